Source: an optimization exercise on an open RTL-to-GDS flow (aim: small area, a short achievable clock period and few clock cycles per item). Production flows keep margins and buffers that such runs may drop. RTL that was checked went through simulation tests only; none was proved equivalent to the original. Runs are listed by start time; runs that overlapped did not see each other's results, and the first one shown may already differ from the original design. Some runs may be left out. An edit can pass the tests and still lose a function that they never use. Function not checked in run 3: the RTL went through the layout flow alone.

==> design.v <==
module se_mix (
    input  wire [63:0] x,
    output wire [63:0] y
);
    localparam [63:0] K = 64'hA24B_1F6D_9C35_E817;
    wire [63:0] m1 = x * K;
    wire [63:0] s1 = m1 ^ (m1 >> 29);
    assign y = s1 * K;
endmodule
module se_crc (
    input  wire [31:0] crc_in,
    input  wire [63:0] data,
    input  wire [3:0]  n,
    output reg  [31:0] crc_out
);
    localparam [31:0] POLY = 32'h82F6_3B78;
    integer i, b;
    reg [31:0] c;
    always @* begin
        c = crc_in;
        for (i = 0; i < 8; i = i + 1) begin
            if (i < n) begin
                c = c ^ {24'd0, data[8*i +: 8]};
                for (b = 0; b < 8; b = b + 1)
                    c = (c >> 1) ^ (c[0] ? POLY : 32'd0);
            end
        end
        crc_out = c;
    end
endmodule
module se_alu (
    input  wire        clk,
    input  wire        rst,           
    input  wire        in_valid,
    output wire        in_ready,
    input  wire [31:0] in_insn,       
    input  wire [63:0] in_a,          
    input  wire [63:0] in_b,          
    output reg         out_valid,
    input  wire        out_ready,
    output reg  [63:0] out_result,
    output reg         out_illegal
);
    localparam [5:0] OP_ADD  = 6'h00, OP_SUB  = 6'h01, OP_AND  = 6'h02,
                     OP_OR   = 6'h03, OP_XOR  = 6'h04, OP_SLL  = 6'h05,
                     OP_SRL  = 6'h06, OP_SRA  = 6'h07, OP_MUL  = 6'h08,
                     OP_SLT  = 6'h0A, OP_SLTU = 6'h0B, OP_HASH = 6'h0C,
                     OP_CRC  = 6'h0D,
                     OP_ADDI = 6'h10, OP_ANDI = 6'h11, OP_ORI  = 6'h12,
                     OP_XORI = 6'h13, OP_SLLI = 6'h14, OP_SRLI = 6'h15,
                     OP_SRAI = 6'h16, OP_LUI  = 6'h17;
    wire [5:0]  op     = in_insn[31:26];
    wire [4:0]  rs1_f  = in_insn[20:16];
    wire [10:0] fn     = in_insn[10:0];
    wire [15:0] imm16  = in_insn[15:0];
    wire [63:0] imm_s  = {{48{imm16[15]}}, imm16};
    wire [63:0] imm_z  = {48'd0, imm16};
    wire [63:0] imm_hi = {{32{imm16[15]}}, imm16, 16'd0};
    wire [63:0] prod = in_a * in_b;
    wire [63:0] hash;
    se_mix u_mix (.x(in_a ^ in_b), .y(hash));
    wire [31:0] crc;
    se_crc u_crc (.crc_in(in_a[31:0]), .data(in_b), .n(fn[3:0]), .crc_out(crc));
    reg [63:0] result;
    reg        illegal;
    always @* begin
        result  = 64'd0;
        illegal = 1'b0;
        case (op)
            OP_ADD:  result = in_a + in_b;
            OP_SUB:  result = in_a - in_b;
            OP_AND:  result = in_a & in_b;
            OP_OR:   result = in_a | in_b;
            OP_XOR:  result = in_a ^ in_b;
            OP_SLL:  result = in_a << in_b[5:0];
            OP_SRL:  result = in_a >> in_b[5:0];
            OP_SRA:  result = $signed(in_a) >>> in_b[5:0];
            OP_MUL:  result = prod;
            OP_SLT:  result = {63'd0, $signed(in_a) < $signed(in_b)};
            OP_SLTU: result = {63'd0, in_a < in_b};
            OP_HASH: result = hash;
            OP_CRC:  result = {32'd0, crc};
            OP_ADDI: result = in_a + imm_s;
            OP_ANDI: result = in_a & imm_z;
            OP_ORI:  result = in_a | imm_z;
            OP_XORI: result = in_a ^ imm_z;
            OP_SLLI: result = in_a << imm16[5:0];
            OP_SRLI: result = in_a >> imm16[5:0];
            OP_SRAI: result = $signed(in_a) >>> imm16[5:0];
            OP_LUI:  result = imm_hi;
            default: illegal = 1'b1;
        endcase
        if (op <= OP_HASH && fn != 11'd0)
            illegal = 1'b1;
        if (op == OP_CRC && (fn == 11'd0 || fn > 11'd8))
            illegal = 1'b1;
        if (op == OP_LUI && rs1_f != 5'd0)
            illegal = 1'b1;
        if (illegal)
            result = 64'd0;
    end
    assign in_ready = !out_valid || out_ready;
    always @(posedge clk) begin
        if (rst) begin
            out_valid <= 1'b0;
        end else if (in_ready) begin
            out_valid <= in_valid;
        end
        if (in_ready && in_valid) begin
            out_result  <= result;
            out_illegal <= illegal;
        end
    end
endmodule
==> run.sh <==
#!/bin/bash
# synth_recipe.tcl (not shown) runs the flow's synth.tcl, then flattens the netlist and writes it again
# the make line also repeats each setting of config.mk as NAME=value (left out here)
make -C /OpenROAD-flow-scripts/flow DESIGN_CONFIG=/design/flow/config.mk WORK_HOME=/design/flow/orfs CLKGATE_MAP_FILE= SYNTH_SCRIPT=/design/flow/synth_recipe.tcl finish
==> config.mk <==
export PLATFORM = sky130hd
export DESIGN_NAME = se_alu
export DESIGN_NICKNAME = se_alu
export VERILOG_FILES = /design/flow/design.v
export SDC_FILE = /design/flow/constraint.sdc
export NUM_CORES = 4
export LEC_CHECK = 0
export CAP_MARGIN = 20
export CORE_MARGIN = 2
export CORE_UTILIZATION = 40
export SETUP_SLACK_MARGIN = 1.0
export SLEW_MARGIN = 20
==> constraint.sdc <==
create_clock -name core_clock -period 26.0 [get_ports {clk}]
set_input_delay 5.2000 -clock core_clock [delete_from_list [all_inputs] [get_ports {clk}]]
set_output_delay 5.2000 -clock core_clock [all_outputs]
set_load 0.01 [all_outputs]
==> reports/results.ini, run 1 <==
[placement]
port-buffer-count = 225
globalplace.congestion = 1.100
placed_cells = 23940
dp_slack_ns = -0.3187
hpwlAfterDp_um = 776400

[sta]
max_freq_ghz = 0.04069
tightest_slew_ns = 1.346
hold_viol_final = 0
min_period_over_period = 0.9451
fin_crit_ns = 24.57
finalWorstSetupSlack_ns = 1.426
setup_violations = 0
fin_hold_ws_ns = 0.5377
rsz0062_at_grt = no
finClkSkew_ns = 0.04516
drv_slew = 0
relSlewSlack = 0.09628

[logic_synthesis]
synth-edff-count = 65
ys.flop_type = edfxtp_1
synthCells = 18150
yosysUniqueCellTypes = 107
yosysSeqAreaShare = 0.01229
avgSynthCellArea_um2 = 8.845
syn_area_um2 = 160500
synth-seq-cells = 66
yosysWarnings = 2
synthArstFlopShare = 0

[cts]
numCtsBuffers = 9
root_buffer = clkbuf_16
cts_max_level = 3
clkLatencyLatePin_ns = 0.44
cts_tree = done
cts.sinks = 66
clk_pin_slew_ns = 0.07
cts_buffer_depth = 2

[finish]
drive_above_1_share = 0.08547
fin_cells = 24040
area_growth_pct = 9.798
final_common_cell = inv_1
mostFrequentLayoutCells = inv_1 (4321), fa_1 (3441), nand2_1 (2060)
final_nets = 24070

[detailed_routing]
drt_iter0_markers = 18720
drc_errors = 0
drt_pass1_iterations = 9
wl_per_cell_um = 38.94
drtAntennaViolNets = 0
totalWireLength_um = 936100
vias = 140700
via_per_inst = 5.853

[worst_setup_path]
cpMostUsedCell = fa_1
critPathSlowestCell = fa_1
crit_path_end_kind = flop
cp_max_fo = 5
path_class = primary input to flop
cp-start-kind = primary input
cp_slowest_stage_delay_ns = 0.65
required_ns = 26.11
crit_arrival_ns = 24.68

[global_routing]
grt_pass1_wl_um = 1248000
track_usage = 0.4580
grt_antenna_before_repair = 132
grt_pass1_vias = 140700
globalRouteOverflowTotal = 0
grt_max_degree = 121

[floorplan]
core-area_um2 = 399400
dieArea_um2 = 406300
die_w_um = 637.4
rows = 232
ios = 231
initial_core_util = 0.4018
die_y_um = 637.4

[hold_path]
min_path_type = flop to flop

[status]
status = finished clean

[job]
drv_cap = 0

cell type report:
cell class | instances | area (um2)
antenna | 66 | 165.2
clock buffer | 10 | 229.0
clock inverter | 6 | 41.29
fill | 40280 | 223200
inverter | 4369 | 16410
multi-input combinational | 12870 | 139900
sequential | 66 | 1972
tap | 5265 | 6588
timing repair buffer | 1386 | 10940
state kept, by name, indices dropped and copies added, names as in the netlist:
name,flops
out_illegal,1
out_result,64
out_valid,1
metrics by stage:
step / area (um2) / util / TNS, ns
global placement: 175200 / 0.4385 / -0.4679
global route: 176100 / 0.4408 / 0
finish: 176200 / 0.4412 / 0
CTS: 175600 / 0.4395 / 0
floorplan: 160500 / - / 0
detailed placement: 175200 / 0.4386 / -0.4768
worst paths after layout:
| kind | start | to | slack (ns) | cells past startpoint |
|---|---|---|---|---|
| setup / recovery | in_b[20] | out_result[57] | 1.43 | 75 |
| setup reg to reg | out_valid | out_result[48] | 23.95 | 3 |
| hold reg to reg | out_valid | out_valid | 0.54 | 2 |
| hold / removal | out_valid | out_valid | 0.54 | 2 |
synth_stat cells (51+ instances only):
cell type	number	area, um2
edfxtp_1	65	1952
fa_1	3442	68910
o21bai_1	56	420.4
nor2_1	1116	4189
a221oi_1	64	560.5
mux2i_1	474	4745
nand3_1	101	505.5
o221ai_1	60	525.5
nor3_1	97	485.5
mux4_2	53	1194
nand2b_1	61	381.6
a31oi_1	52	325.3
inv_1	4327	16240
a21boi_0	51	382.9
and3_1	61	381.6
clkbuf_1	599	2248
xnor3_1	75	1689
ha_1	1761	22030
a211oi_1	111	833.3
o22ai_1	70	437.9
nand2_1	2062	7740
o211ai_1	67	503.0
xor2_1	297	2601
buf_1	222	833.3
o21ai_0	342	1712
a21o_1	154	1156
a21oi_1	744	3724
xnor2_1	920	8058
worst max-delay path, delay by kind of cell:
family,cells,cell delay (ns)
adders and majority gates,22,9.86
buffers and inverters,19,2.48
and+or+nand+nor,3,0.63
xor gates and xnor gates,4,1.22
AOI/OAI and AO/OA,27,5.24
cell families (layout without fill, tap and decap cells):
| kind of cell | Yosys count | after routing | synth area share |
|---|---|---|---|
| buffers and inverters | 5207 | 5771 | 0.1220 |
| adders and majority gates | 5205 | 5205 | 0.5668 |
| and+or+nand+nor | 3732 | 3732 | 0.09515 |
| AOI/OAI and AO/OA | 2035 | 2035 | 0.08031 |
| xor gates and xnor gates | 1359 | 1359 | 0.08535 |
| muxes | 541 | 541 | 0.03814 |
| DFF | 66 | 66 | 0.01229 |
| other | 0 | 66 | 0 |
routing by layer:
layer | wire length [um] | part of all wire | global-route usage
met4 | 80890 | 0.086 | 0.3138
met1 | 370900 | 0.40 | 0.6091
met3 | 115000 | 0.12 | 0.1479
met2 | 369200 | 0.39 | 0.6284
met5 | 213 | 0.00023 | 0
what timing repair did:
item | in CTS | in global routing
setup buffers | 1 | 15
gates resized for setup | 24 | 91
pin swaps | 4 | 29
hold buffers | 0 | 0
hold endpoints to repair | 0 | 0
setup endpoints to repair | 15 | 33
Testbench counts, summed over its fixed seeds: cycles 24,008, items 24,000.
Power of run 1 is not shown: default switching activity piles up to over one toggle a cycle in this logic, so the estimate is an artifact.
--- run 2: outline of the changes from run 1 ---
design.v: 114 -> 5615 lines; modules unchanged: 0
  se_mul_cs: new, 4201 lines, shown in part
  se_kmul_cs: new, 1184 lines, not shown
  se_fa: new, 4 lines
  se_ha: new, 4 lines
  se_bsel: new, 3 lines
  se_crc_mat: new, 37 lines
  se_alu: edited, 84 -> 182 lines
  removed: se_mix, se_crc
==> module se_mul_cs as of run 2, first 46 of 4201 lines <==
module se_mul_cs (
    input  wire [63:0] x,
    input  wire [63:0] y,
    output wire [63:0] s,
    output wire [63:0] c
);
    wire one0 = y[0] ^ 1'b0;
    wire two0 = (y[1] & ~y[0] & ~1'b0) | (~y[1] & y[0] & 1'b0);
    wire neg0 = y[1];
    wire one1 = y[2] ^ y[1];
    wire two1 = (y[3] & ~y[2] & ~y[1]) | (~y[3] & y[2] & y[1]);
    wire neg1 = y[3];
    wire one2 = y[4] ^ y[3];
    wire two2 = (y[5] & ~y[4] & ~y[3]) | (~y[5] & y[4] & y[3]);
    wire neg2 = y[5];
    wire one3 = y[6] ^ y[5];
    wire two3 = (y[7] & ~y[6] & ~y[5]) | (~y[7] & y[6] & y[5]);
    wire neg3 = y[7];
    wire one4 = y[8] ^ y[7];
    wire two4 = (y[9] & ~y[8] & ~y[7]) | (~y[9] & y[8] & y[7]);
    wire neg4 = y[9];
    wire one5 = y[10] ^ y[9];
    wire two5 = (y[11] & ~y[10] & ~y[9]) | (~y[11] & y[10] & y[9]);
    wire neg5 = y[11];
    wire one6 = y[12] ^ y[11];
    wire two6 = (y[13] & ~y[12] & ~y[11]) | (~y[13] & y[12] & y[11]);
    wire neg6 = y[13];
    wire one7 = y[14] ^ y[13];
    wire two7 = (y[15] & ~y[14] & ~y[13]) | (~y[15] & y[14] & y[13]);
    wire neg7 = y[15];
    wire one8 = y[16] ^ y[15];
    wire two8 = (y[17] & ~y[16] & ~y[15]) | (~y[17] & y[16] & y[15]);
    wire neg8 = y[17];
    wire one9 = y[18] ^ y[17];
    wire two9 = (y[19] & ~y[18] & ~y[17]) | (~y[19] & y[18] & y[17]);
    wire neg9 = y[19];
    wire one10 = y[20] ^ y[19];
    wire two10 = (y[21] & ~y[20] & ~y[19]) | (~y[21] & y[20] & y[19]);
    wire neg10 = y[21];
    wire one11 = y[22] ^ y[21];
    wire two11 = (y[23] & ~y[22] & ~y[21]) | (~y[23] & y[22] & y[21]);
    wire neg11 = y[23];
    wire one12 = y[24] ^ y[23];
    wire two12 = (y[25] & ~y[24] & ~y[23]) | (~y[25] & y[24] & y[23]);
    wire neg12 = y[25];
    wire one13 = y[26] ^ y[25];
==> module se_fa as of run 2 <==
module se_fa (input wire a, input wire b, input wire c, output wire s, output wire co);
    assign s  = a ^ b ^ c;
    assign co = (a & b) | (a & c) | (b & c);
endmodule
==> module se_ha as of run 2 <==
module se_ha (input wire a, input wire b, output wire s, output wire co);
    assign s  = a ^ b;
    assign co = a & b;
endmodule
==> module se_bsel as of run 2 <==
module se_bsel (input wire one, input wire two, input wire neg, input wire x, input wire xl, output wire p);
    assign p = ((one & x) | (two & xl)) ^ neg;
endmodule
==> module se_crc_mat as of run 2 <==
module se_crc_mat (
    input  wire [63:0] v,
    output wire [31:0] m
);
    assign m[0] = v[0] ^ v[2] ^ v[5] ^ v[10] ^ v[11] ^ v[13] ^ v[16] ^ v[17] ^ v[18] ^ v[19] ^ v[21] ^ v[22] ^ v[27] ^ v[28] ^ v[29] ^ v[33] ^ v[34] ^ v[36] ^ v[37] ^ v[38] ^ v[39] ^ v[41] ^ v[43] ^ v[46] ^ v[47] ^ v[48] ^ v[52] ^ v[55] ^ v[56] ^ v[57] ^ v[58] ^ v[59] ^ v[60];
    assign m[1] = v[0] ^ v[1] ^ v[3] ^ v[6] ^ v[11] ^ v[12] ^ v[14] ^ v[17] ^ v[18] ^ v[19] ^ v[20] ^ v[22] ^ v[23] ^ v[28] ^ v[29] ^ v[30] ^ v[34] ^ v[35] ^ v[37] ^ v[38] ^ v[39] ^ v[40] ^ v[42] ^ v[44] ^ v[47] ^ v[48] ^ v[49] ^ v[53] ^ v[56] ^ v[57] ^ v[58] ^ v[59] ^ v[60] ^ v[61];
    assign m[2] = v[0] ^ v[1] ^ v[2] ^ v[4] ^ v[7] ^ v[12] ^ v[13] ^ v[15] ^ v[18] ^ v[19] ^ v[20] ^ v[21] ^ v[23] ^ v[24] ^ v[29] ^ v[30] ^ v[31] ^ v[35] ^ v[36] ^ v[38] ^ v[39] ^ v[40] ^ v[41] ^ v[43] ^ v[45] ^ v[48] ^ v[49] ^ v[50] ^ v[54] ^ v[57] ^ v[58] ^ v[59] ^ v[60] ^ v[61] ^ v[62];
    assign m[3] = v[1] ^ v[2] ^ v[3] ^ v[5] ^ v[8] ^ v[13] ^ v[14] ^ v[16] ^ v[19] ^ v[20] ^ v[21] ^ v[22] ^ v[24] ^ v[25] ^ v[30] ^ v[31] ^ v[32] ^ v[36] ^ v[37] ^ v[39] ^ v[40] ^ v[41] ^ v[42] ^ v[44] ^ v[46] ^ v[49] ^ v[50] ^ v[51] ^ v[55] ^ v[58] ^ v[59] ^ v[60] ^ v[61] ^ v[62] ^ v[63];
    assign m[4] = v[3] ^ v[4] ^ v[5] ^ v[6] ^ v[9] ^ v[10] ^ v[11] ^ v[13] ^ v[14] ^ v[15] ^ v[16] ^ v[18] ^ v[19] ^ v[20] ^ v[23] ^ v[25] ^ v[26] ^ v[27] ^ v[28] ^ v[29] ^ v[31] ^ v[32] ^ v[34] ^ v[36] ^ v[39] ^ v[40] ^ v[42] ^ v[45] ^ v[46] ^ v[48] ^ v[50] ^ v[51] ^ v[55] ^ v[57] ^ v[58] ^ v[61] ^ v[62] ^ v[63];
    assign m[5] = v[0] ^ v[2] ^ v[4] ^ v[6] ^ v[7] ^ v[12] ^ v[13] ^ v[14] ^ v[15] ^ v[18] ^ v[20] ^ v[22] ^ v[24] ^ v[26] ^ v[30] ^ v[32] ^ v[34] ^ v[35] ^ v[36] ^ v[38] ^ v[39] ^ v[40] ^ v[48] ^ v[49] ^ v[51] ^ v[55] ^ v[57] ^ v[60] ^ v[62] ^ v[63];
    assign m[6] = v[1] ^ v[2] ^ v[3] ^ v[7] ^ v[8] ^ v[10] ^ v[11] ^ v[14] ^ v[15] ^ v[17] ^ v[18] ^ v[22] ^ v[23] ^ v[25] ^ v[28] ^ v[29] ^ v[31] ^ v[34] ^ v[35] ^ v[38] ^ v[40] ^ v[43] ^ v[46] ^ v[47] ^ v[48] ^ v[49] ^ v[50] ^ v[55] ^ v[57] ^ v[59] ^ v[60] ^ v[61] ^ v[63];
    assign m[7] = v[3] ^ v[4] ^ v[5] ^ v[8] ^ v[9] ^ v[10] ^ v[12] ^ v[13] ^ v[15] ^ v[17] ^ v[21] ^ v[22] ^ v[23] ^ v[24] ^ v[26] ^ v[27] ^ v[28] ^ v[30] ^ v[32] ^ v[33] ^ v[34] ^ v[35] ^ v[37] ^ v[38] ^ v[43] ^ v[44] ^ v[46] ^ v[49] ^ v[50] ^ v[51] ^ v[52] ^ v[55] ^ v[57] ^ v[59] ^ v[61] ^ v[62];
    assign m[8] = v[0] ^ v[4] ^ v[5] ^ v[6] ^ v[9] ^ v[10] ^ v[11] ^ v[13] ^ v[14] ^ v[16] ^ v[18] ^ v[22] ^ v[23] ^ v[24] ^ v[25] ^ v[27] ^ v[28] ^ v[29] ^ v[31] ^ v[33] ^ v[34] ^ v[35] ^ v[36] ^ v[38] ^ v[39] ^ v[44] ^ v[45] ^ v[47] ^ v[50] ^ v[51] ^ v[52] ^ v[53] ^ v[56] ^ v[58] ^ v[60] ^ v[62] ^ v[63];
    assign m[9] = v[1] ^ v[2] ^ v[6] ^ v[7] ^ v[12] ^ v[13] ^ v[14] ^ v[15] ^ v[16] ^ v[18] ^ v[21] ^ v[22] ^ v[23] ^ v[24] ^ v[25] ^ v[26] ^ v[27] ^ v[30] ^ v[32] ^ v[33] ^ v[35] ^ v[38] ^ v[40] ^ v[41] ^ v[43] ^ v[45] ^ v[47] ^ v[51] ^ v[53] ^ v[54] ^ v[55] ^ v[56] ^ v[58] ^ v[60] ^ v[61] ^ v[63];
    assign m[10] = v[0] ^ v[3] ^ v[5] ^ v[7] ^ v[8] ^ v[10] ^ v[11] ^ v[14] ^ v[15] ^ v[18] ^ v[21] ^ v[23] ^ v[24] ^ v[25] ^ v[26] ^ v[29] ^ v[31] ^ v[37] ^ v[38] ^ v[42] ^ v[43] ^ v[44] ^ v[47] ^ v[54] ^ v[58] ^ v[60] ^ v[61] ^ v[62];
    assign m[11] = v[0] ^ v[1] ^ v[4] ^ v[6] ^ v[8] ^ v[9] ^ v[11] ^ v[12] ^ v[15] ^ v[16] ^ v[19] ^ v[22] ^ v[24] ^ v[25] ^ v[26] ^ v[27] ^ v[30] ^ v[32] ^ v[38] ^ v[39] ^ v[43] ^ v[44] ^ v[45] ^ v[48] ^ v[55] ^ v[59] ^ v[61] ^ v[62] ^ v[63];
    assign m[12] = v[0] ^ v[1] ^ v[7] ^ v[9] ^ v[11] ^ v[12] ^ v[18] ^ v[19] ^ v[20] ^ v[21] ^ v[22] ^ v[23] ^ v[25] ^ v[26] ^ v[29] ^ v[31] ^ v[34] ^ v[36] ^ v[37] ^ v[38] ^ v[40] ^ v[41] ^ v[43] ^ v[44] ^ v[45] ^ v[47] ^ v[48] ^ v[49] ^ v[52] ^ v[55] ^ v[57] ^ v[58] ^ v[59] ^ v[62] ^ v[63];
    assign m[13] = v[0] ^ v[1] ^ v[5] ^ v[8] ^ v[11] ^ v[12] ^ v[16] ^ v[17] ^ v[18] ^ v[20] ^ v[23] ^ v[24] ^ v[26] ^ v[28] ^ v[29] ^ v[30] ^ v[32] ^ v[33] ^ v[34] ^ v[35] ^ v[36] ^ v[42] ^ v[43] ^ v[44] ^ v[45] ^ v[47] ^ v[49] ^ v[50] ^ v[52] ^ v[53] ^ v[55] ^ v[57] ^ v[63];
    assign m[14] = v[0] ^ v[1] ^ v[5] ^ v[6] ^ v[9] ^ v[10] ^ v[11] ^ v[12] ^ v[16] ^ v[22] ^ v[24] ^ v[25] ^ v[28] ^ v[30] ^ v[31] ^ v[35] ^ v[38] ^ v[39] ^ v[41] ^ v[44] ^ v[45] ^ v[47] ^ v[50] ^ v[51] ^ v[52] ^ v[53] ^ v[54] ^ v[55] ^ v[57] ^ v[59] ^ v[60];
    assign m[15] = v[1] ^ v[2] ^ v[6] ^ v[7] ^ v[10] ^ v[11] ^ v[12] ^ v[13] ^ v[17] ^ v[23] ^ v[25] ^ v[26] ^ v[29] ^ v[31] ^ v[32] ^ v[36] ^ v[39] ^ v[40] ^ v[42] ^ v[45] ^ v[46] ^ v[48] ^ v[51] ^ v[52] ^ v[53] ^ v[54] ^ v[55] ^ v[56] ^ v[58] ^ v[60] ^ v[61];
    assign m[16] = v[2] ^ v[3] ^ v[7] ^ v[8] ^ v[11] ^ v[12] ^ v[13] ^ v[14] ^ v[18] ^ v[24] ^ v[26] ^ v[27] ^ v[30] ^ v[32] ^ v[33] ^ v[37] ^ v[40] ^ v[41] ^ v[43] ^ v[46] ^ v[47] ^ v[49] ^ v[52] ^ v[53] ^ v[54] ^ v[55] ^ v[56] ^ v[57] ^ v[59] ^ v[61] ^ v[62];
    assign m[17] = v[3] ^ v[4] ^ v[8] ^ v[9] ^ v[12] ^ v[13] ^ v[14] ^ v[15] ^ v[19] ^ v[25] ^ v[27] ^ v[28] ^ v[31] ^ v[33] ^ v[34] ^ v[38] ^ v[41] ^ v[42] ^ v[44] ^ v[47] ^ v[48] ^ v[50] ^ v[53] ^ v[54] ^ v[55] ^ v[56] ^ v[57] ^ v[58] ^ v[60] ^ v[62] ^ v[63];
    assign m[18] = v[0] ^ v[2] ^ v[4] ^ v[9] ^ v[11] ^ v[14] ^ v[15] ^ v[17] ^ v[18] ^ v[19] ^ v[20] ^ v[21] ^ v[22] ^ v[26] ^ v[27] ^ v[32] ^ v[33] ^ v[35] ^ v[36] ^ v[37] ^ v[38] ^ v[41] ^ v[42] ^ v[45] ^ v[46] ^ v[47] ^ v[49] ^ v[51] ^ v[52] ^ v[54] ^ v[60] ^ v[61] ^ v[63];
    assign m[19] = v[0] ^ v[1] ^ v[2] ^ v[3] ^ v[11] ^ v[12] ^ v[13] ^ v[15] ^ v[17] ^ v[20] ^ v[23] ^ v[29] ^ v[41] ^ v[42] ^ v[50] ^ v[53] ^ v[56] ^ v[57] ^ v[58] ^ v[59] ^ v[60] ^ v[61] ^ v[62];
    assign m[20] = v[0] ^ v[1] ^ v[2] ^ v[3] ^ v[4] ^ v[12] ^ v[13] ^ v[14] ^ v[16] ^ v[18] ^ v[21] ^ v[24] ^ v[30] ^ v[42] ^ v[43] ^ v[51] ^ v[54] ^ v[57] ^ v[58] ^ v[59] ^ v[60] ^ v[61] ^ v[62] ^ v[63];
    assign m[21] = v[0] ^ v[1] ^ v[3] ^ v[4] ^ v[10] ^ v[11] ^ v[14] ^ v[15] ^ v[16] ^ v[18] ^ v[21] ^ v[25] ^ v[27] ^ v[28] ^ v[29] ^ v[31] ^ v[33] ^ v[34] ^ v[36] ^ v[37] ^ v[38] ^ v[39] ^ v[41] ^ v[44] ^ v[46] ^ v[47] ^ v[48] ^ v[56] ^ v[57] ^ v[61] ^ v[62] ^ v[63];
    assign m[22] = v[1] ^ v[4] ^ v[10] ^ v[12] ^ v[13] ^ v[15] ^ v[18] ^ v[21] ^ v[26] ^ v[27] ^ v[30] ^ v[32] ^ v[33] ^ v[35] ^ v[36] ^ v[40] ^ v[41] ^ v[42] ^ v[43] ^ v[45] ^ v[46] ^ v[49] ^ v[52] ^ v[55] ^ v[56] ^ v[59] ^ v[60] ^ v[62] ^ v[63];
    assign m[23] = v[10] ^ v[14] ^ v[17] ^ v[18] ^ v[21] ^ v[29] ^ v[31] ^ v[38] ^ v[39] ^ v[42] ^ v[44] ^ v[48] ^ v[50] ^ v[52] ^ v[53] ^ v[55] ^ v[58] ^ v[59] ^ v[61] ^ v[63];
    assign m[24] = v[0] ^ v[2] ^ v[5] ^ v[10] ^ v[13] ^ v[15] ^ v[16] ^ v[17] ^ v[21] ^ v[27] ^ v[28] ^ v[29] ^ v[30] ^ v[32] ^ v[33] ^ v[34] ^ v[36] ^ v[37] ^ v[38] ^ v[40] ^ v[41] ^ v[45] ^ v[46] ^ v[47] ^ v[48] ^ v[49] ^ v[51] ^ v[52] ^ v[53] ^ v[54] ^ v[55] ^ v[57] ^ v[58] ^ v[62];
    assign m[25] = v[1] ^ v[3] ^ v[6] ^ v[11] ^ v[14] ^ v[16] ^ v[17] ^ v[18] ^ v[22] ^ v[28] ^ v[29] ^ v[30] ^ v[31] ^ v[33] ^ v[34] ^ v[35] ^ v[37] ^ v[38] ^ v[39] ^ v[41] ^ v[42] ^ v[46] ^ v[47] ^ v[48] ^ v[49] ^ v[50] ^ v[52] ^ v[53] ^ v[54] ^ v[55] ^ v[56] ^ v[58] ^ v[59] ^ v[63];
    assign m[26] = v[4] ^ v[5] ^ v[7] ^ v[10] ^ v[11] ^ v[12] ^ v[13] ^ v[15] ^ v[16] ^ v[21] ^ v[22] ^ v[23] ^ v[27] ^ v[28] ^ v[30] ^ v[31] ^ v[32] ^ v[33] ^ v[35] ^ v[37] ^ v[40] ^ v[41] ^ v[42] ^ v[46] ^ v[49] ^ v[50] ^ v[51] ^ v[52] ^ v[53] ^ v[54] ^ v[58];
    assign m[27] = v[0] ^ v[5] ^ v[6] ^ v[8] ^ v[11] ^ v[12] ^ v[13] ^ v[14] ^ v[16] ^ v[17] ^ v[22] ^ v[23] ^ v[24] ^ v[28] ^ v[29] ^ v[31] ^ v[32] ^ v[33] ^ v[34] ^ v[36] ^ v[38] ^ v[41] ^ v[42] ^ v[43] ^ v[47] ^ v[50] ^ v[51] ^ v[52] ^ v[53] ^ v[54] ^ v[55] ^ v[59];
    assign m[28] = v[1] ^ v[6] ^ v[7] ^ v[9] ^ v[12] ^ v[13] ^ v[14] ^ v[15] ^ v[17] ^ v[18] ^ v[23] ^ v[24] ^ v[25] ^ v[29] ^ v[30] ^ v[32] ^ v[33] ^ v[34] ^ v[35] ^ v[37] ^ v[39] ^ v[42] ^ v[43] ^ v[44] ^ v[48] ^ v[51] ^ v[52] ^ v[53] ^ v[54] ^ v[55] ^ v[56] ^ v[60];
    assign m[29] = v[2] ^ v[7] ^ v[8] ^ v[10] ^ v[13] ^ v[14] ^ v[15] ^ v[16] ^ v[18] ^ v[19] ^ v[24] ^ v[25] ^ v[26] ^ v[30] ^ v[31] ^ v[33] ^ v[34] ^ v[35] ^ v[36] ^ v[38] ^ v[40] ^ v[43] ^ v[44] ^ v[45] ^ v[49] ^ v[52] ^ v[53] ^ v[54] ^ v[55] ^ v[56] ^ v[57] ^ v[61];
    assign m[30] = v[0] ^ v[3] ^ v[8] ^ v[9] ^ v[11] ^ v[14] ^ v[15] ^ v[16] ^ v[17] ^ v[19] ^ v[20] ^ v[25] ^ v[26] ^ v[27] ^ v[31] ^ v[32] ^ v[34] ^ v[35] ^ v[36] ^ v[37] ^ v[39] ^ v[41] ^ v[44] ^ v[45] ^ v[46] ^ v[50] ^ v[53] ^ v[54] ^ v[55] ^ v[56] ^ v[57] ^ v[58] ^ v[62];
    assign m[31] = v[1] ^ v[4] ^ v[9] ^ v[10] ^ v[12] ^ v[15] ^ v[16] ^ v[17] ^ v[18] ^ v[20] ^ v[21] ^ v[26] ^ v[27] ^ v[28] ^ v[32] ^ v[33] ^ v[35] ^ v[36] ^ v[37] ^ v[38] ^ v[40] ^ v[42] ^ v[45] ^ v[46] ^ v[47] ^ v[51] ^ v[54] ^ v[55] ^ v[56] ^ v[57] ^ v[58] ^ v[59] ^ v[63];
endmodule
==> module se_alu as of run 2 <==
module se_alu (
    input  wire        clk,
    input  wire        rst,           
    input  wire        in_valid,
    output wire        in_ready,
    input  wire [31:0] in_insn,       
    input  wire [63:0] in_a,          
    input  wire [63:0] in_b,          
    output reg         out_valid,
    input  wire        out_ready,
    output reg  [63:0] out_result,
    output reg         out_illegal
);
    localparam [63:0] K = 64'hA24B_1F6D_9C35_E817;
    reg adv;
    assign in_ready = adv;
    reg        v0;
    reg [5:0]  op0;
    reg [15:0] imm0;       
    reg        rs1nz0;     
    reg [63:0] a0, b0;
    always @(posedge clk) begin
        if (rst)
            v0 <= 1'b0;
        else if (adv)
            v0 <= in_valid;
        if (adv) begin
            op0    <= in_insn[31:26];
            imm0   <= in_insn[15:0];
            rs1nz0 <= |in_insn[20:16];
            a0     <= in_a;
            b0     <= in_b;
        end
    end
    wire [10:0] fn0     = imm0[10:0];
    wire        fn_zero = (fn0 == 11'd0);
    wire        crc_n_ok = !fn_zero && (fn0 <= 11'd8);
    reg d_add, d_sub, d_and, d_or, d_xor, d_sll, d_srl, d_sra, d_mul,
        d_slt, d_sltu, d_hash, d_crc, d_lui, d_ok;
    always @* begin
        {d_add, d_sub, d_and, d_or, d_xor, d_sll, d_srl, d_sra, d_mul,
         d_slt, d_sltu, d_hash, d_crc, d_lui} = 14'd0;
        d_ok = 1'b1;
        case (op0)
            6'h00: d_add  = 1'b1;
            6'h01: d_sub  = 1'b1;
            6'h02: d_and  = 1'b1;
            6'h03: d_or   = 1'b1;
            6'h04: d_xor  = 1'b1;
            6'h05: d_sll  = 1'b1;
            6'h06: d_srl  = 1'b1;
            6'h07: d_sra  = 1'b1;
            6'h08: d_mul  = 1'b1;
            6'h0A: d_slt  = 1'b1;
            6'h0B: d_sltu = 1'b1;
            6'h0C: d_hash = 1'b1;
            6'h0D: d_crc  = 1'b1;
            6'h10: d_add  = 1'b1;
            6'h11: d_and  = 1'b1;
            6'h12: d_or   = 1'b1;
            6'h13: d_xor  = 1'b1;
            6'h14: d_sll  = 1'b1;
            6'h15: d_srl  = 1'b1;
            6'h16: d_sra  = 1'b1;
            6'h17: d_lui  = 1'b1;
            default: d_ok = 1'b0;
        endcase
    end
    wire legal = d_ok
               && !(op0 <= 6'h0C && !fn_zero)
               && !(d_crc && !crc_n_ok)
               && !(d_lui && rs1nz0);
    wire        use_imm = op0[4];
    wire        imm_sx  = imm0[15] && (op0[2:0] == 3'd0);
    wire [63:0] opb     = use_imm ? {{48{imm_sx}}, imm0} : b0;
    wire        sub   = d_sub | d_slt | d_sltu;
    wire [64:0] sum65 = {1'b0, a0} + {1'b0, opb ^ {64{sub}}} + {64'd0, sub};
    wire        lt_u  = ~sum65[64];
    wire        lt_s  = (a0[63] ^ b0[63]) ? a0[63] : sum65[63];
    wire        sh_left = d_sll;
    wire        sh_fill = d_sra & a0[63];
    wire [5:0]  sh_amt  = opb[5:0];
    reg  [63:0] sh_in, sh_out;
    integer i;
    always @* begin
        for (i = 0; i < 64; i = i + 1)
            sh_in[i] = sh_left ? a0[63 - i] : a0[i];
    end
    wire [63:0] sh1 = sh_amt[0] ? {{ 1{sh_fill}}, sh_in[63:1]}  : sh_in;
    wire [63:0] sh2 = sh_amt[1] ? {{ 2{sh_fill}}, sh1[63:2]}    : sh1;
    wire [63:0] sh3 = sh_amt[2] ? {{ 4{sh_fill}}, sh2[63:4]}    : sh2;
    wire [63:0] sh4 = sh_amt[3] ? {{ 8{sh_fill}}, sh3[63:8]}    : sh3;
    wire [63:0] sh5 = sh_amt[4] ? {{16{sh_fill}}, sh4[63:16]}   : sh4;
    wire [63:0] sh6 = sh_amt[5] ? {{32{sh_fill}}, sh5[63:32]}   : sh5;
    always @* begin
        for (i = 0; i < 64; i = i + 1)
            sh_out[i] = sh_left ? sh6[63 - i] : sh6[i];
    end
    wire [3:0]  crc_n   = fn0[3:0];
    wire [2:0]  crc_pad = 3'd0 - crc_n[2:0];           
    wire [63:0] crc_w   = b0 ^ {32'd0, a0[31:0]};
    wire [63:0] crc_w1  = crc_pad[0] ? {crc_w[55:0],  8'd0}  : crc_w;
    wire [63:0] crc_w2  = crc_pad[1] ? {crc_w1[47:0], 16'd0} : crc_w1;
    wire [63:0] crc_v   = crc_pad[2] ? {crc_w2[31:0], 32'd0} : crc_w2;
    wire [31:0] crc_m;
    se_crc_mat u_crc (.v(crc_v), .m(crc_m));
    wire [31:0] crc_tail = (crc_n == 4'd1) ? {8'd0,  a0[31:8]}  :
                           (crc_n == 4'd2) ? {16'd0, a0[31:16]} :
                           (crc_n == 4'd3) ? {24'd0, a0[31:24]} : 32'd0;
    wire [31:0] crc = crc_m ^ crc_tail;
    wire [63:0] alu_res =
          ({64{legal & d_add}}            & sum65[63:0])
        | ({64{legal & d_sub}}            & sum65[63:0])
        | ({64{legal & d_and}}            & (a0 & opb))
        | ({64{legal & d_or}}             & (a0 | opb))
        | ({64{legal & d_xor}}            & (a0 ^ opb))
        | ({64{legal & (d_sll | d_srl | d_sra)}} & sh_out)
        | {63'd0, legal & ((d_slt & lt_s) | (d_sltu & lt_u))}
        | ({64{legal & d_crc}}            & {32'd0, crc})
        | ({64{legal & d_lui}}            & {{32{imm0[15]}}, imm0, 16'd0});
    wire [63:0] mul_x = a0 ^ (b0 & {64{d_hash}});
    wire [63:0] mul_y = d_hash ? K : b0;
    wire [63:0] mul_s, mul_c;
    se_mul_cs u_mul (.x(mul_x), .y(mul_y), .s(mul_s), .c(mul_c));
    wire        mul_sel = legal & (d_mul | d_hash);
    reg        v1, hash1, ill1;
    reg [63:0] s1, c1;       
    always @(posedge clk) begin
        if (rst)
            v1 <= 1'b0;
        else if (adv)
            v1 <= v0;
        if (adv) begin
            hash1 <= legal & d_hash;
            ill1  <= ~legal;
            s1    <= mul_sel ? mul_s : alu_res;
            c1    <= mul_sel ? mul_c : 64'd0;
        end
    end
    wire [63:0] p1 = s1 + c1;
    reg        v2, hash2, ill2;
    reg [63:0] r2;
    always @(posedge clk) begin
        if (rst)
            v2 <= 1'b0;
        else if (adv)
            v2 <= v1;
        if (adv) begin
            hash2 <= hash1;
            ill2  <= ill1;
            r2    <= hash1 ? (p1 ^ {29'd0, p1[63:29]}) : p1;
        end
    end
    wire [63:0] k_s, k_c;
    se_kmul_cs u_kmul (.x(r2), .s(k_s), .c(k_c));
    wire [63:0] k_p = k_s + k_c;
    wire [63:0] y   = hash2 ? k_p : r2;
    reg        sk_valid, sk_illegal;
    reg [63:0] sk_result;
    wire push  = adv & v2;
    wire pop   = out_valid & out_ready;
    wire hold  = out_valid & ~out_ready;
    always @(posedge clk) begin
        if (rst) begin
            out_valid <= 1'b0;
            sk_valid  <= 1'b0;
            adv       <= 1'b1;
        end else begin
            out_valid <= hold | sk_valid | push;
            sk_valid  <= sk_valid ? hold : (push & hold);
            adv       <= ~((sk_valid | (out_valid & push)) & ~pop);
        end
        if (!hold) begin
            out_result  <= sk_valid ? sk_result  : y;
            out_illegal <= sk_valid ? sk_illegal : ill2;
        end
        if (!sk_valid) begin
            sk_result  <= y;
            sk_illegal <= ill2;
        end
    end
endmodule
--- a/config.mk
+++ b/config.mk
@@ -10,3 +10,4 @@
 export CORE_UTILIZATION = 40
 export SETUP_SLACK_MARGIN = 1.0
 export SLEW_MARGIN = 20
+export SYNTH_HIERARCHICAL = 1
==> reports/results.ini, run 2 <==
[cts]
cts_max_level = 2  ; -1
cts.sinks = 498  ; +650%
clkLatencyLatePin_ns = 0.73  ; +0.29 ns
ctsHoldBuffers = 0  ; unchanged
cts_setup_buffers = 0  ; -1
numCtsBuffers = 58  ; +49
cts_buffer_depth = 3  ; +1
root_buffer = clkbuf_16
cts_tree = done
clk_pin_slew_ns = 0.06  ; about the same
cts_repair_resize_count = 0  ; -100%

[sta]
finClkSkew_ns = 0.02631  ; -0.01885 ns
min_period_over_period = 0.3756  ; -0.5695
fin_crit_ns = 9.767  ; -14.81 ns
rsz0062_at_grt = no
max_freq_ghz = 0.1024  ; +150%
setup_violations = 0  ; unchanged
setup_tns_ns = 0  ; unchanged
relSlewSlack = 0.1695  ; +0.07319
drv_slew = 0  ; unchanged
hold_viol_final = 0  ; unchanged
tightest_slew_ns = 1.246  ; -0.1001 ns

[global_routing]
grt_max_degree = 83  ; -31%
grt_antenna_before_repair = 26  ; -80%
grt_pass1_vias = 85280  ; -39%
track_usage = 0.3595  ; -0.09849
grt_pass1_wl_um = 670500  ; -46%
globalRouteOverflowTotal = 0  ; unchanged

[worst_setup_path]
path_cells = buf_4 -> nand2b_4 -> buf_4 -> and2_4 -> nand2b_1 -> o21ai_4 -> buf_4 -> a22oi_2 -> xnor2_1 -> ha_1 -> fa_1 -> fa_1 -> fa_1 -> fa_1 -> fa_1 -> fa_1 -> fa_1 -> nor2_1 -> a31oi_1
cp-start-kind = flop
crit_path_end_kind = flop
cpMostUsedCell = fa_1
required_ns = 26.45  ; +0.34 ns
path_class = flop to flop
cp_max_fo = 39  ; +34
critPathSlowestCell = o21ai_4
crit_arrival_ns = 10.21  ; -14.47 ns
cp_slowest_stage_delay_ns = 0.81  ; +0.16 ns

[logic_synthesis]
yosysTopAreaCell = fa_1
ys_top_cells_by_count = xnor2_1 (1639), fa_1 (1493), a22oi_2 (1056)
synth-edff-count = 412  ; +530%
synthArstFlopShare = 0  ; unchanged
synth.most_common_cell = xnor2_1
yosysWarnings = 7  ; +5
ys.flop_type = edfxtp_1
avgSynthCellArea_um2 = 11.10  ; +26%
synthCells = 9340  ; -49%
yosysTopAreaCellShare = 0.2882  ; -0.1411
syn_area_um2 = 103700  ; -35%
yosysSeqAreaShare = 0.1359  ; +0.1236
yosysUniqueCellTypes = 97  ; -9.3%
synth-seq-cells = 498  ; +650%
synth_area_leaders = fa_1 (29%), xnor2_1 (14%), a22oi_2 (13%)

[finish]
final_common_cell = xnor2_1
multiInputGateArea_um2 = 86700  ; -38%
drive_above_1_share = 0.1900  ; +0.1045
final_nets = 11500  ; -52%
fin_cells = 12860  ; -47%
fillCellCount = 24110  ; -40%
layout.area.seq_um2 = 14100  ; +620%
mostFrequentLayoutCells = xnor2_1 (1586), fa_1 (1493), a22oi_2 (1056)
utilization = 0.4393  ; -0.001922
final_area_um2 = 113100  ; -36%
area_growth_pct = 9.021

[detailed_routing]
dr_wl_met3_um = 56400  ; -51%
highest-signal-layer = met5
drt_pass1_iterations = 7  ; -2
wirelength_met1_um = 180800  ; -51%
totalWireLength_um = 482900  ; -48%
drc_errors = 0  ; unchanged
drtAntennaViolNets = 0  ; unchanged
met2_wirelength_um = 204600  ; -45%
drt_iter0_markers = 11140  ; -41%
via_per_inst = 6.539  ; +12%
vias = 84100  ; -40%
wl_per_cell_um = 37.55  ; -3.6%

[placement]
port-buffer-count = 225  ; unchanged
place_area_um2 = 111100  ; -37%
placed_cells = 12750  ; -47%
hpwlAfterDp_um = 352900  ; -55%
globalplace.congestion = 1.052  ; -4.3%

[status]
status = finished clean

[floorplan]
die_w_um = 513.2  ; -19%
rows = 186  ; -20%
initial_core_util = 0.4029  ; +0.001099
core-area_um2 = 257400  ; -36%
die_y_um = 513.2  ; -19%
dieArea_um2 = 263400  ; -35%
ios = 231  ; unchanged

[hold_path]
min_path_type = flop to flop

[job]
drv_cap = 0  ; unchanged

## run 2: worst paths after layout
check | start | end | slack, ns | cells after the start
setup / recovery | op0[5] | s1[63] | 16.23 | 19
setup reg to reg | op0[5] | s1[63] | 16.23 | 19
hold / removal | ill1 | ill2 | 0.42 | 0
hold reg to reg | ill1 | ill2 | 0.42 | 0
## run 2: routing by layer
metal | global-route usage | vias to the layer above
met5 | 0.004018 | -
met4 | 0.2420 | 30
met3 | 0.1111 | 1755
met2 | 0.5325 | 6170
met1 | 0.4489 | 43010
li1 | - | 33140
## run 2: modules after synthesis, one instance, submodules excluded
| module | cells inside | area (um2) | times used |
|---|---|---|---|
| se_alu | 4725 | 42250 | 1 |
| se_crc_mat | 478 | 5035 | 1 |
| se_bsel | 2 | 21.27 | 1056 |
| se_ha | 1 | 12.51 | 90 |
| se_kmul_cs | 191 | 1186 | 1 |
| se_fa | 1 | 20.02 | 1490 |
| se_mul_cs | 254 | 1822 | 1 |
## run 2: kinds of logic after synthesis
| family | Yosys count | synth area share |
|---|---|---|
| compound gates | 2468 | 0.2131 |
| xor+xnor | 1910 | 0.1712 |
| fa+ha+maj | 1912 | 0.3388 |
| buf+inv | 879 | 0.04224 |
| flops | 498 | 0.1359 |
| mux | 316 | 0.03743 |
| other cells | 3 | 0.0001086 |
| simple gates | 1354 | 0.06131 |
## run 2: worst max-delay path, delay by kind of cell (launching register included)
family / cells / cell delay (ns)
simple gates: 4 / 1.42
buf+inv: 3 / 1.54
compound gates: 3 / 1.48
fa+ha+maj: 8 / 4.38
xor+xnor: 1 / 0.19
flops: 1 / 0.33
## run 2: cell type report
class,count,share of cell area
timing repair buffer,598,0.04524
multi-input combinational,8007,0.7669
sequential,498,0.1247
tap,3384,0.03745
antenna,4,0.00008853
inverter,262,0.008720
clock buffer,70,0.01369
clock inverter,38,0.003220
## run 2: per-stage QoR
stage,hold WS [ns],setup slack [ns]
6_report,0.4199,16.23
5_1_grt,0.4425,16.24
4_1_cts,0.4201,16.50
3_5_place_dp,0.4045,16.57
3_3_place_gp,0.4038,16.53
2_1_floorplan,0.4003,11.27
Testbench counts for the RTL of run 2, summed over its fixed seeds: cycles 24,032, items 24,000.
Power of run 2 is left out for the same reason.
==> run 3: changes to the inputs <==
--- a/design.v
+++ b/design.v
@@ -5447,7 +5447,9 @@
     localparam [63:0] K = 64'hA24B_1F6D_9C35_E817;
     reg adv;
     assign in_ready = adv;
+    wire       in_hash = (in_insn[31:26] == 6'h0C);
     reg        v0;
+    reg        hash0;      
     reg [5:0]  op0;
     reg [15:0] imm0;       
     reg        rs1nz0;     
@@ -5461,8 +5463,9 @@
             op0    <= in_insn[31:26];
             imm0   <= in_insn[15:0];
             rs1nz0 <= |in_insn[20:16];
-            a0     <= in_a;
-            b0     <= in_b;
+            hash0  <= in_hash;
+            a0     <= in_a ^ (in_b & {64{in_hash}});
+            b0     <= in_hash ? K : in_b;
         end
     end
     wire [10:0] fn0     = imm0[10:0];
@@ -5486,7 +5489,7 @@
             6'h08: d_mul  = 1'b1;
             6'h0A: d_slt  = 1'b1;
             6'h0B: d_sltu = 1'b1;
-            6'h0C: d_hash = 1'b1;
+            6'h0C: d_hash = hash0;
             6'h0D: d_crc  = 1'b1;
             6'h10: d_add  = 1'b1;
             6'h11: d_and  = 1'b1;
@@ -5506,10 +5509,8 @@
     wire        use_imm = op0[4];
     wire        imm_sx  = imm0[15] && (op0[2:0] == 3'd0);
     wire [63:0] opb     = use_imm ? {{48{imm_sx}}, imm0} : b0;
-    wire        sub   = d_sub | d_slt | d_sltu;
-    wire [64:0] sum65 = {1'b0, a0} + {1'b0, opb ^ {64{sub}}} + {64'd0, sub};
-    wire        lt_u  = ~sum65[64];
-    wire        lt_s  = (a0[63] ^ b0[63]) ? a0[63] : sum65[63];
+    wire        sub     = d_sub | d_slt | d_sltu;
+    wire        add_sel = legal & (d_add | d_sub | d_slt | d_sltu);
     wire        sh_left = d_sll;
     wire        sh_fill = d_sra & a0[63];
     wire [5:0]  sh_amt  = opb[5:0];
@@ -5542,21 +5543,17 @@
                            (crc_n == 4'd3) ? {24'd0, a0[31:24]} : 32'd0;
     wire [31:0] crc = crc_m ^ crc_tail;
     wire [63:0] alu_res =
-          ({64{legal & d_add}}            & sum65[63:0])
-        | ({64{legal & d_sub}}            & sum65[63:0])
+          ({64{add_sel}}                  & a0)
         | ({64{legal & d_and}}            & (a0 & opb))
         | ({64{legal & d_or}}             & (a0 | opb))
         | ({64{legal & d_xor}}            & (a0 ^ opb))
         | ({64{legal & (d_sll | d_srl | d_sra)}} & sh_out)
-        | {63'd0, legal & ((d_slt & lt_s) | (d_sltu & lt_u))}
         | ({64{legal & d_crc}}            & {32'd0, crc})
         | ({64{legal & d_lui}}            & {{32{imm0[15]}}, imm0, 16'd0});
-    wire [63:0] mul_x = a0 ^ (b0 & {64{d_hash}});
-    wire [63:0] mul_y = d_hash ? K : b0;
     wire [63:0] mul_s, mul_c;
-    se_mul_cs u_mul (.x(mul_x), .y(mul_y), .s(mul_s), .c(mul_c));
+    se_mul_cs u_mul (.x(a0), .y(b0), .s(mul_s), .c(mul_c));
     wire        mul_sel = legal & (d_mul | d_hash);
-    reg        v1, hash1, ill1;
+    reg        v1, hash1, ill1, cin1, slt1, sltu1;
     reg [63:0] s1, c1;       
     always @(posedge clk) begin
         if (rst)
@@ -5566,11 +5563,17 @@
         if (adv) begin
             hash1 <= legal & d_hash;
             ill1  <= ~legal;
+            cin1  <= add_sel & sub;
+            slt1  <= legal & d_slt;
+            sltu1 <= legal & d_sltu;
             s1    <= mul_sel ? mul_s : alu_res;
-            c1    <= mul_sel ? mul_c : 64'd0;
+            c1    <= mul_sel ? mul_c : ({64{add_sel}} & (opb ^ {64{sub}}));
         end
     end
-    wire [63:0] p1 = s1 + c1;
+    wire [64:0] p65 = {1'b0, s1} + {1'b0, c1} + {64'd0, cin1};
+    wire [63:0] p1  = p65[63:0];
+    wire        lt_u = ~p65[64];
+    wire        lt_s = (s1[63] ^ ~c1[63]) ? s1[63] : p1[63];
     reg        v2, hash2, ill2;
     reg [63:0] r2;
     always @(posedge clk) begin
@@ -5581,7 +5584,8 @@
         if (adv) begin
             hash2 <= hash1;
             ill2  <= ill1;
-            r2    <= hash1 ? (p1 ^ {29'd0, p1[63:29]}) : p1;
+            r2    <= hash1 ? (p1 ^ {29'd0, p1[63:29]}) :
+                     (slt1 | sltu1) ? {63'd0, slt1 ? lt_s : lt_u} : p1;
         end
     end
     wire [63:0] k_s, k_c;
==> flow/run.sh (new file) <==
#!/bin/bash
# Layout flow: the standard ORFS flow (standard.sh, unchanged synthesis),
# run with a larger setup margin so that repair_timing works towards a clock
# period well below the design's 26 ns (the SDC itself is unchanged).
set -euo pipefail
MARGIN=$(cat flow/setup_margin.txt)
sed "s/SETUP_SLACK_MARGIN=[0-9.]*/SETUP_SLACK_MARGIN=${MARGIN}/" standard.sh > standard_margin.sh
bash standard_margin.sh > standard.log 2>&1
==> flow/setup_margin.txt (new file) <==
18
==> standard.sh (new file) <==
#!/bin/bash
# synth_recipe.tcl (not shown) runs the flow's synth.tcl, then flattens the netlist and writes it again
# the make line also repeats each setting of config.mk as NAME=value (left out here)
make -C /OpenROAD-flow-scripts/flow DESIGN_CONFIG=/design/flow/config.mk WORK_HOME=/design/flow/orfs CLKGATE_MAP_FILE= SYNTH_SCRIPT=/design/flow/synth_recipe.tcl "${@:-finish}"
removed: run.sh
==> reports/results.ini, run 3 <==
[worst_setup_path]
r2r-end = s1[63]
rrSetupSlack_ns = 18.02  ; +1.79 ns
crit_path_end_kind = flop
rr_startpoint = b0[27]
crit_arrival_ns = 8.42  ; -1.79 ns
ff2ff_path_depth = 16  ; -3
required_ns = 26.44  ; about the same
cp-start-kind = flop
path_class = flop to flop
cp_max_fo = 35  ; -10%

[hold_path]
hold_start = ill1
hold_end = ill2
min_path_cells = 0  ; unchanged
min_path_type = flop to flop

[logic_synthesis]
syn_area_um2 = 101200  ; -2.4%
yosysWarnings = 7  ; unchanged
synth_area_leaders = fa_1 (30%), xnor2_1 (13%), a22oi_2 (13%)
ys_top_cells_by_count = xnor2_1 (1527), fa_1 (1494), a22oi_2 (1056)
avgSynthCellArea_um2 = 11.11  ; about the same
yosysTopAreaCellShare = 0.2956  ; +0.007408
synth.most_common_cell = xnor2_1
synth-seq-cells = 487  ; -2.2%
synth-edff-count = 416  ; +0.97%
ys.flop_type = edfxtp_1
yosysSeqAreaShare = 0.1375  ; +0.001619
synthCells = 9105  ; -2.5%
yosysUniqueCellTypes = 114  ; +18%
synthArstFlopShare = 0  ; unchanged
yosysTopAreaCell = fa_1

[floorplan]
ios = 231  ; unchanged
dieArea_um2 = 257000  ; -2.4%
initial_core_util = 0.4024  ; -0.0004672
rows = 184  ; -1.1%
die_y_um = 506.9  ; -1.2%
core-area_um2 = 251400  ; -2.3%
die_w_um = 506.9  ; -1.2%

[sta]
min_period_over_period = 0.3070  ; -0.06866
max_freq_ghz = 0.1253  ; +22%
tightest_slew_ns = 1.284  ; +0.03801 ns
setup_violations = 0  ; unchanged
setup_tns_ns = 0  ; unchanged
fin_crit_ns = 7.982  ; -1.785 ns
relSlewSlack = 0.1409  ; -0.02858
hold_viol_final = 0  ; unchanged
rsz0062_at_grt = no
drv_slew = 0  ; unchanged
finClkSkew_ns = 0.06510  ; +0.03879 ns

[finish]
layout.area.seq_um2 = 13920  ; -1.3%
fillCellCount = 23710  ; -1.6%
mostFrequentLayoutCells = xnor2_1 (1524), fa_1 (1330), a22oi_2 (1056)
final_common_cell = xnor2_1
area_growth_pct = 9.293
final_nets = 11180  ; -2.8%
drive_above_1_share = 0.2079  ; +0.01784
multiInputGateArea_um2 = 84390  ; -2.7%

[cts]
root_buffer = clkbuf_16
cts_max_level = 2  ; unchanged
cts_buffer_depth = 3  ; unchanged
numCtsBuffers = 54  ; -6.9%
clkLatencyLatePin_ns = 0.76  ; +0.03 ns
clk_pin_slew_ns = 0.06  ; about the same
cts.sinks = 487  ; -2.2%
cts_tree = done

[detailed_routing]
wl_per_cell_um = 39.21  ; +4.4%
vias = 84900  ; +0.95%
via_per_inst = 6.751  ; +3.2%
drc_errors = 0  ; unchanged
drt_pass1_iterations = 14  ; +7
totalWireLength_um = 493100  ; +2.1%
drt_iter0_markers = 11220  ; +0.77%
drtAntennaViolNets = 0  ; unchanged

[placement]
hpwlAfterDp_um = 349000  ; -1.1%
port-buffer-count = 225  ; unchanged
globalplace.congestion = 1.035  ; -1.7%

[global_routing]
grt_pass1_wl_um = 683400  ; +1.9%
grt_antenna_before_repair = 24  ; -7.7%
grt_pass1_vias = 87440  ; +2.5%
grt_max_degree = 138  ; +66%
track_usage = 0.3761  ; +0.01666
globalRouteOverflowTotal = 0  ; unchanged

[job]
drv_cap = 0  ; unchanged

[status]
status = finished clean

==> run 3: changes by cell type in the layout (fill, tap and decap cells not counted), sizes merged, moves of 48 or more <==
cell | before | now
a22o | 3 | 68
and2 | 124 | 39
a222oi | 1 | 56
ha | 419 | 348
nand3 | 61 | 245
mux4 | 54 | 6
nand2 | 505 | 401
xnor2 | 1651 | 1539
mux2i | 238 | 184
==> run 3: what timing repair did <==
action                     4_1_cts  5_1_grt
setup endpoints to repair       12       28
gates resized for setup          5       14
hold buffers                     0        0
setup buffers                    1        6
gates cloned                     0        1
hold endpoints to repair         0        0
==> run 3: cells by family after synthesis <==
family          count (synthesis)  synth area share
compound gates               2494            0.2245
fa+ha+maj                    1842            0.3387
xor+xnor                     1816            0.1673
simple gates                 1381           0.06540
buf+inv                       865           0.04368
flops                         487            0.1375
mux                           217           0.02282
other cells                     3         0.0001113
==> run 3: worst max-delay path, stage by stage (launching register included) <==
cell and delay (ns):
edfxtp_1 0.32, buf_4 0.43, buf_4 0.75, xor2_4 0.20, buf_4 0.94, a22oi_2 0.20
xnor2_1 0.21, fa_1 0.55, fa_1 0.67, fa_1 0.47, fa_1 0.53, fa_1 0.45
fa_1 0.56, fa_1 0.59, o22ai_1 0.43, o21a_1 0.20, o21ai_1 0.08
==> run 3: how the worst max path moves through the flow <==
stage,endpoint,from,depth (start not counted),slack [ns]
floorplan,s1[61],b0[3],15,12.94
global placement,s1[25],imm0[0],14,17.62
detailed placement,s1[25],imm0[0],14,17.56
CTS,s1[11],imm0[0],17,17.97
global route,s1[11],imm0[0],18,18.01
finish,s1[63],b0[27],16,18.02
==> run 3: final cells by class <==
cell class | count | share of cell area
multi-input cells | 7797 | 0.7631
flip-flops and latches | 487 | 0.1259
repair buffers | 602 | 0.04686
well taps | 3348 | 0.03788
clock buffers | 59 | 0.01258
inverters | 232 | 0.007977
clock inverters | 40 | 0.005375
diodes | 11 | 0.0002489
repair inverters | 1 | 0.00004526
==> run 3: metal layers <==
| metal | track usage | wire length [um] |
|---|---|---|
| met5 | 0.02889 | 1377 |
| met4 | 0.2762 | 45760 |
| met3 | 0.1478 | 62430 |
| met2 | 0.5656 | 212200 |
| met1 | 0.4315 | 171400 |
==> run 3: per-stage QoR <==
| stage | utilization | setup WS [ns] | std cells | area (um2) | hold WS [ns] |
|---|---|---|---|---|---|
| after floorplan | - | 12.94 | 9149 | 102000 | 0.4003 |
| after global placement | 0.4309 | 17.62 | 12450 | 108300 | 0.4069 |
| after detailed placement | 0.4309 | 17.56 | 12450 | 108300 | 0.4183 |
| after CTS | 0.4390 | 17.97 | 12550 | 110400 | 0.4330 |
| after global routing | 0.4398 | 18.01 | 12570 | 110600 | 0.4390 |
| final | 0.4398 | 18.02 | 12580 | 110600 | 0.4279 |
==> run 3: Yosys stat by module (local to each module, per instance) <==
module      copies in the design  flops+latches  area, um2  cells inside
se_alu                         1            487      39720          4490
se_crc_mat                     1              0       5035           478
se_mul_cs                      1              0       1822           254
se_kmul_cs                     1              0       1186           191
se_bsel                     1056              0      21.27             2
se_fa                       1490              0      20.02             1
se_ha                         90              0      12.51             1
Power of run 3 is left out for the same reason.
==> run 4: changes to the inputs <==
--- a/design.v
+++ b/design.v
@@ -5446,10 +5446,12 @@
 );
     localparam [63:0] K = 64'hA24B_1F6D_9C35_E817;
     reg adv;
-    assign in_ready = adv;
+    reg in_ready_r;    
+    assign in_ready = in_ready_r;
     wire       in_hash = (in_insn[31:26] == 6'h0C);
     reg        v0;
     reg        hash0;      
+    reg [2:0]  pad0;       
     reg [5:0]  op0;
     reg [15:0] imm0;       
     reg        rs1nz0;     
@@ -5464,6 +5466,7 @@
             imm0   <= in_insn[15:0];
             rs1nz0 <= |in_insn[20:16];
             hash0  <= in_hash;
+            pad0   <= 3'd0 - in_insn[2:0];
             a0     <= in_a ^ (in_b & {64{in_hash}});
             b0     <= in_hash ? K : in_b;
         end
@@ -5531,29 +5534,26 @@
             sh_out[i] = sh_left ? sh6[63 - i] : sh6[i];
     end
     wire [3:0]  crc_n   = fn0[3:0];
-    wire [2:0]  crc_pad = 3'd0 - crc_n[2:0];           
     wire [63:0] crc_w   = b0 ^ {32'd0, a0[31:0]};
-    wire [63:0] crc_w1  = crc_pad[0] ? {crc_w[55:0],  8'd0}  : crc_w;
-    wire [63:0] crc_w2  = crc_pad[1] ? {crc_w1[47:0], 16'd0} : crc_w1;
-    wire [63:0] crc_v   = crc_pad[2] ? {crc_w2[31:0], 32'd0} : crc_w2;
-    wire [31:0] crc_m;
-    se_crc_mat u_crc (.v(crc_v), .m(crc_m));
+    wire [63:0] crc_w1  = pad0[0] ? {crc_w[55:0],  8'd0}  : crc_w;
+    wire [63:0] crc_w2  = pad0[1] ? {crc_w1[47:0], 16'd0} : crc_w1;
+    wire [63:0] crc_v   = pad0[2] ? {crc_w2[31:0], 32'd0} : crc_w2;
     wire [31:0] crc_tail = (crc_n == 4'd1) ? {8'd0,  a0[31:8]}  :
                            (crc_n == 4'd2) ? {16'd0, a0[31:16]} :
                            (crc_n == 4'd3) ? {24'd0, a0[31:24]} : 32'd0;
-    wire [31:0] crc = crc_m ^ crc_tail;
+    wire        crc_sel = legal & d_crc;
     wire [63:0] alu_res =
           ({64{add_sel}}                  & a0)
         | ({64{legal & d_and}}            & (a0 & opb))
         | ({64{legal & d_or}}             & (a0 | opb))
         | ({64{legal & d_xor}}            & (a0 ^ opb))
         | ({64{legal & (d_sll | d_srl | d_sra)}} & sh_out)
-        | ({64{legal & d_crc}}            & {32'd0, crc})
+        | ({64{crc_sel}}                  & crc_v)
         | ({64{legal & d_lui}}            & {{32{imm0[15]}}, imm0, 16'd0});
     wire [63:0] mul_s, mul_c;
     se_mul_cs u_mul (.x(a0), .y(b0), .s(mul_s), .c(mul_c));
     wire        mul_sel = legal & (d_mul | d_hash);
-    reg        v1, hash1, ill1, cin1, slt1, sltu1;
+    reg        v1, hash1, ill1, cin1, slt1, sltu1, crc1;
     reg [63:0] s1, c1;       
     always @(posedge clk) begin
         if (rst)
@@ -5566,12 +5566,16 @@
             cin1  <= add_sel & sub;
             slt1  <= legal & d_slt;
             sltu1 <= legal & d_sltu;
+            crc1  <= crc_sel;
             s1    <= mul_sel ? mul_s : alu_res;
-            c1    <= mul_sel ? mul_c : ({64{add_sel}} & (opb ^ {64{sub}}));
+            c1    <= mul_sel ? mul_c : (({64{add_sel}} & (opb ^ {64{sub}}))
+                                   | ({64{crc_sel}} & {32'd0, crc_tail}));
         end
     end
     wire [64:0] p65 = {1'b0, s1} + {1'b0, c1} + {64'd0, cin1};
     wire [63:0] p1  = p65[63:0];
+    wire [31:0] crc_m;
+    se_crc_mat u_crc (.v(s1), .m(crc_m));
     wire        lt_u = ~p65[64];
     wire        lt_s = (s1[63] ^ ~c1[63]) ? s1[63] : p1[63];
     reg        v2, hash2, ill2;
@@ -5585,6 +5589,7 @@
             hash2 <= hash1;
             ill2  <= ill1;
             r2    <= hash1 ? (p1 ^ {29'd0, p1[63:29]}) :
+                     crc1 ? {32'd0, crc_m ^ c1[31:0]} :
                      (slt1 | sltu1) ? {63'd0, slt1 ? lt_s : lt_u} : p1;
         end
     end
@@ -5602,10 +5607,12 @@
             out_valid <= 1'b0;
             sk_valid  <= 1'b0;
             adv       <= 1'b1;
+            in_ready_r <= 1'b1;
         end else begin
             out_valid <= hold | sk_valid | push;
             sk_valid  <= sk_valid ? hold : (push & hold);
             adv       <= ~((sk_valid | (out_valid & push)) & ~pop);
+            in_ready_r <= (~sk_valid & ~(out_valid & push)) | pop;
         end
         if (!hold) begin
             out_result  <= sk_valid ? sk_result  : y;
==> flow/run.sh (replaced) <==
#!/bin/bash
# Layout flow: the standard ORFS flow (standard.sh, unchanged synthesis)
# with two changes to how the layout is made, none to the constraints:
#  - repair_timing gets a larger setup margin, so it works towards a clock
#    period well below the design's 26 ns (the SDC itself is unchanged);
#  - the port buffers are plain buffers instead of the default choice.
set -euo pipefail
MARGIN=$(cat flow/setup_margin.txt)
sed -e "s/SETUP_SLACK_MARGIN=[0-9.]*/SETUP_SLACK_MARGIN=${MARGIN}/" \
    -e "s/\"\${@:-finish}\"/BUFFER_PORTS_ARGS=\"-buffer_cell sky130_fd_sc_hd__buf_4\" \"\${@:-finish}\"/" \
    standard.sh > standard_margin.sh
bash standard_margin.sh > standard.log 2>&1
==> flow/setup_margin.txt (replaced) <==
19
==> reports/results.ini, run 4 <==
[logic_synthesis]
ys_top_cells_by_count = xnor2_1 (1565), fa_1 (1494), a22oi_2 (1056)
yosysUniqueCellTypes = 97  ; -15%
synth_xor_area_frac = 0.1699  ; +0.002554
synth-edff-count = 419  ; +0.72%
synth-seq-cells = 490  ; +0.62%
yosysTopAreaCellShare = 0.2958  ; about the same
synth_compound_area_frac = 0.2168  ; -0.007768
yosysTopAreaCell = fa_1
yosysWarnings = 7  ; unchanged
synth.most_common_cell = xnor2_1
synth_fa_ha_area_frac = 0.3385  ; about the same
ys.flop_type = edfxtp_1
synthArstFlopShare = 0  ; unchanged
synth.area.mux_share = 0.03685  ; +0.01403
synth_area_leaders = fa_1 (30%), xnor2_1 (14%), a22oi_2 (13%)
synth_comb_area_leader = adder cells
avgSynthCellArea_um2 = 11.29  ; +1.6%
yosysSeqAreaShare = 0.1385  ; +0.0009760
synthSimpleGateAreaFrac = 0.05658  ; -0.008820
syn_area_um2 = 101100  ; about the same
synthCells = 8954  ; -1.7%

[cts]
numCtsBuffers = 54  ; unchanged
cts_buffer_depth = 3  ; unchanged
cts_tree = done
clkLatencyLatePin_ns = 0.74  ; -0.02 ns
cts_max_level = 2  ; unchanged
clk_pin_slew_ns = 0.06  ; about the same
root_buffer = clkbuf_16
cts.sinks = 490  ; +0.62%

[global_routing]
grt_antenna_before_repair = 18  ; -25%
globalRouteOverflowTotal = 0  ; unchanged
grt_pass1_vias = 84360  ; -3.5%
track_usage = 0.3572  ; -0.01893
grt_max_degree = 112  ; -19%
grt_pass1_wl_um = 653300  ; -4.4%

[finish]
final_nets = 11150  ; -0.29%
final_area_um2 = 112100  ; +1.3%
mostFrequentLayoutCells = xnor2_1 (1562), fa_1 (1326), a22oi_2 (1056)
drive_above_1_share = 0.2573  ; +0.04949
area_growth_pct = 10.82
final_common_cell = xnor2_1
fillCellCount = 23480  ; -0.98%

[detailed_routing]
totalWireLength_um = 467700  ; -5.2%
vias = 82500  ; -2.8%
drt_pass1_iterations = 9  ; -5
drt_iter0_markers = 10680  ; -4.9%
wl_per_cell_um = 37.28  ; -4.9%
drtAntennaViolNets = 0  ; unchanged
drc_errors = 0  ; unchanged
via_per_inst = 6.575  ; -2.6%

[worst_setup_path]
path_class = flop to flop
crit_path_end_kind = flop
cp.buffers_inverters = 4  ; +1
cp_max_fo = 28  ; -20%
cpMostUsedCell = fa_1
cp_top_family = adder cells
crit_arrival_ns = 7.48  ; -0.94 ns
critPathSlowestCell = fa_1
path_cells = buf_6 -> buf_8 -> nand3b_1 -> o21ai_4 -> buf_8 -> buf_12 -> a22oi_2 -> xnor2_1 -> fa_1 -> fa_1 -> fa_1 -> fa_2 -> fa_1 -> fa_1 -> fa_1 -> o21ai_4 -> o221ai_1
cp-start-kind = flop
required_ns = 26.39  ; -0.05 ns
cp_slowest_stage_delay_ns = 0.65  ; -0.29 ns

[sta]
hold_viol_final = 0  ; unchanged
rsz0062_at_grt = yes
drv_slew = 0  ; unchanged
max_freq_ghz = 0.1411  ; +13%
finalWorstSetupSlack_ns = 18.91  ; +0.8919 ns
min_period_over_period = 0.2727  ; -0.03430
relSlewSlack = 0.1590  ; +0.01807
tightest_slew_ns = 1.248  ; -0.03544 ns
setup_violations = 0  ; unchanged
finClkSkew_ns = 0.08153  ; +0.01643 ns
setup_tns_ns = 0  ; unchanged
fin_crit_ns = 7.090  ; -0.8919 ns

[placement]
hpwlAfterDp_um = 334300  ; -4.2%
dp_slack_ns = 17.37  ; -0.1897 ns
port-buffer-count = 225  ; unchanged
place_area_um2 = 107600  ; -0.65%
globalplace.congestion = 1.012  ; -2.2%

[job]
drv_cap = 0  ; unchanged

[floorplan]
ios = 231  ; unchanged
die_y_um = 506.8  ; about the same
rows = 184  ; unchanged
core-area_um2 = 251400  ; unchanged
die_w_um = 506.8  ; about the same
dieArea_um2 = 256800  ; about the same
initial_core_util = 0.4022  ; about the same

[hold_path]
min_path_type = flop to flop

[status]
status = finished clean

-- run 4: cell types whose count changed after synthesis, sizes merged, moves of 30 or more --
cell    previous run  this run
nand3            245        68
nand2            401       485
a22o              68         4
mux4               6        65
a221oi            34        76
a222oi            56        18
xnor2           1539      1577
a22oi           1092      1122
-- run 4: per-layer routing --
| metal | vias to the layer above | GRT usage | wire length [um] |
|---|---|---|---|
| met4 | 18 | 0.2206 | 35980 |
| li1 | 32210 | - | - |
| met1 | 42330 | 0.4437 | 172200 |
| met2 | 6204 | 0.5353 | 201300 |
| met5 | - | 0.004074 | 255 |
| met3 | 1733 | 0.1188 | 57940 |
-- run 4: what timing repair did --
item | CTS | global route
setup buffers | 113 | 31
cloned | 4 | 2
setup endpoints to repair | 90 | 45
hold buffers | 0 | 0
pin swaps | 3 | 12
resized for setup | 151 | 124
-- run 4: kinds of logic (layout without fill, tap and decap cells) --
group                    count (synthesis)  count (layout)
buffers and inverters                  856            1048
other                                    3              55
flip-flops                             490             490
adder cells (fa/ha/maj)               1839            1839
XOR/XNOR                              1840            1840
AO/OA/AOI/OAI                         2412            2412
AND/OR/NAND/NOR                       1229            1229
multiplexers                           285             285
-- run 4: Yosys stat by module (local to each module, per instance) --
module,flops+latches,times used,cell area [um2]
se_kmul_cs,0,1,1186
se_alu,490,1,39650
se_mul_cs,0,1,1822
se_crc_mat,0,1,5035
se_bsel,0,1056,21.27
se_ha,0,90,12.51
se_fa,0,1490,20.02
-- run 4: cell type report --
class | instances | area (um2) | share of cell area
Timing Repair Buffer | 699 | 6300 | 0.05622
Tap cell | 3348 | 4189 | 0.03739
Antenna cell | 8 | 20.02 | 0.0001787
Clock inverter | 24 | 246.5 | 0.002200
Multi-Input combinational cell | 7652 | 84620 | 0.7552
Sequential cell | 490 | 14010 | 0.1250
Clock buffer | 76 | 1600 | 0.01428
Inverter | 249 | 1059 | 0.009447
-- run 4: worst paths after layout --
| check | from | endpoint | slack (ns) | cells past startpoint |
|---|---|---|---|---|
| max | b0[19] | s1[58] | 18.91 | 17 |
| min | ill1 | ill2 | 0.44 | 0 |
| max reg2reg | b0[19] | s1[58] | 18.91 | 17 |
| min reg2reg | ill1 | ill2 | 0.44 | 0 |
-- run 4: worst reg2reg max path, stage by stage (launching register included) --
cell      delay (ns)
edfxtp_1        0.37
buf_6           0.26
buf_8           0.41
nand3b_1        0.27
o21ai_4         0.20
buf_8           0.30
buf_12          0.37
a22oi_2         0.11
xnor2_1         0.27
fa_1            0.49
fa_1            0.56
fa_1            0.47
fa_2            0.39
fa_1            0.55
fa_1            0.46
fa_1            0.65
o21ai_4         0.36
o221ai_1        0.28
-- run 4: metrics by stage --
step	instances	util	hold WS (ns)
floorplan	8998	-	0.4003
global placement	12280	0.4280	0.4112
detailed placement	12280	0.4281	0.4114
CTS	12500	0.4420	0.4592
global route	12540	0.4456	0.4685
finish	12550	0.4457	0.4389
Testbench counts for the RTL of run 4, summed over its fixed seeds: cycles 24,032, items 24,000.
Power of run 4 is left out for the same reason.
==> run 5: changes to the inputs <==
--- a/design.v
+++ b/design.v
@@ -4,102 +4,102 @@
     output wire [63:0] s,
     output wire [63:0] c
 );
-    wire one0 = y[0] ^ 1'b0;
-    wire two0 = (y[1] & ~y[0] & ~1'b0) | (~y[1] & y[0] & 1'b0);
+    wire one0 = y[0];
     wire neg0 = y[1];
-    wire one1 = y[2] ^ y[1];
-    wire two1 = (y[3] & ~y[2] & ~y[1]) | (~y[3] & y[2] & y[1]);
+    wire two0 = ~y[0] & (y[1] ^ 1'b0);
+    wire one1 = y[2];
     wire neg1 = y[3];
-    wire one2 = y[4] ^ y[3];
-    wire two2 = (y[5] & ~y[4] & ~y[3]) | (~y[5] & y[4] & y[3]);
+    wire two1 = ~y[2] & (y[3] ^ y[1]);
+    wire one2 = y[4];
     wire neg2 = y[5];
-    wire one3 = y[6] ^ y[5];
-    wire two3 = (y[7] & ~y[6] & ~y[5]) | (~y[7] & y[6] & y[5]);
+    wire two2 = ~y[4] & (y[5] ^ y[3]);
+    wire one3 = y[6];
     wire neg3 = y[7];
-    wire one4 = y[8] ^ y[7];
-    wire two4 = (y[9] & ~y[8] & ~y[7]) | (~y[9] & y[8] & y[7]);
+    wire two3 = ~y[6] & (y[7] ^ y[5]);
+    wire one4 = y[8];
     wire neg4 = y[9];
-    wire one5 = y[10] ^ y[9];
-    wire two5 = (y[11] & ~y[10] & ~y[9]) | (~y[11] & y[10] & y[9]);
+    wire two4 = ~y[8] & (y[9] ^ y[7]);
+    wire one5 = y[10];
     wire neg5 = y[11];
-    wire one6 = y[12] ^ y[11];
-    wire two6 = (y[13] & ~y[12] & ~y[11]) | (~y[13] & y[12] & y[11]);
+    wire two5 = ~y[10] & (y[11] ^ y[9]);
+    wire one6 = y[12];
     wire neg6 = y[13];
-    wire one7 = y[14] ^ y[13];
-    wire two7 = (y[15] & ~y[14] & ~y[13]) | (~y[15] & y[14] & y[13]);
+    wire two6 = ~y[12] & (y[13] ^ y[11]);
+    wire one7 = y[14];
     wire neg7 = y[15];
-    wire one8 = y[16] ^ y[15];
-    wire two8 = (y[17] & ~y[16] & ~y[15]) | (~y[17] & y[16] & y[15]);
+    wire two7 = ~y[14] & (y[15] ^ y[13]);
+    wire one8 = y[16];
     wire neg8 = y[17];
-    wire one9 = y[18] ^ y[17];
-    wire two9 = (y[19] & ~y[18] & ~y[17]) | (~y[19] & y[18] & y[17]);
+    wire two8 = ~y[16] & (y[17] ^ y[15]);
+    wire one9 = y[18];
     wire neg9 = y[19];
-    wire one10 = y[20] ^ y[19];
-    wire two10 = (y[21] & ~y[20] & ~y[19]) | (~y[21] & y[20] & y[19]);
+    wire two9 = ~y[18] & (y[19] ^ y[17]);
+    wire one10 = y[20];
     wire neg10 = y[21];
-    wire one11 = y[22] ^ y[21];
-    wire two11 = (y[23] & ~y[22] & ~y[21]) | (~y[23] & y[22] & y[21]);
+    wire two10 = ~y[20] & (y[21] ^ y[19]);
+    wire one11 = y[22];
     wire neg11 = y[23];
-    wire one12 = y[24] ^ y[23];
-    wire two12 = (y[25] & ~y[24] & ~y[23]) | (~y[25] & y[24] & y[23]);
+    wire two11 = ~y[22] & (y[23] ^ y[21]);
+    wire one12 = y[24];
     wire neg12 = y[25];
-    wire one13 = y[26] ^ y[25];
-    wire two13 = (y[27] & ~y[26] & ~y[25]) | (~y[27] & y[26] & y[25]);
+    wire two12 = ~y[24] & (y[25] ^ y[23]);
+    wire one13 = y[26];
     wire neg13 = y[27];
-    wire one14 = y[28] ^ y[27];
-    wire two14 = (y[29] & ~y[28] & ~y[27]) | (~y[29] & y[28] & y[27]);
+    wire two13 = ~y[26] & (y[27] ^ y[25]);
+    wire one14 = y[28];
     wire neg14 = y[29];
-    wire one15 = y[30] ^ y[29];
-    wire two15 = (y[31] & ~y[30] & ~y[29]) | (~y[31] & y[30] & y[29]);
+    wire two14 = ~y[28] & (y[29] ^ y[27]);
+    wire one15 = y[30];
     wire neg15 = y[31];
-    wire one16 = y[32] ^ y[31];
-    wire two16 = (y[33] & ~y[32] & ~y[31]) | (~y[33] & y[32] & y[31]);
+    wire two15 = ~y[30] & (y[31] ^ y[29]);
+    wire one16 = y[32];
     wire neg16 = y[33];
-    wire one17 = y[34] ^ y[33];
-    wire two17 = (y[35] & ~y[34] & ~y[33]) | (~y[35] & y[34] & y[33]);
+    wire two16 = ~y[32] & (y[33] ^ y[31]);
+    wire one17 = y[34];
     wire neg17 = y[35];
-    wire one18 = y[36] ^ y[35];
-    wire two18 = (y[37] & ~y[36] & ~y[35]) | (~y[37] & y[36] & y[35]);
+    wire two17 = ~y[34] & (y[35] ^ y[33]);
+    wire one18 = y[36];
     wire neg18 = y[37];
-    wire one19 = y[38] ^ y[37];
-    wire two19 = (y[39] & ~y[38] & ~y[37]) | (~y[39] & y[38] & y[37]);
+    wire two18 = ~y[36] & (y[37] ^ y[35]);
+    wire one19 = y[38];
     wire neg19 = y[39];
-    wire one20 = y[40] ^ y[39];
-    wire two20 = (y[41] & ~y[40] & ~y[39]) | (~y[41] & y[40] & y[39]);
+    wire two19 = ~y[38] & (y[39] ^ y[37]);
+    wire one20 = y[40];
     wire neg20 = y[41];
-    wire one21 = y[42] ^ y[41];
-    wire two21 = (y[43] & ~y[42] & ~y[41]) | (~y[43] & y[42] & y[41]);
+    wire two20 = ~y[40] & (y[41] ^ y[39]);
+    wire one21 = y[42];
     wire neg21 = y[43];
-    wire one22 = y[44] ^ y[43];
-    wire two22 = (y[45] & ~y[44] & ~y[43]) | (~y[45] & y[44] & y[43]);
+    wire two21 = ~y[42] & (y[43] ^ y[41]);
+    wire one22 = y[44];
     wire neg22 = y[45];
-    wire one23 = y[46] ^ y[45];
-    wire two23 = (y[47] & ~y[46] & ~y[45]) | (~y[47] & y[46] & y[45]);
+    wire two22 = ~y[44] & (y[45] ^ y[43]);
+    wire one23 = y[46];
     wire neg23 = y[47];
-    wire one24 = y[48] ^ y[47];
-    wire two24 = (y[49] & ~y[48] & ~y[47]) | (~y[49] & y[48] & y[47]);
+    wire two23 = ~y[46] & (y[47] ^ y[45]);
+    wire one24 = y[48];
     wire neg24 = y[49];
-    wire one25 = y[50] ^ y[49];
-    wire two25 = (y[51] & ~y[50] & ~y[49]) | (~y[51] & y[50] & y[49]);
+    wire two24 = ~y[48] & (y[49] ^ y[47]);
+    wire one25 = y[50];
     wire neg25 = y[51];
-    wire one26 = y[52] ^ y[51];
-    wire two26 = (y[53] & ~y[52] & ~y[51]) | (~y[53] & y[52] & y[51]);
+    wire two25 = ~y[50] & (y[51] ^ y[49]);
+    wire one26 = y[52];
     wire neg26 = y[53];
-    wire one27 = y[54] ^ y[53];
-    wire two27 = (y[55] & ~y[54] & ~y[53]) | (~y[55] & y[54] & y[53]);
+    wire two26 = ~y[52] & (y[53] ^ y[51]);
+    wire one27 = y[54];
     wire neg27 = y[55];
-    wire one28 = y[56] ^ y[55];
-    wire two28 = (y[57] & ~y[56] & ~y[55]) | (~y[57] & y[56] & y[55]);
+    wire two27 = ~y[54] & (y[55] ^ y[53]);
+    wire one28 = y[56];
     wire neg28 = y[57];
-    wire one29 = y[58] ^ y[57];
-    wire two29 = (y[59] & ~y[58] & ~y[57]) | (~y[59] & y[58] & y[57]);
+    wire two28 = ~y[56] & (y[57] ^ y[55]);
+    wire one29 = y[58];
     wire neg29 = y[59];
-    wire one30 = y[60] ^ y[59];
-    wire two30 = (y[61] & ~y[60] & ~y[59]) | (~y[61] & y[60] & y[59]);
+    wire two29 = ~y[58] & (y[59] ^ y[57]);
+    wire one30 = y[60];
     wire neg30 = y[61];
-    wire one31 = y[62] ^ y[61];
-    wire two31 = (y[63] & ~y[62] & ~y[61]) | (~y[63] & y[62] & y[61]);
+    wire two30 = ~y[60] & (y[61] ^ y[59]);
+    wire one31 = y[62];
     wire neg31 = y[63];
+    wire two31 = ~y[62] & (y[63] ^ y[61]);
     wire m0;
     se_bsel bm0 (.one(one0), .two(two0), .neg(neg0), .x(x[0]), .xl(1'b0), .p(m0));
     wire m1;
@@ -5448,27 +5448,57 @@
     reg adv;
     reg in_ready_r;    
     assign in_ready = in_ready_r;
-    wire       in_hash = (in_insn[31:26] == 6'h0C);
+    wire [5:0]  in_op   = in_insn[31:26];
+    wire        in_hash = (in_op == 6'h0C);
+    wire        in_shl  = (in_op == 6'h05) || (in_op == 6'h14);
+    wire        in_shr  = (in_op == 6'h06) || (in_op == 6'h07) || (in_op == 6'h15) || (in_op == 6'h16);
+    wire        in_inv  = ((in_op == 6'h07) || (in_op == 6'h16)) && in_a[63];
+    wire [5:0]  in_sh   = in_op[4] ? in_insn[5:0] : in_b[5:0];
+    wire [63:0] in_ai   = in_a ^ {64{in_inv}};
+    reg  [63:0] in_ar;
+    integer j;
+    always @* begin
+        for (j = 0; j < 64; j = j + 1)
+            in_ar[j] = in_ai[63 - j];
+    end
+    wire [63:0] in_x = in_hash ? (in_a ^ in_b) : (in_shr ? in_ar : in_a);
+    wire [63:0] in_y = in_hash ? K : ((in_shl | in_shr) ? (64'd1 << in_sh) : in_b);
+    wire [63:0] in_yb;
+    genvar gi;
+    generate
+        for (gi = 0; gi < 32; gi = gi + 1) begin : g_yb
+            assign in_yb[2*gi+1] = in_y[2*gi+1];
+            if (gi == 0) begin : g_lo
+                assign in_yb[0] = in_y[0];
+            end else begin : g_hi
+                assign in_yb[2*gi] = in_y[2*gi] ^ in_y[2*gi-1];
+            end
+        end
+    endgenerate
     reg        v0;
     reg        hash0;      
+    reg        shr0;       
+    reg        inv0;       
     reg [2:0]  pad0;       
     reg [5:0]  op0;
     reg [15:0] imm0;       
     reg        rs1nz0;     
-    reg [63:0] a0, b0;
+    reg [63:0] a0, b0;     
     always @(posedge clk) begin
         if (rst)
             v0 <= 1'b0;
         else if (adv)
             v0 <= in_valid;
         if (adv) begin
-            op0    <= in_insn[31:26];
+            op0    <= in_op;
             imm0   <= in_insn[15:0];
             rs1nz0 <= |in_insn[20:16];
             hash0  <= in_hash;
+            shr0   <= in_shr;
+            inv0   <= in_inv;
             pad0   <= 3'd0 - in_insn[2:0];
-            a0     <= in_a ^ (in_b & {64{in_hash}});
-            b0     <= in_hash ? K : in_b;
+            a0     <= in_x;
+            b0     <= in_yb;
         end
     end
     wire [10:0] fn0     = imm0[10:0];
@@ -5509,32 +5539,24 @@
                && !(op0 <= 6'h0C && !fn_zero)
                && !(d_crc && !crc_n_ok)
                && !(d_lui && rs1nz0);
+    wire [63:0] bd;
+    generate
+        for (gi = 0; gi < 32; gi = gi + 1) begin : g_bd
+            assign bd[2*gi+1] = b0[2*gi+1];
+            if (gi == 0) begin : g_lo
+                assign bd[0] = b0[0];
+            end else begin : g_hi
+                assign bd[2*gi] = b0[2*gi] ^ b0[2*gi-1];
+            end
+        end
+    endgenerate
     wire        use_imm = op0[4];
     wire        imm_sx  = imm0[15] && (op0[2:0] == 3'd0);
-    wire [63:0] opb     = use_imm ? {{48{imm_sx}}, imm0} : b0;
+    wire [63:0] opb     = use_imm ? {{48{imm_sx}}, imm0} : bd;
     wire        sub     = d_sub | d_slt | d_sltu;
     wire        add_sel = legal & (d_add | d_sub | d_slt | d_sltu);
-    wire        sh_left = d_sll;
-    wire        sh_fill = d_sra & a0[63];
-    wire [5:0]  sh_amt  = opb[5:0];
-    reg  [63:0] sh_in, sh_out;
-    integer i;
-    always @* begin
-        for (i = 0; i < 64; i = i + 1)
-            sh_in[i] = sh_left ? a0[63 - i] : a0[i];
-    end
-    wire [63:0] sh1 = sh_amt[0] ? {{ 1{sh_fill}}, sh_in[63:1]}  : sh_in;
-    wire [63:0] sh2 = sh_amt[1] ? {{ 2{sh_fill}}, sh1[63:2]}    : sh1;
-    wire [63:0] sh3 = sh_amt[2] ? {{ 4{sh_fill}}, sh2[63:4]}    : sh2;
-    wire [63:0] sh4 = sh_amt[3] ? {{ 8{sh_fill}}, sh3[63:8]}    : sh3;
-    wire [63:0] sh5 = sh_amt[4] ? {{16{sh_fill}}, sh4[63:16]}   : sh4;
-    wire [63:0] sh6 = sh_amt[5] ? {{32{sh_fill}}, sh5[63:32]}   : sh5;
-    always @* begin
-        for (i = 0; i < 64; i = i + 1)
-            sh_out[i] = sh_left ? sh6[63 - i] : sh6[i];
-    end
     wire [3:0]  crc_n   = fn0[3:0];
-    wire [63:0] crc_w   = b0 ^ {32'd0, a0[31:0]};
+    wire [63:0] crc_w   = bd ^ {32'd0, a0[31:0]};
     wire [63:0] crc_w1  = pad0[0] ? {crc_w[55:0],  8'd0}  : crc_w;
     wire [63:0] crc_w2  = pad0[1] ? {crc_w1[47:0], 16'd0} : crc_w1;
     wire [63:0] crc_v   = pad0[2] ? {crc_w2[31:0], 32'd0} : crc_w2;
@@ -5547,13 +5569,12 @@
         | ({64{legal & d_and}}            & (a0 & opb))
         | ({64{legal & d_or}}             & (a0 | opb))
         | ({64{legal & d_xor}}            & (a0 ^ opb))
-        | ({64{legal & (d_sll | d_srl | d_sra)}} & sh_out)
         | ({64{crc_sel}}                  & crc_v)
         | ({64{legal & d_lui}}            & {{32{imm0[15]}}, imm0, 16'd0});
     wire [63:0] mul_s, mul_c;
     se_mul_cs u_mul (.x(a0), .y(b0), .s(mul_s), .c(mul_c));
-    wire        mul_sel = legal & (d_mul | d_hash);
-    reg        v1, hash1, ill1, cin1, slt1, sltu1, crc1;
+    wire        mul_sel = legal & (d_mul | d_hash | d_sll | d_srl | d_sra);
+    reg        v1, hash1, ill1, cin1, slt1, sltu1, crc1, shr1, inv1;
     reg [63:0] s1, c1;       
     always @(posedge clk) begin
         if (rst)
@@ -5567,9 +5588,11 @@
             slt1  <= legal & d_slt;
             sltu1 <= legal & d_sltu;
             crc1  <= crc_sel;
-            s1    <= mul_sel ? mul_s : alu_res;
-            c1    <= mul_sel ? mul_c : (({64{add_sel}} & (opb ^ {64{sub}}))
-                                   | ({64{crc_sel}} & {32'd0, crc_tail}));
+            shr1  <= legal & shr0;
+            inv1  <= inv0;
+            s1    <= (mul_s & {64{mul_sel}}) | alu_res;
+            c1    <= (mul_c & {64{mul_sel}}) | ({64{add_sel}} & (opb ^ {64{sub}}))
+                                             | ({64{crc_sel}} & {32'd0, crc_tail});
         end
     end
     wire [64:0] p65 = {1'b0, s1} + {1'b0, c1} + {64'd0, cin1};
@@ -5578,6 +5601,12 @@
     se_crc_mat u_crc (.v(s1), .m(crc_m));
     wire        lt_u = ~p65[64];
     wire        lt_s = (s1[63] ^ ~c1[63]) ? s1[63] : p1[63];
+    reg  [63:0] p1r;
+    integer k;
+    always @* begin
+        for (k = 0; k < 64; k = k + 1)
+            p1r[k] = p1[63 - k] ^ inv1;
+    end
     reg        v2, hash2, ill2;
     reg [63:0] r2;
     always @(posedge clk) begin
@@ -5590,7 +5619,8 @@
             ill2  <= ill1;
             r2    <= hash1 ? (p1 ^ {29'd0, p1[63:29]}) :
                      crc1 ? {32'd0, crc_m ^ c1[31:0]} :
-                     (slt1 | sltu1) ? {63'd0, slt1 ? lt_s : lt_u} : p1;
+                     (slt1 | sltu1) ? {63'd0, slt1 ? lt_s : lt_u} :
+                     shr1 ? p1r : p1;
         end
     end
     wire [63:0] k_s, k_c;
==> reports/results.ini, run 5 <==
[status]
status = finished clean

[detailed_routing]
drt_pass1_iterations = 7  ; -2
via_per_inst = 6.649  ; +1.1%
vias = 81320  ; -1.4%
drt_iter0_markers = 10780  ; +0.99%
totalWireLength_um = 453100  ; -3.1%
drc_errors = 0  ; unchanged
wl_per_cell_um = 37.05  ; -0.62%
drtAntennaViolNets = 0  ; unchanged

[worst_setup_path]
path_cells = buf_4 -> a22oi_2 -> xnor2_1 -> fa_1 -> fa_1 -> fa_2 -> fa_2 -> fa_1 -> fa_2 -> fa_2 -> a22oi_1 -> o21ai_1 -> a21oi_1 -> nand3_1
rr_startpoint = a0[24]
cpMostUsedCell = fa_2
critPathSlowestCell = edfxtp_1
cp-start-kind = flop
crit_path_end_kind = flop
path_class = flop to flop
required_ns = 26.40  ; about the same
cp_slowest_stage_delay_ns = 1.08  ; +0.43 ns
cp_max_fo = 36  ; +29%
crit_arrival_ns = 7.48  ; about the same
crit_path_start = a0[24]

[finish]
final_nets = 10960  ; -1.7%
fillCellCount = 22980  ; -2.1%
final_common_cell = xnor2_1
drive_above_1_share = 0.2364  ; -0.02095
mostFrequentLayoutCells = xnor2_1 (1543), fa_1 (1325), a22oi_2 (1056)
final_area_um2 = 108200  ; -3.4%
utilization = 0.4410  ; -0.004735
area_growth_pct = 9.742

[global_routing]
track_usage = 0.3526  ; -0.004577
grt_pass1_vias = 83500  ; -1.0%
top_usage_layer = met2
grt_pass1_wl_um = 631800  ; -3.3%
grt_antenna_before_repair = 14  ; -4
use_met2 = 0.5365  ; +0.001129
met3_usage = 0.1143  ; -0.004527
grt_max_degree = 85  ; -24%
grt_util_met1 = 0.4269  ; -0.01678
globalRouteOverflowTotal = 0  ; unchanged

[cts]
cts_max_level = 2  ; unchanged
clkLatencyLatePin_ns = 0.76  ; +0.02 ns
ctsHoldBuffers = 0  ; unchanged
clk_pin_slew_ns = 0.06  ; about the same
cts.sinks = 494  ; +0.82%
root_buffer = clkbuf_16
numCtsBuffers = 56  ; +3.7%
cts_buffer_depth = 3  ; unchanged
cts_tree = done

[floorplan]
core-area_um2 = 245500  ; -2.4%
rows = 182  ; -1.1%
dieArea_um2 = 250600  ; -2.4%
initial_core_util = 0.4018  ; about the same
die_y_um = 500.6  ; -1.2%
die_w_um = 500.6  ; -1.2%
ios = 231  ; unchanged

[logic_synthesis]
avgSynthCellArea_um2 = 11.24  ; -0.43%
synth.most_common_cell = xnor2_1
synthArstFlopShare = 0  ; unchanged
syn_area_um2 = 98640  ; -2.4%
yosysUniqueCellTypes = 97  ; unchanged
yosysWarnings = 7  ; unchanged
yosysSeqAreaShare = 0.1432  ; +0.004689
ys_top_cells_by_count = xnor2_1 (1544), fa_1 (1494), a22oi_2 (1056)
ys.flop_type = edfxtp_1
synth-seq-cells = 494  ; +0.82%
yosysTopAreaCellShare = 0.3032  ; +0.007414
yosysTopAreaCell = fa_1
synth-edff-count = 423  ; +0.95%
synthCells = 8773  ; -2.0%
synth_area_leaders = fa_1 (30%), xnor2_1 (14%), a22oi_2 (13%)

[placement]
port-buffer-count = 225  ; unchanged
globalplace.congestion = 1.015  ; +0.33%
hpwlAfterDp_um = 309600  ; -7.4%
place_area_um2 = 104500  ; -2.9%
dp_slack_ns = 17.83  ; +0.4546 ns

[sta]
finClkSkew_ns = 0.1205  ; +0.03901 ns
fin_crit_ns = 7.081  ; -0.009100 ns
setup_violations = 0  ; unchanged
min_period_over_period = 0.2723  ; -0.0003500
finalWorstSetupSlack_ns = 18.92  ; +0.009100 ns
rsz0062_at_grt = yes
setup_tns_ns = 0  ; unchanged
relSlewSlack = 0.1588  ; about the same
tightest_slew_ns = 1.262  ; +0.01337 ns
max_freq_ghz = 0.1412  ; +0.13%
hold_viol_final = 0  ; unchanged
drv_slew = 0  ; unchanged

[job]
drv_cap = 0  ; unchanged

[hold_path]
hold_start = inv0
min_path_type = flop to flop

## run 5: cell count changes in the layout (fill, tap and decap cells not counted), moves of 30 or more
cell      change
xor2_1      +177
nand2_1     -115
a21oi_1     +106
mux2i_1      -86
o21ai_0      +65
mux4_2       -61
a22oi_1      +57
nor2_1       +45
nand2b_1     -38
inv_1        +32
o21ai_4      -30
o22ai_1      -30
## run 5: kinds of logic (layout without fill, tap and decap cells)
kind of cell / after synthesis / in the layout / synth area share
DFF: 494 / 494 / 0.1432
AOI/OAI and AO/OA: 2479 / 2479 / 0.2239
muxes: 102 / 102 / 0.01093
other: 3 / 56 / 0.0001142
and+or+nand+nor: 1051 / 1053 / 0.04725
adders and majority gates: 1839 / 1839 / 0.3470
buffers and inverters: 840 / 1023 / 0.04282
xor gates and xnor gates: 1965 / 1965 / 0.1848
## run 5: worst max-delay path, delay by kind of cell (launching register included)
kind | cells | cell delay [ns]
compound gates | 4 | 0.81
xor+xnor | 1 | 0.29
fa+ha+maj | 7 | 3.47
buf+inv | 1 | 0.89
simple gates | 1 | 0.13
flops | 1 | 1.08
## run 5: cell type report
type	instances	area [um2]	area share
Clock inverter	34	326.6	0.003017
Tap cell	3220	4029	0.03722
Inverter	264	1075	0.009929
Timing Repair Buffer	658	5764	0.05325
Clock buffer	67	1526	0.01410
Multi-Input combinational cell	7485	81370	0.7517
Antenna cell	9	22.52	0.0002081
Sequential cell	494	14130	0.1305
## run 5: what timing repair did
action / 4_1_cts / 5_1_grt
endpoints found under the setup margin: 160 / 122
setup buffers: 69 / 52
gates cloned: 1 / 7
pin swaps: 3 / 4
resized for setup: 89 / 89
## run 5: Yosys stat by module (local to each module, per instance)
module	cells inside	copies in the design	flip-flops and latches	cell area, um2
se_crc_mat	478	1	0	5035
se_ha	1	90	0	12.51
se_kmul_cs	191	1	0	1186
se_alu	4220	1	494	37640
se_mul_cs	192	1	0	1359
se_bsel	2	1056	0	21.27
se_fa	1	1490	0	20.02
## run 5: path summary, 6_finish.rpt
path,slack (ns),cells past startpoint,to
hold / removal,0.33,0,inv1
hold reg to reg,0.33,0,inv1
setup reg to reg,18.92,14,s1[46]
setup / recovery,18.92,14,s1[46]
## run 5: routing by layer
layer  up-vias  part of all wire
met1     41490              0.36
met5         -           0.00030
met4        18             0.083
met2      6399              0.44
li1      31360                 -
met3      2056              0.12
## run 5: per-stage QoR
stage | hold slack [ns] | instances
floorplan | 0.4003 | 8817
global placement | 0.4124 | 11990
detailed placement | 0.4257 | 11990
CTS | 0.3112 | 12160
global route | 0.3277 | 12220
finish | 0.3277 | 12230
Testbench counts for the RTL of run 5, summed over its fixed seeds: cycles 24,032, items 24,000.
Power of run 5 is left out for the same reason.
==> run 6: changes to the inputs <==
--- a/design.v
+++ b/design.v
@@ -5462,19 +5462,15 @@
             in_ar[j] = in_ai[63 - j];
     end
     wire [63:0] in_x = in_hash ? (in_a ^ in_b) : (in_shr ? in_ar : in_a);
-    wire [63:0] in_y = in_hash ? K : ((in_shl | in_shr) ? (64'd1 << in_sh) : in_b);
-    wire [63:0] in_yb;
-    genvar gi;
-    generate
-        for (gi = 0; gi < 32; gi = gi + 1) begin : g_yb
-            assign in_yb[2*gi+1] = in_y[2*gi+1];
-            if (gi == 0) begin : g_lo
-                assign in_yb[0] = in_y[0];
-            end else begin : g_hi
-                assign in_yb[2*gi] = in_y[2*gi] ^ in_y[2*gi-1];
-            end
-        end
-    endgenerate
+    function [63:0] benc(input [63:0] y);
+        integer e;
+        begin
+            for (e = 0; e < 64; e = e + 1)
+                benc[e] = (e % 2 == 0 && e > 0) ? (y[e] ^ y[e-1]) : y[e];
+        end
+    endfunction
+    localparam [63:0] KE = benc(K);
+    wire [63:0] in_yb = in_hash ? KE : ((in_shl | in_shr) ? benc(64'd1 << in_sh) : benc(in_b));
     reg        v0;
     reg        hash0;      
     reg        shr0;       
@@ -5488,7 +5484,7 @@
         if (rst)
             v0 <= 1'b0;
         else if (adv)
-            v0 <= in_valid;
+            v0 <= in_valid & in_ready_r;
         if (adv) begin
             op0    <= in_op;
             imm0   <= in_insn[15:0];
@@ -5540,6 +5536,7 @@
                && !(d_crc && !crc_n_ok)
                && !(d_lui && rs1nz0);
     wire [63:0] bd;
+    genvar gi;
     generate
         for (gi = 0; gi < 32; gi = gi + 1) begin : g_bd
             assign bd[2*gi+1] = b0[2*gi+1];
@@ -5642,7 +5639,7 @@
             out_valid <= hold | sk_valid | push;
             sk_valid  <= sk_valid ? hold : (push & hold);
             adv       <= ~((sk_valid | (out_valid & push)) & ~pop);
-            in_ready_r <= (~sk_valid & ~(out_valid & push)) | pop;
+            in_ready_r <= ~((sk_valid | (out_valid & push)) & ~pop) & out_ready;
         end
         if (!hold) begin
             out_result  <= sk_valid ? sk_result  : y;
==> reports/results.ini, run 6 <==
[worst_setup_path]
cp_slowest_stage_delay_ns = 0.97  ; -0.11 ns
crit_path_end_kind = flop
critPathSlowestCell = nor2_2
cpMostUsedCell = fa_1
crit_arrival_ns = 7.52  ; +0.04 ns
required_ns = 26.35  ; -0.05 ns
path_cells = buf_4 -> xnor2_1 -> nor2_2 -> a22oi_2 -> xnor2_1 -> fa_1 -> fa_1 -> fa_1 -> fa_1 -> fa_1 -> fa_1 -> fa_1 -> nand2_1 -> o21ai_1 -> a21oi_1 -> nand4_1
cp_max_fo = 27  ; -25%
rrSetupSlack_ns = 18.83  ; -0.09 ns
cp-start-kind = flop
ff2ff_path_depth = 16  ; +2
path_class = flop to flop
r2r-end = s1[63]
rr_startpoint = b0[45]

[job]
drv_cap = 0  ; unchanged

[sta]
relSlewSlack = 0.1533  ; -0.005562
hold_viol_final = 0  ; unchanged
fin_hold_ws_ns = 0.4507  ; +0.1230 ns
setup_tns_ns = 0  ; unchanged
fin_crit_ns = 7.171  ; +0.09040 ns
setup_violations = 0  ; unchanged
finClkSkew_ns = 0.1020  ; -0.01853 ns
tightest_slew_ns = 1.270  ; +0.008344 ns
min_period_over_period = 0.2758  ; +0.003477
rsz0062_at_grt = yes
drv_slew = 0  ; unchanged
max_freq_ghz = 0.1395  ; -1.3%

[detailed_routing]
vias = 80810  ; -0.63%
via_per_inst = 6.578  ; -1.1%
drt_pass1_iterations = 8  ; +1
drc_errors = 0  ; unchanged
drtAntennaViolNets = 0  ; unchanged
totalWireLength_um = 464300  ; +2.5%
drt_iter0_markers = 10400  ; -3.5%
wl_per_cell_um = 37.80  ; +2.0%

[logic_synthesis]
yosysTopAreaCell = fa_1
syn_area_um2 = 98820  ; +0.18%
yosysUniqueCellTypes = 110  ; +13%
ys.flop_type = edfxtp_1
yosysWarnings = 7  ; unchanged
synth.most_common_cell = xnor2_1
yosysTopAreaCellShare = 0.3027  ; -0.0005452
synthCells = 8773  ; unchanged
ys_top_cells_by_count = xnor2_1 (1548), fa_1 (1494), a22oi_2 (1056)
yosysSeqAreaShare = 0.1431  ; about the same
synthArstFlopShare = 0  ; unchanged
synth-seq-cells = 495  ; +0.20%
synth-edff-count = 423  ; unchanged
synth_area_leaders = fa_1 (30%), xnor2_1 (14%), a22oi_2 (13%)
avgSynthCellArea_um2 = 11.26  ; +0.18%

[floorplan]
ios = 231  ; unchanged
core-area_um2 = 245700  ; about the same
rows = 182  ; unchanged
die_w_um = 501.0  ; about the same
die_y_um = 501.0  ; about the same
initial_core_util = 0.4022  ; about the same
dieArea_um2 = 251000  ; +0.18%

[cts]
cts_buffer_depth = 3  ; unchanged
cts_max_level = 2  ; unchanged
cts.sinks = 495  ; +0.20%
clkLatencyLatePin_ns = 0.76  ; about the same
root_buffer = clkbuf_16
ctsHoldBuffers = 0  ; unchanged
numCtsBuffers = 59  ; +5.4%
cts_tree = done
clk_pin_slew_ns = 0.06  ; about the same

[placement]
place_area_um2 = 104500  ; about the same
port-buffer-count = 225  ; unchanged
globalplace.congestion = 1.034  ; +1.9%
hpwlAfterDp_um = 316700  ; +2.3%
placed_cells = 11980  ; -0.075%

[finish]
multiInputGateArea_um2 = 81710  ; +0.41%
fin_cells = 12280  ; +0.43%
final_area_um2 = 109200  ; +0.88%
drive_above_1_share = 0.2490  ; +0.01264
layout.area.seq_um2 = 14150  ; +0.14%
final_nets = 11010  ; +0.46%
area_growth_pct = 10.51
fillCellCount = 22780  ; -0.87%
final_common_cell = xnor2_1
mostFrequentLayoutCells = xnor2_1 (1536), fa_1 (1318), a22oi_2 (1056)

[hold_path]
min_path_type = flop to flop
hold_end = sk_result[18]
hold_start = sk_result[18]
min_path_cells = 2  ; +2

[global_routing]
grt_max_degree = 86  ; +1.2%
grt_pass1_wl_um = 640400  ; +1.4%
grt_pass1_vias = 83630  ; +0.15%
globalRouteOverflowTotal = 0  ; unchanged
track_usage = 0.3596  ; +0.006981
grt_antenna_before_repair = 16  ; +2

[status]
status = finished clean

run 6: changes by cell type after synthesis, sizes merged, moves of 9 or more:
cell | before | now
nand4 | 46 | 58
xor2 | 348 | 364
nand2 | 373 | 393
nand3 | 76 | 63
a31oi | 31 | 21
clkbuf | 234 | 191
a221oi | 61 | 44
mux2i | 92 | 83
a22oi | 1179 | 1161
inv | 262 | 245
a21oi | 430 | 455
buf | 342 | 382
nor2 | 370 | 396
run 6: stage by stage:
step,util,setup WS (ns)
after global placement,0.4252,17.76
after detailed placement,0.4253,17.73
after CTS,0.4400,18.96
final,0.4444,18.83
after global routing,0.4444,18.88
after floorplan,-,14.82
run 6: worst max path at each step:
| stage | start | endpoint | slack, ns | cells past startpoint |
|---|---|---|---|---|
| floorplan | b0[1] | s1[61] | 14.82 | 14 |
| global placement | in_insn[30] | a0[55] | 17.76 | 10 |
| detailed placement | in_insn[30] | a0[55] | 17.73 | 10 |
| CTS | r2[37] | out_result[57] | 18.96 | 20 |
| global route | b0[45] | s1[63] | 18.88 | 16 |
| finish | b0[45] | s1[63] | 18.83 | 16 |
run 6: logic make-up (layout without fill, tap and decap cells):
| logic type | Yosys count | after routing | share of synthesized area |
|---|---|---|---|
| simple gates | 1080 | 1084 | 0.04803 |
| xor+xnor | 1988 | 1988 | 0.1869 |
| compound gates | 2449 | 2449 | 0.2219 |
| mux | 97 | 97 | 0.01046 |
| flops | 495 | 495 | 0.1431 |
| fa+ha+maj | 1839 | 1839 | 0.3463 |
| buf+inv | 822 | 1060 | 0.04311 |
| other cells | 3 | 52 | 0.0001139 |
run 6: area by class of cell:
type | instances | share of cell area
flip-flops and latches | 495 | 0.1296
clock inverters | 34 | 0.003644
multi-input cells | 7504 | 0.7482
diodes | 5 | 0.0001146
inverters | 247 | 0.009705
clock buffers | 77 | 0.01451
well taps | 3220 | 0.03689
repair buffers | 702 | 0.05732
run 6: what timing repair did:
| action | CTS | global route |
|---|---|---|
| pin swaps | 8 | 26 |
| gates resized for setup | 105 | 132 |
| cloned | 5 | 14 |
| endpoints found under the hold margin | 0 | 0 |
| endpoints found under the setup margin | 212 | 125 |
| setup buffers | 126 | 40 |
run 6: worst max-delay path, delay by kind of cell (launching register included):
kind	cells	cell delay, ns
and+or+nand+nor	3	1.36
AOI/OAI and AO/OA	3	0.34
xor gates and xnor gates	2	0.64
DFF	1	0.32
adders and majority gates	7	3.51
buffers and inverters	1	0.55
run 6: per-layer routing:
layer,track usage,part of all wire
met4,0.2440,0.086
met2,0.5466,0.44
met3,0.1093,0.12
met1,0.4381,0.36
met5,0.0009647,0.000088
run 6: modules after synthesis, one instance, submodules excluded:
module / flip-flops and latches / cells / copies in the design / cell area (um2)
se_mul_cs: 0 / 192 / 1 / 1359
se_fa: 0 / 1 / 1490 / 20.02
se_ha: 0 / 1 / 90 / 12.51
se_bsel: 0 / 2 / 1056 / 21.27
se_crc_mat: 0 / 478 / 1 / 5035
se_kmul_cs: 0 / 191 / 1 / 1186
se_alu: 495 / 4220 / 1 / 37820
Testbench counts for the RTL of run 6, summed over its fixed seeds: cycles 24,032, items 24,000.
Power of run 6 is left out for the same reason.
==> run 7: changes to the inputs <==
--- a/design.v
+++ b/design.v
@@ -5571,6 +5571,10 @@
     wire [63:0] mul_s, mul_c;
     se_mul_cs u_mul (.x(a0), .y(b0), .s(mul_s), .c(mul_c));
     wire        mul_sel = legal & (d_mul | d_hash | d_sll | d_srl | d_sra);
+    wire [63:0] c1_alu = ({64{add_sel}} & (opb ^ {64{sub}})) | ({64{crc_sel}} & {32'd0, crc_tail});
+    wire [63:0] s1_d, c1_d;
+    se_ao21 u_s1d [63:0] (.a(mul_s), .b({64{mul_sel}}), .c(alu_res), .y(s1_d));
+    se_ao21 u_c1d [63:0] (.a(mul_c), .b({64{mul_sel}}), .c(c1_alu),  .y(c1_d));
     reg        v1, hash1, ill1, cin1, slt1, sltu1, crc1, shr1, inv1;
     reg [63:0] s1, c1;       
     always @(posedge clk) begin
@@ -5587,9 +5591,8 @@
             crc1  <= crc_sel;
             shr1  <= legal & shr0;
             inv1  <= inv0;
-            s1    <= (mul_s & {64{mul_sel}}) | alu_res;
-            c1    <= (mul_c & {64{mul_sel}}) | ({64{add_sel}} & (opb ^ {64{sub}}))
-                                             | ({64{crc_sel}} & {32'd0, crc_tail});
+            s1    <= s1_d;
+            c1    <= c1_d;
         end
     end
     wire [64:0] p65 = {1'b0, s1} + {1'b0, c1} + {64'd0, cin1};
@@ -5623,7 +5626,12 @@
     wire [63:0] k_s, k_c;
     se_kmul_cs u_kmul (.x(r2), .s(k_s), .c(k_c));
     wire [63:0] k_p = k_s + k_c;
-    wire [63:0] y   = hash2 ? k_p : r2;
+    wire [63:0] r2n = r2 & {64{~hash2}};
+    wire [63:0] y;
+    se_ao21 u_y [63:0] (.a(k_p), .b({64{hash2}}), .c(r2n), .y(y));
+    wire [63:0] out_o = sk_valid ? sk_result : r2n;
+    wire [63:0] out_d;
+    se_ao21 u_od [63:0] (.a(k_p), .b({64{hash2 & ~sk_valid}}), .c(out_o), .y(out_d));
     reg        sk_valid, sk_illegal;
     reg [63:0] sk_result;
     wire push  = adv & v2;
@@ -5642,7 +5650,7 @@
             in_ready_r <= ~((sk_valid | (out_valid & push)) & ~pop) & out_ready;
         end
         if (!hold) begin
-            out_result  <= sk_valid ? sk_result  : y;
+            out_result  <= out_d;
             out_illegal <= sk_valid ? sk_illegal : ill2;
         end
         if (!sk_valid) begin
@@ -5651,3 +5659,11 @@
         end
     end
 endmodule
+module se_ao21 (
+    input  wire a,
+    input  wire b,
+    input  wire c,
+    output wire y
+);
+    assign y = (a & b) | c;
+endmodule
==> flow/setup_margin.txt (replaced) <==
19.5
==> reports/results.ini, run 7 <==
[finish]
area_growth_pct = 12.15
final_common_cell = xnor2_1
drive_above_1_share = 0.2675  ; +0.01845
fillCellCount = 23240  ; +2.0%
final_nets = 11120  ; +0.95%
mostFrequentLayoutCells = xnor2_1 (1571), fa_1 (1317), a22oi_2 (1056)

[cts]
cts.sinks = 495  ; unchanged
root_buffer = clkbuf_16
clk_pin_slew_ns = 0.07  ; about the same
clkLatencyLatePin_ns = 0.74  ; -0.02 ns
numCtsBuffers = 58  ; -1.7%
cts_buffer_depth = 3  ; unchanged
cts_tree = done
cts_max_level = 2  ; unchanged

[sta]
setup_tns_ns = 0  ; unchanged
setup_violations = 0  ; unchanged
finClkSkew_ns = 0.09869  ; -0.003321 ns
min_period_over_period = 0.2605  ; -0.01533
tightest_slew_ns = 1.288  ; +0.01745 ns
rsz0062_at_grt = yes
hold_viol_final = 0  ; unchanged
fin_crit_ns = 6.772  ; -0.3986 ns
drv_slew = 0  ; unchanged
max_freq_ghz = 0.1477  ; +5.9%
relSlewSlack = 0.1416  ; -0.01164

[status]
status = finished clean

[floorplan]
initial_core_util = 0.4021  ; about the same
rows = 184  ; +1.1%
dieArea_um2 = 256500  ; +2.2%
die_y_um = 506.5  ; +1.1%
die_w_um = 506.5  ; +1.1%
ios = 231  ; unchanged
core-area_um2 = 251200  ; +2.2%

[global_routing]
grt_pass1_vias = 86050  ; +2.9%
grt_max_degree = 147  ; +71%
globalRouteOverflowTotal = 0  ; unchanged
grt_util_met1 = 0.4128  ; -0.02527
grt_pass1_wl_um = 651400  ; +1.7%
track_usage = 0.3558  ; -0.003823
top_usage_layer = met2
met3_usage = 0.1176  ; +0.008320
use_met2 = 0.5451  ; -0.001529
grt_antenna_before_repair = 28  ; +12

[worst_setup_path]
cp-start-kind = flop
cp_max_fo = 3  ; -89%
critPathSlowestCell = fa_1
required_ns = 26.47  ; +0.12 ns
crit_arrival_ns = 7.25  ; -0.27 ns
path_class = flop to flop
crit_path_end_kind = flop
path_cells = clkinvlp_4 -> fa_2 -> fa_1 -> fa_1 -> fa_2 -> fa_1 -> fa_2 -> ha_4 -> nand3_4 -> nor4_4 -> buf_4 -> o211ai_1 -> a41oi_4 -> buf_12 -> o311ai_4 -> a211oi_2 -> buf_4 -> o221ai_4 -> o21bai_1 -> a21oi_2 -> xnor2_2 -> a21o_4
cp_slowest_stage_delay_ns = 0.56  ; -0.41 ns

[logic_synthesis]
synth-edff-count = 487  ; +15%
yosysTopAreaCellShare = 0.2961  ; -0.006521
synth.most_common_cell = xnor2_1
synthCells = 8810  ; +0.42%
yosysSeqAreaShare = 0.1464  ; +0.003260
syn_area_um2 = 101000  ; +2.2%
yosysWarnings = 7  ; unchanged
avgSynthCellArea_um2 = 11.46  ; +1.8%
ys.flop_type = edfxtp_1
ys_top_cells_by_count = xnor2_1 (1596), fa_1 (1494), a22oi_2 (1056)
synth_area_leaders = fa_1 (30%), edfxtp_1 (14%), xnor2_1 (14%)
synthArstFlopShare = 0  ; unchanged
yosysTopAreaCell = fa_1
yosysUniqueCellTypes = 112  ; +1.8%
synth-seq-cells = 495  ; unchanged

[detailed_routing]
via_per_inst = 6.609  ; +0.47%
drt_pass1_iterations = 9  ; +1
drt_iter0_markers = 10040  ; -3.4%
drc_errors = 0  ; unchanged
totalWireLength_um = 470600  ; +1.4%
wl_per_cell_um = 37.58  ; -0.58%
vias = 82760  ; +2.4%
drtAntennaViolNets = 0  ; unchanged

[hold_path]
min_path_type = flop to flop

[placement]
port-buffer-count = 225  ; unchanged
globalplace.congestion = 1.024  ; -0.99%
hpwlAfterDp_um = 318400  ; +0.53%

[job]
drv_cap = 0  ; unchanged

run 7: cell types whose count changed after synthesis, moves of 51 or more:
cell | previous run | this run
dfxtp_1 | 72 | 8
edfxtp_1 | 423 | 487
mux2_2 | 10 | 87
a21oi_1 | 451 | 375
nand2_1 | 393 | 263
o21ai_0 | 387 | 262
xor2_1 | 356 | 305
a21o_1 | 74 | 318
run 7: routing by layer:
layer,share of wire,vias up
met5,0.00070,-
met4,0.097,32
met3,0.12,2220
met2,0.44,6507
met1,0.35,42070
li1,-,31930
run 7: per-stage QoR:
stage | std cells | setup WS [ns] | hold slack [ns] | instance area [um2] | util
floorplan | 8854 | 15.02 | 0.4003 | 102300 | -
global route | 12510 | 19.19 | 0.4376 | 113200 | 0.4508
detailed placement | 12160 | 16.60 | 0.4045 | 107100 | 0.4262
global placement | 12160 | 16.64 | 0.4049 | 107100 | 0.4262
finish | 12520 | 19.23 | 0.4157 | 113300 | 0.4509
CTS | 12430 | 19.29 | 0.4138 | 111700 | 0.4447
run 7: critical path, delay by kind of cell (launching register included):
family / cells / cell delay [ns]
compound gates: 8 / 1.45
flops: 1 / 0.53
buf+inv: 4 / 0.74
simple gates: 2 / 0.29
fa+ha+maj: 7 / 3.33
xor+xnor: 1 / 0.18
run 7: cell families after synthesis:
family | Yosys count | share of synthesized area
AO/OA/AOI/OAI | 2542 | 0.2296
XOR/XNOR | 1986 | 0.1831
adder cells (fa/ha/maj) | 1839 | 0.3389
AND/OR/NAND/NOR | 981 | 0.04428
buffers and inverters | 820 | 0.04197
flip-flops | 495 | 0.1464
multiplexers | 144 | 0.01560
other | 3 | 0.0001115
run 7: area by class of cell:
class	instances	area, um2	area share
clock inverter	46	430.4	0.003800
antenna	11	27.53	0.0002430
clock buffer	63	1491	0.01317
timing repair inverter	2	17.52	0.0001547
timing repair buffer	762	7363	0.06501
multi-input combinational	7543	83890	0.7407
inverter	252	1064	0.009390
sequential	495	14790	0.1306
tap	3348	4189	0.03699
run 7: repair_timing:
action                                  4_1_cts  5_1_grt
endpoints found under the setup margin      290      137
hold buffers                                  0        0
setup buffers                               141       68
resized for setup                           258      151
pin swaps                                    71       50
gates cloned                                 17       11
run 7: final timing paths:
path | startpoint | slack [ns] | depth (start not counted) | endpoint
worst min register to register | inv0 | 0.42 | 0 | inv1
worst min-delay path | inv0 | 0.42 | 0 | inv1
worst max-delay path | r2[36] | 19.23 | 22 | out_result[61]
worst max register to register | r2[36] | 19.23 | 22 | out_result[61]
run 7: per-module statistics from Yosys (local to each module, per instance):
module | times used | cells inside
se_ao21 | 256 | 1
se_bsel | 1056 | 2
se_alu | 1 | 4001
se_mul_cs | 1 | 192
se_crc_mat | 1 | 478
se_fa | 1490 | 1
se_kmul_cs | 1 | 191
se_ha | 90 | 1
Testbench counts for the RTL of run 7, summed over its fixed seeds: cycles 24,032, items 24,000.
Power of run 7 is left out for the same reason.
==> run 8: changes to the inputs <==
--- a/design.v
+++ b/design.v
@@ -5452,14 +5452,13 @@
     wire        in_hash = (in_op == 6'h0C);
     wire        in_shl  = (in_op == 6'h05) || (in_op == 6'h14);
     wire        in_shr  = (in_op == 6'h06) || (in_op == 6'h07) || (in_op == 6'h15) || (in_op == 6'h16);
-    wire        in_inv  = ((in_op == 6'h07) || (in_op == 6'h16)) && in_a[63];
+    wire        in_sgn  = ((in_op == 6'h07) || (in_op == 6'h16)) && in_a[63];
     wire [5:0]  in_sh   = in_op[4] ? in_insn[5:0] : in_b[5:0];
-    wire [63:0] in_ai   = in_a ^ {64{in_inv}};
     reg  [63:0] in_ar;
     integer j;
     always @* begin
         for (j = 0; j < 64; j = j + 1)
-            in_ar[j] = in_ai[63 - j];
+            in_ar[j] = in_a[63 - j];
     end
     wire [63:0] in_x = in_hash ? (in_a ^ in_b) : (in_shr ? in_ar : in_a);
     function [63:0] benc(input [63:0] y);
@@ -5474,7 +5473,8 @@
     reg        v0;
     reg        hash0;      
     reg        shr0;       
-    reg        inv0;       
+    reg        sgn0;       
+    reg [5:0]  sh0;        
     reg [2:0]  pad0;       
     reg [5:0]  op0;
     reg [15:0] imm0;       
@@ -5491,7 +5491,8 @@
             rs1nz0 <= |in_insn[20:16];
             hash0  <= in_hash;
             shr0   <= in_shr;
-            inv0   <= in_inv;
+            sgn0   <= in_sgn;
+            sh0    <= in_sh;
             pad0   <= 3'd0 - in_insn[2:0];
             a0     <= in_x;
             b0     <= in_yb;
@@ -5575,7 +5576,8 @@
     wire [63:0] s1_d, c1_d;
     se_ao21 u_s1d [63:0] (.a(mul_s), .b({64{mul_sel}}), .c(alu_res), .y(s1_d));
     se_ao21 u_c1d [63:0] (.a(mul_c), .b({64{mul_sel}}), .c(c1_alu),  .y(c1_d));
-    reg        v1, hash1, ill1, cin1, slt1, sltu1, crc1, shr1, inv1;
+    reg        v1, hash1, ill1, cin1, slt1, sltu1, crc1, shr1, sgn1;
+    reg [5:0]  sh1;
     reg [63:0] s1, c1;       
     always @(posedge clk) begin
         if (rst)
@@ -5590,7 +5592,8 @@
             sltu1 <= legal & d_sltu;
             crc1  <= crc_sel;
             shr1  <= legal & shr0;
-            inv1  <= inv0;
+            sgn1  <= sgn0;
+            sh1   <= sh0;
             s1    <= s1_d;
             c1    <= c1_d;
         end
@@ -5601,11 +5604,12 @@
     se_crc_mat u_crc (.v(s1), .m(crc_m));
     wire        lt_u = ~p65[64];
     wire        lt_s = (s1[63] ^ ~c1[63]) ? s1[63] : p1[63];
+    wire [63:0] fill = sgn1 ? ~(64'hFFFF_FFFF_FFFF_FFFF >> sh1) : 64'd0;
     reg  [63:0] p1r;
     integer k;
     always @* begin
         for (k = 0; k < 64; k = k + 1)
-            p1r[k] = p1[63 - k] ^ inv1;
+            p1r[k] = p1[63 - k];
     end
     reg        v2, hash2, ill2;
     reg [63:0] r2;
@@ -5620,7 +5624,7 @@
             r2    <= hash1 ? (p1 ^ {29'd0, p1[63:29]}) :
                      crc1 ? {32'd0, crc_m ^ c1[31:0]} :
                      (slt1 | sltu1) ? {63'd0, slt1 ? lt_s : lt_u} :
-                     shr1 ? p1r : p1;
+                     shr1 ? (p1r | fill) : p1;
         end
     end
     wire [63:0] k_s, k_c;
==> reports/results.ini, run 8 <==
[placement]
globalplace.congestion = 1.017  ; -0.70%
hpwlAfterDp_um = 316400  ; -0.63%
port-buffer-count = 225  ; unchanged
placed_cells = 12160  ; -0.049%

[cts]
clk_pin_slew_ns = 0.06  ; about the same
root_buffer = clkbuf_16
clkLatencyLatePin_ns = 0.74  ; about the same
numCtsBuffers = 68  ; +17%
cts_max_level = 3  ; +1
ctsHoldBuffers = 0  ; unchanged
cts_tree = done
cts.sinks = 507  ; +2.4%
cts_buffer_depth = 3  ; unchanged

[logic_synthesis]
ys_top_cells_by_count = xnor2_1 (1569), fa_1 (1494), a22oi_2 (1057)
avgSynthCellArea_um2 = 11.43  ; -0.26%
synthArstFlopShare = 0  ; unchanged
synth_area_leaders = fa_1 (30%), edfxtp_1 (15%), xnor2_1 (14%)
yosysTopAreaCellShare = 0.2972  ; +0.001005
synth-edff-count = 499  ; +2.5%
yosysWarnings = 7  ; unchanged
yosysTopAreaCell = fa_1
ys.flop_type = edfxtp_1
synthCells = 8803  ; -0.079%
syn_area_um2 = 100700  ; -0.34%
yosysSeqAreaShare = 0.1505  ; +0.004077
synth-seq-cells = 507  ; +2.4%
yosysUniqueCellTypes = 106  ; -5.4%
synth.most_common_cell = xnor2_1

[detailed_routing]
drt_pass1_iterations = 8  ; -1
drt_iter0_markers = 10620  ; +5.7%
drc_errors = 0  ; unchanged
drtAntennaViolNets = 0  ; unchanged
via_per_inst = 6.624  ; +0.23%
totalWireLength_um = 459700  ; -2.3%
vias = 83000  ; +0.29%
wl_per_cell_um = 36.69  ; -2.4%

[global_routing]
grt_pass1_vias = 85930  ; -0.14%
grt_max_degree = 74  ; -50%
track_usage = 0.3515  ; -0.004291
grt_pass1_wl_um = 646000  ; -0.82%
globalRouteOverflowTotal = 0  ; unchanged
grt_antenna_before_repair = 24  ; -14%

[sta]
relSlewSlack = 0.1796  ; +0.03792
max_freq_ghz = 0.1525  ; +3.3%
setup_violations = 0  ; unchanged
fin_crit_ns = 6.555  ; -0.2168 ns
min_period_over_period = 0.2521  ; -0.008338
tightest_slew_ns = 1.231  ; -0.05688 ns
drv_slew = 0  ; unchanged
setup_tns_ns = 0  ; unchanged
rsz0062_at_grt = yes
finClkSkew_ns = 0.03645  ; -0.06224 ns
hold_viol_final = 0  ; unchanged

[floorplan]
ios = 231  ; unchanged
die_y_um = 505.6  ; -0.17%
initial_core_util = 0.4015  ; -0.0006240
core-area_um2 = 250700  ; -0.18%
dieArea_um2 = 255700  ; -0.34%
die_w_um = 505.6  ; -0.17%
rows = 184  ; unchanged

[finish]
mostFrequentLayoutCells = xnor2_1 (1565), fa_1 (1321), a22oi_2 (1078)
drive_above_1_share = 0.2645  ; -0.002953
layout.area.seq_um2 = 15150  ; +2.4%
final_nets = 11120  ; +0.045%
multiInputGateArea_um2 = 82990  ; -1.1%
fillCellCount = 23120  ; -0.48%
fin_cells = 12530  ; +0.056%
final_common_cell = xnor2_1
area_growth_pct = 11.65

[worst_setup_path]
critPathSlowestCell = fa_1
cp_max_fo = 34  ; +31
path_cells = buf_6 -> xnor2_1 -> nor2_4 -> buf_4 -> a22oi_2 -> xnor2_1 -> fa_1 -> fa_1 -> fa_1 -> fa_1 -> fa_2 -> fa_2 -> fa_2 -> a21o_1
rrSetupSlack_ns = 19.44  ; +0.22 ns
cpMostUsedCell = fa_1
required_ns = 26.48  ; about the same
cp.buffers_inverters = 2  ; -2
cp-start-kind = flop
path_class = flop to flop
crit_arrival_ns = 7.04  ; -0.21 ns
cp_slowest_stage_delay_ns = 0.68  ; +0.12 ns
crit_path_end_kind = flop
cp_top_family = adder cells

[job]
drv_cap = 0  ; unchanged

[hold_path]
min_path_type = flop to flop

[status]
status = finished clean

==> run 8: cell types whose count changed in the layout (fill, tap and decap cells not counted), sizes merged, moves of 24 or more <==
cell / delta
xnor2: -27
o21ai: +90
a22oi: +43
nor2: -49
o2111ai: +26
xor2: -97
a211oi: -39
inv: +48
a221oi: +24
a21oi: -50
nand3: +80
a222oi: -38
==> run 8: worst paths after layout <==
kind                               end   start  depth (start not counted)
worst max register to register  s1[52]  b0[39]                         14
worst max-delay path            s1[52]  b0[39]                         14
worst min register to register  sh1[1]  sh0[1]                          0
worst min-delay path            sh1[1]  sh0[1]                          0
==> run 8: what timing repair did <==
item                       4_1_cts  5_1_grt
setup buffers                  163       60
gates resized for setup        145       98
setup endpoints to repair      299       90
pin swaps                       15       55
gates cloned                     7        4
==> run 8: layout make-up <==
| type | count | area share |
|---|---|---|
| multi-input cells | 7482 | 0.7385 |
| flip-flops and latches | 507 | 0.1348 |
| repair buffers | 740 | 0.05715 |
| well taps | 3348 | 0.03728 |
| clock buffers | 79 | 0.01589 |
| inverters | 320 | 0.01217 |
| clock inverters | 39 | 0.003864 |
| diodes | 14 | 0.0003118 |
==> run 8: logic make-up (layout without fill, tap and decap cells) <==
logic type,count (synthesis),in the layout,share of synthesized area
other cells,3,61,0.0001119
xor+xnor,1859,1859,0.1722
fa+ha+maj,1839,1839,0.3400
mux,143,143,0.01571
buf+inv,860,1178,0.04271
simple gates,1006,1008,0.04665
flops,507,507,0.1505
compound gates,2586,2586,0.2321
==> run 8: through the flow <==
stage | hold slack [ns] | util | cell area [um2] | worst slack (ns)
floorplan | 0.4003 | - | 102100 | 15.01
finish | 0.4163 | 0.4482 | 112400 | 19.44
global placement | 0.4126 | 0.4263 | 106900 | 17.52
detailed placement | 0.4061 | 0.4263 | 106900 | 17.48
global route | 0.4286 | 0.4481 | 112300 | 19.45
CTS | 0.4051 | 0.4438 | 111300 | 19.46
==> run 8: worst register-to-register path: cells and delay by family, from the launching register on <==
family	cells	cell delay, ns
simple gates	1	0.46
compound gates	2	0.34
fa+ha+maj	7	3.68
buf+inv	2	1.00
flops	1	0.34
xor+xnor	2	0.48
==> run 8: layer usage <==
layer	track usage	vias up	wire (um)
li1	-	31930	-
met1	0.4297	42520	167700
met2	0.5203	6536	196500
met3	0.1224	1984	57550
met4	0.2373	32	37460
met5	0.007508	-	525
==> run 8: per-module statistics from Yosys, one instance, submodules excluded <==
module / flip-flops and latches / cells
se_mul_cs: 0 / 192
se_crc_mat: 0 / 478
se_kmul_cs: 0 / 191
se_ha: 0 / 1
se_alu: 507 / 3994
se_ao21: 0 / 1
se_bsel: 0 / 2
se_fa: 0 / 1
Testbench counts for the RTL of run 8, summed over its fixed seeds: cycles 24,032, items 24,000.
Power of run 8 is left out for the same reason.
==> run 9: changes to the inputs <==
==> flow/setup_margin.txt (replaced) <==
19.25
==> reports/results.ini, run 9 <==
[status]
status = finished clean

[cts]
clk_pin_slew_ns = 0.06  ; about the same
numCtsBuffers = 67  ; -1.5%
cts_buffer_depth = 3  ; unchanged
cts_tree = done
cts_max_level = 3  ; unchanged
ctsHoldBuffers = 0  ; unchanged
cts.sinks = 507  ; unchanged
clkLatencyLatePin_ns = 0.74  ; about the same
root_buffer = clkbuf_16

[logic_synthesis]
syn_area_um2 = 100700  ; unchanged
ys_top_cells_by_count = xnor2_1 (1569), fa_1 (1494), a22oi_2 (1057)
synth-edff-count = 499  ; unchanged
synthArstFlopShare = 0  ; unchanged
yosysWarnings = 7  ; unchanged
yosysTopAreaCell = fa_1
synth_area_leaders = fa_1 (30%), edfxtp_1 (15%), xnor2_1 (14%)
synthCells = 8803  ; unchanged
synth.most_common_cell = xnor2_1
avgSynthCellArea_um2 = 11.43  ; unchanged
yosysSeqAreaShare = 0.1505  ; unchanged
yosysUniqueCellTypes = 106  ; unchanged
ys.flop_type = edfxtp_1
synth-seq-cells = 507  ; unchanged
yosysTopAreaCellShare = 0.2972  ; unchanged

[worst_setup_path]
cp_max_fo = 66  ; +94%
crit_arrival_ns = 7.29  ; +0.25 ns
crit_path_end_kind = flop
critPathSlowestCell = or2_4
r2r-end = s1[62]
ff2ff_path_depth = 15  ; +1
cp-start-kind = primary input
cp_slowest_stage_delay_ns = 0.33  ; -0.35 ns
rrSetupSlack_ns = 19.24  ; -0.21 ns
rr_startpoint = b0[27]
required_ns = 26.52  ; +0.04 ns
path_class = primary input to flop
crit_path_start = in_insn[31]
path_cells = buf_4 -> nand2b_1 -> or2_4 -> or2_2 -> buf_6 -> nand2_4 -> buf_12 -> o21ai_0 -> a21oi_1

[placement]
port-buffer-count = 225  ; unchanged
globalplace.congestion = 1.016  ; about the same
hpwlAfterDp_um = 320400  ; +1.3%
place_area_um2 = 106700  ; -0.13%

[global_routing]
globalRouteOverflowTotal = 0  ; unchanged
track_usage = 0.3494  ; -0.002160
grt_antenna_before_repair = 23  ; -4.2%
grt_pass1_vias = 85420  ; -0.59%
grt_max_degree = 88  ; +19%
grt_pass1_wl_um = 641000  ; -0.78%

[hold_path]
min_path_type = flop to flop
hold_end = ill2
min_path_cells = 0  ; unchanged
hold_start = ill1

[detailed_routing]
vias = 81800  ; -1.4%
drt_pass1_iterations = 8  ; unchanged
via_per_inst = 6.570  ; -0.82%
totalWireLength_um = 455700  ; -0.88%
drc_errors = 0  ; unchanged
wl_per_cell_um = 36.60  ; -0.25%
drt_iter0_markers = 10660  ; +0.43%
drtAntennaViolNets = 0  ; unchanged

[sta]
min_period_over_period = 0.2602  ; +0.008038
drv_slew = 0  ; unchanged
relSlewSlack = 0.1524  ; -0.02713
setup_tns_ns = 0  ; unchanged
rsz0062_at_grt = yes
setup_violations = 0  ; unchanged
finClkSkew_ns = 0.04685  ; +0.01040 ns
tightest_slew_ns = 1.271  ; +0.04069 ns
max_freq_ghz = 0.1478  ; -3.1%
fin_crit_ns = 6.765  ; +0.2090 ns
hold_viol_final = 0  ; unchanged

[finish]
fillCellCount = 23450  ; +1.4%
drive_above_1_share = 0.2502  ; -0.01429
mostFrequentLayoutCells = xnor2_1 (1569), fa_1 (1328), a22oi_2 (1057)
final_nets = 11050  ; -0.68%
area_growth_pct = 10.07
final_common_cell = xnor2_1
final_area_um2 = 110800  ; -1.4%

[floorplan]
dieArea_um2 = 255700  ; unchanged
initial_core_util = 0.4015  ; unchanged
rows = 184  ; unchanged
core-area_um2 = 250700  ; unchanged
ios = 231  ; unchanged
die_w_um = 505.6  ; unchanged
die_y_um = 505.6  ; unchanged

[job]
drv_cap = 0  ; unchanged

==> run 9: cell counts after synthesis <==
No cell type changed its count.
==> run 9: kinds of logic after synthesis <==
| kind of cell | after synthesis | synth area share |
|---|---|---|
| AOI/OAI and AO/OA | 2586 | 0.2321 |
| xor gates and xnor gates | 1859 | 0.1722 |
| adders and majority gates | 1839 | 0.3400 |
| buffers and inverters | 860 | 0.04271 |
| DFF | 507 | 0.1505 |
| muxes | 143 | 0.01571 |
| other | 3 | 0.0001119 |
| and+or+nand+nor | 1006 | 0.04665 |
==> run 9: worst max path at each step <==
stage,endpoint,slack (ns)
2_1_floorplan,s1[60],15.01
3_3_place_gp,a0[9],17.62
3_5_place_dp,a0[9],17.61
4_1_cts,s1[63],19.21
5_1_grt,out_result[60],19.19
6_report,a0[54],19.24
==> run 9: worst max-delay path: cells and delay by family <==
family	cells	cell delay [ns]
AOI/OAI and AO/OA	2	0.41
buffers and inverters	3	0.53
and+or+nand+nor	4	1.05
==> run 9: stage by stage <==
stage	setup slack, ns	hold WS [ns]	instances	utilization
after detailed placement	17.61	0.4182	12190	0.4257
after CTS	19.21	0.4311	12410	0.4393
final	19.24	0.4282	12450	0.4419
after global routing	19.19	0.4341	12440	0.4418
after global placement	17.62	0.4147	12180	0.4256
after floorplan	15.01	0.4003	8847	-
==> run 9: layout make-up <==
| class | instances | area (um2) | area share |
|---|---|---|---|
| timing repair buffer | 665 | 5522 | 0.04984 |
| clock inverter | 36 | 364.1 | 0.003286 |
| tap | 3348 | 4189 | 0.03781 |
| antenna | 11 | 27.53 | 0.0002485 |
| multi-input combinational | 7482 | 82440 | 0.7441 |
| inverter | 320 | 1346 | 0.01215 |
| clock buffer | 81 | 1750 | 0.01580 |
| sequential | 507 | 15150 | 0.1367 |
==> run 9: Yosys stat by module (local to each module, per instance) <==
| module | cell area, um2 | cells inside |
|---|---|---|
| se_alu | 37730 | 3994 |
| se_crc_mat | 5035 | 478 |
| se_mul_cs | 1359 | 192 |
| se_kmul_cs | 1186 | 191 |
| se_bsel | 21.27 | 2 |
| se_fa | 20.02 | 1 |
| se_ha | 12.51 | 1 |
| se_ao21 | 7.507 | 1 |
==> run 9: per-layer routing <==
layer	wire length, um	share of wire	global-route usage	up-vias
li1	-	-	-	31770
met1	168200	0.37	0.4309	41980
met2	197900	0.43	0.5290	6221
met3	54050	0.12	0.1126	1811
met4	35290	0.077	0.2169	22
met5	157	0.00034	0	-
==> run 9: repair_timing <==
action | in CTS | in global routing
gates cloned | 3 | 3
setup endpoints to repair | 232 | 132
setup buffers | 100 | 30
pin swaps | 9 | 14
gates resized for setup | 100 | 79
Power of run 9 is left out for the same reason.
==> run 10: changes to the inputs <==
==> flow/setup_margin.txt (replaced) <==
19.5
--- a/config.mk
+++ b/config.mk
@@ -7,7 +7,7 @@
 export LEC_CHECK = 0
 export CAP_MARGIN = 20
 export CORE_MARGIN = 2
-export CORE_UTILIZATION = 40
+export CORE_UTILIZATION = 45
 export SETUP_SLACK_MARGIN = 1.0
 export SLEW_MARGIN = 20
 export SYNTH_HIERARCHICAL = 1
==> reports/results.ini, run 10 <==
[logic_synthesis]
synth.most_common_cell = xnor2_1
ys.flop_type = edfxtp_1
syn_area_um2 = 100700  ; unchanged
synthCells = 8803  ; unchanged
ys_top_cells_by_count = xnor2_1 (1569), fa_1 (1494), a22oi_2 (1057)
synth-seq-cells = 507  ; unchanged
yosysSeqAreaShare = 0.1505  ; unchanged
yosysUniqueCellTypes = 106  ; unchanged
synth_area_leaders = fa_1 (30%), edfxtp_1 (15%), xnor2_1 (14%)
yosysTopAreaCell = fa_1
yosysTopAreaCellShare = 0.2972  ; unchanged
yosysWarnings = 7  ; unchanged
avgSynthCellArea_um2 = 11.43  ; unchanged
synth-edff-count = 499  ; unchanged
synthArstFlopShare = 0  ; unchanged

[finish]
utilization = 0.5045  ; +0.06260
final_area_um2 = 112200  ; +1.2%
mostFrequentLayoutCells = xnor2_1 (1548), fa_1 (1313), a22oi_2 (1078)
final_nets = 11140  ; +0.86%
fin_cells = 12170  ; -2.2%
fillCellCount = 19960  ; -15%
drive_above_1_share = 0.2682  ; +0.01798
area_growth_pct = 11.43
final_common_cell = xnor2_1

[detailed_routing]
drt_iter0_markers = 10820  ; +1.4%
wl_per_cell_um = 37.57  ; +2.6%
drtAntennaViolNets = 0  ; unchanged
vias = 82320  ; +0.64%
drt_pass1_iterations = 11  ; +3
via_per_inst = 6.762  ; +2.9%
totalWireLength_um = 457300  ; +0.36%
drc_errors = 0  ; unchanged

[floorplan]
initial_core_util = 0.4528  ; +0.05130
rows = 173  ; -6.0%
die_w_um = 476.9  ; -5.7%
dieArea_um2 = 227500  ; -11%
die_y_um = 476.9  ; -5.7%
ios = 231  ; unchanged
core-area_um2 = 222300  ; -11%

[global_routing]
globalRouteOverflowTotal = 0  ; unchanged
grt_pass1_wl_um = 639100  ; -0.30%
grt_max_degree = 81  ; -8.0%
grt_antenna_before_repair = 19  ; -17%
grt_pass1_vias = 84290  ; -1.3%
track_usage = 0.3914  ; +0.04203

[worst_setup_path]
required_ns = 26.53  ; about the same
crit_arrival_ns = 7.12  ; -0.17 ns
cp_max_fo = 33  ; -50%
crit_path_end_kind = flop
cp-start-kind = flop
path_class = flop to flop

[sta]
setup_tns_ns = 0  ; unchanged
drv_slew = 0  ; unchanged
setup_violations = 0  ; unchanged
tightest_slew_ns = 1.299  ; +0.02754 ns
min_period_over_period = 0.2532  ; -0.006981
fin_crit_ns = 6.583  ; -0.1815 ns
relSlewSlack = 0.1311  ; -0.02130
rsz0062_at_grt = yes
hold_viol_final = 0  ; unchanged
finClkSkew_ns = 0.06312  ; +0.01627 ns
max_freq_ghz = 0.1519  ; +2.8%

[cts]
clk_pin_slew_ns = 0.08  ; +0.02 ns
cts_buffer_depth = 3  ; unchanged
numCtsBuffers = 61  ; -9.0%
root_buffer = clkbuf_16
ctsHoldBuffers = 0  ; unchanged
cts_max_level = 2  ; -1
clkLatencyLatePin_ns = 0.76  ; +0.02 ns
cts.sinks = 507  ; unchanged
cts_tree = done

[status]
status = finished clean

[placement]
port-buffer-count = 225  ; unchanged
placed_cells = 11770  ; -3.4%
place_area_um2 = 106300  ; -0.43%
hpwlAfterDp_um = 317000  ; -1.1%
globalplace.congestion = 1.016  ; about the same

[job]
drv_cap = 0  ; unchanged

[hold_path]
min_path_type = flop to flop

-- run 10: cell counts after synthesis --
Identical to the previous run, type by type.
-- run 10: worst paths after layout --
check	slack, ns	startpoint	depth (start not counted)	endpoint
max	19.42	b0[21]	14	s1[45]
min	0.48	v0	2	v0
max reg2reg	19.42	b0[21]	14	s1[45]
min reg2reg	0.48	v0	2	v0
-- run 10: kinds of logic after synthesis --
| logic type | count (synthesis) | share of synthesized area |
|---|---|---|
| AOI/OAI and AO/OA | 2586 | 0.2321 |
| xor gates and xnor gates | 1859 | 0.1722 |
| adders and majority gates | 1839 | 0.3400 |
| buffers and inverters | 860 | 0.04271 |
| DFF | 507 | 0.1505 |
| muxes | 143 | 0.01571 |
| other | 3 | 0.0001119 |
| and+or+nand+nor | 1006 | 0.04665 |
-- run 10: area by class of cell --
cell class	count	area (um2)	share of cell area
diodes	9	22.52	0.0002008
multi-input cells	7482	83070	0.7407
repair buffers	766	6818	0.06079
clock inverters	46	432.9	0.003860
clock buffers	69	1578	0.01407
flip-flops and latches	507	15150	0.1351
well taps	2975	3722	0.03319
inverters	320	1360	0.01213
-- run 10: repair_timing --
item	in CTS	in global routing
setup buffers	167	98
gates cloned	4	7
pin swaps	22	62
resized for setup	164	164
endpoints found under the hold margin	0	0
setup endpoints to repair	303	160
-- run 10: metal layers --
layer  share of wire  up-vias  global-route usage
met2            0.43     6259              0.5889
met5         0.00028        -            0.001891
li1                -    31970                   -
met4           0.077       16              0.2300
met3            0.12     1753              0.1200
met1            0.37    42330              0.4957
-- run 10: modules after synthesis (local to each module, per instance) --
module	flops+latches	area (um2)
se_ha	0	12.51
se_kmul_cs	0	1186
se_mul_cs	0	1359
se_alu	507	37730
se_ao21	0	7.507
se_crc_mat	0	5035
se_bsel	0	21.27
se_fa	0	20.02
-- run 10: metrics by stage --
step / hold slack, ns / setup WS (ns)
after floorplan: 0.4003 / 15.01
after global placement: 0.4535 / 17.87
after detailed placement: 0.4712 / 17.85
after CTS: 0.4842 / 19.43
after global routing: 0.5126 / 19.44
final: 0.4790 / 19.42
-- run 10: worst max-delay path: stages (launching register included) --
cell and delay, ns:
edfxtp_1 0.38, buf_6 0.36, xnor2_1 0.17, nor2_4 0.28
buf_6 0.59, a22oi_2 0.13, xnor2_1 0.26, fa_1 0.52
fa_1 0.53, fa_1 0.69, fa_1 0.49, fa_2 0.55
fa_1 0.45, fa_2 0.62, a21o_1 0.29
Power of run 10 is left out for the same reason.
==> run 11: changes to the inputs <==
==> flow/setup_margin.txt (replaced) <==
19.75
--- a/config.mk
+++ b/config.mk
@@ -7,7 +7,7 @@
 export LEC_CHECK = 0
 export CAP_MARGIN = 20
 export CORE_MARGIN = 2
-export CORE_UTILIZATION = 45
+export CORE_UTILIZATION = 40
 export SETUP_SLACK_MARGIN = 1.0
 export SLEW_MARGIN = 20
 export SYNTH_HIERARCHICAL = 1
==> reports/results.ini, run 11 <==
[finish]
multiInputGateArea_um2 = 84020  ; +1.1%
final_nets = 11220  ; +0.71%
drive_above_1_share = 0.2898  ; +0.02153
area_growth_pct = 14.64
fillCellCount = 22920  ; +15%
final_common_cell = xnor2_1
layout.area.seq_um2 = 15150  ; about the same
mostFrequentLayoutCells = xnor2_1 (1535), fa_1 (1308), a22oi_2 (1076)

[sta]
tightest_slew_ns = 1.248  ; -0.05084 ns
rsz0062_at_grt = yes
fin_crit_ns = 6.483  ; -0.1004 ns
min_period_over_period = 0.2493  ; -0.003862
drv_slew = 0  ; unchanged
relSlewSlack = 0.1680  ; +0.03683
setup_tns_ns = 0  ; unchanged
max_freq_ghz = 0.1543  ; +1.5%
finClkSkew_ns = 0.05080  ; -0.01233 ns
setup_violations = 0  ; unchanged
hold_viol_final = 0  ; unchanged

[floorplan]
dieArea_um2 = 255700  ; +12%
ios = 231  ; unchanged
initial_core_util = 0.4015  ; -0.05130
die_w_um = 505.6  ; +6.0%
core-area_um2 = 250700  ; +13%
rows = 184  ; +6.4%
die_y_um = 505.6  ; +6.0%

[worst_setup_path]
critPathSlowestCell = edfxtp_1
path_cells = buf_6
path_class = flop to output port
required_ns = 20.80  ; -5.73 ns
cp.buffers_inverters = 1  ; -1
cp_top_family = flip-flops
cp_max_fo = 1  ; -97%
cp_slowest_stage_delay_ns = 0.41  ; -0.28 ns
crit_path_end_kind = output port
crit_arrival_ns = 1.28  ; -5.84 ns
cp-start-kind = flop

[job]
drv_cap = 0  ; unchanged

[detailed_routing]
drc_errors = 0  ; unchanged
totalWireLength_um = 479500  ; +4.9%
drt_iter0_markers = 10940  ; +1.1%
vias = 83840  ; +1.8%
wl_per_cell_um = 37.98  ; +1.1%
drt_pass1_iterations = 7  ; -4
via_per_inst = 6.640  ; -1.8%
drtAntennaViolNets = 0  ; unchanged

[logic_synthesis]
synth_area_leaders = fa_1 (30%), edfxtp_1 (15%), xnor2_1 (14%)
synthArstFlopShare = 0  ; unchanged
avgSynthCellArea_um2 = 11.43  ; unchanged
synth.most_common_cell = xnor2_1
yosysTopAreaCellShare = 0.2972  ; unchanged
ys.flop_type = edfxtp_1
synthCells = 8803  ; unchanged
yosysUniqueCellTypes = 106  ; unchanged
synth-edff-count = 499  ; unchanged
syn_area_um2 = 100700  ; unchanged
synth-seq-cells = 507  ; unchanged
yosysTopAreaCell = fa_1
yosysSeqAreaShare = 0.1505  ; unchanged
yosysWarnings = 7  ; unchanged
ys_top_cells_by_count = xnor2_1 (1569), fa_1 (1494), a22oi_2 (1057)

[hold_path]
min_path_type = flop to flop

[cts]
ctsHoldBuffers = 0  ; unchanged
cts.sinks = 507  ; unchanged
clk_pin_slew_ns = 0.06  ; -0.02 ns
cts_max_level = 3  ; +1
cts_tree = done
clkLatencyLatePin_ns = 0.74  ; -0.02 ns
cts_buffer_depth = 3  ; unchanged
numCtsBuffers = 68  ; +11%
root_buffer = clkbuf_16

[global_routing]
grt_antenna_before_repair = 22  ; +3
globalRouteOverflowTotal = 0  ; unchanged
grt_pass1_vias = 86280  ; +2.4%
grt_max_degree = 80  ; -1.2%
track_usage = 0.3624  ; -0.02896
grt_pass1_wl_um = 660000  ; +3.3%

[status]
status = finished clean

[placement]
globalplace.congestion = 1.004  ; -1.2%
port-buffer-count = 225  ; unchanged
hpwlAfterDp_um = 322900  ; +1.9%

[run 11: cell count changes in the layout (fill, tap and decap cells not counted), moves of 25 or more]
cell,change
a21oi_2,+25
buf_6,+62
o21ai_2,+37
a21oi_1,-25
buf_4,-45
o21ai_0,-25
[run 11: layout make-up]
class,instances,share of cell area
Timing Repair Buffer,833,0.07264
Clock inverter,49,0.004619
Clock buffer,74,0.01513
Antenna cell,8,0.0001735
Multi-Input combinational cell,7487,0.7281
Inverter,320,0.01168
Tap cell,3348,0.03630
Sequential cell,507,0.1313
[run 11: layer usage]
| metal | vias to the layer above | share of wire | global-route usage | wire length [um] |
|---|---|---|---|---|
| met4 | 24 | 0.085 | 0.2427 | 40890 |
| met1 | 42950 | 0.36 | 0.4435 | 174200 |
| met5 | - | 0.00097 | 0.009384 | 466 |
| met2 | 6682 | 0.43 | 0.5386 | 204800 |
| met3 | 2057 | 0.12 | 0.1237 | 59160 |
| li1 | 32130 | - | - | - |
[run 11: modules after synthesis (local to each module, per instance)]
module / flops+latches / cells inside
se_alu: 507 / 3994
se_ao21: 0 / 1
se_bsel: 0 / 2
se_crc_mat: 0 / 478
se_fa: 0 / 1
se_ha: 0 / 1
se_kmul_cs: 0 / 191
se_mul_cs: 0 / 192
[run 11: worst paths after layout]
kind,start,to,slack (ns),cells after the start
hold / removal,ill1,ill2,0.43,0
setup reg to reg,r2[37],out_result[61],19.58,18
setup / recovery,out_result[57],out_result[57],19.52,1
hold reg to reg,ill1,ill2,0.43,0
[run 11: through the flow]
stage / cell area [um2] / worst slack [ns] / hold slack, ns / utilization / std cells
3_3_place_gp: 107000 / 17.61 / 0.4084 / 0.4269 / 12170
3_5_place_dp: 107000 / 17.55 / 0.4188 / 0.4270 / 12180
2_1_floorplan: 102200 / 15.02 / 0.4003 / - / 8847
6_report: 115400 / 19.52 / 0.4314 / 0.4603 / 12630
4_1_cts: 113000 / 19.47 / 0.4354 / 0.4509 / 12510
5_1_grt: 115400 / 19.48 / 0.4417 / 0.4602 / 12620
[run 11: cells by family (layout without fill, tap and decap cells)]
kind of cell / count (synthesis) / after routing / share of synthesized area
AO/OA/AOI/OAI: 2586 / 2586 / 0.2321
XOR/XNOR: 1859 / 1859 / 0.1722
adder cells (fa/ha/maj): 1839 / 1839 / 0.3400
buffers and inverters: 860 / 1276 / 0.04271
flip-flops: 507 / 507 / 0.1505
multiplexers: 143 / 143 / 0.01571
other: 3 / 55 / 0.0001119
AND/OR/NAND/NOR: 1006 / 1013 / 0.04665
[run 11: timing repair]
item | in CTS | in global routing
resized for setup | 362 | 272
pin swaps | 85 | 97
setup buffers | 186 | 90
cloned | 22 | 20
endpoints found under the setup margin | 333 | 233
Power of run 11 is left out for the same reason.

what the ideal ports hide:
In the flow no input, the clock included, has a driving cell. The finished layouts below were timed again as built, in two steps.
Step 1: set_driving_cell puts a clkbuf_16 on clk and a buf_2 on each other input, an assumption about the parent block.
Step 2, shift: input delay + t, output delay - t, t = (earliest + latest rising clock arrival at the registers) / 2. This alone moves slack from input paths to output paths.
Three values: ideal, step 1, step 2; two values: the first two.
run	t, ns	setup slack, ns	worst setup path at the end	slew at the worst register clock pin (ns)	pins driven straight from the clock port
run 1	0.496	1.426 / 1.470 / 0.974	input to register	0.12 / 0.12	1
run 2	0.814	16.233 / 16.233 / 16.233	register to register	0.08 / 0.08	1
run 3	0.833	18.018 / 18.018 / 18.018	register to register	0.08 / 0.08	1
run 4	0.789	18.910 / 18.910 / 18.575	input to register	0.07 / 0.07	1
run 5	0.768	18.920 / 18.920 / 18.385	input to register	0.07 / 0.07	1
run 6	0.804	18.829 / 18.829 / 18.288	input to register	0.07 / 0.07	1
run 7	0.792	19.228 / 19.228 / 18.749	input to register	0.10 / 0.10	1
run 8	0.819	19.444 / 19.422 / 18.691	input to register	0.09 / 0.09	1
run 9	0.817	19.235 / 19.245 / 18.461	input to register	0.07 / 0.07	1
run 10	0.833	19.417 / 19.375 / 18.679	input to register	0.08 / 0.08	1
run 11	0.808	19.517 / 19.427 / 18.937	input to register	0.07 / 0.07	1
After both steps every run listed still meets setup and hold. For run 9, which loses most, drivers alone change the setup slack by +0.010 ns; drivers and shift together by -0.774 ns.
